This design comes from an exercise in tuning for small area and a short achievable clock period on the open sky130 flow, not from production work. Only simulation tests tie the RTL to the original design; equivalence was not proved. The runs stand in the order in which they began. Some may have run side by side, so a run need not build on the results above it, and the first need not be the original design. Not every run is shown, and edits may drop behaviour that the tests do not exercise. Power and IR drop assume default switching activity.

## design.v

```verilog
module lsi_core (
    input  wire        clk,
    input  wire        rst,           
    input  wire        start,         
    input  wire        stop,          
    input  wire [12:0] pc_init,       
    input  wire [3:0]  seq_id,        
    input  wire [31:0] mbox_in,       
    output wire        imem_en,
    output wire [12:0] imem_addr,     
    input  wire [31:0] imem_rdata,    
    output reg         dmem_en,
    output reg         dmem_we,
    output reg  [3:0]  dmem_be,
    output reg  [12:0] dmem_addr,     
    output reg  [31:0] dmem_wdata,
    input  wire [31:0] dmem_rdata,    
    output reg  [2:0]  state,
    output reg         halted,
    output reg  [2:0]  fault_code,
    output reg  [12:0] fault_pc,
    output reg  [4:0]  flags,         
    output reg  [3:0]  depth,
    output reg         evt_valid,
    output reg  [2:0]  evt_num,
    output reg  [31:0] mbox_out
);
    localparam ST_STOPPED = 3'd0;
    localparam ST_IDLE    = 3'd1;
    localparam ST_RUN     = 3'd2;
    localparam ST_FAULT   = 3'd4;
    localparam F_ILLEGAL  = 3'd1;
    localparam F_MISALIGN = 3'd2;
    localparam F_ADDR     = 3'd3;
    localparam F_STACK    = 3'd4;
    localparam F_SREG     = 3'd5;
    localparam P2_REDIR = 2'd0;
    localparam P2_LOAD  = 2'd1;
    localparam P2_MUL   = 2'd2;
    reg [31:0] g [0:15];
    reg [12:0] stack [0:7];
    reg [12:0] fpc;
    reg [12:0] ex_pc;
    reg        ex_valid;
    reg        phase;
    reg [1:0]  p2_kind;
    reg [3:0]  p2_rd;
    reg [1:0]  p2_size;        
    reg [1:0]  p2_off;
    reg [31:0] mul_a, mul_b;
    reg        stop_pend;
    reg [31:0] rxb;
    reg [15:0] rec_flags;
    reg [31:0] cycles;
    wire zf = flags[0];
    wire nf = flags[1];
    wire cf = flags[2];
    wire tf = flags[3];
    wire ff = flags[4];
    assign imem_en   = (state == ST_RUN);
    assign imem_addr = fpc;
    wire [31:0] ins = imem_rdata;
    wire [5:0]  op  = ins[31:26];
    wire [3:0]  rd  = ins[25:22];
    wire [3:0]  ra  = ins[21:18];
    wire [3:0]  rb  = ins[17:14];
    wire [17:0] imm = ins[17:0];
    wire [12:0] tgt = ins[12:0];
    wire [7:0]  sreg = ins[7:0];
    wire [31:0] imm_s = {{14{imm[17]}}, imm};
    wire [31:0] imm_z = {14'd0, imm};
    wire [31:0] va = g[ra];
    wire [31:0] vb = g[rb];
    wire [31:0] vd = g[rd];
    wire exec = (state == ST_RUN) && ex_valid && !phase && !stop_pend;
    wire        is_imm = op[4];
    wire [31:0] opb = (op == 6'h10 || op == 6'h17) ? imm_s :
                      is_imm ? imm_z : vb;
    wire [4:0]  shamt = opb[4:0];
    wire [32:0] sum  = {1'b0, va} + {1'b0, opb};
    wire [32:0] diff = {1'b0, va} - {1'b0, opb};
    wire [31:0] shl  = va << shamt;
    wire [31:0] shr  = va >> shamt;
    wire        shl_c = (shamt == 5'd0) ? cf : va[5'd0 - shamt];
    wire        shr_c = (shamt == 5'd0) ? cf : va[shamt - 5'd1];
    wire [4:0]  ext_pos = ins[13:9];
    wire [5:0]  ext_len = {1'b0, ins[8:4]} + 6'd1;
    wire [31:0] ext_sh  = va >> ext_pos;
    wire [31:0] ext_msk = (ext_len == 6'd32) ? 32'hFFFF_FFFF : ((32'd1 << ext_len) - 32'd1);
    wire [31:0] ext_res = ext_sh & ext_msk;
    reg  [5:0]  clz_res;
    integer k;
    always @(*) begin
        clz_res = 6'd32;
        for (k = 0; k < 32; k = k + 1)
            if (va[k]) clz_res = 6'd31 - k[5:0];
    end
    wire [31:0] ea = va + imm_s;
    wire        is_load  = (op == 6'h18 || op == 6'h19 || op == 6'h1A);
    wire        is_store = (op == 6'h1B || op == 6'h1C || op == 6'h1D);
    wire [1:0]  msize = (op == 6'h18 || op == 6'h1B) ? 2'd2 :
                        (op == 6'h19 || op == 6'h1C) ? 2'd1 : 2'd0;
    wire        ea_bad = (ea > 32'h0000_7FFF);
    wire        ea_mis = (msize == 2'd2) ? (ea[1:0] != 2'b00) :
                         (msize == 2'd1) ? ea[0] : 1'b0;
    reg cond_ok;
    always @(*) begin
        case (rd)
            4'd0:  cond_ok = 1'b1;
            4'd1:  cond_ok = zf;
            4'd2:  cond_ok = !zf;
            4'd3:  cond_ok = cf;
            4'd4:  cond_ok = !cf;
            4'd5:  cond_ok = nf;
            4'd6:  cond_ok = !nf;
            4'd7:  cond_ok = tf;
            4'd8:  cond_ok = !tf;
            4'd9:  cond_ok = ff;
            4'd10: cond_ok = !ff;
            4'd11: cond_ok = cf && !zf;
            4'd12: cond_ok = !cf || zf;
            default: cond_ok = 1'b0;
        endcase
    end
    wire [31:0] dbnz_val = vd - 32'd1;
    reg [31:0] sreg_rval;
    always @(*) begin
        case (sreg)
            8'h06: sreg_rval = {27'd0, flags};
            8'h0A: sreg_rval = rxb;
            8'h0C: sreg_rval = {16'd0, rec_flags};
            8'h0E: sreg_rval = mbox_in;
            8'h0F: sreg_rval = mbox_out;
            8'h11: sreg_rval = cycles;
            8'h13: sreg_rval = {28'd0, seq_id};
            default: sreg_rval = 32'd0;
        endcase
    end
    wire rds_bad = (sreg > 8'h13);
    wire wrs_bad = !(sreg == 8'h06 || sreg == 8'h0A || sreg == 8'h0C || sreg == 8'h0F) ||
                   (sreg == 8'h0A && (vd[1:0] != 2'b00 || vd > 32'h0000_7DFC));
    reg        wr_en;
    reg [31:0] wr_val;
    reg        set_zn, set_z, set_c;
    reg        new_c;
    reg [2:0]  fcode;
    reg        two_cycle;
    reg        redirect;
    reg [12:0] redir_pc;
    reg        do_halt, do_done, do_evt, do_push, do_pop, do_wrs;
    always @(*) begin
        wr_en = 1'b0;
        wr_val = 32'd0;
        set_zn = 1'b0;
        set_z = 1'b0;
        set_c = 1'b0;
        new_c = 1'b0;
        fcode = 3'd0;
        two_cycle = 1'b0;
        redirect = 1'b0;
        redir_pc = tgt;
        do_halt = 1'b0;
        do_done = 1'b0;
        do_evt = 1'b0;
        do_push = 1'b0;
        do_pop = 1'b0;
        do_wrs = 1'b0;
        case (op)
            6'h00, 6'h3E: ;                                          
            6'h01, 6'h10: begin wr_en = 1'b1; wr_val = sum[31:0];  set_zn = 1'b1; set_c = 1'b1; new_c = sum[32]; end
            6'h02:        begin wr_en = 1'b1; wr_val = diff[31:0]; set_zn = 1'b1; set_c = 1'b1; new_c = !diff[32]; end
            6'h0D, 6'h17: begin                 wr_val = diff[31:0]; set_zn = 1'b1; set_c = 1'b1; new_c = !diff[32]; end
            6'h03, 6'h11: begin wr_en = 1'b1; wr_val = va & opb; set_zn = 1'b1; end
            6'h04, 6'h12: begin wr_en = 1'b1; wr_val = va | opb; set_zn = 1'b1; end
            6'h05, 6'h13: begin wr_en = 1'b1; wr_val = va ^ opb; set_zn = 1'b1; end
            6'h06, 6'h14: begin wr_en = 1'b1; wr_val = shl; set_zn = 1'b1; set_c = 1'b1; new_c = shl_c; end
            6'h07, 6'h15: begin wr_en = 1'b1; wr_val = shr; set_zn = 1'b1; set_c = 1'b1; new_c = shr_c; end
            6'h08:        begin wr_en = 1'b1; wr_val = (va < vb) ? va : vb; set_zn = 1'b1; end
            6'h09:        begin wr_en = 1'b1; wr_val = (va < vb) ? vb : va; set_zn = 1'b1; end
            6'h0A:        begin two_cycle = 1'b1; end               
            6'h0B:        begin wr_en = 1'b1; wr_val = ext_res; set_zn = 1'b1; end
            6'h0C:        begin wr_en = 1'b1; wr_val = {26'd0, clz_res}; set_z = 1'b1; end
            6'h16:        begin wr_en = 1'b1; wr_val = {imm, 14'd0}; end
            6'h18, 6'h19, 6'h1A, 6'h1B, 6'h1C, 6'h1D: begin
                if (ea_bad)      fcode = F_ADDR;
                else if (ea_mis) fcode = F_MISALIGN;
                two_cycle = is_load;
            end
            6'h20: begin                                            
                if (rd > 4'd12) fcode = F_ILLEGAL;
                else if (cond_ok) begin two_cycle = 1'b1; redirect = 1'b1; end
            end
            6'h21: begin                                            
                wr_en = 1'b1; wr_val = dbnz_val;
                if (rd != 4'd0 && dbnz_val != 32'd0) begin two_cycle = 1'b1; redirect = 1'b1; end
            end
            6'h22: begin                                            
                if (depth == 4'd8) fcode = F_STACK;
                else begin two_cycle = 1'b1; redirect = 1'b1; do_push = 1'b1; end
            end
            6'h23: begin                                            
                if (depth == 4'd0) fcode = F_STACK;
                else begin two_cycle = 1'b1; redirect = 1'b1; do_pop = 1'b1; redir_pc = stack[depth[2:0] - 3'd1]; end
            end
            6'h24: begin two_cycle = 1'b1; redirect = 1'b1; redir_pc = va[14:2]; end    
            6'h25: do_halt = 1'b1;
            6'h26: do_done = 1'b1;
            6'h27: do_evt = 1'b1;
            6'h28: begin                                            
                if (rds_bad) fcode = F_SREG;
                else begin wr_en = 1'b1; wr_val = sreg_rval; end
            end
            6'h29: begin                                            
                if (wrs_bad) fcode = F_SREG;
                else do_wrs = 1'b1;
            end
            default: fcode = F_ILLEGAL;
        endcase
    end
    wire fault = exec && (fcode != 3'd0);
    wire ok    = exec && (fcode == 3'd0);
    always @(*) begin
        dmem_en    = ok && (is_load || is_store);
        dmem_we    = ok && is_store;
        dmem_addr  = ea[14:2];
        dmem_be    = (msize == 2'd2) ? 4'b1111 :
                     (msize == 2'd1) ? (ea[1] ? 4'b1100 : 4'b0011) :
                     (4'b0001 << ea[1:0]);
        dmem_wdata = (msize == 2'd2) ? vd :
                     (msize == 2'd1) ? {vd[15:0], vd[15:0]} :
                     {vd[7:0], vd[7:0], vd[7:0], vd[7:0]};
    end
    reg [31:0] ld_val;
    always @(*) begin
        case (p2_size)
            2'd2:    ld_val = dmem_rdata;
            2'd1:    ld_val = p2_off[1] ? {16'd0, dmem_rdata[31:16]} : {16'd0, dmem_rdata[15:0]};
            default: ld_val = {24'd0, dmem_rdata[8*p2_off +: 8]};
        endcase
    end
    wire [31:0] mul_res = mul_a * mul_b;
    integer i;
    always @(posedge clk) begin
        if (rst) begin
            state <= ST_STOPPED;
            halted <= 1'b0;
            fault_code <= 3'd0;
            fault_pc <= 13'd0;
            flags <= 5'd0;
            depth <= 4'd0;
            evt_valid <= 1'b0;
            evt_num <= 3'd0;
            mbox_out <= 32'd0;
            fpc <= 13'd0;
            ex_pc <= 13'd0;
            ex_valid <= 1'b0;
            phase <= 1'b0;
            p2_kind <= P2_REDIR;
            p2_rd <= 4'd0;
            p2_size <= 2'd0;
            p2_off <= 2'd0;
            mul_a <= 32'd0;
            mul_b <= 32'd0;
            stop_pend <= 1'b0;
            rxb <= 32'd0;
            rec_flags <= 16'd0;
            cycles <= 32'd0;
            for (i = 0; i < 16; i = i + 1) g[i] <= 32'd0;
            for (i = 0; i < 8; i = i + 1) stack[i] <= 13'd0;
        end else begin
            cycles <= cycles + 32'd1;
            evt_valid <= 1'b0;
            case (state)
                ST_STOPPED, ST_IDLE: begin
                    if (start) begin
                        state <= ST_RUN;
                        halted <= 1'b0;
                        fpc <= pc_init;
                        ex_valid <= 1'b0;
                        phase <= 1'b0;
                        stop_pend <= 1'b0;
                    end
                end
                ST_FAULT: begin
                    state <= ST_STOPPED;
                    flags <= 5'd0;
                    depth <= 4'd0;
                    ex_valid <= 1'b0;
                    phase <= 1'b0;
                    stop_pend <= 1'b0;
                    for (i = 0; i < 16; i = i + 1) g[i] <= 32'd0;
                    for (i = 0; i < 8; i = i + 1) stack[i] <= 13'd0;
                end
                ST_RUN: begin
                    ex_pc <= fpc;
                    if (stop) stop_pend <= 1'b1;
                    if (phase) begin
                        phase <= 1'b0;
                        fpc <= fpc + 13'd1;
                        ex_valid <= 1'b1;
                        if (p2_kind == P2_LOAD) begin
                            if (p2_rd != 4'd0) g[p2_rd] <= ld_val;
                        end else if (p2_kind == P2_MUL) begin
                            if (p2_rd != 4'd0) g[p2_rd] <= mul_res;
                            flags[0] <= (mul_res == 32'd0);
                            flags[1] <= mul_res[31];
                        end
                    end else if (!ex_valid) begin
                        fpc <= fpc + 13'd1;
                        ex_valid <= 1'b1;
                    end else if (stop_pend) begin
                        state <= ST_STOPPED;
                        ex_valid <= 1'b0;
                    end else if (fault) begin
                        state <= ST_FAULT;
                        fault_code <= fcode;
                        fault_pc <= ex_pc;
                        ex_valid <= 1'b0;
                    end else begin
                        if (wr_en && rd != 4'd0) g[rd] <= wr_val;
                        if (set_zn) begin
                            flags[0] <= (wr_val == 32'd0);
                            flags[1] <= wr_val[31];
                        end
                        if (set_z) flags[0] <= (wr_val == 32'd0);
                        if (set_c) flags[2] <= new_c;
                        if (do_wrs) begin
                            case (sreg)
                                8'h06: flags <= vd[4:0];
                                8'h0A: rxb <= vd;
                                8'h0C: rec_flags <= vd[15:0];
                                default: mbox_out <= vd;
                            endcase
                        end
                        if (do_push) begin
                            stack[depth[2:0]] <= ex_pc + 13'd1;
                            depth <= depth + 4'd1;
                        end
                        if (do_pop) depth <= depth - 4'd1;
                        if (do_evt) begin
                            evt_valid <= 1'b1;
                            evt_num <= ins[2:0];
                        end
                        if (do_halt || do_done) begin
                            state <= do_halt ? ST_STOPPED : ST_IDLE;
                            halted <= do_halt;
                            ex_valid <= 1'b0;
                        end else if (two_cycle) begin
                            phase <= 1'b1;
                            ex_valid <= 1'b0;
                            fpc <= redirect ? redir_pc : fpc;
                            p2_kind <= is_load ? P2_LOAD : (op == 6'h0A) ? P2_MUL : P2_REDIR;
                            p2_rd <= rd;
                            p2_size <= msize;
                            p2_off <= ea[1:0];
                            mul_a <= va;
                            mul_b <= vb;
                        end else begin
                            fpc <= fpc + 13'd1;
                            ex_valid <= 1'b1;
                        end
                    end
                end
                default: state <= ST_STOPPED;
            endcase
        end
    end
endmodule
```

## run.sh

```bash
#!/bin/bash
# synth_recipe.tcl (not shown) runs the flow's synth.tcl, then flattens the netlist and writes it again
# the make line also repeats each setting of config.mk as NAME=value (left out here)
make -C /OpenROAD-flow-scripts/flow DESIGN_CONFIG=/design/flow/config.mk WORK_HOME=/design/flow/orfs CLKGATE_MAP_FILE= SYNTH_SCRIPT=/design/flow/synth_recipe.tcl finish
```

## config.mk

```make
export PLATFORM = sky130hd
export DESIGN_NAME = lsi_core
export DESIGN_NICKNAME = lsi_core
export VERILOG_FILES = /design/flow/design.v
export SDC_FILE = /design/flow/constraint.sdc
export NUM_CORES = 4
export LEC_CHECK = 0
export CAP_MARGIN = 20
export CORE_MARGIN = 2
export CORE_UTILIZATION = 40
export SLEW_MARGIN = 20
```

## constraint.sdc

```tcl
create_clock -name core_clock -period 11.0 [get_ports {clk}]
set_input_delay 2.2000 -clock core_clock [delete_from_list [all_inputs] [get_ports {clk}]]
set_output_delay 2.2000 -clock core_clock [all_outputs]
set_load 0.01 [all_outputs]
```

==> results of run 1 <==
[cell type report]
class / instances / area [sq um] / area share
Clock inverter: 68 / 751 / 0.00821
Clock buffer: 119 / 2650 / 0.0290
Antenna cell: 28 / 70.1 / 0.000766
Timing Repair Buffer: 676 / 5820 / 0.0637
Sequential cell: 864 / 23500 / 0.257
Multi-Input combinational cell: 6293 / 52700 / 0.577
Tap cell: 2672 / 3340 / 0.0366
Inverter: 695 / 2610 / 0.0285
[stage by stage]
step | cell area, sq um | worst slack (ps) | hold WS (ps)
after detailed placement | 87900 | -267 | 444
after global placement | 87800 | -223 | 442
after global routing | 91400 | 19.0 | 478
after floorplan | 81300 | 674 | 425
after CTS | 91300 | 74.2 | 461
final | 91500 | 304 | 456
[worst max-delay path, cell delays in order]
cell             delay (ps)
buf_4                   200
buf_12                  260
mux4_2                  520
a22o_1                  250
a221oi_2                370
buf_4                   200
inv_2                    40
ha_1                    210
or4_1                   500
o21bai_1                220
a2111o_1                530
a31oi_1                 330
mux2i_1                 140
a2111oi_2               480
o2111ai_1               220
nor4_2                  240
a31o_2                  250
buf_12                  140
nand3_1                 190
nor4_1                  360
clkdlybuf4s50_1         600
[routing by layer]
| layer | vias up | track usage | routed length [microns] |
|---|---|---|---|
| li1 | 31000 | - | - |
| met1 | 38900 | 0.547 | 168000 |
| met2 | 5786 | 0.593 | 181000 |
| met3 | 1332 | 0.139 | 57200 |
| met4 | 34 | 0.296 | 37400 |
| met5 | - | 0 | 239 |
[cell usage after synthesis (all sizes together) (53+ instances only)]
cell,instances,area [sq um]
and2,183,1140
a21oi,407,2040
mux2,71,803
nand2,853,3210
fa,412,8250
xnor2,114,998
nor3,162,821
a22oi,75,568
a21o,69,518
xor2,77,674
o211ai,74,556
and3,53,332
clkbuf,494,1850
a22o,62,543
inv,687,2580
a211oi,73,548
nand4,62,400
mux2i,220,2200
edfxtp,616,18500
buf,201,1160
nor2,1159,4360
mux4,480,10900
dfxtp,248,4960
nand3,181,906
ha,294,3680
a221oi,73,739
o21ai,282,1410
[worst paths after layout]
check             end  slack [ps]  cells after the start
max           dmem_we         300                     21
min           rxb[25]         460                      1
max reg2reg  g[8][29]        1820                     29
min reg2reg   rxb[25]         460                      1
[timing repair]
| item | in CTS | in global routing |
|---|---|---|
| gates cloned | 0 | 0 |
| endpoints found under the setup margin | 2 | 1 |
| gates resized for setup | 3 | 4 |
| endpoints found under the hold margin | 0 | 0 |
[where the power goes]
| group | total, mW | internal (mW) | switching (mW) |
|---|---|---|---|
| logic | 3.57 | 1.11 | 2.46 |
| registers | 3.69 | 3.58 | 0.112 |
| clock network | 3.52 | 1.93 | 1.59 |
[kinds of logic (layout without fill, tap and decap cells)]
kind of cell	count (synthesis)	after routing	synth area share
fa+ha+maj	706	706	0.147
flops	864	864	0.289
mux	771	771	0.171
simple gates	2923	2923	0.161
xor+xnor	191	191	0.0206
buf+inv	1390	1558	0.0692
other cells	2	61	0.0000925
compound gates	1669	1669	0.142
[cell usage in the layout, fill, tap and decap left out, types with 259 or more instances in the layout]
cell type	count
nor2_1	1153
fa_1	412
buf_4	415
ha_1	294
mux4_2	463
inv_1	673
o21ai_0	259
nand2_1	820
edfxtp_1	616
a21oi_1	405
[registers in the layout, indices dropped and copies added (netlist names), 5 cells and up]
signal,count
cycles,32
ex_pc,13
fault_pc,13
flags,5
fpc,13
g,512
mbox_out,32
mul_a,32
mul_b,32
rec_flags,16
rxb,32
stack,104
==> run_results.csv, run 1 <==
group,metric,value,unit
timing,rsz0062_at_grt,"no",
power_and_ir_drop,p_leak,35.7,nW
synth,ys_ff_latch,864,
routing,route.detailed.drc,0,
synth,synth_ff_type,"edfxtp_1",
timing,clock_skew,78.6,ps
clock_network,clk_pin_slew,60,ps
routing,routed_wl,444,mm
synth,synthCells,8516,
final_layout,num-fill-cells,19300,
clock_network,clk_path_buf_depth,3,
setup_path,worstSetupStartpoint,"imem_rdata[18]",
synth,ys_warn_count,1,
floorplan,die_h,455,microns
routing,first_pass_iters,9,
routing,antenna_left,0,
setup_path,cp_data_required_time,8800,ps
clock_network,cts_root_buf,"clkbuf_16",
clock_network,hold_buffers,0,
routing,drtIter0Drc,12100,
clock_network,cts_inserted_buffers,100,
routing,wl_per_cell,38.9,microns
clock_network,clkLatencyLatePin,840,ps
final_layout,area_growth,12.6,%
floorplan,rows,165,
place,place_congestion,1.11,
setup_path,cp_max_fo,28,
final_layout,final_cell_count_no_fill,11400,
timing,fin_crit_sh,0.972,
setup_path,startpoint_type,"input pin",
global_routing,overflow,0,
floorplan,fp.dieArea,207000,sq um
clock_network,cts_tree,"done",
synth,syn_area_per_cell,9.54,sq um
global_routing,grt_max_degree,89,
status,outcome,"timing/DRC/antenna clean",
clock_network,clkSinkCount,864,
setup_path,worst_setup_path_end_kind,"output pin",
floorplan,floorplan.initialDensity,0.402,
final_layout,final_util,0.453,
floorplan,core_area,202000,sq um
floorplan,io_pins,247,
timing,fmax,93.5,MHz
hold_path,hold_path.class,"register to register",
final_layout,drive_above_1_share,0.153,
clock_network,cts_setup_buffers,0,
run,drv_cap,0,
timing,worst_pin_slew,1280,ps
synth,ys_types,110,
routing,dr_total_vias,77000,
power_and_ir_drop,power,10.8,mW
hold_path,min_from,"rxb[25]",
place,dp.cells,11200,
power_and_ir_drop,power.density,118,nW/um^2
clock_network,cts.htree.levels,3,
routing,via_per_inst,6.75,
timing,setup_viol,0,
timing,setup_tns,0,ps
timing,slew_headroom,0.125,
synth,async_reset_ff_frac,0,
timing,period_minus_slack,10700,ps
power_and_ir_drop,ir_worst_vdd,0.130,mV
setup_path,regToRegStartpoint,"mul_b[3]",
global_routing,grt_antenna_before_repair,54,
synth,ys_seq_area_frac,0.289,
place,place.detailed.hpwl,328,mm
timing,hold_viol,0,
floorplan,die_w,455,microns
place,io_buffer_count,246,
final_layout,nets,9453,
synth,synth-edff-count,616,
synth,synthesis.area,81200,sq um
global_routing,grt_pass1_vias,73500,
setup_path,critPathKind,"input pin to output pin",
global_routing,grt_pass1_wl,606,mm
timing,slew_viol_final,0,
global_routing,grt_use_total,0.423,
setup_path,arrival,8500,ps
==> run 2: changes to the inputs <==
==> design.v (replaced) <==
module lsi_core (
    input  wire        clk,
    input  wire        rst,           
    input  wire        start,         
    input  wire        stop,          
    input  wire [12:0] pc_init,       
    input  wire [3:0]  seq_id,        
    input  wire [31:0] mbox_in,       
    output wire        imem_en,
    output wire [12:0] imem_addr,     
    input  wire [31:0] imem_rdata,    
    output reg         dmem_en,
    output reg         dmem_we,
    output reg  [3:0]  dmem_be,
    output reg  [12:0] dmem_addr,     
    output reg  [31:0] dmem_wdata,
    input  wire [31:0] dmem_rdata,    
    output reg  [2:0]  state,
    output reg         halted,
    output reg  [2:0]  fault_code,
    output reg  [12:0] fault_pc,
    output reg  [4:0]  flags,         
    output reg  [3:0]  depth,
    output reg         evt_valid,
    output reg  [2:0]  evt_num,
    output reg  [31:0] mbox_out
);
    localparam ST_STOPPED = 3'd0;
    localparam ST_IDLE    = 3'd1;
    localparam ST_RUN     = 3'd2;
    localparam ST_FAULT   = 3'd4;
    localparam F_ILLEGAL  = 3'd1;
    localparam F_MISALIGN = 3'd2;
    localparam F_ADDR     = 3'd3;
    localparam F_STACK    = 3'd4;
    localparam F_SREG     = 3'd5;
    reg [31:0] g [1:15];
    reg [12:0] stack [0:7];
    reg [12:0] fpc;
    reg        ex_valid;
    reg        phase;
    reg        p2_load;        
    reg        p2_mul;
    reg [3:0]  p2_rd;
    reg [1:0]  p2_size;        
    reg [1:0]  p2_off;
    reg [31:0] mul_a, mul_b;
    reg        stop_pend;
    reg [14:2] rxb;            
    reg [15:0] rec_flags;
    reg [31:0] cycles;
    wire zf = flags[0];
    wire nf = flags[1];
    wire cf = flags[2];
    wire tf = flags[3];
    wire ff = flags[4];
    wire run = (state == ST_RUN);
    assign imem_en   = run;
    assign imem_addr = fpc;
    wire [31:0] ins = imem_rdata;
    wire [5:0]  op  = ins[31:26];
    wire [3:0]  rd  = ins[25:22];
    wire [3:0]  ra  = ins[21:18];
    wire [3:0]  rb  = ins[17:14];
    wire [17:0] imm = ins[17:0];
    wire [12:0] tgt = ins[12:0];
    wire [7:0]  sreg = ins[7:0];
    wire [31:0] imm_s = {{14{imm[17]}}, imm};
    wire [31:0] imm_z = {14'd0, imm};
    wire op_add   = (op == 6'h01) || (op == 6'h10);
    wire op_sub   = (op == 6'h02);
    wire op_cmp   = (op == 6'h0D) || (op == 6'h17);
    wire op_and   = (op == 6'h03) || (op == 6'h11);
    wire op_or    = (op == 6'h04) || (op == 6'h12);
    wire op_xor   = (op == 6'h05) || (op == 6'h13);
    wire op_shl   = (op == 6'h06) || (op == 6'h14);
    wire op_shr   = (op == 6'h07) || (op == 6'h15);
    wire op_minu  = (op == 6'h08);
    wire op_maxu  = (op == 6'h09);
    wire op_mul   = (op == 6'h0A);
    wire op_ext   = (op == 6'h0B);
    wire op_clz   = (op == 6'h0C);
    wire op_lui   = (op == 6'h16);
    wire is_load  = (op == 6'h18) || (op == 6'h19) || (op == 6'h1A);
    wire is_store = (op == 6'h1B) || (op == 6'h1C) || (op == 6'h1D);
    wire op_br    = (op == 6'h20);
    wire op_dbnz  = (op == 6'h21);
    wire op_call  = (op == 6'h22);
    wire op_ret   = (op == 6'h23);
    wire op_jr    = (op == 6'h24);
    wire op_halt  = (op == 6'h25);
    wire op_done  = (op == 6'h26);
    wire op_evt   = (op == 6'h27);
    wire op_rds   = (op == 6'h28);
    wire op_wrs   = (op == 6'h29);
    wire op_legal = (op <= 6'h0D) || (op >= 6'h10 && op <= 6'h1D) ||
                    (op >= 6'h20 && op <= 6'h29) || (op == 6'h3E);
    wire        use_d = is_store || op_dbnz || op_wrs;
    wire [3:0]  rsel  = use_d ? rd : rb;
    reg  [31:0] va, vp;
    integer r;
    always @(*) begin
        va = 32'd0;
        vp = 32'd0;
        for (r = 1; r < 16; r = r + 1) begin
            va = va | (g[r] & {32{ra == r}});
            vp = vp | (g[r] & {32{rsel == r}});
        end
    end
    wire exec = run && ex_valid && !phase && !stop_pend;
    wire        imm_sx = (op == 6'h10) || (op == 6'h17);
    wire        is_imm = op[4];
    wire [31:0] opb = imm_sx ? imm_s : is_imm ? imm_z : vp;
    wire        do_sub = op_sub || op_cmp || op_minu || op_maxu;
    wire [32:0] ar = {1'b0, va} + {1'b0, do_sub ? ~opb : opb} + {32'd0, do_sub};
    wire        ar_c = ar[32];          
    wire [4:0]  shamt = op_ext ? ins[13:9] : opb[4:0];
    reg  [31:0] va_rev;
    integer k;
    always @(*)
        for (k = 0; k < 32; k = k + 1) va_rev[k] = va[31 - k];
    wire [31:0] sh_in  = op_shl ? va_rev : va;
    wire [32:0] sh_out = {sh_in, 1'b0} >> shamt;
    reg  [31:0] sh_rev;
    always @(*)
        for (k = 0; k < 32; k = k + 1) sh_rev[k] = sh_out[32 - k];
    wire [31:0] sh_res = op_shl ? sh_rev : sh_out[32:1];
    wire        sh_c   = (shamt == 5'd0) ? cf : sh_out[0];
    reg  [31:0] ext_msk;
    always @(*)
        for (k = 0; k < 32; k = k + 1) ext_msk[k] = (k[4:0] <= ins[8:4]);
    reg  [5:0]  clz_res;
    always @(*) begin
        clz_res = 6'd32;
        for (k = 0; k < 32; k = k + 1)
            if (va[k]) clz_res = 6'd31 - k[5:0];
    end
    wire [31:0] dbnz_val = vp - 32'd1;
    wire [15:0] ea_lo = {1'b0, va[14:0]} + {1'b0, imm[14:0]};
    wire [16:0] hx = va[31:15];
    wire [16:0] hy = {{14{imm[17]}}, imm[17:15]};
    wire [16:0] hcin = {hx[15:0] | hy[15:0], ea_lo[15]};
    wire        ea_ok = &(~(hx ^ hy ^ hcin));
    wire [1:0]  msize = (op == 6'h18 || op == 6'h1B) ? 2'd2 :
                        (op == 6'h19 || op == 6'h1C) ? 2'd1 : 2'd0;
    wire        ea_mis = (msize == 2'd2) ? (ea_lo[1:0] != 2'b00) :
                         (msize == 2'd1) ? ea_lo[0] : 1'b0;
    reg cond_ok;
    always @(*) begin
        case (rd)
            4'd0:  cond_ok = 1'b1;
            4'd1:  cond_ok = zf;
            4'd2:  cond_ok = !zf;
            4'd3:  cond_ok = cf;
            4'd4:  cond_ok = !cf;
            4'd5:  cond_ok = nf;
            4'd6:  cond_ok = !nf;
            4'd7:  cond_ok = tf;
            4'd8:  cond_ok = !tf;
            4'd9:  cond_ok = ff;
            4'd10: cond_ok = !ff;
            4'd11: cond_ok = cf && !zf;
            4'd12: cond_ok = !cf || zf;
            default: cond_ok = 1'b0;
        endcase
    end
    reg [31:0] sreg_rval;
    always @(*) begin
        case (sreg)
            8'h06: sreg_rval = {27'd0, flags};
            8'h0A: sreg_rval = {17'd0, rxb, 2'b00};
            8'h0C: sreg_rval = {16'd0, rec_flags};
            8'h0E: sreg_rval = mbox_in;
            8'h0F: sreg_rval = mbox_out;
            8'h11: sreg_rval = cycles;
            8'h13: sreg_rval = {28'd0, seq_id};
            default: sreg_rval = 32'd0;
        endcase
    end
    wire rds_bad = (sreg > 8'h13);
    wire rxb_bad = (vp[1:0] != 2'b00) || (vp[31:15] != 17'd0) || (vp[14:2] > 13'h1F7F);
    wire wrs_bad = !(sreg == 8'h06 || sreg == 8'h0A || sreg == 8'h0C || sreg == 8'h0F) ||
                   (sreg == 8'h0A && rxb_bad);
    wire stk_full  = depth[3];
    wire stk_empty = (depth == 4'd0);
    reg [2:0] fcode;
    always @(*) begin
        fcode = 3'd0;
        if (!op_legal || (op_br && rd > 4'd12)) fcode = F_ILLEGAL;
        else if ((is_load || is_store) && !ea_ok) fcode = F_ADDR;
        else if ((is_load || is_store) && ea_mis) fcode = F_MISALIGN;
        else if ((op_call && stk_full) || (op_ret && stk_empty)) fcode = F_STACK;
        else if ((op_rds && rds_bad) || (op_wrs && wrs_bad)) fcode = F_SREG;
    end
    wire fault = exec && (fcode != 3'd0);
    wire ok    = exec && (fcode == 3'd0);
    reg [31:0] wr_val;
    always @(*) begin
        wr_val = ar[31:0];
        if (op_and)  wr_val = va & opb;
        if (op_or)   wr_val = va | opb;
        if (op_xor)  wr_val = va ^ opb;
        if (op_shl || op_shr) wr_val = sh_res;
        if (op_ext)  wr_val = sh_out[32:1] & ext_msk;
        if (op_minu) wr_val = ar_c ? vp : va;
        if (op_maxu) wr_val = ar_c ? va : vp;
        if (op_clz)  wr_val = {26'd0, clz_res};
        if (op_lui)  wr_val = {imm, 14'd0};
        if (op_dbnz) wr_val = dbnz_val;
        if (op_rds)  wr_val = sreg_rval;
    end
    wire wr_en  = op_add || op_sub || op_and || op_or || op_xor || op_shl || op_shr ||
                  op_minu || op_maxu || op_ext || op_clz || op_lui || op_dbnz ||
                  (op_rds && !rds_bad);
    wire set_zn = op_add || op_sub || op_cmp || op_and || op_or || op_xor || op_shl ||
                  op_shr || op_minu || op_maxu || op_ext;
    wire set_c  = op_add || op_sub || op_cmp || op_shl || op_shr;
    wire new_c  = (op_shl || op_shr) ? sh_c : ar_c;
    wire dbnz_tk  = (rd != 4'd0) && (vp != 32'd1);
    wire redirect = (op_br && cond_ok) || (op_dbnz && dbnz_tk) || (op_call && !stk_full) ||
                    (op_ret && !stk_empty) || op_jr;
    wire two_cycle = redirect || op_mul || is_load;
    wire [12:0] redir_pc = op_ret ? stack[depth[2:0] - 3'd1] :
                           op_jr  ? va[14:2] : tgt;
    always @(*) begin
        dmem_en    = exec && (is_load || is_store) && ea_ok && !ea_mis;
        dmem_we    = is_store;
        dmem_addr  = ea_lo[14:2];
        dmem_be    = (msize == 2'd2) ? 4'b1111 :
                     (msize == 2'd1) ? (ea_lo[1] ? 4'b1100 : 4'b0011) :
                     (4'b0001 << ea_lo[1:0]);
        dmem_wdata = (msize == 2'd2) ? vp :
                     (msize == 2'd1) ? {vp[15:0], vp[15:0]} :
                     {vp[7:0], vp[7:0], vp[7:0], vp[7:0]};
    end
    reg [31:0] ld_val;
    always @(*) begin
        case (p2_size)
            2'd2:    ld_val = dmem_rdata;
            2'd1:    ld_val = p2_off[1] ? {16'd0, dmem_rdata[31:16]} : {16'd0, dmem_rdata[15:0]};
            default: ld_val = {24'd0, dmem_rdata[8*p2_off +: 8]};
        endcase
    end
    wire [31:0] mul_res;
    lsi_core_mul u_mul (.a(mul_a), .b(mul_b), .p(mul_res));
    wire        p2_wr = run && phase && (p2_load || p2_mul);
    wire        rf_we = p2_wr || (exec && wr_en);
    wire [3:0]  rf_wa = phase ? p2_rd : rd;
    wire [31:0] rf_wd = phase ? (p2_load ? ld_val : mul_res) : wr_val;
    wire        rf_clr = rst || (state == ST_FAULT);
    wire [31:0] rf_wdc = rf_wd & {32{~rf_clr}};
    integer i;
    always @(posedge clk) begin
        for (i = 1; i < 16; i = i + 1)
            if (rf_clr || (rf_we && rf_wa == i)) g[i] <= rf_wdc;
        if (ok && op_call) stack[depth[2:0]] <= fpc;
        mul_a <= va;
        mul_b <= vp;
        p2_load <= is_load;
        p2_mul  <= op_mul;
        p2_rd   <= rd;
        p2_size <= msize;
        p2_off  <= ea_lo[1:0];
        evt_num <= ins[2:0];
    end
    always @(posedge clk) begin
        if (rst) begin
            state <= ST_STOPPED;
            halted <= 1'b0;
            fault_code <= 3'd0;
            fault_pc <= 13'd0;
            flags <= 5'd0;
            depth <= 4'd0;
            evt_valid <= 1'b0;
            mbox_out <= 32'd0;
            ex_valid <= 1'b0;
            phase <= 1'b0;
            stop_pend <= 1'b0;
            rxb <= 13'd0;
            rec_flags <= 16'd0;
            cycles <= 32'd0;
        end else begin
            cycles <= cycles + 32'd1;
            evt_valid <= 1'b0;
            case (state)
                ST_STOPPED, ST_IDLE: begin
                    if (start) begin
                        state <= ST_RUN;
                        halted <= 1'b0;
                        fpc <= pc_init;
                        ex_valid <= 1'b0;
                        phase <= 1'b0;
                        stop_pend <= 1'b0;
                    end
                end
                ST_FAULT: begin
                    state <= ST_STOPPED;
                    flags <= 5'd0;
                    depth <= 4'd0;
                    ex_valid <= 1'b0;
                    phase <= 1'b0;
                    stop_pend <= 1'b0;
                end
                ST_RUN: begin
                    if (stop) stop_pend <= 1'b1;
                    if (phase) begin
                        phase <= 1'b0;
                        fpc <= fpc + 13'd1;
                        ex_valid <= 1'b1;
                        if (p2_mul) begin
                            flags[0] <= (mul_res == 32'd0);
                            flags[1] <= mul_res[31];
                        end
                    end else if (!ex_valid) begin
                        fpc <= fpc + 13'd1;
                        ex_valid <= 1'b1;
                    end else if (stop_pend) begin
                        state <= ST_STOPPED;
                        ex_valid <= 1'b0;
                    end else if (fault) begin
                        state <= ST_FAULT;
                        fault_code <= fcode;
                        fault_pc <= fpc - 13'd1;
                        ex_valid <= 1'b0;
                    end else begin
                        if (set_zn) begin
                            flags[0] <= (wr_val == 32'd0);
                            flags[1] <= wr_val[31];
                        end
                        if (op_clz) flags[0] <= (clz_res == 6'd0);
                        if (set_c) flags[2] <= new_c;
                        if (op_wrs) begin
                            case (sreg)
                                8'h06: flags <= vp[4:0];
                                8'h0A: rxb <= vp[14:2];
                                8'h0C: rec_flags <= vp[15:0];
                                default: mbox_out <= vp;
                            endcase
                        end
                        if (op_call) depth <= depth + 4'd1;
                        if (op_ret) depth <= depth - 4'd1;
                        if (op_evt) evt_valid <= 1'b1;
                        if (op_halt || op_done) begin
                            state <= op_halt ? ST_STOPPED : ST_IDLE;
                            halted <= op_halt;
                            ex_valid <= 1'b0;
                        end else if (two_cycle) begin
                            phase <= 1'b1;
                            ex_valid <= 1'b0;
                            fpc <= redirect ? redir_pc : fpc;
                        end else begin
                            fpc <= fpc + 13'd1;
                            ex_valid <= 1'b1;
                        end
                    end
                end
                default: state <= ST_STOPPED;
            endcase
        end
    end
endmodule
module lsi_core_mul (input wire [31:0] a, input wire [31:0] b, output wire [31:0] p);
    wire [32:0] bx = {b, 1'b0};
    wire one0 = bx[1] ^ bx[0];
    wire two0 = (bx[2] & ~bx[1] & ~bx[0]) | (~bx[2] & bx[1] & bx[0]);
    wire neg0 = bx[2];
    wire pp0_0 = (one0 & a[0]) ^ neg0;
    wire pp0_1 = ((one0 & a[1]) | (two0 & a[0])) ^ neg0;
    wire pp0_2 = ((one0 & a[2]) | (two0 & a[1])) ^ neg0;
    wire pp0_3 = ((one0 & a[3]) | (two0 & a[2])) ^ neg0;
    wire pp0_4 = ((one0 & a[4]) | (two0 & a[3])) ^ neg0;
    wire pp0_5 = ((one0 & a[5]) | (two0 & a[4])) ^ neg0;
    wire pp0_6 = ((one0 & a[6]) | (two0 & a[5])) ^ neg0;
    wire pp0_7 = ((one0 & a[7]) | (two0 & a[6])) ^ neg0;
    wire pp0_8 = ((one0 & a[8]) | (two0 & a[7])) ^ neg0;
    wire pp0_9 = ((one0 & a[9]) | (two0 & a[8])) ^ neg0;
    wire pp0_10 = ((one0 & a[10]) | (two0 & a[9])) ^ neg0;
    wire pp0_11 = ((one0 & a[11]) | (two0 & a[10])) ^ neg0;
    wire pp0_12 = ((one0 & a[12]) | (two0 & a[11])) ^ neg0;
    wire pp0_13 = ((one0 & a[13]) | (two0 & a[12])) ^ neg0;
    wire pp0_14 = ((one0 & a[14]) | (two0 & a[13])) ^ neg0;
    wire pp0_15 = ((one0 & a[15]) | (two0 & a[14])) ^ neg0;
    wire pp0_16 = ((one0 & a[16]) | (two0 & a[15])) ^ neg0;
    wire pp0_17 = ((one0 & a[17]) | (two0 & a[16])) ^ neg0;
    wire pp0_18 = ((one0 & a[18]) | (two0 & a[17])) ^ neg0;
    wire pp0_19 = ((one0 & a[19]) | (two0 & a[18])) ^ neg0;
    wire pp0_20 = ((one0 & a[20]) | (two0 & a[19])) ^ neg0;
    wire pp0_21 = ((one0 & a[21]) | (two0 & a[20])) ^ neg0;
    wire pp0_22 = ((one0 & a[22]) | (two0 & a[21])) ^ neg0;
    wire pp0_23 = ((one0 & a[23]) | (two0 & a[22])) ^ neg0;
    wire pp0_24 = ((one0 & a[24]) | (two0 & a[23])) ^ neg0;
    wire pp0_25 = ((one0 & a[25]) | (two0 & a[24])) ^ neg0;
    wire pp0_26 = ((one0 & a[26]) | (two0 & a[25])) ^ neg0;
    wire pp0_27 = ((one0 & a[27]) | (two0 & a[26])) ^ neg0;
    wire pp0_28 = ((one0 & a[28]) | (two0 & a[27])) ^ neg0;
    wire pp0_29 = ((one0 & a[29]) | (two0 & a[28])) ^ neg0;
    wire pp0_30 = ((one0 & a[30]) | (two0 & a[29])) ^ neg0;
    wire pp0_31 = ((one0 & a[31]) | (two0 & a[30])) ^ neg0;
    wire one1 = bx[3] ^ bx[2];
    wire two1 = (bx[4] & ~bx[3] & ~bx[2]) | (~bx[4] & bx[3] & bx[2]);
    wire neg1 = bx[4];
    wire pp1_0 = (one1 & a[0]) ^ neg1;
    wire pp1_1 = ((one1 & a[1]) | (two1 & a[0])) ^ neg1;
    wire pp1_2 = ((one1 & a[2]) | (two1 & a[1])) ^ neg1;
    wire pp1_3 = ((one1 & a[3]) | (two1 & a[2])) ^ neg1;
    wire pp1_4 = ((one1 & a[4]) | (two1 & a[3])) ^ neg1;
    wire pp1_5 = ((one1 & a[5]) | (two1 & a[4])) ^ neg1;
    wire pp1_6 = ((one1 & a[6]) | (two1 & a[5])) ^ neg1;
    wire pp1_7 = ((one1 & a[7]) | (two1 & a[6])) ^ neg1;
    wire pp1_8 = ((one1 & a[8]) | (two1 & a[7])) ^ neg1;
    wire pp1_9 = ((one1 & a[9]) | (two1 & a[8])) ^ neg1;
    wire pp1_10 = ((one1 & a[10]) | (two1 & a[9])) ^ neg1;
    wire pp1_11 = ((one1 & a[11]) | (two1 & a[10])) ^ neg1;
    wire pp1_12 = ((one1 & a[12]) | (two1 & a[11])) ^ neg1;
    wire pp1_13 = ((one1 & a[13]) | (two1 & a[12])) ^ neg1;
    wire pp1_14 = ((one1 & a[14]) | (two1 & a[13])) ^ neg1;
    wire pp1_15 = ((one1 & a[15]) | (two1 & a[14])) ^ neg1;
    wire pp1_16 = ((one1 & a[16]) | (two1 & a[15])) ^ neg1;
    wire pp1_17 = ((one1 & a[17]) | (two1 & a[16])) ^ neg1;
    wire pp1_18 = ((one1 & a[18]) | (two1 & a[17])) ^ neg1;
    wire pp1_19 = ((one1 & a[19]) | (two1 & a[18])) ^ neg1;
    wire pp1_20 = ((one1 & a[20]) | (two1 & a[19])) ^ neg1;
    wire pp1_21 = ((one1 & a[21]) | (two1 & a[20])) ^ neg1;
    wire pp1_22 = ((one1 & a[22]) | (two1 & a[21])) ^ neg1;
    wire pp1_23 = ((one1 & a[23]) | (two1 & a[22])) ^ neg1;
    wire pp1_24 = ((one1 & a[24]) | (two1 & a[23])) ^ neg1;
    wire pp1_25 = ((one1 & a[25]) | (two1 & a[24])) ^ neg1;
    wire pp1_26 = ((one1 & a[26]) | (two1 & a[25])) ^ neg1;
    wire pp1_27 = ((one1 & a[27]) | (two1 & a[26])) ^ neg1;
    wire pp1_28 = ((one1 & a[28]) | (two1 & a[27])) ^ neg1;
    wire pp1_29 = ((one1 & a[29]) | (two1 & a[28])) ^ neg1;
    wire one2 = bx[5] ^ bx[4];
    wire two2 = (bx[6] & ~bx[5] & ~bx[4]) | (~bx[6] & bx[5] & bx[4]);
    wire neg2 = bx[6];
    wire pp2_0 = (one2 & a[0]) ^ neg2;
    wire pp2_1 = ((one2 & a[1]) | (two2 & a[0])) ^ neg2;
    wire pp2_2 = ((one2 & a[2]) | (two2 & a[1])) ^ neg2;
    wire pp2_3 = ((one2 & a[3]) | (two2 & a[2])) ^ neg2;
    wire pp2_4 = ((one2 & a[4]) | (two2 & a[3])) ^ neg2;
    wire pp2_5 = ((one2 & a[5]) | (two2 & a[4])) ^ neg2;
    wire pp2_6 = ((one2 & a[6]) | (two2 & a[5])) ^ neg2;
    wire pp2_7 = ((one2 & a[7]) | (two2 & a[6])) ^ neg2;
    wire pp2_8 = ((one2 & a[8]) | (two2 & a[7])) ^ neg2;
    wire pp2_9 = ((one2 & a[9]) | (two2 & a[8])) ^ neg2;
    wire pp2_10 = ((one2 & a[10]) | (two2 & a[9])) ^ neg2;
    wire pp2_11 = ((one2 & a[11]) | (two2 & a[10])) ^ neg2;
    wire pp2_12 = ((one2 & a[12]) | (two2 & a[11])) ^ neg2;
    wire pp2_13 = ((one2 & a[13]) | (two2 & a[12])) ^ neg2;
    wire pp2_14 = ((one2 & a[14]) | (two2 & a[13])) ^ neg2;
    wire pp2_15 = ((one2 & a[15]) | (two2 & a[14])) ^ neg2;
    wire pp2_16 = ((one2 & a[16]) | (two2 & a[15])) ^ neg2;
    wire pp2_17 = ((one2 & a[17]) | (two2 & a[16])) ^ neg2;
    wire pp2_18 = ((one2 & a[18]) | (two2 & a[17])) ^ neg2;
    wire pp2_19 = ((one2 & a[19]) | (two2 & a[18])) ^ neg2;
    wire pp2_20 = ((one2 & a[20]) | (two2 & a[19])) ^ neg2;
    wire pp2_21 = ((one2 & a[21]) | (two2 & a[20])) ^ neg2;
    wire pp2_22 = ((one2 & a[22]) | (two2 & a[21])) ^ neg2;
    wire pp2_23 = ((one2 & a[23]) | (two2 & a[22])) ^ neg2;
    wire pp2_24 = ((one2 & a[24]) | (two2 & a[23])) ^ neg2;
    wire pp2_25 = ((one2 & a[25]) | (two2 & a[24])) ^ neg2;
    wire pp2_26 = ((one2 & a[26]) | (two2 & a[25])) ^ neg2;
    wire pp2_27 = ((one2 & a[27]) | (two2 & a[26])) ^ neg2;
    wire one3 = bx[7] ^ bx[6];
    wire two3 = (bx[8] & ~bx[7] & ~bx[6]) | (~bx[8] & bx[7] & bx[6]);
    wire neg3 = bx[8];
    wire pp3_0 = (one3 & a[0]) ^ neg3;
    wire pp3_1 = ((one3 & a[1]) | (two3 & a[0])) ^ neg3;
    wire pp3_2 = ((one3 & a[2]) | (two3 & a[1])) ^ neg3;
    wire pp3_3 = ((one3 & a[3]) | (two3 & a[2])) ^ neg3;
    wire pp3_4 = ((one3 & a[4]) | (two3 & a[3])) ^ neg3;
    wire pp3_5 = ((one3 & a[5]) | (two3 & a[4])) ^ neg3;
    wire pp3_6 = ((one3 & a[6]) | (two3 & a[5])) ^ neg3;
    wire pp3_7 = ((one3 & a[7]) | (two3 & a[6])) ^ neg3;
    wire pp3_8 = ((one3 & a[8]) | (two3 & a[7])) ^ neg3;
    wire pp3_9 = ((one3 & a[9]) | (two3 & a[8])) ^ neg3;
    wire pp3_10 = ((one3 & a[10]) | (two3 & a[9])) ^ neg3;
    wire pp3_11 = ((one3 & a[11]) | (two3 & a[10])) ^ neg3;
    wire pp3_12 = ((one3 & a[12]) | (two3 & a[11])) ^ neg3;
    wire pp3_13 = ((one3 & a[13]) | (two3 & a[12])) ^ neg3;
    wire pp3_14 = ((one3 & a[14]) | (two3 & a[13])) ^ neg3;
    wire pp3_15 = ((one3 & a[15]) | (two3 & a[14])) ^ neg3;
    wire pp3_16 = ((one3 & a[16]) | (two3 & a[15])) ^ neg3;
    wire pp3_17 = ((one3 & a[17]) | (two3 & a[16])) ^ neg3;
    wire pp3_18 = ((one3 & a[18]) | (two3 & a[17])) ^ neg3;
    wire pp3_19 = ((one3 & a[19]) | (two3 & a[18])) ^ neg3;
    wire pp3_20 = ((one3 & a[20]) | (two3 & a[19])) ^ neg3;
    wire pp3_21 = ((one3 & a[21]) | (two3 & a[20])) ^ neg3;
    wire pp3_22 = ((one3 & a[22]) | (two3 & a[21])) ^ neg3;
    wire pp3_23 = ((one3 & a[23]) | (two3 & a[22])) ^ neg3;
    wire pp3_24 = ((one3 & a[24]) | (two3 & a[23])) ^ neg3;
    wire pp3_25 = ((one3 & a[25]) | (two3 & a[24])) ^ neg3;
    wire one4 = bx[9] ^ bx[8];
    wire two4 = (bx[10] & ~bx[9] & ~bx[8]) | (~bx[10] & bx[9] & bx[8]);
    wire neg4 = bx[10];
    wire pp4_0 = (one4 & a[0]) ^ neg4;
    wire pp4_1 = ((one4 & a[1]) | (two4 & a[0])) ^ neg4;
    wire pp4_2 = ((one4 & a[2]) | (two4 & a[1])) ^ neg4;
    wire pp4_3 = ((one4 & a[3]) | (two4 & a[2])) ^ neg4;
    wire pp4_4 = ((one4 & a[4]) | (two4 & a[3])) ^ neg4;
    wire pp4_5 = ((one4 & a[5]) | (two4 & a[4])) ^ neg4;
    wire pp4_6 = ((one4 & a[6]) | (two4 & a[5])) ^ neg4;
    wire pp4_7 = ((one4 & a[7]) | (two4 & a[6])) ^ neg4;
    wire pp4_8 = ((one4 & a[8]) | (two4 & a[7])) ^ neg4;
    wire pp4_9 = ((one4 & a[9]) | (two4 & a[8])) ^ neg4;
    wire pp4_10 = ((one4 & a[10]) | (two4 & a[9])) ^ neg4;
    wire pp4_11 = ((one4 & a[11]) | (two4 & a[10])) ^ neg4;
    wire pp4_12 = ((one4 & a[12]) | (two4 & a[11])) ^ neg4;
    wire pp4_13 = ((one4 & a[13]) | (two4 & a[12])) ^ neg4;
    wire pp4_14 = ((one4 & a[14]) | (two4 & a[13])) ^ neg4;
    wire pp4_15 = ((one4 & a[15]) | (two4 & a[14])) ^ neg4;
    wire pp4_16 = ((one4 & a[16]) | (two4 & a[15])) ^ neg4;
    wire pp4_17 = ((one4 & a[17]) | (two4 & a[16])) ^ neg4;
    wire pp4_18 = ((one4 & a[18]) | (two4 & a[17])) ^ neg4;
    wire pp4_19 = ((one4 & a[19]) | (two4 & a[18])) ^ neg4;
    wire pp4_20 = ((one4 & a[20]) | (two4 & a[19])) ^ neg4;
    wire pp4_21 = ((one4 & a[21]) | (two4 & a[20])) ^ neg4;
    wire pp4_22 = ((one4 & a[22]) | (two4 & a[21])) ^ neg4;
    wire pp4_23 = ((one4 & a[23]) | (two4 & a[22])) ^ neg4;
    wire one5 = bx[11] ^ bx[10];
    wire two5 = (bx[12] & ~bx[11] & ~bx[10]) | (~bx[12] & bx[11] & bx[10]);
    wire neg5 = bx[12];
    wire pp5_0 = (one5 & a[0]) ^ neg5;
    wire pp5_1 = ((one5 & a[1]) | (two5 & a[0])) ^ neg5;
    wire pp5_2 = ((one5 & a[2]) | (two5 & a[1])) ^ neg5;
    wire pp5_3 = ((one5 & a[3]) | (two5 & a[2])) ^ neg5;
    wire pp5_4 = ((one5 & a[4]) | (two5 & a[3])) ^ neg5;
    wire pp5_5 = ((one5 & a[5]) | (two5 & a[4])) ^ neg5;
    wire pp5_6 = ((one5 & a[6]) | (two5 & a[5])) ^ neg5;
    wire pp5_7 = ((one5 & a[7]) | (two5 & a[6])) ^ neg5;
    wire pp5_8 = ((one5 & a[8]) | (two5 & a[7])) ^ neg5;
    wire pp5_9 = ((one5 & a[9]) | (two5 & a[8])) ^ neg5;
    wire pp5_10 = ((one5 & a[10]) | (two5 & a[9])) ^ neg5;
    wire pp5_11 = ((one5 & a[11]) | (two5 & a[10])) ^ neg5;
    wire pp5_12 = ((one5 & a[12]) | (two5 & a[11])) ^ neg5;
    wire pp5_13 = ((one5 & a[13]) | (two5 & a[12])) ^ neg5;
    wire pp5_14 = ((one5 & a[14]) | (two5 & a[13])) ^ neg5;
    wire pp5_15 = ((one5 & a[15]) | (two5 & a[14])) ^ neg5;
    wire pp5_16 = ((one5 & a[16]) | (two5 & a[15])) ^ neg5;
    wire pp5_17 = ((one5 & a[17]) | (two5 & a[16])) ^ neg5;
    wire pp5_18 = ((one5 & a[18]) | (two5 & a[17])) ^ neg5;
    wire pp5_19 = ((one5 & a[19]) | (two5 & a[18])) ^ neg5;
    wire pp5_20 = ((one5 & a[20]) | (two5 & a[19])) ^ neg5;
    wire pp5_21 = ((one5 & a[21]) | (two5 & a[20])) ^ neg5;
    wire one6 = bx[13] ^ bx[12];
    wire two6 = (bx[14] & ~bx[13] & ~bx[12]) | (~bx[14] & bx[13] & bx[12]);
    wire neg6 = bx[14];
    wire pp6_0 = (one6 & a[0]) ^ neg6;
    wire pp6_1 = ((one6 & a[1]) | (two6 & a[0])) ^ neg6;
    wire pp6_2 = ((one6 & a[2]) | (two6 & a[1])) ^ neg6;
    wire pp6_3 = ((one6 & a[3]) | (two6 & a[2])) ^ neg6;
    wire pp6_4 = ((one6 & a[4]) | (two6 & a[3])) ^ neg6;
    wire pp6_5 = ((one6 & a[5]) | (two6 & a[4])) ^ neg6;
    wire pp6_6 = ((one6 & a[6]) | (two6 & a[5])) ^ neg6;
    wire pp6_7 = ((one6 & a[7]) | (two6 & a[6])) ^ neg6;
    wire pp6_8 = ((one6 & a[8]) | (two6 & a[7])) ^ neg6;
    wire pp6_9 = ((one6 & a[9]) | (two6 & a[8])) ^ neg6;
    wire pp6_10 = ((one6 & a[10]) | (two6 & a[9])) ^ neg6;
    wire pp6_11 = ((one6 & a[11]) | (two6 & a[10])) ^ neg6;
    wire pp6_12 = ((one6 & a[12]) | (two6 & a[11])) ^ neg6;
    wire pp6_13 = ((one6 & a[13]) | (two6 & a[12])) ^ neg6;
    wire pp6_14 = ((one6 & a[14]) | (two6 & a[13])) ^ neg6;
    wire pp6_15 = ((one6 & a[15]) | (two6 & a[14])) ^ neg6;
    wire pp6_16 = ((one6 & a[16]) | (two6 & a[15])) ^ neg6;
    wire pp6_17 = ((one6 & a[17]) | (two6 & a[16])) ^ neg6;
    wire pp6_18 = ((one6 & a[18]) | (two6 & a[17])) ^ neg6;
    wire pp6_19 = ((one6 & a[19]) | (two6 & a[18])) ^ neg6;
    wire one7 = bx[15] ^ bx[14];
    wire two7 = (bx[16] & ~bx[15] & ~bx[14]) | (~bx[16] & bx[15] & bx[14]);
    wire neg7 = bx[16];
    wire pp7_0 = (one7 & a[0]) ^ neg7;
    wire pp7_1 = ((one7 & a[1]) | (two7 & a[0])) ^ neg7;
    wire pp7_2 = ((one7 & a[2]) | (two7 & a[1])) ^ neg7;
    wire pp7_3 = ((one7 & a[3]) | (two7 & a[2])) ^ neg7;
    wire pp7_4 = ((one7 & a[4]) | (two7 & a[3])) ^ neg7;
    wire pp7_5 = ((one7 & a[5]) | (two7 & a[4])) ^ neg7;
    wire pp7_6 = ((one7 & a[6]) | (two7 & a[5])) ^ neg7;
    wire pp7_7 = ((one7 & a[7]) | (two7 & a[6])) ^ neg7;
    wire pp7_8 = ((one7 & a[8]) | (two7 & a[7])) ^ neg7;
    wire pp7_9 = ((one7 & a[9]) | (two7 & a[8])) ^ neg7;
    wire pp7_10 = ((one7 & a[10]) | (two7 & a[9])) ^ neg7;
    wire pp7_11 = ((one7 & a[11]) | (two7 & a[10])) ^ neg7;
    wire pp7_12 = ((one7 & a[12]) | (two7 & a[11])) ^ neg7;
    wire pp7_13 = ((one7 & a[13]) | (two7 & a[12])) ^ neg7;
    wire pp7_14 = ((one7 & a[14]) | (two7 & a[13])) ^ neg7;
    wire pp7_15 = ((one7 & a[15]) | (two7 & a[14])) ^ neg7;
    wire pp7_16 = ((one7 & a[16]) | (two7 & a[15])) ^ neg7;
    wire pp7_17 = ((one7 & a[17]) | (two7 & a[16])) ^ neg7;
    wire one8 = bx[17] ^ bx[16];
    wire two8 = (bx[18] & ~bx[17] & ~bx[16]) | (~bx[18] & bx[17] & bx[16]);
    wire neg8 = bx[18];
    wire pp8_0 = (one8 & a[0]) ^ neg8;
    wire pp8_1 = ((one8 & a[1]) | (two8 & a[0])) ^ neg8;
    wire pp8_2 = ((one8 & a[2]) | (two8 & a[1])) ^ neg8;
    wire pp8_3 = ((one8 & a[3]) | (two8 & a[2])) ^ neg8;
    wire pp8_4 = ((one8 & a[4]) | (two8 & a[3])) ^ neg8;
    wire pp8_5 = ((one8 & a[5]) | (two8 & a[4])) ^ neg8;
    wire pp8_6 = ((one8 & a[6]) | (two8 & a[5])) ^ neg8;
    wire pp8_7 = ((one8 & a[7]) | (two8 & a[6])) ^ neg8;
    wire pp8_8 = ((one8 & a[8]) | (two8 & a[7])) ^ neg8;
    wire pp8_9 = ((one8 & a[9]) | (two8 & a[8])) ^ neg8;
    wire pp8_10 = ((one8 & a[10]) | (two8 & a[9])) ^ neg8;
    wire pp8_11 = ((one8 & a[11]) | (two8 & a[10])) ^ neg8;
    wire pp8_12 = ((one8 & a[12]) | (two8 & a[11])) ^ neg8;
    wire pp8_13 = ((one8 & a[13]) | (two8 & a[12])) ^ neg8;
    wire pp8_14 = ((one8 & a[14]) | (two8 & a[13])) ^ neg8;
    wire pp8_15 = ((one8 & a[15]) | (two8 & a[14])) ^ neg8;
    wire one9 = bx[19] ^ bx[18];
    wire two9 = (bx[20] & ~bx[19] & ~bx[18]) | (~bx[20] & bx[19] & bx[18]);
    wire neg9 = bx[20];
    wire pp9_0 = (one9 & a[0]) ^ neg9;
    wire pp9_1 = ((one9 & a[1]) | (two9 & a[0])) ^ neg9;
    wire pp9_2 = ((one9 & a[2]) | (two9 & a[1])) ^ neg9;
    wire pp9_3 = ((one9 & a[3]) | (two9 & a[2])) ^ neg9;
    wire pp9_4 = ((one9 & a[4]) | (two9 & a[3])) ^ neg9;
    wire pp9_5 = ((one9 & a[5]) | (two9 & a[4])) ^ neg9;
    wire pp9_6 = ((one9 & a[6]) | (two9 & a[5])) ^ neg9;
    wire pp9_7 = ((one9 & a[7]) | (two9 & a[6])) ^ neg9;
    wire pp9_8 = ((one9 & a[8]) | (two9 & a[7])) ^ neg9;
    wire pp9_9 = ((one9 & a[9]) | (two9 & a[8])) ^ neg9;
    wire pp9_10 = ((one9 & a[10]) | (two9 & a[9])) ^ neg9;
    wire pp9_11 = ((one9 & a[11]) | (two9 & a[10])) ^ neg9;
    wire pp9_12 = ((one9 & a[12]) | (two9 & a[11])) ^ neg9;
    wire pp9_13 = ((one9 & a[13]) | (two9 & a[12])) ^ neg9;
    wire one10 = bx[21] ^ bx[20];
    wire two10 = (bx[22] & ~bx[21] & ~bx[20]) | (~bx[22] & bx[21] & bx[20]);
    wire neg10 = bx[22];
    wire pp10_0 = (one10 & a[0]) ^ neg10;
    wire pp10_1 = ((one10 & a[1]) | (two10 & a[0])) ^ neg10;
    wire pp10_2 = ((one10 & a[2]) | (two10 & a[1])) ^ neg10;
    wire pp10_3 = ((one10 & a[3]) | (two10 & a[2])) ^ neg10;
    wire pp10_4 = ((one10 & a[4]) | (two10 & a[3])) ^ neg10;
    wire pp10_5 = ((one10 & a[5]) | (two10 & a[4])) ^ neg10;
    wire pp10_6 = ((one10 & a[6]) | (two10 & a[5])) ^ neg10;
    wire pp10_7 = ((one10 & a[7]) | (two10 & a[6])) ^ neg10;
    wire pp10_8 = ((one10 & a[8]) | (two10 & a[7])) ^ neg10;
    wire pp10_9 = ((one10 & a[9]) | (two10 & a[8])) ^ neg10;
    wire pp10_10 = ((one10 & a[10]) | (two10 & a[9])) ^ neg10;
    wire pp10_11 = ((one10 & a[11]) | (two10 & a[10])) ^ neg10;
    wire one11 = bx[23] ^ bx[22];
    wire two11 = (bx[24] & ~bx[23] & ~bx[22]) | (~bx[24] & bx[23] & bx[22]);
    wire neg11 = bx[24];
    wire pp11_0 = (one11 & a[0]) ^ neg11;
    wire pp11_1 = ((one11 & a[1]) | (two11 & a[0])) ^ neg11;
    wire pp11_2 = ((one11 & a[2]) | (two11 & a[1])) ^ neg11;
    wire pp11_3 = ((one11 & a[3]) | (two11 & a[2])) ^ neg11;
    wire pp11_4 = ((one11 & a[4]) | (two11 & a[3])) ^ neg11;
    wire pp11_5 = ((one11 & a[5]) | (two11 & a[4])) ^ neg11;
    wire pp11_6 = ((one11 & a[6]) | (two11 & a[5])) ^ neg11;
    wire pp11_7 = ((one11 & a[7]) | (two11 & a[6])) ^ neg11;
    wire pp11_8 = ((one11 & a[8]) | (two11 & a[7])) ^ neg11;
    wire pp11_9 = ((one11 & a[9]) | (two11 & a[8])) ^ neg11;
    wire one12 = bx[25] ^ bx[24];
    wire two12 = (bx[26] & ~bx[25] & ~bx[24]) | (~bx[26] & bx[25] & bx[24]);
    wire neg12 = bx[26];
    wire pp12_0 = (one12 & a[0]) ^ neg12;
    wire pp12_1 = ((one12 & a[1]) | (two12 & a[0])) ^ neg12;
    wire pp12_2 = ((one12 & a[2]) | (two12 & a[1])) ^ neg12;
    wire pp12_3 = ((one12 & a[3]) | (two12 & a[2])) ^ neg12;
    wire pp12_4 = ((one12 & a[4]) | (two12 & a[3])) ^ neg12;
    wire pp12_5 = ((one12 & a[5]) | (two12 & a[4])) ^ neg12;
    wire pp12_6 = ((one12 & a[6]) | (two12 & a[5])) ^ neg12;
    wire pp12_7 = ((one12 & a[7]) | (two12 & a[6])) ^ neg12;
    wire one13 = bx[27] ^ bx[26];
    wire two13 = (bx[28] & ~bx[27] & ~bx[26]) | (~bx[28] & bx[27] & bx[26]);
    wire neg13 = bx[28];
    wire pp13_0 = (one13 & a[0]) ^ neg13;
    wire pp13_1 = ((one13 & a[1]) | (two13 & a[0])) ^ neg13;
    wire pp13_2 = ((one13 & a[2]) | (two13 & a[1])) ^ neg13;
    wire pp13_3 = ((one13 & a[3]) | (two13 & a[2])) ^ neg13;
    wire pp13_4 = ((one13 & a[4]) | (two13 & a[3])) ^ neg13;
    wire pp13_5 = ((one13 & a[5]) | (two13 & a[4])) ^ neg13;
    wire one14 = bx[29] ^ bx[28];
    wire two14 = (bx[30] & ~bx[29] & ~bx[28]) | (~bx[30] & bx[29] & bx[28]);
    wire neg14 = bx[30];
    wire pp14_0 = (one14 & a[0]) ^ neg14;
    wire pp14_1 = ((one14 & a[1]) | (two14 & a[0])) ^ neg14;
    wire pp14_2 = ((one14 & a[2]) | (two14 & a[1])) ^ neg14;
    wire pp14_3 = ((one14 & a[3]) | (two14 & a[2])) ^ neg14;
    wire one15 = bx[31] ^ bx[30];
    wire two15 = (bx[32] & ~bx[31] & ~bx[30]) | (~bx[32] & bx[31] & bx[30]);
    wire neg15 = bx[32];
    wire pp15_0 = (one15 & a[0]) ^ neg15;
    wire pp15_1 = ((one15 & a[1]) | (two15 & a[0])) ^ neg15;
    wire s0 = pp0_24 ^ pp1_22;
    wire c0 = pp0_24 & pp1_22;
    wire s1 = pp0_25 ^ pp1_23;
    wire c1 = pp0_25 & pp1_23;
    wire s2 = pp0_26 ^ pp1_24 ^ pp2_22;
    wire c2 = (pp0_26 & pp1_24) | (pp2_22 & (pp0_26 ^ pp1_24));
    wire s3 = pp3_20 ^ pp4_18;
    wire c3 = pp3_20 & pp4_18;
    wire s4 = pp0_27 ^ pp1_25 ^ pp2_23;
    wire c4 = (pp0_27 & pp1_25) | (pp2_23 & (pp0_27 ^ pp1_25));
    wire s5 = pp3_21 ^ pp4_19;
    wire c5 = pp3_21 & pp4_19;
    wire s6 = pp0_28 ^ pp1_26 ^ pp2_24;
    wire c6 = (pp0_28 & pp1_26) | (pp2_24 & (pp0_28 ^ pp1_26));
    wire s7 = pp3_22 ^ pp4_20 ^ pp5_18;
    wire c7 = (pp3_22 & pp4_20) | (pp5_18 & (pp3_22 ^ pp4_20));
    wire s8 = pp6_16 ^ pp7_14;
    wire c8 = pp6_16 & pp7_14;
    wire s9 = pp0_29 ^ pp1_27 ^ pp2_25;
    wire c9 = (pp0_29 & pp1_27) | (pp2_25 & (pp0_29 ^ pp1_27));
    wire s10 = pp3_23 ^ pp4_21 ^ pp5_19;
    wire c10 = (pp3_23 & pp4_21) | (pp5_19 & (pp3_23 ^ pp4_21));
    wire s11 = pp6_17 ^ pp7_15;
    wire c11 = pp6_17 & pp7_15;
    wire s12 = pp0_30 ^ pp1_28 ^ pp2_26;
    wire c12 = (pp0_30 & pp1_28) | (pp2_26 & (pp0_30 ^ pp1_28));
    wire s13 = pp3_24 ^ pp4_22 ^ pp5_20;
    wire c13 = (pp3_24 & pp4_22) | (pp5_20 & (pp3_24 ^ pp4_22));
    wire s14 = pp6_18 ^ pp7_16 ^ pp8_14;
    wire c14 = (pp6_18 & pp7_16) | (pp8_14 & (pp6_18 ^ pp7_16));
    wire s15 = pp9_12 ^ pp10_10;
    wire c15 = pp9_12 & pp10_10;
    wire s16 = pp0_31 ^ pp1_29 ^ pp2_27;
    wire s17 = pp3_25 ^ pp4_23 ^ pp5_21;
    wire s18 = pp6_19 ^ pp7_17 ^ pp8_15;
    wire s19 = pp9_13 ^ pp10_11;
    wire s20 = pp0_16 ^ pp1_14;
    wire c20 = pp0_16 & pp1_14;
    wire s21 = pp0_17 ^ pp1_15;
    wire c21 = pp0_17 & pp1_15;
    wire s22 = pp0_18 ^ pp1_16 ^ pp2_14;
    wire c22 = (pp0_18 & pp1_16) | (pp2_14 & (pp0_18 ^ pp1_16));
    wire s23 = pp3_12 ^ pp4_10;
    wire c23 = pp3_12 & pp4_10;
    wire s24 = pp0_19 ^ pp1_17 ^ pp2_15;
    wire c24 = (pp0_19 & pp1_17) | (pp2_15 & (pp0_19 ^ pp1_17));
    wire s25 = pp3_13 ^ pp4_11;
    wire c25 = pp3_13 & pp4_11;
    wire s26 = pp0_20 ^ pp1_18 ^ pp2_16;
    wire c26 = (pp0_20 & pp1_18) | (pp2_16 & (pp0_20 ^ pp1_18));
    wire s27 = pp3_14 ^ pp4_12 ^ pp5_10;
    wire c27 = (pp3_14 & pp4_12) | (pp5_10 & (pp3_14 ^ pp4_12));
    wire s28 = pp6_8 ^ pp7_6;
    wire c28 = pp6_8 & pp7_6;
    wire s29 = pp0_21 ^ pp1_19 ^ pp2_17;
    wire c29 = (pp0_21 & pp1_19) | (pp2_17 & (pp0_21 ^ pp1_19));
    wire s30 = pp3_15 ^ pp4_13 ^ pp5_11;
    wire c30 = (pp3_15 & pp4_13) | (pp5_11 & (pp3_15 ^ pp4_13));
    wire s31 = pp6_9 ^ pp7_7;
    wire c31 = pp6_9 & pp7_7;
    wire s32 = pp0_22 ^ pp1_20 ^ pp2_18;
    wire c32 = (pp0_22 & pp1_20) | (pp2_18 & (pp0_22 ^ pp1_20));
    wire s33 = pp3_16 ^ pp4_14 ^ pp5_12;
    wire c33 = (pp3_16 & pp4_14) | (pp5_12 & (pp3_16 ^ pp4_14));
    wire s34 = pp6_10 ^ pp7_8 ^ pp8_6;
    wire c34 = (pp6_10 & pp7_8) | (pp8_6 & (pp6_10 ^ pp7_8));
    wire s35 = pp9_4 ^ pp10_2;
    wire c35 = pp9_4 & pp10_2;
    wire s36 = pp0_23 ^ pp1_21 ^ pp2_19;
    wire c36 = (pp0_23 & pp1_21) | (pp2_19 & (pp0_23 ^ pp1_21));
    wire s37 = pp3_17 ^ pp4_15 ^ pp5_13;
    wire c37 = (pp3_17 & pp4_15) | (pp5_13 & (pp3_17 ^ pp4_15));
    wire s38 = pp6_11 ^ pp7_9 ^ pp8_7;
    wire c38 = (pp6_11 & pp7_9) | (pp8_7 & (pp6_11 ^ pp7_9));
    wire s39 = pp9_5 ^ pp10_3;
    wire c39 = pp9_5 & pp10_3;
    wire s40 = pp2_20 ^ pp3_18 ^ pp4_16;
    wire c40 = (pp2_20 & pp3_18) | (pp4_16 & (pp2_20 ^ pp3_18));
    wire s41 = pp5_14 ^ pp6_12 ^ pp7_10;
    wire c41 = (pp5_14 & pp6_12) | (pp7_10 & (pp5_14 ^ pp6_12));
    wire s42 = pp8_8 ^ pp9_6 ^ pp10_4;
    wire c42 = (pp8_8 & pp9_6) | (pp10_4 & (pp8_8 ^ pp9_6));
    wire s43 = pp11_2 ^ pp12_0 ^ neg12;
    wire c43 = (pp11_2 & pp12_0) | (neg12 & (pp11_2 ^ pp12_0));
    wire s44 = pp2_21 ^ pp3_19 ^ pp4_17;
    wire c44 = (pp2_21 & pp3_19) | (pp4_17 & (pp2_21 ^ pp3_19));
    wire s45 = pp5_15 ^ pp6_13 ^ pp7_11;
    wire c45 = (pp5_15 & pp6_13) | (pp7_11 & (pp5_15 ^ pp6_13));
    wire s46 = pp8_9 ^ pp9_7 ^ pp10_5;
    wire c46 = (pp8_9 & pp9_7) | (pp10_5 & (pp8_9 ^ pp9_7));
    wire s47 = pp11_3 ^ pp12_1 ^ s1;
    wire c47 = (pp11_3 & pp12_1) | (s1 & (pp11_3 ^ pp12_1));
    wire s48 = pp5_16 ^ pp6_14 ^ pp7_12;
    wire c48 = (pp5_16 & pp6_14) | (pp7_12 & (pp5_16 ^ pp6_14));
    wire s49 = pp8_10 ^ pp9_8 ^ pp10_6;
    wire c49 = (pp8_10 & pp9_8) | (pp10_6 & (pp8_10 ^ pp9_8));
    wire s50 = pp11_4 ^ pp12_2 ^ pp13_0;
    wire c50 = (pp11_4 & pp12_2) | (pp13_0 & (pp11_4 ^ pp12_2));
    wire s51 = neg13 ^ s2 ^ s3;
    wire c51 = (neg13 & s2) | (s3 & (neg13 ^ s2));
    wire s52 = pp5_17 ^ pp6_15 ^ pp7_13;
    wire c52 = (pp5_17 & pp6_15) | (pp7_13 & (pp5_17 ^ pp6_15));
    wire s53 = pp8_11 ^ pp9_9 ^ pp10_7;
    wire c53 = (pp8_11 & pp9_9) | (pp10_7 & (pp8_11 ^ pp9_9));
    wire s54 = pp11_5 ^ pp12_3 ^ pp13_1;
    wire c54 = (pp11_5 & pp12_3) | (pp13_1 & (pp11_5 ^ pp12_3));
    wire s55 = s4 ^ s5 ^ c2;
    wire c55 = (s4 & s5) | (c2 & (s4 ^ s5));
    wire s56 = pp8_12 ^ pp9_10 ^ pp10_8;
    wire c56 = (pp8_12 & pp9_10) | (pp10_8 & (pp8_12 ^ pp9_10));
    wire s57 = pp11_6 ^ pp12_4 ^ pp13_2;
    wire c57 = (pp11_6 & pp12_4) | (pp13_2 & (pp11_6 ^ pp12_4));
    wire s58 = pp14_0 ^ neg14 ^ s6;
    wire c58 = (pp14_0 & neg14) | (s6 & (pp14_0 ^ neg14));
    wire s59 = s7 ^ s8 ^ c4;
    wire c59 = (s7 & s8) | (c4 & (s7 ^ s8));
    wire s60 = pp8_13 ^ pp9_11 ^ pp10_9;
    wire c60 = (pp8_13 & pp9_11) | (pp10_9 & (pp8_13 ^ pp9_11));
    wire s61 = pp11_7 ^ pp12_5 ^ pp13_3;
    wire c61 = (pp11_7 & pp12_5) | (pp13_3 & (pp11_7 ^ pp12_5));
    wire s62 = pp14_1 ^ s9 ^ s10;
    wire c62 = (pp14_1 & s9) | (s10 & (pp14_1 ^ s9));
    wire s63 = s11 ^ c6 ^ c7;
    wire c63 = (s11 & c6) | (c7 & (s11 ^ c6));
    wire s64 = pp11_8 ^ pp12_6 ^ pp13_4;
    wire c64 = (pp11_8 & pp12_6) | (pp13_4 & (pp11_8 ^ pp12_6));
    wire s65 = pp14_2 ^ pp15_0 ^ neg15;
    wire c65 = (pp14_2 & pp15_0) | (neg15 & (pp14_2 ^ pp15_0));
    wire s66 = s12 ^ s13 ^ s14;
    wire c66 = (s12 & s13) | (s14 & (s12 ^ s13));
    wire s67 = s15 ^ c9 ^ c10;
    wire c67 = (s15 & c9) | (c10 & (s15 ^ c9));
    wire s68 = pp11_9 ^ pp12_7 ^ pp13_5;
    wire s69 = pp14_3 ^ pp15_1 ^ s16;
    wire s70 = s17 ^ s18 ^ s19;
    wire s71 = c12 ^ c13 ^ c14;
    wire s72 = pp0_10 ^ pp1_8;
    wire c72 = pp0_10 & pp1_8;
    wire s73 = pp0_11 ^ pp1_9;
    wire c73 = pp0_11 & pp1_9;
    wire s74 = pp0_12 ^ pp1_10 ^ pp2_8;
    wire c74 = (pp0_12 & pp1_10) | (pp2_8 & (pp0_12 ^ pp1_10));
    wire s75 = pp3_6 ^ pp4_4;
    wire c75 = pp3_6 & pp4_4;
    wire s76 = pp0_13 ^ pp1_11 ^ pp2_9;
    wire c76 = (pp0_13 & pp1_11) | (pp2_9 & (pp0_13 ^ pp1_11));
    wire s77 = pp3_7 ^ pp4_5;
    wire c77 = pp3_7 & pp4_5;
    wire s78 = pp0_14 ^ pp1_12 ^ pp2_10;
    wire c78 = (pp0_14 & pp1_12) | (pp2_10 & (pp0_14 ^ pp1_12));
    wire s79 = pp3_8 ^ pp4_6 ^ pp5_4;
    wire c79 = (pp3_8 & pp4_6) | (pp5_4 & (pp3_8 ^ pp4_6));
    wire s80 = pp6_2 ^ pp7_0;
    wire c80 = pp6_2 & pp7_0;
    wire s81 = pp0_15 ^ pp1_13 ^ pp2_11;
    wire c81 = (pp0_15 & pp1_13) | (pp2_11 & (pp0_15 ^ pp1_13));
    wire s82 = pp3_9 ^ pp4_7 ^ pp5_5;
    wire c82 = (pp3_9 & pp4_7) | (pp5_5 & (pp3_9 ^ pp4_7));
    wire s83 = pp6_3 ^ pp7_1;
    wire c83 = pp6_3 & pp7_1;
    wire s84 = pp2_12 ^ pp3_10 ^ pp4_8;
    wire c84 = (pp2_12 & pp3_10) | (pp4_8 & (pp2_12 ^ pp3_10));
    wire s85 = pp5_6 ^ pp6_4 ^ pp7_2;
    wire c85 = (pp5_6 & pp6_4) | (pp7_2 & (pp5_6 ^ pp6_4));
    wire s86 = pp8_0 ^ neg8 ^ s20;
    wire c86 = (pp8_0 & neg8) | (s20 & (pp8_0 ^ neg8));
    wire s87 = pp2_13 ^ pp3_11 ^ pp4_9;
    wire c87 = (pp2_13 & pp3_11) | (pp4_9 & (pp2_13 ^ pp3_11));
    wire s88 = pp5_7 ^ pp6_5 ^ pp7_3;
    wire c88 = (pp5_7 & pp6_5) | (pp7_3 & (pp5_7 ^ pp6_5));
    wire s89 = pp8_1 ^ s21 ^ c20;
    wire c89 = (pp8_1 & s21) | (c20 & (pp8_1 ^ s21));
    wire s90 = pp5_8 ^ pp6_6 ^ pp7_4;
    wire c90 = (pp5_8 & pp6_6) | (pp7_4 & (pp5_8 ^ pp6_6));
    wire s91 = pp8_2 ^ pp9_0 ^ neg9;
    wire c91 = (pp8_2 & pp9_0) | (neg9 & (pp8_2 ^ pp9_0));
    wire s92 = s22 ^ s23 ^ c21;
    wire c92 = (s22 & s23) | (c21 & (s22 ^ s23));
    wire s93 = pp5_9 ^ pp6_7 ^ pp7_5;
    wire c93 = (pp5_9 & pp6_7) | (pp7_5 & (pp5_9 ^ pp6_7));
    wire s94 = pp8_3 ^ pp9_1 ^ s24;
    wire c94 = (pp8_3 & pp9_1) | (s24 & (pp8_3 ^ pp9_1));
    wire s95 = s25 ^ c22 ^ c23;
    wire c95 = (s25 & c22) | (c23 & (s25 ^ c22));
    wire s96 = pp8_4 ^ pp9_2 ^ pp10_0;
    wire c96 = (pp8_4 & pp9_2) | (pp10_0 & (pp8_4 ^ pp9_2));
    wire s97 = neg10 ^ s26 ^ s27;
    wire c97 = (neg10 & s26) | (s27 & (neg10 ^ s26));
    wire s98 = s28 ^ c24 ^ c25;
    wire c98 = (s28 & c24) | (c25 & (s28 ^ c24));
    wire s99 = pp8_5 ^ pp9_3 ^ pp10_1;
    wire c99 = (pp8_5 & pp9_3) | (pp10_1 & (pp8_5 ^ pp9_3));
    wire s100 = s29 ^ s30 ^ s31;
    wire c100 = (s29 & s30) | (s31 & (s29 ^ s30));
    wire s101 = c26 ^ c27 ^ c28;
    wire c101 = (c26 & c27) | (c28 & (c26 ^ c27));
    wire s102 = pp11_0 ^ neg11 ^ s32;
    wire c102 = (pp11_0 & neg11) | (s32 & (pp11_0 ^ neg11));
    wire s103 = s33 ^ s34 ^ s35;
    wire c103 = (s33 & s34) | (s35 & (s33 ^ s34));
    wire s104 = c29 ^ c30 ^ c31;
    wire c104 = (c29 & c30) | (c31 & (c29 ^ c30));
    wire s105 = pp11_1 ^ s36 ^ s37;
    wire c105 = (pp11_1 & s36) | (s37 & (pp11_1 ^ s36));
    wire s106 = s38 ^ s39 ^ c32;
    wire c106 = (s38 & s39) | (c32 & (s38 ^ s39));
    wire s107 = c33 ^ c34 ^ c35;
    wire c107 = (c33 & c34) | (c35 & (c33 ^ c34));
    wire s108 = s0 ^ s40 ^ s41;
    wire c108 = (s0 & s40) | (s41 & (s0 ^ s40));
    wire s109 = s42 ^ s43 ^ c36;
    wire c109 = (s42 & s43) | (c36 & (s42 ^ s43));
    wire s110 = c37 ^ c38 ^ c39;
    wire c110 = (c37 & c38) | (c39 & (c37 ^ c38));
    wire s111 = c0 ^ s44 ^ s45;
    wire c111 = (c0 & s44) | (s45 & (c0 ^ s44));
    wire s112 = s46 ^ s47 ^ c40;
    wire c112 = (s46 & s47) | (c40 & (s46 ^ s47));
    wire s113 = c41 ^ c42 ^ c43;
    wire c113 = (c41 & c42) | (c43 & (c41 ^ c42));
    wire s114 = c1 ^ s48 ^ s49;
    wire c114 = (c1 & s48) | (s49 & (c1 ^ s48));
    wire s115 = s50 ^ s51 ^ c44;
    wire c115 = (s50 & s51) | (c44 & (s50 ^ s51));
    wire s116 = c45 ^ c46 ^ c47;
    wire c116 = (c45 & c46) | (c47 & (c45 ^ c46));
    wire s117 = c3 ^ s52 ^ s53;
    wire c117 = (c3 & s52) | (s53 & (c3 ^ s52));
    wire s118 = s54 ^ s55 ^ c48;
    wire c118 = (s54 & s55) | (c48 & (s54 ^ s55));
    wire s119 = c49 ^ c50 ^ c51;
    wire c119 = (c49 & c50) | (c51 & (c49 ^ c50));
    wire s120 = c5 ^ s56 ^ s57;
    wire c120 = (c5 & s56) | (s57 & (c5 ^ s56));
    wire s121 = s58 ^ s59 ^ c52;
    wire c121 = (s58 & s59) | (c52 & (s58 ^ s59));
    wire s122 = c53 ^ c54 ^ c55;
    wire c122 = (c53 & c54) | (c55 & (c53 ^ c54));
    wire s123 = c8 ^ s60 ^ s61;
    wire c123 = (c8 & s60) | (s61 & (c8 ^ s60));
    wire s124 = s62 ^ s63 ^ c56;
    wire c124 = (s62 & s63) | (c56 & (s62 ^ s63));
    wire s125 = c57 ^ c58 ^ c59;
    wire c125 = (c57 & c58) | (c59 & (c57 ^ c58));
    wire s126 = c11 ^ s64 ^ s65;
    wire c126 = (c11 & s64) | (s65 & (c11 ^ s64));
    wire s127 = s66 ^ s67 ^ c60;
    wire c127 = (s66 & s67) | (c60 & (s66 ^ s67));
    wire s128 = c61 ^ c62 ^ c63;
    wire c128 = (c61 & c62) | (c63 & (c61 ^ c62));
    wire s129 = c15 ^ s68 ^ s69;
    wire s130 = s70 ^ s71 ^ c64;
    wire s131 = c65 ^ c66 ^ c67;
    wire s132 = pp0_6 ^ pp1_4;
    wire c132 = pp0_6 & pp1_4;
    wire s133 = pp0_7 ^ pp1_5;
    wire c133 = pp0_7 & pp1_5;
    wire s134 = pp0_8 ^ pp1_6 ^ pp2_4;
    wire c134 = (pp0_8 & pp1_6) | (pp2_4 & (pp0_8 ^ pp1_6));
    wire s135 = pp3_2 ^ pp4_0;
    wire c135 = pp3_2 & pp4_0;
    wire s136 = pp0_9 ^ pp1_7 ^ pp2_5;
    wire c136 = (pp0_9 & pp1_7) | (pp2_5 & (pp0_9 ^ pp1_7));
    wire s137 = pp3_3 ^ pp4_1;
    wire c137 = pp3_3 & pp4_1;
    wire s138 = pp2_6 ^ pp3_4 ^ pp4_2;
    wire c138 = (pp2_6 & pp3_4) | (pp4_2 & (pp2_6 ^ pp3_4));
    wire s139 = pp5_0 ^ neg5 ^ s72;
    wire c139 = (pp5_0 & neg5) | (s72 & (pp5_0 ^ neg5));
    wire s140 = pp2_7 ^ pp3_5 ^ pp4_3;
    wire c140 = (pp2_7 & pp3_5) | (pp4_3 & (pp2_7 ^ pp3_5));
    wire s141 = pp5_1 ^ s73 ^ c72;
    wire c141 = (pp5_1 & s73) | (c72 & (pp5_1 ^ s73));
    wire s142 = pp5_2 ^ pp6_0 ^ neg6;
    wire c142 = (pp5_2 & pp6_0) | (neg6 & (pp5_2 ^ pp6_0));
    wire s143 = s74 ^ s75 ^ c73;
    wire c143 = (s74 & s75) | (c73 & (s74 ^ s75));
    wire s144 = pp5_3 ^ pp6_1 ^ s76;
    wire c144 = (pp5_3 & pp6_1) | (s76 & (pp5_3 ^ pp6_1));
    wire s145 = s77 ^ c74 ^ c75;
    wire c145 = (s77 & c74) | (c75 & (s77 ^ c74));
    wire s146 = neg7 ^ s78 ^ s79;
    wire c146 = (neg7 & s78) | (s79 & (neg7 ^ s78));
    wire s147 = s80 ^ c76 ^ c77;
    wire c147 = (s80 & c76) | (c77 & (s80 ^ c76));
    wire s148 = s81 ^ s82 ^ s83;
    wire c148 = (s81 & s82) | (s83 & (s81 ^ s82));
    wire s149 = c78 ^ c79 ^ c80;
    wire c149 = (c78 & c79) | (c80 & (c78 ^ c79));
    wire s150 = s84 ^ s85 ^ s86;
    wire c150 = (s84 & s85) | (s86 & (s84 ^ s85));
    wire s151 = c81 ^ c82 ^ c83;
    wire c151 = (c81 & c82) | (c83 & (c81 ^ c82));
    wire s152 = s87 ^ s88 ^ s89;
    wire c152 = (s87 & s88) | (s89 & (s87 ^ s88));
    wire s153 = c84 ^ c85 ^ c86;
    wire c153 = (c84 & c85) | (c86 & (c84 ^ c85));
    wire s154 = s90 ^ s91 ^ s92;
    wire c154 = (s90 & s91) | (s92 & (s90 ^ s91));
    wire s155 = c87 ^ c88 ^ c89;
    wire c155 = (c87 & c88) | (c89 & (c87 ^ c88));
    wire s156 = s93 ^ s94 ^ s95;
    wire c156 = (s93 & s94) | (s95 & (s93 ^ s94));
    wire s157 = c90 ^ c91 ^ c92;
    wire c157 = (c90 & c91) | (c92 & (c90 ^ c91));
    wire s158 = s96 ^ s97 ^ s98;
    wire c158 = (s96 & s97) | (s98 & (s96 ^ s97));
    wire s159 = c93 ^ c94 ^ c95;
    wire c159 = (c93 & c94) | (c95 & (c93 ^ c94));
    wire s160 = s99 ^ s100 ^ s101;
    wire c160 = (s99 & s100) | (s101 & (s99 ^ s100));
    wire s161 = c96 ^ c97 ^ c98;
    wire c161 = (c96 & c97) | (c98 & (c96 ^ c97));
    wire s162 = s102 ^ s103 ^ s104;
    wire c162 = (s102 & s103) | (s104 & (s102 ^ s103));
    wire s163 = c99 ^ c100 ^ c101;
    wire c163 = (c99 & c100) | (c101 & (c99 ^ c100));
    wire s164 = s105 ^ s106 ^ s107;
    wire c164 = (s105 & s106) | (s107 & (s105 ^ s106));
    wire s165 = c102 ^ c103 ^ c104;
    wire c165 = (c102 & c103) | (c104 & (c102 ^ c103));
    wire s166 = s108 ^ s109 ^ s110;
    wire c166 = (s108 & s109) | (s110 & (s108 ^ s109));
    wire s167 = c105 ^ c106 ^ c107;
    wire c167 = (c105 & c106) | (c107 & (c105 ^ c106));
    wire s168 = s111 ^ s112 ^ s113;
    wire c168 = (s111 & s112) | (s113 & (s111 ^ s112));
    wire s169 = c108 ^ c109 ^ c110;
    wire c169 = (c108 & c109) | (c110 & (c108 ^ c109));
    wire s170 = s114 ^ s115 ^ s116;
    wire c170 = (s114 & s115) | (s116 & (s114 ^ s115));
    wire s171 = c111 ^ c112 ^ c113;
    wire c171 = (c111 & c112) | (c113 & (c111 ^ c112));
    wire s172 = s117 ^ s118 ^ s119;
    wire c172 = (s117 & s118) | (s119 & (s117 ^ s118));
    wire s173 = c114 ^ c115 ^ c116;
    wire c173 = (c114 & c115) | (c116 & (c114 ^ c115));
    wire s174 = s120 ^ s121 ^ s122;
    wire c174 = (s120 & s121) | (s122 & (s120 ^ s121));
    wire s175 = c117 ^ c118 ^ c119;
    wire c175 = (c117 & c118) | (c119 & (c117 ^ c118));
    wire s176 = s123 ^ s124 ^ s125;
    wire c176 = (s123 & s124) | (s125 & (s123 ^ s124));
    wire s177 = c120 ^ c121 ^ c122;
    wire c177 = (c120 & c121) | (c122 & (c120 ^ c121));
    wire s178 = s126 ^ s127 ^ s128;
    wire c178 = (s126 & s127) | (s128 & (s126 ^ s127));
    wire s179 = c123 ^ c124 ^ c125;
    wire c179 = (c123 & c124) | (c125 & (c123 ^ c124));
    wire s180 = s129 ^ s130 ^ s131;
    wire s181 = c126 ^ c127 ^ c128;
    wire s182 = pp0_4 ^ pp1_2;
    wire c182 = pp0_4 & pp1_2;
    wire s183 = pp0_5 ^ pp1_3;
    wire c183 = pp0_5 & pp1_3;
    wire s184 = pp2_2 ^ pp3_0 ^ neg3;
    wire c184 = (pp2_2 & pp3_0) | (neg3 & (pp2_2 ^ pp3_0));
    wire s185 = pp2_3 ^ pp3_1 ^ s133;
    wire c185 = (pp2_3 & pp3_1) | (s133 & (pp2_3 ^ pp3_1));
    wire s186 = neg4 ^ s134 ^ s135;
    wire c186 = (neg4 & s134) | (s135 & (neg4 ^ s134));
    wire s187 = s136 ^ s137 ^ c134;
    wire c187 = (s136 & s137) | (c134 & (s136 ^ s137));
    wire s188 = s138 ^ s139 ^ c136;
    wire c188 = (s138 & s139) | (c136 & (s138 ^ s139));
    wire s189 = s140 ^ s141 ^ c138;
    wire c189 = (s140 & s141) | (c138 & (s140 ^ s141));
    wire s190 = s142 ^ s143 ^ c140;
    wire c190 = (s142 & s143) | (c140 & (s142 ^ s143));
    wire s191 = s144 ^ s145 ^ c142;
    wire c191 = (s144 & s145) | (c142 & (s144 ^ s145));
    wire s192 = s146 ^ s147 ^ c144;
    wire c192 = (s146 & s147) | (c144 & (s146 ^ s147));
    wire s193 = s148 ^ s149 ^ c146;
    wire c193 = (s148 & s149) | (c146 & (s148 ^ s149));
    wire s194 = s150 ^ s151 ^ c148;
    wire c194 = (s150 & s151) | (c148 & (s150 ^ s151));
    wire s195 = s152 ^ s153 ^ c150;
    wire c195 = (s152 & s153) | (c150 & (s152 ^ s153));
    wire s196 = s154 ^ s155 ^ c152;
    wire c196 = (s154 & s155) | (c152 & (s154 ^ s155));
    wire s197 = s156 ^ s157 ^ c154;
    wire c197 = (s156 & s157) | (c154 & (s156 ^ s157));
    wire s198 = s158 ^ s159 ^ c156;
    wire c198 = (s158 & s159) | (c156 & (s158 ^ s159));
    wire s199 = s160 ^ s161 ^ c158;
    wire c199 = (s160 & s161) | (c158 & (s160 ^ s161));
    wire s200 = s162 ^ s163 ^ c160;
    wire c200 = (s162 & s163) | (c160 & (s162 ^ s163));
    wire s201 = s164 ^ s165 ^ c162;
    wire c201 = (s164 & s165) | (c162 & (s164 ^ s165));
    wire s202 = s166 ^ s167 ^ c164;
    wire c202 = (s166 & s167) | (c164 & (s166 ^ s167));
    wire s203 = s168 ^ s169 ^ c166;
    wire c203 = (s168 & s169) | (c166 & (s168 ^ s169));
    wire s204 = s170 ^ s171 ^ c168;
    wire c204 = (s170 & s171) | (c168 & (s170 ^ s171));
    wire s205 = s172 ^ s173 ^ c170;
    wire c205 = (s172 & s173) | (c170 & (s172 ^ s173));
    wire s206 = s174 ^ s175 ^ c172;
    wire c206 = (s174 & s175) | (c172 & (s174 ^ s175));
    wire s207 = s176 ^ s177 ^ c174;
    wire c207 = (s176 & s177) | (c174 & (s176 ^ s177));
    wire s208 = s178 ^ s179 ^ c176;
    wire c208 = (s178 & s179) | (c176 & (s178 ^ s179));
    wire s209 = s180 ^ s181 ^ c178;
    wire s210 = pp0_2 ^ pp1_0;
    wire c210 = pp0_2 & pp1_0;
    wire s211 = pp0_3 ^ pp1_1;
    wire c211 = pp0_3 & pp1_1;
    wire s212 = pp2_0 ^ neg2 ^ s182;
    wire c212 = (pp2_0 & neg2) | (s182 & (pp2_0 ^ neg2));
    wire s213 = pp2_1 ^ s183 ^ c182;
    wire c213 = (pp2_1 & s183) | (c182 & (pp2_1 ^ s183));
    wire s214 = s132 ^ s184 ^ c183;
    wire c214 = (s132 & s184) | (c183 & (s132 ^ s184));
    wire s215 = c132 ^ s185 ^ c184;
    wire c215 = (c132 & s185) | (c184 & (c132 ^ s185));
    wire s216 = c133 ^ s186 ^ c185;
    wire c216 = (c133 & s186) | (c185 & (c133 ^ s186));
    wire s217 = c135 ^ s187 ^ c186;
    wire c217 = (c135 & s187) | (c186 & (c135 ^ s187));
    wire s218 = c137 ^ s188 ^ c187;
    wire c218 = (c137 & s188) | (c187 & (c137 ^ s188));
    wire s219 = c139 ^ s189 ^ c188;
    wire c219 = (c139 & s189) | (c188 & (c139 ^ s189));
    wire s220 = c141 ^ s190 ^ c189;
    wire c220 = (c141 & s190) | (c189 & (c141 ^ s190));
    wire s221 = c143 ^ s191 ^ c190;
    wire c221 = (c143 & s191) | (c190 & (c143 ^ s191));
    wire s222 = c145 ^ s192 ^ c191;
    wire c222 = (c145 & s192) | (c191 & (c145 ^ s192));
    wire s223 = c147 ^ s193 ^ c192;
    wire c223 = (c147 & s193) | (c192 & (c147 ^ s193));
    wire s224 = c149 ^ s194 ^ c193;
    wire c224 = (c149 & s194) | (c193 & (c149 ^ s194));
    wire s225 = c151 ^ s195 ^ c194;
    wire c225 = (c151 & s195) | (c194 & (c151 ^ s195));
    wire s226 = c153 ^ s196 ^ c195;
    wire c226 = (c153 & s196) | (c195 & (c153 ^ s196));
    wire s227 = c155 ^ s197 ^ c196;
    wire c227 = (c155 & s197) | (c196 & (c155 ^ s197));
    wire s228 = c157 ^ s198 ^ c197;
    wire c228 = (c157 & s198) | (c197 & (c157 ^ s198));
    wire s229 = c159 ^ s199 ^ c198;
    wire c229 = (c159 & s199) | (c198 & (c159 ^ s199));
    wire s230 = c161 ^ s200 ^ c199;
    wire c230 = (c161 & s200) | (c199 & (c161 ^ s200));
    wire s231 = c163 ^ s201 ^ c200;
    wire c231 = (c163 & s201) | (c200 & (c163 ^ s201));
    wire s232 = c165 ^ s202 ^ c201;
    wire c232 = (c165 & s202) | (c201 & (c165 ^ s202));
    wire s233 = c167 ^ s203 ^ c202;
    wire c233 = (c167 & s203) | (c202 & (c167 ^ s203));
    wire s234 = c169 ^ s204 ^ c203;
    wire c234 = (c169 & s204) | (c203 & (c169 ^ s204));
    wire s235 = c171 ^ s205 ^ c204;
    wire c235 = (c171 & s205) | (c204 & (c171 ^ s205));
    wire s236 = c173 ^ s206 ^ c205;
    wire c236 = (c173 & s206) | (c205 & (c173 ^ s206));
    wire s237 = c175 ^ s207 ^ c206;
    wire c237 = (c175 & s207) | (c206 & (c175 ^ s207));
    wire s238 = c177 ^ s208 ^ c207;
    wire c238 = (c177 & s208) | (c207 & (c177 ^ s208));
    wire s239 = c179 ^ s209 ^ c208;
    wire [31:0] ra = {s239, s238, s237, s236, s235, s234, s233, s232, s231, s230, s229, s228, s227, s226, s225, s224, s223, s222, s221, s220, s219, s218, s217, s216, s215, s214, s213, s212, s211, neg1, pp0_1, pp0_0};
    wire [31:0] rb = {c238, c237, c236, c235, c234, c233, c232, c231, c230, c229, c228, c227, c226, c225, c224, c223, c222, c221, c220, c219, c218, c217, c216, c215, c214, c213, c212, c211, c210, s210, 1'b0, neg0};
    assign p = ra + rb;
endmodule
--- a/config.mk
+++ b/config.mk
@@ -6,6 +6,8 @@
 export NUM_CORES = 4
 export LEC_CHECK = 0
+export ABC_AREA = 1
 export CAP_MARGIN = 20
 export CORE_MARGIN = 2
 export CORE_UTILIZATION = 40
+export SETUP_SLACK_MARGIN = 4
 export SLEW_MARGIN = 20
==> run 2 against run 1 <==
  * Non-clock buffer count increased by 431
  * Routed wire length decreased by 22%
  * Count of clock-buffer cells in the layout decreased by 8
  * Critical endpoint is now dmem_en
==> run_results.csv, run 2 <==
group,metric,value,unit
routing,drtIter0Drc,9647,
setup_path,ff2ff_path_depth,32,
timing,fin_crit_sh,0.761,
timing,setup_viol,0,
synth,synth-edff-count,597,
clock_network,cts_root_buf,"clkbuf_16",
clock_network,cts_inserted_buffers,89,
clock_network,hold_buffers,0,
final_layout,largest_reg_flops,480,
synth,ys_seq_area_frac,0.364,
synth,ys_ff_latch,800,
routing,dr_total_vias,65900,
clock_network,cts_tree,"done",
final_layout,area_growth,33.9,%
synth,synth_area_leaders,"edfxtp_1, nand2_1, dfxtp_1",
status,outcome,"timing/DRC/antenna clean",
timing,slew_viol_final,0,
setup_path,max_stage_delay,350,ps
global_routing,grt_antenna_before_repair,23,
hold_path,hold_path.class,"register to register",
timing,rsz0062_at_grt,"yes",
global_routing,grt_use_total,0.433,
setup_path,startpoint_type,"input pin",
setup_path,r2r_slack,3090,ps
routing,route.detailed.drc,0,
synth,synthCells,7629,
hold_path,min_path_cells,1,
timing,period_minus_slack,8370,ps
clock_network,clkLatencyLatePin,750,ps
floorplan,core_area,150000,sq um
global_routing,grt_pass1_vias,61400,
timing,worst_pin_slew,1250,ps
timing,hold_viol,0,
setup_path,critPathKind,"input pin to output pin",
routing,via_per_inst,6.25,
hold_path,min_from,"cycles[0]",
clock_network,clkSinkCount,800,
synth,async_reset_ff_frac,0,
routing,routed_wl,345,mm
place,io_buffer_count,246,
final_layout,final_util,0.539,
synth,synth.most_common_cell,"nand2_1",
final_layout,drive_above_1_share,0.227,
timing,fmax,119,MHz
setup_path,regToRegStartpoint,"mul_b[5]",
setup_path,cp_max_fo,7,
synth,synthesis.area,60400,sq um
final_layout,seqCellArea,22000,sq um
routing,antenna_left,0,
timing,holdWs,443,ps
setup_path,worst_setup_path_end_kind,"output pin",
final_layout,num-fill-cells,14000,
floorplan,io_pins,247,
final_layout,nets,8939,
synth,ys_types,72,
setup_path,arrival,6170,ps
run,drv_cap,0,
hold_path,hold_end,"cycles[0]",
clock_network,clk_path_buf_depth,3,
floorplan,fp.dieArea,154000,sq um
floorplan,rows,142,
routing,wl_per_cell,32.7,microns
global_routing,grt_max_degree,102,
floorplan,floorplan.initialDensity,0.403,
synth,synth_top_area_cell,"edfxtp_1",
timing,setup_tns,0,ps
timing,slew_headroom,0.167,
setup_path,path_cells,"buf_12, clkinvlp_4, nand2_4, buf_6, nor2_4, buf_4, buf_4, a211oi_1, nand2_1, inv_1, ha_1, xor2_1, nand4_1, nor4_2, o21a_1, nand2_1, a21oi_4, o21ai_4, nor3_4, buf_2",
setup_path,cp_data_required_time,8800,ps
place,place_congestion,1.09,
setup_path,reg2reg_to,"g[7][30]",
final_layout,mostFrequentLayoutCells,"nand2_1, inv_1, edfxtp_1, buf_4, nor2_1",
floorplan,die_w,393,microns
final_layout,top_register,"g",
synth,netlist.area_leader.share,0.297,
place,place.detailed.hpwl,237,mm
global_routing,grt_pass1_wl,469,mm
synth,synth_ff_type,"edfxtp_1",
clock_network,cts.htree.levels,3,
routing,first_pass_iters,7,
setup_path,cp_num_buf_inv,7,
global_routing,overflow,0,
setup_path,cpLargestDelayFamily,"simple AND/OR/NAND/NOR gates",
timing,clock_skew,59.6,ps
final_layout,multiInputGateArea,37000,sq um
synth,synthTopCellsByCount,"nand2_1, inv_1, edfxtp_1, nor2_1, a21oi_1",
synth,ys_warn_count,2,
clock_network,clk_pin_slew,60,ps
synth,syn_area_per_cell,7.92,sq um
setup_path,cp_slowest_cell,"ha_1",
final_layout,layout_commonest_cell,"nand2_1",
floorplan,die_h,393,microns
run 2: worst max-delay path by stage:
stage                        start  cells past startpoint        end
global route        imem_rdata[27]                     47   g[7][30]
detailed placement  imem_rdata[31]                     40  g[13][12]
floorplan           imem_rdata[30]                     13   g[10][0]
finish              imem_rdata[20]                     20    dmem_en
global placement    imem_rdata[20]                     29    dmem_en
CTS                 imem_rdata[21]                     30    dmem_en
run 2: worst register-to-register path: cells and delay by family, from the launching register on:
family,cells,cell delay (ps)
AOI/OAI and AO/OA,9,2440
xor gates and xnor gates,2,500
adders and majority gates,5,2490
buffers and inverters,8,1190
DFF,1,340
and+or+nand+nor,8,680
run 2: stage by stage:
stage | worst slack, ps | std cells | instance area [sq um]
6_report | 2630 | 10500 | 80900
5_1_grt | 2640 | 10500 | 80900
4_1_cts | 2780 | 10400 | 78400
3_5_place_dp | 347 | 9771 | 66600
3_3_place_gp | 406 | 9770 | 66600
2_1_floorplan | 3230 | 7629 | 61000
run 2: layer usage:
metal,up-vias,share of wire,global-route usage,wire [microns]
met2,5026,0.42,0.645,146000
met5,-,0.00027,0,93
met3,1505,0.13,0.143,45400
met1,31600,0.35,0.522,122000
met4,14,0.093,0.314,32100
li1,27700,-,-,-
run 2: layout make-up:
cell class	count	area share
antenna	14	0.000433
timing repair buffer	1107	0.146
multi-input combinational	5379	0.457
tap	2016	0.0312
clock inverter	54	0.00739
sequential	800	0.272
inverter	1044	0.0549
timing repair inverter	16	0.00183
clock buffer	111	0.0296
run 2: logic make-up after synthesis:
logic type,count (synthesis),share of synthesized area
mux,20,0.00331
buf+inv,1457,0.0962
fa+ha+maj,385,0.103
compound gates,1830,0.180
simple gates,2704,0.190
xor+xnor,433,0.0628
flops,800,0.364
run 2: repair_timing:
item | CTS | global route
cloned | 51 | 6
setup buffers | 425 | 106
gates resized for setup | 1326 | 396
setup endpoints to repair | 963 | 750
pin swaps | 300 | 215
Power of run 2 is not shown: default switching activity piles up to over one toggle a cycle in this logic, so the estimate is an artifact.
==> run 3: changes to the inputs <==
--- a/design.v
+++ b/design.v
@@ -41,5 +41,5 @@
     reg        phase;
     reg        p2_load;        
-    reg        p2_mul;
+    reg        p2_mul;         
     reg [3:0]  p2_rd;
     reg [1:0]  p2_size;        
@@ -96,15 +96,30 @@
     wire op_legal = (op <= 6'h0D) || (op >= 6'h10 && op <= 6'h1D) ||
                     (op >= 6'h20 && op <= 6'h29) || (op == 6'h3E);
-    wire        use_d = is_store || op_dbnz || op_wrs;
-    wire [3:0]  rsel  = use_d ? rd : rb;
+    wire [3:0]  rsel = (op[5] | op[4]) ? rd : rb;
+    reg  [31:0] ta [0:15];
+    reg  [31:0] tp [0:15];
     reg  [31:0] va, vp;
     integer r;
     always @(*) begin
-        va = 32'd0;
-        vp = 32'd0;
+        ta[0] = 32'd0;
+        tp[0] = 32'd0;
         for (r = 1; r < 16; r = r + 1) begin
-            va = va | (g[r] & {32{ra == r}});
-            vp = vp | (g[r] & {32{rsel == r}});
+            ta[r] = g[r] & {32{ra == r}};
+            tp[r] = g[r] & {32{rsel == r}};
         end
+        for (r = 0; r < 8; r = r + 1) begin
+            ta[r] = ta[2*r] | ta[2*r+1];
+            tp[r] = tp[2*r] | tp[2*r+1];
+        end
+        for (r = 0; r < 4; r = r + 1) begin
+            ta[r] = ta[2*r] | ta[2*r+1];
+            tp[r] = tp[2*r] | tp[2*r+1];
+        end
+        for (r = 0; r < 2; r = r + 1) begin
+            ta[r] = ta[2*r] | ta[2*r+1];
+            tp[r] = tp[2*r] | tp[2*r+1];
+        end
+        va = ta[0] | ta[1];
+        vp = tp[0] | tp[1];
     end
     wire exec = run && ex_valid && !phase && !stop_pend;
@@ -113,6 +128,8 @@
     wire [31:0] opb = imm_sx ? imm_s : is_imm ? imm_z : vp;
     wire        do_sub = op_sub || op_cmp || op_minu || op_maxu;
-    wire [32:0] ar = {1'b0, va} + {1'b0, do_sub ? ~opb : opb} + {32'd0, do_sub};
+    wire [31:0] ar_y = do_sub ? ~opb : opb;
+    wire [32:0] ar = {1'b0, va} + {1'b0, ar_y} + {32'd0, do_sub};
     wire        ar_c = ar[32];          
+    wire        ar_z = &(~(va ^ ar_y ^ {va[30:0] | ar_y[30:0], do_sub}));
     wire [4:0]  shamt = op_ext ? ins[13:9] : opb[4:0];
     reg  [31:0] va_rev;
@@ -137,9 +154,13 @@
     end
     wire [31:0] dbnz_val = vp - 32'd1;
+    wire        va_z = (va == 32'd0);
+    wire        vp_z = (vp == 32'd0);
     wire [15:0] ea_lo = {1'b0, va[14:0]} + {1'b0, imm[14:0]};
     wire [16:0] hx = va[31:15];
     wire [16:0] hy = {{14{imm[17]}}, imm[17:15]};
-    wire [16:0] hcin = {hx[15:0] | hy[15:0], ea_lo[15]};
-    wire        ea_ok = &(~(hx ^ hy ^ hcin));
+    wire [16:0] hk = ~(hx ^ hy ^ {hx[15:0] | hy[15:0], 1'b0});
+    wire        ea_ok0 = &hk[16:1] & ~(hx[0] ^ hy[0]);      
+    wire        ea_ok1 = &hk[16:1] &  (hx[0] ^ hy[0]);      
+    wire        ea_ok = ea_lo[15] ? ea_ok1 : ea_ok0;
     wire [1:0]  msize = (op == 6'h18 || op == 6'h1B) ? 2'd2 :
                         (op == 6'h19 || op == 6'h1C) ? 2'd1 : 2'd0;
@@ -165,17 +186,12 @@
         endcase
     end
-    reg [31:0] sreg_rval;
-    always @(*) begin
-        case (sreg)
-            8'h06: sreg_rval = {27'd0, flags};
-            8'h0A: sreg_rval = {17'd0, rxb, 2'b00};
-            8'h0C: sreg_rval = {16'd0, rec_flags};
-            8'h0E: sreg_rval = mbox_in;
-            8'h0F: sreg_rval = mbox_out;
-            8'h11: sreg_rval = cycles;
-            8'h13: sreg_rval = {28'd0, seq_id};
-            default: sreg_rval = 32'd0;
-        endcase
-    end
+    wire [31:0] sreg_rval =
+        ({32{sreg == 8'h06}} & {27'd0, flags}) |
+        ({32{sreg == 8'h0A}} & {17'd0, rxb, 2'b00}) |
+        ({32{sreg == 8'h0C}} & {16'd0, rec_flags}) |
+        ({32{sreg == 8'h0E}} & mbox_in) |
+        ({32{sreg == 8'h0F}} & mbox_out) |
+        ({32{sreg == 8'h11}} & cycles) |
+        ({32{sreg == 8'h13}} & {28'd0, seq_id});
     wire rds_bad = (sreg > 8'h13);
     wire rxb_bad = (vp[1:0] != 2'b00) || (vp[31:15] != 17'd0) || (vp[14:2] > 13'h1F7F);
@@ -184,43 +200,46 @@
     wire stk_full  = depth[3];
     wire stk_empty = (depth == 4'd0);
-    reg [2:0] fcode;
-    always @(*) begin
-        fcode = 3'd0;
-        if (!op_legal || (op_br && rd > 4'd12)) fcode = F_ILLEGAL;
-        else if ((is_load || is_store) && !ea_ok) fcode = F_ADDR;
-        else if ((is_load || is_store) && ea_mis) fcode = F_MISALIGN;
-        else if ((op_call && stk_full) || (op_ret && stk_empty)) fcode = F_STACK;
-        else if ((op_rds && rds_bad) || (op_wrs && wrs_bad)) fcode = F_SREG;
-    end
-    wire fault = exec && (fcode != 3'd0);
-    wire ok    = exec && (fcode == 3'd0);
-    reg [31:0] wr_val;
-    always @(*) begin
-        wr_val = ar[31:0];
-        if (op_and)  wr_val = va & opb;
-        if (op_or)   wr_val = va | opb;
-        if (op_xor)  wr_val = va ^ opb;
-        if (op_shl || op_shr) wr_val = sh_res;
-        if (op_ext)  wr_val = sh_out[32:1] & ext_msk;
-        if (op_minu) wr_val = ar_c ? vp : va;
-        if (op_maxu) wr_val = ar_c ? va : vp;
-        if (op_clz)  wr_val = {26'd0, clz_res};
-        if (op_lui)  wr_val = {imm, 14'd0};
-        if (op_dbnz) wr_val = dbnz_val;
-        if (op_rds)  wr_val = sreg_rval;
-    end
+    wire f_ill   = !op_legal || (op_br && rd > 4'd12);
+    wire f_addr  = (is_load || is_store) && !ea_ok;
+    wire f_mis   = (is_load || is_store) && ea_mis;
+    wire f_stack = (op_call && stk_full) || (op_ret && stk_empty);
+    wire f_sreg  = (op_rds && rds_bad) || (op_wrs && wrs_bad);
+    wire [2:0] fcode = f_ill ? F_ILLEGAL : f_addr ? F_ADDR : f_mis ? F_MISALIGN :
+                       f_stack ? F_STACK : F_SREG;
+    wire fault = exec && (f_ill || f_addr || f_mis || f_stack || f_sreg);
+    wire        s_ar = op_add || op_sub || op_cmp;
+    wire [31:0] oth_val =
+        ({32{op_and}} & (va & opb)) |
+        ({32{op_or}}  & (va | opb)) |
+        ({32{op_xor}} & (va ^ opb)) |
+        ({32{op_shl | op_shr}} & sh_res) |
+        ({32{op_ext}} & (sh_out[32:1] & ext_msk));
+    wire [31:0] wr_val =
+        ({32{s_ar}} & ar[31:0]) | oth_val |
+        ({32{op_minu}} & (ar_c ? vp : va)) |
+        ({32{op_maxu}} & (ar_c ? va : vp)) |
+        ({32{op_clz}}  & {26'd0, clz_res}) |
+        ({32{op_lui}}  & {imm, 14'd0}) |
+        ({32{op_dbnz}} & dbnz_val) |
+        ({32{op_rds}}  & sreg_rval);
     wire wr_en  = op_add || op_sub || op_and || op_or || op_xor || op_shl || op_shr ||
                   op_minu || op_maxu || op_ext || op_clz || op_lui || op_dbnz ||
                   (op_rds && !rds_bad);
-    wire set_zn = op_add || op_sub || op_cmp || op_and || op_or || op_xor || op_shl ||
+    wire set_n  = op_add || op_sub || op_cmp || op_and || op_or || op_xor || op_shl ||
                   op_shr || op_minu || op_maxu || op_ext;
+    wire set_z  = set_n || op_clz;
     wire set_c  = op_add || op_sub || op_cmp || op_shl || op_shr;
     wire new_c  = (op_shl || op_shr) ? sh_c : ar_c;
+    wire new_z  = (s_ar & ar_z) | (op_minu & (va_z | vp_z)) | (op_maxu & va_z & vp_z) |
+                  (op_clz & va[31]) |
+                  ((op_and | op_or | op_xor | op_shl | op_shr | op_ext) & (oth_val == 32'd0));
+    wire new_n  = wr_val[31];
     wire dbnz_tk  = (rd != 4'd0) && (vp != 32'd1);
     wire redirect = (op_br && cond_ok) || (op_dbnz && dbnz_tk) || (op_call && !stk_full) ||
                     (op_ret && !stk_empty) || op_jr;
-    wire two_cycle = redirect || op_mul || is_load;
-    wire [12:0] redir_pc = op_ret ? stack[depth[2:0] - 3'd1] :
-                           op_jr  ? va[14:2] : tgt;
+    wire [12:0] redir_pc = ({13{op_ret}} & stack[depth[2:0] - 3'd1]) |
+                           ({13{op_jr}}  & va[14:2]) |
+                           ({13{!op_ret && !op_jr}} & tgt);
+    wire two_cycle = redirect || op_mul || (is_load && ea_ok && !ea_mis);
     always @(*) begin
         dmem_en    = exec && (is_load || is_store) && ea_ok && !ea_mis;
@@ -250,9 +269,27 @@
     wire        rf_clr = rst || (state == ST_FAULT);
     wire [31:0] rf_wdc = rf_wd & {32{~rf_clr}};
+    wire        mul_z  = (mul_res == 32'd0);
+    wire        fl_mul = run && phase && p2_mul;
+    wire        fl_wrs = exec && op_wrs && (sreg == 8'h06);
+    reg  [4:0]  flags_nx;
+    always @(*) begin
+        flags_nx = flags;
+        if (fl_mul) begin
+            flags_nx[0] = mul_z;
+            flags_nx[1] = mul_res[31];
+        end
+        if (exec) begin
+            if (set_z) flags_nx[0] = new_z;
+            if (set_n) flags_nx[1] = new_n;
+            if (set_c) flags_nx[2] = new_c;
+        end
+        if (fl_wrs) flags_nx = vp[4:0];
+        if (rf_clr) flags_nx = 5'd0;
+    end
     integer i;
     always @(posedge clk) begin
         for (i = 1; i < 16; i = i + 1)
             if (rf_clr || (rf_we && rf_wa == i)) g[i] <= rf_wdc;
-        if (ok && op_call) stack[depth[2:0]] <= fpc;
+        if (exec && op_call && !stk_full) stack[depth[2:0]] <= fpc;
         mul_a <= va;
         mul_b <= vp;
@@ -263,4 +300,8 @@
         p2_off  <= ea_lo[1:0];
         evt_num <= ins[2:0];
+        flags   <= flags_nx;
+        if (!run) fpc <= pc_init;
+        else if (ex_valid && !phase && two_cycle) fpc <= redirect ? redir_pc : fpc;
+        else fpc <= fpc + 13'd1;
     end
     always @(posedge clk) begin
@@ -270,5 +311,4 @@
             fault_code <= 3'd0;
             fault_pc <= 13'd0;
-            flags <= 5'd0;
             depth <= 4'd0;
             evt_valid <= 1'b0;
@@ -282,5 +322,5 @@
         end else begin
             cycles <= cycles + 32'd1;
-            evt_valid <= 1'b0;
+            evt_valid <= exec && op_evt;
             case (state)
                 ST_STOPPED, ST_IDLE: begin
@@ -288,5 +328,4 @@
                         state <= ST_RUN;
                         halted <= 1'b0;
-                        fpc <= pc_init;
                         ex_valid <= 1'b0;
                         phase <= 1'b0;
@@ -296,5 +335,4 @@
                 ST_FAULT: begin
                     state <= ST_STOPPED;
-                    flags <= 5'd0;
                     depth <= 4'd0;
                     ex_valid <= 1'b0;
@@ -304,14 +342,6 @@
                 ST_RUN: begin
                     if (stop) stop_pend <= 1'b1;
-                    if (phase) begin
+                    if (phase || !ex_valid) begin
                         phase <= 1'b0;
-                        fpc <= fpc + 13'd1;
-                        ex_valid <= 1'b1;
-                        if (p2_mul) begin
-                            flags[0] <= (mul_res == 32'd0);
-                            flags[1] <= mul_res[31];
-                        end
-                    end else if (!ex_valid) begin
-                        fpc <= fpc + 13'd1;
                         ex_valid <= 1'b1;
                     end else if (stop_pend) begin
@@ -324,21 +354,11 @@
                         ex_valid <= 1'b0;
                     end else begin
-                        if (set_zn) begin
-                            flags[0] <= (wr_val == 32'd0);
-                            flags[1] <= wr_val[31];
-                        end
-                        if (op_clz) flags[0] <= (clz_res == 6'd0);
-                        if (set_c) flags[2] <= new_c;
                         if (op_wrs) begin
-                            case (sreg)
-                                8'h06: flags <= vp[4:0];
-                                8'h0A: rxb <= vp[14:2];
-                                8'h0C: rec_flags <= vp[15:0];
-                                default: mbox_out <= vp;
-                            endcase
+                            if (sreg == 8'h0A) rxb <= vp[14:2];
+                            if (sreg == 8'h0C) rec_flags <= vp[15:0];
+                            if (sreg == 8'h0F) mbox_out <= vp;
                         end
                         if (op_call) depth <= depth + 4'd1;
                         if (op_ret) depth <= depth - 4'd1;
-                        if (op_evt) evt_valid <= 1'b1;
                         if (op_halt || op_done) begin
                             state <= op_halt ? ST_STOPPED : ST_IDLE;
@@ -348,7 +368,5 @@
                             phase <= 1'b1;
                             ex_valid <= 1'b0;
-                            fpc <= redirect ? redir_pc : fpc;
                         end else begin
-                            fpc <= fpc + 13'd1;
                             ex_valid <= 1'b1;
                         end
--- a/config.mk
+++ b/config.mk
@@ -9,5 +9,7 @@
 export CAP_MARGIN = 20
 export CORE_MARGIN = 2
-export CORE_UTILIZATION = 40
+export CORE_UTILIZATION = 55
+export PLACE_DENSITY = 0.68
 export SETUP_SLACK_MARGIN = 4
 export SLEW_MARGIN = 20
+export TNS_END_PERCENT = 0
==> run 3 against run 2 <==
  * Clock skew fell by 23 ps
  * Register-to-register slack improved by 80 ps
  * Highest routed layer unchanged
  * Non-clock buffer count fell by 412
  * First-iteration DRC count rose by 22%
  * Setup slack improved by 220 ps
  * Cell count fell by 13%
  * Routed wire length fell by 13%
  * Synthesized cell count fell by 4.6%
  * Utilization rose by 12 points
==> run_results.csv, run 3 <==
group,metric,value,unit
synth,ys_ff_latch,800,
global_routing,grt_max_degree,105,
synth,synthTopCellsByCount,"nand2_1, inv_1, edfxtp_1, nor2_1, o21ai_0",
timing,period_minus_slack,8160,ps
routing,wl_per_cell,32.7,microns
setup_path,cpLargestDelayFamily,"compound AO/OA/AOI/OAI gates",
clock_network,clk_pin_slew,60,ps
setup_path,cp_data_required_time,11420,ps
routing,antenna_left,0,
floorplan,die_w,335,microns
clock_network,cts_root_buf,"clkbuf_16",
setup_path,cp_slowest_cell,"clkdlybuf4s50_1",
floorplan,fp.dieArea,112000,sq um
setup_path,critPathKind,"input pin to register",
synth,synth.most_common_cell,"nand2_1",
setup_path,cp_max_fo,16,
synth,synth_area_leaders,"edfxtp_1, nand2_1, dfxtp_1",
hold_path,hold_path.class,"register to register",
clock_network,cts_tree,"done",
hold_path,min_from,"rec_flags[2]",
timing,clock_skew,36.6,ps
status,outcome,"timing/DRC/antenna clean",
place,place.detailed.hpwl,208,mm
timing,fin_crit_sh,0.741,
setup_path,regToRegStartpoint,"mul_b[17]",
routing,via_per_inst,6.87,
routing,drtIter0Drc,11800,
synth,ys_types,88,
synth,synthesis.area,60100,sq um
timing,worst_pin_slew,1430,ps
setup_path,arrival,8580,ps
clock_network,cts.htree.levels,3,
synth,syn_area_per_cell,8.25,sq um
final_layout,mostFrequentLayoutCells,"nand2_1, inv_1, edfxtp_1, nor2_1, o22ai_1",
global_routing,overflow,0,
global_routing,grt_antenna_before_repair,27,
final_layout,drive_above_1_share,0.142,
global_routing,grt_pass1_wl,420,mm
timing,setup_viol,0,
floorplan,core_area,109000,sq um
hold_path,min_path_cells,2,
routing,dr_total_vias,63200,
place,place_congestion,1.15,
floorplan,floorplan.initialDensity,0.554,
place,io_buffer_count,246,
synth,async_reset_ff_frac,0,
timing,slew_headroom,0.0385,
synth,synth_top_area_cell,"edfxtp_1",
hold_path,hold_end,"rec_flags[2]",
synth,synthCells,7280,
final_layout,final_util,0.661,
final_layout,num-fill-cells,8929,
setup_path,crit_top_cell,"nand2_1",
timing,slew_viol_final,0,
setup_path,ff2ff_path_depth,24,
timing,setup_tns,0,ps
global_routing,grt_use_total,0.524,
final_layout,top_register,"g",
setup_path,cp_num_buf_inv,9,
setup_path,startpoint_type,"input pin",
routing,routed_wl,300,mm
timing,rsz0062_at_grt,"yes",
timing,holdWs,454,ps
clock_network,cts_inserted_buffers,87,
floorplan,die_h,335,microns
clock_network,hold_buffers,0,
setup_path,reg2reg_to,"flags[0]",
final_layout,largest_reg_flops,480,
synth,synth_ff_type,"edfxtp_1",
synth,synth-edff-count,597,
clock_network,clkSinkCount,800,
routing,route.detailed.drc,0,
setup_path,worstSetupStartpoint,"imem_rdata[25]",
place,pre_cts_slack,864,ps
setup_path,worst_setup_path_end_kind,"register",
timing,setup_ws,2840,ps
global_routing,grt_pass1_vias,58500,
setup_path,r2r_slack,3170,ps
final_layout,nets,8221,
floorplan,io_pins,247,
final_layout,layout_commonest_cell,"nand2_1",
clock_network,clkLatencyLatePin,730,ps
run,drv_cap,0,
setup_path,max_stage_delay,510,ps
synth,ys_seq_area_frac,0.366,
synth,netlist.area_leader.share,0.298,
final_layout,area_growth,19.5,%
routing,first_pass_iters,12,
floorplan,rows,121,
synth,ys_warn_count,4,
clock_network,clk_path_buf_depth,3,
timing,fmax,123,MHz
timing,hold_viol,0,
[run 3: cell count changes after synthesis, moves of 29 or more]
cell	change
a21oi_1	-113
a221oi_1	+31
clkbuf_1	-41
ha_1	+31
inv_1	-48
nand2_1	-198
nand3_1	-114
o21ai_0	-65
xor2_1	+29
[run 3: worst max path at each step]
| stage | to | slack, ps | cells after the start |
|---|---|---|---|
| floorplan | g[10][0] | 3650 | 17 |
| global placement | g[3][16] | 960 | 30 |
| detailed placement | g[3][16] | 860 | 30 |
| CTS | dmem_en | 3240 | 21 |
| global route | g[1][12] | 2870 | 32 |
| finish | g[9][12] | 2840 | 33 |
[run 3: cell type report]
cell class | instances | area (sq um) | share of cell area
diodes | 20 | 50.0 | 0.000697
clock buffers | 97 | 2230 | 0.0311
inverters | 1002 | 4030 | 0.0561
repair buffers | 695 | 6790 | 0.0946
clock inverters | 65 | 738 | 0.0103
flip-flops and latches | 800 | 22000 | 0.306
well taps | 1414 | 1770 | 0.0246
multi-input cells | 5098 | 34200 | 0.476
repair inverters | 4 | 30.0 | 0.000418
[run 3: through the flow]
stage	cells	cell area [sq um]
floorplan	7280	60400
global placement	8805	65000
detailed placement	8805	65000
CTS	9155	71300
global route	9177	71800
finish	9195	71800
[run 3: worst reg2reg max path, stage by stage, from the launching register on]
cell and delay, ps:
dfxtp_1 1020, inv_2 360, nand2_1 170, o21ai_1 80, buf_4 220, o22ai_1 200
xor2_1 320, fa_1 500, fa_1 630, fa_1 460, fa_1 550, fa_1 450
fa_1 440, xor2_1 200, xor2_1 290, xor2_1 120, xor2_1 180, or2_2 340
nand2_1 70, nand2_1 50, nand2_1 160, nand4_1 530, nand3_1 220, nand2_1 70
a21oi_1 120
[run 3: cells by family after synthesis]
group,Yosys count,share of synthesized area
simple gates,2461,0.181
compound gates,1751,0.181
buf+inv,1385,0.0934
flops,800,0.366
xor+xnor,451,0.0657
fa+ha+maj,416,0.110
mux,16,0.00267
[run 3: repair_timing]
item                       CTS  global route
pin swaps                   93            35
gates resized for setup    425            85
setup buffers              178            18
gates cloned                10             2
setup endpoints to repair  645           581
[run 3: layer usage]
layer	wire length (microns)	vias up	track usage
met5	659	-	0.0139
met4	29300	34	0.387
met3	51300	1786	0.234
met2	118000	6112	0.727
met1	101000	29300	0.639
li1	-	25900	-
Power of run 3 is left out for the same reason.
==> run 4: changes to the inputs <==
--- a/design.v
+++ b/design.v
@@ -35,5 +35,5 @@
     localparam F_STACK    = 3'd4;
     localparam F_SREG     = 3'd5;
-    reg [31:0] g [1:15];
+    reg [31:0] gn [1:15];       
     reg [12:0] stack [0:7];
     reg [12:0] fpc;
@@ -105,6 +105,6 @@
         tp[0] = 32'd0;
         for (r = 1; r < 16; r = r + 1) begin
-            ta[r] = g[r] & {32{ra == r}};
-            tp[r] = g[r] & {32{rsel == r}};
+            ta[r] = ~gn[r] & {32{ra == r}};
+            tp[r] = ~gn[r] & {32{rsel == r}};
         end
         for (r = 0; r < 8; r = r + 1) begin
@@ -128,8 +128,9 @@
     wire [31:0] opb = imm_sx ? imm_s : is_imm ? imm_z : vp;
     wire        do_sub = op_sub || op_cmp || op_minu || op_maxu;
+    wire [31:0] ar_x = va | {32{op_dbnz}};
     wire [31:0] ar_y = do_sub ? ~opb : opb;
-    wire [32:0] ar = {1'b0, va} + {1'b0, ar_y} + {32'd0, do_sub};
+    wire [32:0] ar = {1'b0, ar_x} + {1'b0, ar_y} + {32'd0, do_sub};
     wire        ar_c = ar[32];          
-    wire        ar_z = &(~(va ^ ar_y ^ {va[30:0] | ar_y[30:0], do_sub}));
+    wire        ar_z = &(~(ar_x ^ ar_y ^ {ar_x[30:0] | ar_y[30:0], do_sub}));
     wire [4:0]  shamt = op_ext ? ins[13:9] : opb[4:0];
     reg  [31:0] va_rev;
@@ -153,5 +154,4 @@
             if (va[k]) clz_res = 6'd31 - k[5:0];
     end
-    wire [31:0] dbnz_val = vp - 32'd1;
     wire        va_z = (va == 32'd0);
     wire        vp_z = (vp == 32'd0);
@@ -208,5 +208,5 @@
                        f_stack ? F_STACK : F_SREG;
     wire fault = exec && (f_ill || f_addr || f_mis || f_stack || f_sreg);
-    wire        s_ar = op_add || op_sub || op_cmp;
+    wire        s_ar = op_add || op_sub || op_cmp || op_dbnz;
     wire [31:0] oth_val =
         ({32{op_and}} & (va & opb)) |
@@ -217,9 +217,7 @@
     wire [31:0] wr_val =
         ({32{s_ar}} & ar[31:0]) | oth_val |
-        ({32{op_minu}} & (ar_c ? vp : va)) |
-        ({32{op_maxu}} & (ar_c ? va : vp)) |
+        ({32{op_minu | op_maxu}} & ((ar_c ^ op_maxu) ? vp : va)) |
         ({32{op_clz}}  & {26'd0, clz_res}) |
         ({32{op_lui}}  & {imm, 14'd0}) |
-        ({32{op_dbnz}} & dbnz_val) |
         ({32{op_rds}}  & sreg_rval);
     wire wr_en  = op_add || op_sub || op_and || op_or || op_xor || op_shl || op_shr ||
@@ -235,5 +233,5 @@
                   ((op_and | op_or | op_xor | op_shl | op_shr | op_ext) & (oth_val == 32'd0));
     wire new_n  = wr_val[31];
-    wire dbnz_tk  = (rd != 4'd0) && (vp != 32'd1);
+    wire dbnz_tk  = (rd != 4'd0) && !ar_z;       
     wire redirect = (op_br && cond_ok) || (op_dbnz && dbnz_tk) || (op_call && !stk_full) ||
                     (op_ret && !stk_empty) || op_jr;
@@ -290,5 +288,5 @@
     always @(posedge clk) begin
         for (i = 1; i < 16; i = i + 1)
-            if (rf_clr || (rf_we && rf_wa == i)) g[i] <= rf_wdc;
+            if (rf_clr || (rf_we && rf_wa == i)) gn[i] <= ~rf_wdc;
         if (exec && op_call && !stk_full) stack[depth[2:0]] <= fpc;
         mul_a <= va;
--- a/config.mk
+++ b/config.mk
@@ -10,4 +10,6 @@
 export CORE_MARGIN = 2
 export CORE_UTILIZATION = 55
+export CTS_BUF_LIST = sky130_fd_sc_hd__clkbuf_8
+export CTS_CLUSTER_SIZE = 30
 export PLACE_DENSITY = 0.68
 export SETUP_SLACK_MARGIN = 4
==> run 4 against run 3 <==
  * Setup slack improved by 170 ps
  * Worst hold slack barely moved
  * Synthesized area fell by 4.5%
  * Via count fell by 3.8%
  * Global-route usage fell by 0.35 points
  * Critical path depth rose by 1
  * Sequential share of layout area rose by 1.5 points
  * Non-clock buffer count fell by 7
  * Highest routed layer unchanged
==> run_results.csv, run 4 <==
group,metric,value,unit
global_routing,grt_pass1_vias,56100,
global_routing,overflow,0,
setup_path,cp_slowest_cell,"nor4_1",
clock_network,clkSinkCount,800,
final_layout,multiInputGateArea,32300,sq um
setup_path,r2r_slack,3240,ps
clock_network,clkLatencyLatePin,910,ps
floorplan,fp.dieArea,107000,sq um
timing,period_minus_slack,7990,ps
floorplan,die_h,327,microns
synth,synth_area_leaders,"edfxtp_1, dfxtp_1, o22ai_1",
synth,synthCells,6830,
clock_network,clk_path_buf_depth,3,
synth,netlist.area_leader.share,0.312,
clock_network,clk_pin_slew,60,ps
global_routing,grt_max_degree,79,
setup_path,cp_data_required_time,11710,ps
synth,async_reset_ff_frac,0,
setup_path,critPathKind,"input pin to register",
timing,fin_crit_sh,0.726,
floorplan,io_pins,247,
synth,synth_ff_type,"edfxtp_1",
routing,drtIter0Drc,12100,
setup_path,startpoint_type,"input pin",
setup_path,critPathCapture,"gn[8][29]",
timing,clock_skew,54.7,ps
setup_path,arrival,8700,ps
global_routing,grt_use_total,0.521,
synth,ys_ff_latch,800,
setup_path,reg2reg_to,"gn[2][28]",
final_layout,final_cell_area,68600,sq um
synth,ys_types,70,
synth,synth.most_common_cell,"nand2_1",
clock_network,cts_inserted_buffers,135,
timing,setup_viol,0,
timing,setup_tns,0,ps
place,place.detailed.hpwl,197,mm
final_layout,layout_commonest_cell,"nand2_1",
global_routing,grt_pass1_wl,400,mm
setup_path,regToRegStartpoint,"mul_b[3]",
place,dpl_cell_area,62500,sq um
setup_path,ff2ff_path_depth,23,
synth,synth-edff-count,597,
setup_path,worst_setup_path_end_kind,"register",
final_layout,top_register,"gn",
synth,syn_area_per_cell,8.41,sq um
routing,route.detailed.drc,0,
clock_network,cts_root_buf,"clkbuf_8",
timing,slew_headroom,0.223,
clock_network,cts.htree.levels,4,
timing,hold_viol,0,
synth,synthesis.area,57400,sq um
setup_path,crit_top_cell,"nand2_1",
routing,via_per_inst,6.95,
global_routing,grt_antenna_before_repair,25,
routing,wl_per_cell,33.0,microns
setup_path,max_stage_delay,460,ps
synth,synthTopCellsByCount,"nand2_1, inv_1, nor2_1, o22ai_1, edfxtp_1",
final_layout,num-fill-cells,8230,
synth,synth_top_area_cell,"edfxtp_1",
floorplan,core_area,103000,sq um
place,place_congestion,1.15,
place,io_buffer_count,246,
synth,ys_seq_area_frac,0.383,
routing,first_pass_iters,13,
clock_network,cts_tree,"done",
run,drv_cap,0,
timing,fmax,125,MHz
final_layout,largest_reg_flops,480,
timing,rsz0062_at_grt,"yes",
hold_path,hold_path.class,"register to register",
clock_network,hold_buffers,0,
synth,ys_warn_count,4,
routing,antenna_left,0,
final_layout,area_growth,19.4,%
final_layout,nets,7782,
status,outcome,"timing/DRC/antenna clean",
final_layout,mostFrequentLayoutCells,"nand2_1, inv_1, nor2_1, o22ai_1, edfxtp_1",
timing,slew_viol_final,0,
timing,worst_pin_slew,1150,ps
routing,routed_wl,288,mm
setup_path,cp_max_fo,15,
setup_path,worstSetupStartpoint,"imem_rdata[31]",
floorplan,rows,118,
routing,dr_total_vias,60800,
final_layout,drive_above_1_share,0.142,
floorplan,die_w,327,microns
final_layout,seqCellArea,22000,sq um
floorplan,floorplan.initialDensity,0.555,
-- run 4: how the worst min path moves through the flow --
stage / startpoint / end / slack [ps] / cells past startpoint
finish: rec_flags[9] / rec_flags[9] / 450 / 2
global route: rec_flags[11] / rec_flags[11] / 470 / 2
CTS: rxb[12] / rxb[12] / 450 / 2
detailed placement: rxb[12] / rxb[12] / 440 / 2
global placement: rxb[12] / rxb[12] / 440 / 2
floorplan: rec_flags[2] / rec_flags[2] / 430 / 2
-- run 4: through the flow --
stage / hold slack, ps / instances / util / worst slack (ps)
5_1_grt: 474 / 8734 / 0.662 / 3000
3_5_place_dp: 445 / 8341 / 0.604 / 824
4_1_cts: 454 / 8688 / 0.653 / 3240
6_report: 453 / 8741 / 0.662 / 3010
2_1_floorplan: 429 / 6830 / - / 3470
3_3_place_gp: 440 / 8340 / 0.603 / 926
-- run 4: layer usage --
layer  global-route usage  wire, microns  part of all wire
met3                0.208          48500              0.17
met2                0.723         113000              0.39
met1                0.667          99600              0.35
met5              0.00311            526            0.0018
met4                0.345          26100             0.091
-- run 4: timing repair --
action	in CTS	in global routing
setup buffers	100	39
endpoints found under the setup margin	646	621
hold endpoints to repair	0	0
gates cloned	10	3
gates resized for setup	370	146
pin swaps	73	68
-- run 4: worst max-delay path: cells and delay by family --
kind / cells / cell delay [ps]
adders and majority gates: 1 / 450
AOI/OAI and AO/OA: 6 / 1260
and+or+nand+nor: 16 / 2670
buffers and inverters: 10 / 1910
xor gates and xnor gates: 1 / 160
-- run 4: kinds of logic (layout without fill, tap and decap cells) --
family / count (synthesis) / count (layout) / synth area share
simple gates: 2330 / 2331 / 0.174
buf+inv: 1183 / 1703 / 0.0817
compound gates: 1653 / 1653 / 0.177
other cells: 0 / 10 / 0
xor+xnor: 433 / 433 / 0.0661
mux: 17 / 17 / 0.00296
fa+ha+maj: 414 / 414 / 0.115
flops: 800 / 800 / 0.383
-- run 4: layout make-up --
type,count,area share
antenna,10,0.000365
clock buffer,140,0.0281
clock inverter,97,0.0128
inverter,778,0.0434
multi-input combinational,4848,0.471
sequential,800,0.321
tap,1380,0.0252
timing repair buffer,688,0.0983
Power of run 4 is left out for the same reason.
==> run 5: changes to the inputs <==
==> flow/run.sh (new file) <==
#!/bin/bash
# Layout flow: the standard layout (standard.sh: the standard synthesis,
# floorplan, placement, CTS, routing and finish), with one change: the port
# buffers that global placement inserts on every input and output are the
# platform's smallest buffer (sky130_fd_sc_hd__buf_1). Timing repair resizes
# them later where a path needs it. The make output goes to standard.log here;
# each ORFS step also keeps its own log under orfs/logs.
set -euo pipefail
cd "$(dirname "$0")/.."
export BUFFER_PORTS_ARGS="-buffer_cell sky130_fd_sc_hd__buf_1"
bash standard.sh > standard.log 2>&1
==> standard.sh (new file) <==
#!/bin/bash
# synth_recipe.tcl (not shown) runs the flow's synth.tcl, then flattens the netlist and writes it again
# the make line also repeats each setting of config.mk as NAME=value (left out here)
make -C /OpenROAD-flow-scripts/flow DESIGN_CONFIG=/design/flow/config.mk WORK_HOME=/design/flow/orfs CLKGATE_MAP_FILE= SYNTH_SCRIPT=/design/flow/synth_recipe.tcl "${@:-finish}"
removed: run.sh
==> run 5 against run 4 <==
  * Cell count increased by 0.78%
  * Register-to-register slack improved by 120 ps
  * Clock skew increased by 13 ps
  * Critical path type unchanged
==> run_results.csv, run 5 <==
group,metric,value,unit
status,outcome,"timing/DRC/antenna clean",
setup_path,arrival,8730,ps
place,place.detailed.hpwl,204,mm
timing,rsz0062_at_grt,"yes",
global_routing,grt_use_total,0.526,
place,place_congestion,1.16,
clock_network,hold_buffers,0,
synth,synth-edff-count,597,
timing,fin_crit_sh,0.732,
clock_network,cts.htree.levels,4,
setup_path,critPathKind,"input pin to register",
final_layout,mostFrequentLayoutCells,"nand2_1, inv_1, nor2_1, o22ai_1, edfxtp_1",
setup_path,max_stage_delay,750,ps
synth,synthCells,6830,
synth,ys_types,70,
timing,fmax,124,MHz
routing,routed_wl,293,mm
setup_path,cp_max_fo,15,
final_layout,final_cell_count_no_fill,8809,
hold_path,hold_path.class,"register to register",
floorplan,core_area,103000,sq um
timing,slew_viol_final,0,
routing,first_pass_iters,28,
routing,antenna_left,0,
timing,setup_viol,0,
routing,via_per_inst,6.99,
synth,syn_area_per_cell,8.41,sq um
setup_path,cp_data_required_time,11690,ps
global_routing,grt_pass1_vias,55600,
routing,dr_total_vias,61600,
synth,synthesis.area,57400,sq um
floorplan,io_pins,247,
floorplan,die_w,327,microns
final_layout,layout_commonest_cell,"nand2_1",
routing,route.detailed.drc,0,
clock_network,clk_path_buf_depth,3,
timing,worst_pin_slew,1330,ps
final_layout,largest_reg_flops,480,
clock_network,cts_tree,"done",
synth,ys_seq_area_frac,0.383,
global_routing,grt_max_degree,69,
timing,hold_viol,0,
final_layout,nets,7822,
setup_path,crit_top_cell,"buf_4",
global_routing,grt_antenna_before_repair,31,
final_layout,seqCellArea,22000,sq um
setup_path,worst_setup_path_end_kind,"register",
routing,drtIter0Drc,12300,
timing,slew_headroom,0.111,
clock_network,cts_inserted_buffers,133,
setup_path,startpoint_type,"input pin",
setup_path,cp_slowest_cell,"a21oi_1",
synth,synthTopCellsByCount,"nand2_1, inv_1, nor2_1, o22ai_1, edfxtp_1",
place,io_buffer_count,246,
floorplan,fp.dieArea,107000,sq um
run,drv_cap,0,
synth,synth_ff_type,"edfxtp_1",
clock_network,clkLatencyLatePin,880,ps
clock_network,clk_pin_slew,60,ps
place,dp.cells,8334,
final_layout,area_growth,17.7,%
synth,synth_top_area_cell,"edfxtp_1",
clock_network,clkSinkCount,800,
timing,clock_skew,67.8,ps
synth,ys_ff_latch,800,
synth,synth.most_common_cell,"nand2_1",
place,pre_cts_slack,900,ps
global_routing,overflow,0,
floorplan,die_h,327,microns
synth,async_reset_ff_frac,0,
timing,setup_tns,0,ps
floorplan,floorplan.initialDensity,0.555,
final_layout,top_register,"gn",
final_layout,drive_above_1_share,0.151,
clock_network,cts_root_buf,"clkbuf_8",
routing,wl_per_cell,33.2,microns
synth,ys_warn_count,4,
synth,netlist.area_leader.share,0.312,
global_routing,grt_pass1_wl,403,mm
synth,synth_area_leaders,"edfxtp_1, dfxtp_1, o22ai_1",
floorplan,rows,118,
timing,period_minus_slack,8050,ps
final_layout,num-fill-cells,8439,
final_layout,final_util,0.653,
timing,setup_ws,2950,ps
final_layout,multiInputGateArea,32500,sq um
-- run 5: metal layers --
| metal | global-route usage | vias to the layer above | share of wire |
|---|---|---|---|
| met5 | 0.0173 | - | 0.0016 |
| met4 | 0.351 | 36 | 0.093 |
| met3 | 0.229 | 1817 | 0.17 |
| met2 | 0.723 | 6214 | 0.39 |
| met1 | 0.667 | 28700 | 0.34 |
| li1 | - | 24800 | - |
-- run 5: worst paths after layout --
check	cells after the start	endpoint	slack (ps)	start
worst min-delay path	2	rec_flags[6]	460	rec_flags[6]
worst max-delay path	29	gn[10][5]	2950	imem_rdata[30]
worst max register to register	23	gn[2][27]	3360	mul_b[9]
worst min register to register	2	rec_flags[6]	460	rec_flags[6]
-- run 5: cell type report --
type / count / share of cell area
multi-input combinational: 4852 / 0.481
sequential: 800 / 0.326
timing repair buffer: 726 / 0.0815
inverter: 778 / 0.0448
clock buffer: 138 / 0.0281
tap: 1380 / 0.0256
clock inverter: 105 / 0.0123
antenna: 30 / 0.00111
-- run 5: through the flow --
step / cell area (sq um) / hold slack [ps]
6_report: 67600 / 458
5_1_grt: 67500 / 474
3_3_place_gp: 60800 / 439
2_1_floorplan: 57400 / 429
4_1_cts: 66500 / 455
3_5_place_dp: 60800 / 446
-- run 5: logic make-up (layout without fill, tap and decap cells) --
logic type	after synthesis	count (layout)	synth area share
buffers and inverters	1183	1747	0.0817
AO/OA/AOI/OAI	1653	1653	0.177
flip-flops	800	800	0.383
multiplexers	17	17	0.00296
other	0	30	0
AND/OR/NAND/NOR	2330	2335	0.174
XOR/XNOR	433	433	0.0661
adder cells (fa/ha/maj)	414	414	0.115
-- run 5: repair_timing --
action | in CTS | in global routing
setup buffers | 148 | 35
pin swaps | 67 | 62
gates cloned | 12 | 4
setup endpoints to repair | 645 | 620
resized for setup | 366 | 151
-- run 5: critical path, delay by kind of cell --
family / cells / cell delay, ps
AOI/OAI and AO/OA: 7 / 2100
xor gates and xnor gates: 1 / 210
adders and majority gates: 1 / 470
buffers and inverters: 10 / 1880
and+or+nand+nor: 10 / 1790
Power of run 5 is left out for the same reason.
==> run 6: changes to the inputs <==
==> run.sh (new file) <==
#!/bin/bash
# synth_recipe.tcl (not shown) runs the flow's synth.tcl, then flattens the netlist and writes it again
# the make line also repeats each setting of config.mk as NAME=value (left out here)
make -C /OpenROAD-flow-scripts/flow DESIGN_CONFIG=/design/flow/config.mk WORK_HOME=/design/flow/orfs CLKGATE_MAP_FILE= SYNTH_SCRIPT=/design/flow/synth_recipe.tcl finish
--- a/config.mk
+++ b/config.mk
@@ -10,5 +10,6 @@
 export CORE_MARGIN = 2
 export CORE_UTILIZATION = 55
-export CTS_BUF_LIST = sky130_fd_sc_hd__clkbuf_8
+export CTS_BUF_LIST = sky130_fd_sc_hd__clkbuf_16
+export CTS_CLUSTER_DIAMETER = 75
 export CTS_CLUSTER_SIZE = 30
 export PLACE_DENSITY = 0.68
removed: flow/run.sh
removed: standard.sh
==> run 6 against run 5 <==
  * Global-route usage fell by 1.2 points
  * Still clean on timing, DRC and antenna
  * Flip-flop and latch count did not move
  * Maximum frequency rose by 1.5%
  * Clock skew rose by 18 ps
  * Worst hold slack improved by 2.4 ps
==> run_results.csv, run 6 <==
group,metric,value,unit
synth,synthCells,6830,
timing,rsz0062_at_grt,"yes",
floorplan,fp.dieArea,107000,sq um
synth,ys_warn_count,4,
routing,via_per_inst,6.97,
setup_path,worst_setup_path_end_kind,"register",
floorplan,io_pins,247,
hold_path,hold_end,"rec_flags[9]",
clock_network,cts_inserted_buffers,49,
setup_path,regToRegStartpoint,"mul_b[13]",
floorplan,core_area,103000,sq um
global_routing,grt_antenna_before_repair,23,
clock_network,clk_path_buf_depth,3,
clock_network,clk_pin_slew,110,ps
final_layout,num-fill-cells,8323,
final_layout,layout_commonest_cell,"nand2_1",
synth,synth-simple-area-share,0.174,
setup_path,cp_slowest_cell,"ha_1",
global_routing,grt_max_degree,79,
global_routing,grt_use_total,0.515,
routing,first_pass_iters,12,
timing,worst_pin_slew,1160,ps
floorplan,die_w,327,microns
setup_path,ff2ff_path_depth,26,
timing,slew_viol_final,0,
synth,synth_mux_area_frac,0.00296,
hold_path,min_path_cells,2,
timing,fmax,126,MHz
final_layout,mostFrequentLayoutCells,"nand2_1, inv_1, nor2_1, o22ai_1, edfxtp_1",
routing,dr_total_vias,60100,
setup_path,arrival,8420,ps
routing,antenna_left,0,
setup_path,startpoint_type,"input pin",
synth,ys_seq_area_frac,0.383,
timing,clock_skew,85.8,ps
global_routing,grt_pass1_vias,55200,
synth,synth.most_common_cell,"nand2_1",
setup_path,cp_data_required_time,11490,ps
synth,syn_area_per_cell,8.41,sq um
synth,netlist.area_leader.share,0.312,
floorplan,die_h,327,microns
place,place_congestion,1.15,
hold_path,min_from,"rec_flags[9]",
setup_path,reg2reg_to,"flags[0]",
routing,drtIter0Drc,11500,
final_layout,drive_above_1_share,0.136,
synth,synth-xor-area-share,0.0661,
synth,ys_types,70,
timing,period_minus_slack,7930,ps
routing,routed_wl,285,mm
timing,setup_tns,0,ps
floorplan,floorplan.initialDensity,0.555,
setup_path,r2r_slack,3270,ps
setup_path,critPathKind,"input pin to register",
clock_network,clkLatencyLatePin,760,ps
synth,synthesis.area,57400,sq um
final_layout,top_register,"gn",
timing,hold_viol,0,
synth,synthTopCellsByCount,"nand2_1, inv_1, nor2_1, o22ai_1, edfxtp_1",
place,io_buffer_count,246,
global_routing,overflow,0,
timing,slew_headroom,0.220,
synth,ys_ff_latch,800,
setup_path,max_stage_delay,520,ps
global_routing,grt_pass1_wl,396,mm
status,outcome,"timing/DRC/antenna clean",
timing,setup_viol,0,
final_layout,nets,7721,
synth,async_reset_ff_frac,0,
synth,synth_ff_type,"edfxtp_1",
routing,wl_per_cell,33.0,microns
run,drv_cap,0,
floorplan,rows,118,
clock_network,clkSinkCount,800,
synth,synth_top_area_cell,"edfxtp_1",
clock_network,cts_root_buf,"clkbuf_16",
setup_path,worstSetupStartpoint,"imem_rdata[30]",
setup_path,cp_max_fo,17,
clock_network,cts.htree.levels,2,
place,place.detailed.hpwl,197,mm
synth,synth_comb_area_leader,"compound AO/OA/AOI/OAI gates",
synth,synthAdderAreaFrac,0.115,
clock_network,cts_tree,"done",
timing,fin_crit_sh,0.721,
synth,synth_compound_area_frac,0.177,
synth,synth-edff-count,597,
routing,route.detailed.drc,0,
synth,synth_area_leaders,"edfxtp_1, dfxtp_1, o22ai_1",
final_layout,area_growth,18.7,%
final_layout,largest_reg_flops,480,
hold_path,hold_path.class,"register to register",
[run 6: cell count changes in the layout (fill, tap and decap cells not counted), sizes merged, moves of 2 or more]
cell,change
nor2,-2
clkdlybuf4s50,+224
diode,-10
bufbuf,+6
clkbuf,-90
buf,-253
clkinv,-37
bufinv,-8
clkinvlp,-4
dlygate4sd2,+9
nand2,-2
inv,-22
[run 6: how the worst max path moves through the flow]
stage                     to  slack, ps  cells past startpoint
2_1_floorplan      gn[10][0]       3470                     16
3_3_place_gp       gn[9][31]        930                     32
3_5_place_dp       gn[9][31]        820                     29
4_1_cts        dmem_addr[12]       3270                     29
5_1_grt              dmem_en       3070                     21
6_report           gn[5][31]       3070                     34
[run 6: through the flow]
step | hold WS, ps | setup WS [ps] | instances | area (sq um) | util
3_3_place_gp | 440 | 926 | 8340 | 62500 | 0.603
6_report | 460 | 3070 | 8622 | 68100 | 0.658
3_5_place_dp | 445 | 824 | 8341 | 62500 | 0.604
4_1_cts | 460 | 3270 | 8546 | 67200 | 0.649
2_1_floorplan | 429 | 3470 | 6830 | 57400 | -
5_1_grt | 484 | 3070 | 8603 | 68100 | 0.658
[run 6: cells by family after synthesis]
logic type | Yosys count
XOR/XNOR | 433
AND/OR/NAND/NOR | 2330
AO/OA/AOI/OAI | 1653
flip-flops | 800
adder cells (fa/ha/maj) | 414
multiplexers | 17
buffers and inverters | 1183
[run 6: what timing repair did]
item,CTS,global route
hold buffers,0,0
setup endpoints to repair,646,626
resized for setup,427,123
setup buffers,110,53
gates cloned,12,2
pin swaps,84,78
[run 6: worst max-delay path: cells and delay by family]
| family | cells | cell delay, ps |
|---|---|---|
| buf+inv | 11 | 2200 |
| xor+xnor | 1 | 160 |
| compound gates | 6 | 1200 |
| fa+ha+maj | 1 | 520 |
| simple gates | 15 | 2080 |
[run 6: metal layers]
| metal | global-route usage | vias up | wire length (microns) | share of wire |
|---|---|---|---|---|
| met1 | 0.661 | 28300 | 98300 | 0.35 |
| met4 | 0.340 | 12 | 25900 | 0.091 |
| met2 | 0.715 | 5746 | 113000 | 0.40 |
| met3 | 0.203 | 1589 | 47900 | 0.17 |
| li1 | - | 24500 | - | - |
| met5 | 0.00577 | - | 217 | 0.00076 |
[run 6: area by class of cell]
cell class              instances  area (sq um)  area share
well taps                    1380          1730      0.0253
repair buffers                713          7020       0.103
diodes                         20          50.0    0.000735
flip-flops and latches        800         22000       0.323
inverters                     778          2970      0.0436
multi-input cells            4848         32400       0.476
clock buffers                  49          1230      0.0180
clock inverters                34           711      0.0104
Power of run 6 is left out for the same reason.

## separate check: timing with driven ports
In the flow no input, the clock included, has a driving cell. The finished layouts below were timed again as built, in two steps.
Step 1 assumes that a clkbuf_16 drives the clock port and a buf_2 every other input.
Step 2 times the ports against the registers' clock, not the clock port: input delays grow and output delays shrink by t, the midpoint of the rising clock arrivals with the driver on.
Three values: ideal, step 1, step 2; two values: the first two.
run | t (ns) | setup WS [ns] | worst setup path at the end | clock arrival spread, ns | worst slew at a driven data input, ns
run 1 | 0.887 | 0.304 / 0.274 / 0.274 | input to output | 0.079 / 0.078 | 0.13
run 2 | 0.796 | 2.627 / 2.507 / 1.935 | input to register | 0.060 / 0.059 | 0.17
run 3 | 0.788 | 2.844 / 2.878 / 2.089 | input to register | 0.037 / 0.037 | 0.12
run 4 | 0.966 | 3.009 / 2.999 / 2.092 | input to register | 0.055 / 0.055 | 0.06
run 5 | 0.926 | 2.953 / 2.915 / 2.079 | input to register | 0.067 / 0.068 | 0.09
run 6 | 0.798 | 3.068 / 3.059 / 2.318 | input to register | 0.086 / 0.086 | 0.06
After both steps every run listed still meets setup and hold. For run 4, which loses most, drivers alone change the setup slack by -0.010 ns; drivers and shift together by -0.917 ns.
